From an optimization exercise on the open Yosys and OpenROAD flow, aimed at small area, a short achievable clock period and few clock cycles per item; shortcuts taken in it are not production practice.
RTL that was checked went through simulation tests only; none was proved equivalent to the original.
Order is by start time. A run may have started before the one above it ended, and the first run may already hold edits.
Some runs may be left out. An edit can pass the tests and still lose a function that they never use.
For run 1, only the layout was checked, not whether the RTL still works.

==> flow/design.v <==
module tn48_check_engine (
    input  wire         clk,
    input  wire         rst,           
    input  wire         ctx_wr,
    input  wire [127:0] ctx_wdata,
    output wire [127:0] ctx_rdata,
    output wire         idle,
    output reg          selfcheck,
    input  wire         in_valid,
    output wire         in_ready,
    input  wire [63:0]  in_data,       
    input  wire [3:0]   in_nbytes,     
    input  wire         in_last,       
    input  wire [63:0]  in_check,      
    output reg          res_valid,
    output reg  [63:0]  res_crc,
    output reg          res_ok,
    output reg          res_pass
);
    localparam [1:0] M_ALIVE = 2'b10;
    reg [63:0] running;
    reg [24:0] count;
    reg [2:0]  poly;
    reg [1:0]  mode;
    reg [15:0] last_alive;
    reg        d_min;
    reg [3:0]  d_max;
    reg [12:0] alive_offset;
    reg [7:0]  cnt_hi;
    reg [7:0]  cnt_lo;
    reg        b_v;
    reg        b_last;
    reg [3:0]  b_nb;
    reg [63:0] b_data;
    reg [63:0] b_chk;
    assign ctx_rdata = {running, count, poly, mode, last_alive, d_min, d_max, alive_offset};
    assign in_ready  = 1'b1;
    assign idle      = ~b_v;
    wire w32 = (poly == 3'd0);
    wire w64 = (poly == 3'd1) || (poly == 3'd2);
    wire w16 = ~w32 & ~w64;
    wire [2:0] k = 3'd0 - b_nb[2:0];           
    wire [7:0] bv;                             
    genvar j;
    generate
        for (j = 0; j < 8; j = j + 1) begin : g_bv
            assign bv[j] = (b_nb > j);
        end
    endgenerate
    wire [63:0] y = w64 ? running
                  : w32 ? {running[7:0], running[15:8], running[23:16], running[31:24], 32'd0}
                  :       {running[15:0], 48'd0};
    wire [63:0] dtop;
    generate
        for (j = 0; j < 8; j = j + 1) begin : g_d
            assign dtop[63-8*j -: 8] = b_data[8*j +: 8] & {8{bv[j]}};
        end
    endgenerate
    wire [63:0] x  = y ^ dtop;
    wire [63:0] r1 = k[0] ? {x[7:0],   x[63:8]}   : x;
    wire [63:0] r2 = k[1] ? {r1[15:0], r1[63:16]} : r1;
    wire [63:0] rt = k[2] ? {r2[31:0], r2[63:32]} : r2;
    wire [63:0] fold_in, pass_on;
    generate
        for (j = 0; j < 8; j = j + 1) begin : g_split
            assign fold_in[8*j +: 8] = rt[8*j +: 8] & {8{bv[j]}};
            assign pass_on[8*j +: 8] = rt[8*j +: 8] & {8{~bv[j]}};
        end
    endgenerate
    wire [63:0] m64;
    wire [31:0] m32;
    wire [15:0] m16;
    wire xs0 = fold_in[17] ^ fold_in[53];
    wire xs1 = fold_in[18] ^ fold_in[54];
    wire xs2 = fold_in[9] ^ fold_in[16];
    wire xs3 = fold_in[15] ^ fold_in[24];
    wire xs4 = fold_in[37] ^ fold_in[42];
    wire xs5 = fold_in[30] ^ fold_in[55];
    wire xs6 = fold_in[5] ^ fold_in[59];
    wire xs7 = fold_in[23] ^ fold_in[51];
    wire xs8 = fold_in[4] ^ fold_in[56];
    wire xs9 = fold_in[12] ^ fold_in[52];
    wire xs10 = fold_in[19] ^ fold_in[57];
    wire xs11 = fold_in[7] ^ fold_in[11];
    wire xs12 = fold_in[22] ^ fold_in[28];
    wire xs13 = fold_in[0] ^ fold_in[63];
    wire xs14 = fold_in[1] ^ fold_in[29];
    wire xs15 = fold_in[14] ^ fold_in[58];
    wire xs16 = fold_in[20] ^ fold_in[32];
    wire xs17 = fold_in[36] ^ fold_in[41];
    wire xs18 = fold_in[8] ^ fold_in[31];
    wire xs19 = fold_in[10] ^ fold_in[47];
    wire xs20 = fold_in[2] ^ fold_in[13];
    wire xs21 = fold_in[21] ^ fold_in[34];
    wire xs22 = fold_in[38] ^ fold_in[45];
    wire xs23 = fold_in[35] ^ fold_in[40];
    wire xs24 = fold_in[6] ^ fold_in[39];
    wire xs25 = fold_in[33] ^ fold_in[43];
    wire xs26 = fold_in[3] ^ fold_in[46];
    wire xs27 = fold_in[25] ^ fold_in[50];
    wire xs28 = fold_in[26] ^ fold_in[48];
    wire xs29 = xs0 ^ xs2;
    wire xs30 = fold_in[44] ^ fold_in[49];
    wire xs31 = fold_in[27] ^ xs17;
    wire xs32 = fold_in[61] ^ xs7;
    wire xs33 = fold_in[62] ^ xs3;
    wire xs34 = fold_in[60] ^ xs12;
    wire xs35 = xs1 ^ xs4;
    wire xs36 = fold_in[57] ^ xs6;
    wire xs37 = xs5 ^ xs16;
    wire xs38 = fold_in[4] ^ xs13;
    wire xs39 = fold_in[13] ^ xs9;
    wire xs40 = xs8 ^ xs18;
    wire xs41 = xs10 ^ xs11;
    wire xs42 = xs15 ^ xs22;
    wire xs43 = fold_in[10] ^ xs20;
    wire xs44 = fold_in[27] ^ fold_in[41];
    wire xs45 = fold_in[51] ^ fold_in[55];
    wire xs46 = fold_in[20] ^ xs24;
    wire xs47 = fold_in[48] ^ xs14;
    wire xs48 = fold_in[58] ^ xs19;
    wire xs49 = fold_in[12] ^ fold_in[43];
    wire xs50 = fold_in[24] ^ fold_in[46];
    wire xs51 = fold_in[26] ^ fold_in[53];
    wire xs52 = fold_in[30] ^ fold_in[56];
    wire xs53 = fold_in[31] ^ fold_in[62];
    wire xs54 = fold_in[7] ^ xs4;
    wire xs55 = fold_in[23] ^ xs5;
    wire xs56 = fold_in[25] ^ xs28;
    wire xs57 = fold_in[50] ^ xs26;
    wire xs58 = xs23 ^ xs27;
    wire xs59 = xs25 ^ xs30;
    wire xs60 = fold_in[3] ^ fold_in[18];
    wire xs61 = fold_in[5] ^ fold_in[39];
    wire xs62 = fold_in[38] ^ fold_in[44];
    wire xs63 = fold_in[49] ^ fold_in[60];
    wire xs64 = fold_in[2] ^ xs6;
    wire xs65 = fold_in[17] ^ xs7;
    wire xs66 = xs3 ^ xs29;
    wire xs67 = fold_in[1] ^ fold_in[15];
    wire xs68 = fold_in[3] ^ fold_in[32];
    wire xs69 = fold_in[6] ^ fold_in[34];
    wire xs70 = fold_in[21] ^ fold_in[28];
    wire xs71 = fold_in[22] ^ fold_in[63];
    wire xs72 = fold_in[27] ^ fold_in[33];
    wire xs73 = fold_in[35] ^ fold_in[59];
    wire xs74 = fold_in[42] ^ fold_in[52];
    wire xs75 = fold_in[14] ^ xs1;
    wire xs76 = fold_in[26] ^ xs14;
    wire xs77 = fold_in[37] ^ xs21;
    wire xs78 = xs9 ^ xs13;
    wire xs79 = xs10 ^ xs18;
    wire xs80 = fold_in[19] ^ fold_in[54];
    wire xs81 = fold_in[25] ^ fold_in[29];
    wire xs82 = fold_in[33] ^ fold_in[45];
    wire xs83 = fold_in[8] ^ xs8;
    wire xs84 = fold_in[9] ^ xs21;
    wire xs85 = fold_in[16] ^ xs11;
    wire xs86 = fold_in[44] ^ xs0;
    wire xs87 = fold_in[47] ^ xs20;
    wire xs88 = fold_in[60] ^ xs19;
    wire xs89 = fold_in[61] ^ xs22;
    wire xs90 = xs13 ^ xs15;
    wire xs91 = fold_in[49] ^ xs39;
    wire xs92 = fold_in[50] ^ xs35;
    wire xs93 = xs14 ^ xs31;
    wire xs94 = xs23 ^ xs34;
    wire xs95 = fold_in[0] ^ fold_in[36];
    wire xs96 = fold_in[10] ^ fold_in[11];
    wire xs97 = fold_in[40] ^ xs16;
    wire xs98 = fold_in[45] ^ xs1;
    wire xs99 = xs11 ^ xs30;
    wire xs100 = fold_in[16] ^ xs38;
    wire xs101 = fold_in[29] ^ xs32;
    wire xs102 = fold_in[39] ^ xs33;
    wire xs103 = fold_in[2] ^ fold_in[31];
    wire xs104 = fold_in[3] ^ fold_in[55];
    wire xs105 = fold_in[8] ^ fold_in[52];
    wire xs106 = fold_in[12] ^ fold_in[22];
    wire xs107 = fold_in[13] ^ fold_in[21];
    wire xs108 = fold_in[15] ^ fold_in[45];
    wire xs109 = fold_in[21] ^ fold_in[56];
    wire xs110 = fold_in[28] ^ fold_in[32];
    wire xs111 = fold_in[31] ^ fold_in[59];
    wire xs112 = fold_in[35] ^ fold_in[42];
    wire xs113 = fold_in[35] ^ fold_in[53];
    wire xs114 = fold_in[40] ^ fold_in[53];
    wire xs115 = fold_in[47] ^ fold_in[48];
    wire xs116 = fold_in[61] ^ fold_in[63];
    wire xs117 = fold_in[11] ^ xs9;
    wire xs118 = fold_in[17] ^ xs3;
    wire xs119 = fold_in[19] ^ xs0;
    wire xs120 = fold_in[37] ^ xs17;
    wire xs121 = fold_in[46] ^ xs16;
    wire xs122 = fold_in[51] ^ xs15;
    wire xs123 = fold_in[54] ^ xs5;
    wire xs124 = xs2 ^ xs10;
    wire xs125 = xs6 ^ xs28;
    wire xs126 = xs8 ^ xs24;
    wire xs127 = xs21 ^ xs28;
    wire xs128 = fold_in[1] ^ xs42;
    wire xs129 = fold_in[20] ^ xs36;
    wire xs130 = fold_in[0] ^ fold_in[14];
    wire xs131 = fold_in[7] ^ fold_in[30];
    wire xs132 = fold_in[15] ^ fold_in[40];
    wire xs133 = fold_in[23] ^ fold_in[24];
    wire xs134 = fold_in[27] ^ fold_in[36];
    wire xs135 = fold_in[6] ^ xs20;
    wire xs136 = fold_in[7] ^ xs25;
    wire xs137 = fold_in[9] ^ xs27;
    wire xs138 = fold_in[19] ^ xs63;
    wire xs139 = fold_in[43] ^ xs2;
    wire xs140 = fold_in[49] ^ xs12;
    wire xs141 = fold_in[56] ^ xs23;
    wire xs142 = fold_in[58] ^ xs4;
    wire xs143 = xs2 ^ xs25;
    wire xs144 = xs12 ^ xs44;
    wire xs145 = xs19 ^ xs26;
    wire xs146 = fold_in[5] ^ xs41;
    wire xs147 = fold_in[25] ^ xs47;
    wire xs148 = fold_in[30] ^ xs32;
    wire xs149 = fold_in[32] ^ xs55;
    wire xs150 = fold_in[34] ^ xs64;
    wire xs151 = xs7 ^ xs31;
    wire xs152 = xs18 ^ xs33;
    wire xs153 = xs29 ^ xs70;
    wire xs154 = xs31 ^ xs85;
    wire xs155 = xs32 ^ xs37;
    wire xs156 = xs35 ^ xs65;
    wire xs157 = xs40 ^ xs51;
    wire xs158 = xs43 ^ xs46;
    wire xs159 = fold_in[38] ^ xs91;
    wire xs160 = fold_in[61] ^ xs94;
    wire xs161 = fold_in[0] ^ fold_in[52];
    wire xs162 = fold_in[6] ^ fold_in[47];
    wire xs163 = fold_in[8] ^ fold_in[11];
    wire xs164 = fold_in[14] ^ fold_in[17];
    wire xs165 = fold_in[18] ^ fold_in[50];
    wire xs166 = fold_in[23] ^ fold_in[50];
    wire xs167 = fold_in[33] ^ fold_in[34];
    wire xs168 = fold_in[36] ^ fold_in[48];
    wire xs169 = fold_in[37] ^ fold_in[59];
    wire xs170 = fold_in[44] ^ fold_in[46];
    wire xs171 = fold_in[1] ^ xs13;
    wire xs172 = fold_in[2] ^ xs17;
    wire xs173 = fold_in[7] ^ xs27;
    wire xs174 = fold_in[8] ^ xs52;
    wire xs175 = fold_in[10] ^ xs24;
    wire xs176 = fold_in[11] ^ xs45;
    wire xs177 = fold_in[13] ^ xs49;
    wire xs178 = fold_in[16] ^ xs9;
    wire xs179 = fold_in[24] ^ xs23;
    wire xs180 = fold_in[29] ^ xs103;
    wire xs181 = fold_in[40] ^ xs52;
    wire xs182 = fold_in[41] ^ xs61;
    wire xs183 = fold_in[46] ^ xs2;
    wire xs184 = fold_in[54] ^ xs72;
    wire xs185 = fold_in[56] ^ xs18;
    wire xs186 = fold_in[58] ^ xs82;
    wire xs187 = fold_in[62] ^ xs62;
    wire xs188 = fold_in[62] ^ xs116;
    wire xs189 = fold_in[63] ^ xs68;
    wire xs190 = xs4 ^ xs12;
    wire xs191 = xs6 ^ xs8;
    wire xs192 = xs19 ^ xs53;
    wire xs193 = xs21 ^ xs51;
    wire xs194 = xs21 ^ xs74;
    wire xs195 = xs25 ^ xs107;
    wire xs196 = xs27 ^ xs44;
    wire xs197 = fold_in[5] ^ xs79;
    wire xs198 = fold_in[8] ^ xs57;
    wire xs199 = fold_in[9] ^ xs43;
    wire xs200 = fold_in[18] ^ xs38;
    wire xs201 = fold_in[21] ^ xs40;
    wire xs202 = fold_in[22] ^ xs48;
    wire xs203 = fold_in[28] ^ xs54;
    wire xs204 = fold_in[39] ^ xs54;
    wire xs205 = fold_in[44] ^ xs40;
    wire xs206 = fold_in[51] ^ xs37;
    wire xs207 = fold_in[58] ^ xs78;
    wire xs208 = xs1 ^ xs137;
    wire xs209 = xs6 ^ xs39;
    wire xs210 = xs10 ^ xs83;
    wire xs211 = xs26 ^ xs76;
    wire xs212 = xs29 ^ xs61;
    wire xs213 = xs33 ^ xs69;
    wire xs214 = xs35 ^ xs37;
    wire xs215 = xs41 ^ xs98;
    wire xs216 = xs46 ^ xs65;
    wire xs217 = xs48 ^ xs73;
    wire xs218 = xs55 ^ xs58;
    wire xs219 = xs56 ^ xs75;
    wire xs220 = xs69 ^ xs86;
    wire xs221 = xs99 ^ xs171;
    wire xs222 = fold_in[46] ^ xs149;
    wire xs223 = xs7 ^ xs66;
    wire xs224 = xs66 ^ xs97;
    wire xs225 = xs102 ^ xs169;
    wire xs226 = fold_in[0] ^ fold_in[4];
    wire xs227 = fold_in[1] ^ fold_in[37];
    wire xs228 = fold_in[2] ^ fold_in[33];
    wire xs229 = fold_in[3] ^ fold_in[52];
    wire xs230 = fold_in[4] ^ fold_in[21];
    wire xs231 = fold_in[5] ^ fold_in[43];
    wire xs232 = fold_in[6] ^ fold_in[50];
    wire xs233 = fold_in[12] ^ fold_in[28];
    wire xs234 = fold_in[14] ^ fold_in[63];
    wire xs235 = fold_in[15] ^ fold_in[36];
    wire xs236 = fold_in[16] ^ fold_in[23];
    wire xs237 = fold_in[17] ^ fold_in[19];
    wire xs238 = fold_in[20] ^ fold_in[26];
    wire xs239 = fold_in[20] ^ fold_in[54];
    wire xs240 = fold_in[21] ^ fold_in[57];
    wire xs241 = fold_in[23] ^ fold_in[43];
    wire xs242 = fold_in[26] ^ fold_in[57];
    wire xs243 = fold_in[28] ^ fold_in[34];
    wire xs244 = fold_in[30] ^ fold_in[54];
    wire xs245 = fold_in[32] ^ fold_in[50];
    wire xs246 = fold_in[34] ^ fold_in[42];
    wire xs247 = fold_in[35] ^ fold_in[51];
    wire xs248 = fold_in[40] ^ fold_in[48];
    wire xs249 = fold_in[41] ^ fold_in[43];
    wire xs250 = fold_in[44] ^ fold_in[60];
    wire xs251 = fold_in[45] ^ fold_in[57];
    wire xs252 = fold_in[48] ^ fold_in[52];
    wire xs253 = fold_in[55] ^ fold_in[62];
    wire xs254 = fold_in[1] ^ xs19;
    wire xs255 = fold_in[4] ^ xs25;
    wire xs256 = fold_in[4] ^ xs67;
    wire xs257 = fold_in[5] ^ xs49;
    wire xs258 = fold_in[6] ^ xs21;
    wire xs259 = fold_in[6] ^ xs74;
    wire xs260 = fold_in[11] ^ xs110;
    wire xs261 = fold_in[12] ^ xs109;
    wire xs262 = fold_in[14] ^ xs45;
    wire xs263 = fold_in[16] ^ xs0;
    wire xs264 = fold_in[18] ^ xs62;
    wire xs265 = fold_in[18] ^ xs71;
    wire xs266 = fold_in[20] ^ xs60;
    wire xs267 = fold_in[22] ^ xs69;
    wire xs268 = fold_in[26] ^ xs23;
    wire xs269 = fold_in[27] ^ xs10;
    wire xs270 = fold_in[29] ^ xs16;
    wire xs271 = fold_in[29] ^ xs113;
    wire xs272 = fold_in[34] ^ xs67;
    wire xs273 = fold_in[36] ^ xs53;
    wire xs274 = fold_in[37] ^ xs96;
    wire xs275 = fold_in[38] ^ xs2;
    wire xs276 = fold_in[38] ^ xs26;
    wire xs277 = fold_in[38] ^ xs80;
    wire xs278 = fold_in[39] ^ xs106;
    wire xs279 = fold_in[41] ^ xs73;
    wire xs280 = fold_in[44] ^ xs1;
    wire xs281 = fold_in[49] ^ xs11;
    wire xs282 = fold_in[51] ^ xs17;
    wire xs283 = fold_in[51] ^ xs72;
    wire xs284 = fold_in[54] ^ xs111;
    wire xs285 = fold_in[55] ^ xs19;
    wire xs286 = fold_in[55] ^ xs44;
    wire xs287 = fold_in[58] ^ xs11;
    wire xs288 = fold_in[59] ^ xs24;
    wire xs289 = xs1 ^ xs111;
    wire xs290 = xs3 ^ xs22;
    wire xs291 = xs3 ^ xs130;
    wire xs292 = xs4 ^ xs70;
    wire xs293 = xs9 ^ xs22;
    wire xs294 = xs14 ^ xs20;
    wire xs295 = xs15 ^ xs28;
    wire xs296 = xs15 ^ xs53;
    wire xs297 = xs17 ^ xs81;
    wire xs298 = xs18 ^ xs131;
    wire xs299 = xs19 ^ xs22;
    wire xs300 = xs20 ^ xs26;
    wire xs301 = xs20 ^ xs50;
    wire xs302 = xs20 ^ xs95;
    wire xs303 = xs25 ^ xs45;
    wire xs304 = xs50 ^ xs105;
    wire xs305 = xs50 ^ xs167;
    wire xs306 = xs60 ^ xs227;
    wire xs307 = xs68 ^ xs114;
    wire xs308 = xs82 ^ xs115;
    wire xs309 = fold_in[0] ^ xs58;
    wire xs310 = fold_in[14] ^ xs38;
    wire xs311 = fold_in[18] ^ xs47;
    wire xs312 = fold_in[22] ^ xs42;
    wire xs313 = fold_in[24] ^ xs29;
    wire xs314 = fold_in[25] ^ xs36;
    wire xs315 = fold_in[30] ^ xs35;
    wire xs316 = fold_in[33] ^ xs33;
    wire xs317 = fold_in[36] ^ xs59;
    wire xs318 = fold_in[39] ^ xs36;
    wire xs319 = fold_in[42] ^ xs37;
    wire xs320 = fold_in[42] ^ xs75;
    wire xs321 = fold_in[44] ^ xs42;
    wire xs322 = fold_in[56] ^ xs84;
    wire xs323 = fold_in[57] ^ xs77;
    wire xs324 = xs0 ^ xs84;
    wire xs325 = xs1 ^ xs41;
    wire xs326 = xs5 ^ xs34;
    wire xs327 = xs6 ^ xs90;
    wire xs328 = xs10 ^ xs56;
    wire xs329 = xs12 ^ xs36;
    wire xs330 = xs14 ^ xs59;
    wire xs331 = xs14 ^ xs77;
    wire xs332 = xs22 ^ xs117;
    wire xs333 = xs24 ^ xs88;
    wire xs334 = xs26 ^ xs180;
    wire xs335 = xs27 ^ xs90;
    wire xs336 = xs30 ^ xs41;
    wire xs337 = xs31 ^ xs132;
    wire xs338 = xs32 ^ xs39;
    wire xs339 = xs34 ^ xs54;
    wire xs340 = xs34 ^ xs60;
    wire xs341 = xs34 ^ xs122;
    wire xs342 = xs36 ^ xs88;
    wire xs343 = xs40 ^ xs108;
    wire xs344 = xs43 ^ xs232;
    wire xs345 = xs45 ^ xs127;
    wire xs346 = xs47 ^ xs89;
    wire xs347 = xs48 ^ xs86;
    wire xs348 = xs49 ^ xs118;
    wire xs349 = xs55 ^ xs105;
    wire xs350 = xs56 ^ xs142;
    wire xs351 = xs57 ^ xs80;
    wire xs352 = xs58 ^ xs88;
    wire xs353 = xs59 ^ xs124;
    wire xs354 = xs63 ^ xs136;
    wire xs355 = xs64 ^ xs85;
    wire xs356 = xs65 ^ xs257;
    wire xs357 = xs67 ^ xs127;
    wire xs358 = xs71 ^ xs172;
    wire xs359 = xs76 ^ xs163;
    wire xs360 = xs81 ^ xs98;
    wire xs361 = xs87 ^ xs139;
    wire xs362 = xs89 ^ xs117;
    wire xs363 = xs104 ^ xs178;
    wire xs364 = xs109 ^ xs288;
    wire xs365 = xs138 ^ xs304;
    wire xs366 = xs141 ^ xs144;
    wire xs367 = xs162 ^ xs190;
    wire xs368 = fold_in[7] ^ xs156;
    wire xs369 = fold_in[8] ^ xs129;
    wire xs370 = fold_in[60] ^ xs157;
    wire xs371 = fold_in[61] ^ xs93;
    wire xs372 = xs0 ^ xs208;
    wire xs373 = xs5 ^ xs153;
    wire xs374 = xs9 ^ xs199;
    wire xs375 = xs34 ^ xs101;
    wire xs376 = xs37 ^ xs150;
    wire xs377 = xs43 ^ xs92;
    wire xs378 = xs49 ^ xs154;
    wire xs379 = xs57 ^ xs155;
    wire xs380 = xs64 ^ xs128;
    wire xs381 = xs77 ^ xs147;
    wire xs382 = xs78 ^ xs212;
    wire xs383 = xs87 ^ xs100;
    wire xs384 = xs91 ^ xs186;
    wire xs385 = xs92 ^ xs125;
    wire xs386 = xs92 ^ xs126;
    wire xs387 = xs93 ^ xs113;
    wire xs388 = xs100 ^ xs120;
    wire xs389 = xs106 ^ xs146;
    wire xs390 = xs119 ^ xs214;
    wire xs391 = xs119 ^ xs343;
    wire xs392 = xs123 ^ xs204;
    wire xs393 = xs158 ^ xs349;
    wire xs394 = fold_in[47] ^ xs159;
    wire xs395 = xs24 ^ xs160;
    wire xs396 = xs27 ^ xs38;
    wire xs397 = xs122 ^ xs135;
    wire xs398 = xs193 ^ xs275;
    wire xs399 = xs279 ^ xs203;
    wire xs400 = xs365 ^ xs396;
    wire xs401 = xs397 ^ xs398;
    wire xs402 = xs399 ^ xs400;
    wire xs403 = xs401 ^ xs402;
    wire xs404 = xs80 ^ xs231;
    wire xs405 = xs46 ^ xs48;
    wire xs406 = xs77 ^ xs118;
    wire xs407 = xs140 ^ xs300;
    wire xs408 = xs404 ^ xs100;
    wire xs409 = xs405 ^ xs406;
    wire xs410 = xs407 ^ xs371;
    wire xs411 = xs408 ^ xs409;
    wire xs412 = xs410 ^ xs411;
    wire xs413 = xs164 ^ xs230;
    wire xs414 = xs47 ^ xs187;
    wire xs415 = xs266 ^ xs413;
    wire xs416 = xs218 ^ xs355;
    wire xs417 = xs367 ^ xs414;
    wire xs418 = xs415 ^ xs416;
    wire xs419 = xs417 ^ xs418;
    wire xs420 = fold_in[29] ^ xs24;
    wire xs421 = xs28 ^ xs60;
    wire xs422 = xs131 ^ xs138;
    wire xs423 = xs290 ^ xs420;
    wire xs424 = xs421 ^ xs201;
    wire xs425 = xs356 ^ xs358;
    wire xs426 = xs422 ^ xs423;
    wire xs427 = xs424 ^ xs425;
    wire xs428 = xs426 ^ xs427;
    wire xs429 = xs16 ^ xs44;
    wire xs430 = xs60 ^ xs62;
    wire xs431 = xs103 ^ xs90;
    wire xs432 = xs193 ^ xs429;
    wire xs433 = xs430 ^ xs94;
    wire xs434 = xs148 ^ xs318;
    wire xs435 = xs431 ^ xs432;
    wire xs436 = xs433 ^ xs434;
    wire xs437 = xs435 ^ xs436;
    wire xs438 = fold_in[23] ^ xs68;
    wire xs439 = xs74 ^ xs80;
    wire xs440 = xs111 ^ xs230;
    wire xs441 = xs33 ^ xs186;
    wire xs442 = xs438 ^ xs439;
    wire xs443 = xs440 ^ xs93;
    wire xs444 = xs441 ^ xs442;
    wire xs445 = xs443 ^ xs444;
    wire xs446 = xs395 ^ xs445;
    wire xs447 = xs50 ^ xs114;
    wire xs448 = xs236 ^ xs188;
    wire xs449 = xs255 ^ xs297;
    wire xs450 = xs447 ^ xs339;
    wire xs451 = xs448 ^ xs449;
    wire xs452 = xs376 ^ xs450;
    wire xs453 = xs451 ^ xs452;
    wire xs454 = fold_in[28] ^ xs131;
    wire xs455 = xs161 ^ xs29;
    wire xs456 = xs59 ^ xs87;
    wire xs457 = xs191 ^ xs296;
    wire xs458 = xs454 ^ xs101;
    wire xs459 = xs351 ^ xs455;
    wire xs460 = xs456 ^ xs457;
    wire xs461 = xs458 ^ xs459;
    wire xs462 = xs460 ^ xs461;
    wire xs463 = fold_in[4] ^ fold_in[45];
    wire xs464 = fold_in[50] ^ fold_in[63];
    wire xs465 = xs229 ^ xs463;
    wire xs466 = xs464 ^ xs47;
    wire xs467 = xs75 ^ xs465;
    wire xs468 = xs152 ^ xs206;
    wire xs469 = xs220 ^ xs342;
    wire xs470 = xs466 ^ xs467;
    wire xs471 = xs468 ^ xs469;
    wire xs472 = xs470 ^ xs471;
    wire xs473 = fold_in[13] ^ fold_in[41];
    wire xs474 = xs5 ^ xs167;
    wire xs475 = xs473 ^ xs89;
    wire xs476 = xs185 ^ xs260;
    wire xs477 = xs291 ^ xs474;
    wire xs478 = xs475 ^ xs476;
    wire xs479 = xs477 ^ xs385;
    wire xs480 = xs478 ^ xs479;
    wire xs481 = fold_in[57] ^ xs70;
    wire xs482 = xs245 ^ xs136;
    wire xs483 = xs286 ^ xs294;
    wire xs484 = xs481 ^ xs157;
    wire xs485 = xs207 ^ xs482;
    wire xs486 = xs483 ^ xs225;
    wire xs487 = xs484 ^ xs485;
    wire xs488 = xs486 ^ xs487;
    wire xs489 = xs2 ^ xs62;
    wire xs490 = xs114 ^ xs246;
    wire xs491 = xs174 ^ xs184;
    wire xs492 = xs189 ^ xs294;
    wire xs493 = xs489 ^ xs490;
    wire xs494 = xs314 ^ xs341;
    wire xs495 = xs491 ^ xs492;
    wire xs496 = xs493 ^ xs494;
    wire xs497 = xs495 ^ xs496;
    wire xs498 = fold_in[10] ^ fold_in[49];
    wire xs499 = xs13 ^ xs26;
    wire xs500 = xs27 ^ xs498;
    wire xs501 = xs79 ^ xs195;
    wire xs502 = xs263 ^ xs290;
    wire xs503 = xs499 ^ xs500;
    wire xs504 = xs101 ^ xs501;
    wire xs505 = xs502 ^ xs503;
    wire xs506 = xs392 ^ xs504;
    wire xs507 = xs505 ^ xs506;
    wire xs508 = xs53 ^ xs249;
    wire xs509 = xs87 ^ xs508;
    wire xs510 = xs94 ^ xs221;
    wire xs511 = xs364 ^ xs509;
    wire xs512 = xs390 ^ xs510;
    wire xs513 = xs511 ^ xs512;
    wire xs514 = xs104 ^ xs166;
    wire xs515 = xs250 ^ xs79;
    wire xs516 = xs97 ^ xs136;
    wire xs517 = xs261 ^ xs514;
    wire xs518 = xs320 ^ xs346;
    wire xs519 = xs358 ^ xs515;
    wire xs520 = xs516 ^ xs517;
    wire xs521 = xs518 ^ xs519;
    wire xs522 = xs520 ^ xs521;
    wire xs523 = fold_in[22] ^ fold_in[41];
    wire xs524 = fold_in[45] ^ xs523;
    wire xs525 = xs59 ^ xs84;
    wire xs526 = xs142 ^ xs300;
    wire xs527 = xs524 ^ xs102;
    wire xs528 = xs155 ^ xs210;
    wire xs529 = xs525 ^ xs526;
    wire xs530 = xs527 ^ xs528;
    wire xs531 = xs529 ^ xs530;
    wire xs532 = xs8 ^ xs53;
    wire xs533 = xs71 ^ xs133;
    wire xs534 = xs58 ^ xs143;
    wire xs535 = xs145 ^ xs194;
    wire xs536 = xs532 ^ xs533;
    wire xs537 = xs129 ^ xs321;
    wire xs538 = xs534 ^ xs535;
    wire xs539 = xs536 ^ xs537;
    wire xs540 = xs538 ^ xs539;
    wire xs541 = fold_in[15] ^ fold_in[32];
    wire xs542 = fold_in[48] ^ xs61;
    wire xs543 = xs105 ^ xs164;
    wire xs544 = xs166 ^ xs541;
    wire xs545 = xs139 ^ xs190;
    wire xs546 = xs299 ^ xs302;
    wire xs547 = xs542 ^ xs543;
    wire xs548 = xs544 ^ xs336;
    wire xs549 = xs545 ^ xs546;
    wire xs550 = xs547 ^ xs548;
    wire xs551 = xs549 ^ xs550;
    wire xs552 = fold_in[12] ^ fold_in[40];
    wire xs553 = xs552 ^ xs42;
    wire xs554 = xs46 ^ xs59;
    wire xs555 = xs274 ^ xs198;
    wire xs556 = xs311 ^ xs553;
    wire xs557 = xs554 ^ xs223;
    wire xs558 = xs555 ^ xs556;
    wire xs559 = xs557 ^ xs558;
    wire xs560 = xs108 ^ xs163;
    wire xs561 = xs233 ^ xs86;
    wire xs562 = xs90 ^ xs268;
    wire xs563 = xs560 ^ xs315;
    wire xs564 = xs333 ^ xs561;
    wire xs565 = xs562 ^ xs563;
    wire xs566 = xs564 ^ xs565;
    wire xs567 = fold_in[19] ^ fold_in[55];
    wire xs568 = xs11 ^ xs567;
    wire xs569 = xs177 ^ xs183;
    wire xs570 = xs289 ^ xs568;
    wire xs571 = xs337 ^ xs346;
    wire xs572 = xs569 ^ xs570;
    wire xs573 = xs571 ^ xs572;
    wire xs574 = fold_in[24] ^ fold_in[26];
    wire xs575 = xs574 ^ xs78;
    wire xs576 = xs126 ^ xs173;
    wire xs577 = xs187 ^ xs206;
    wire xs578 = xs217 ^ xs324;
    wire xs579 = xs575 ^ xs576;
    wire xs580 = xs577 ^ xs578;
    wire xs581 = xs579 ^ xs580;
    wire xs582 = fold_in[0] ^ fold_in[5];
    wire xs583 = xs96 ^ xs103;
    wire xs584 = xs248 ^ xs582;
    wire xs585 = xs31 ^ xs124;
    wire xs586 = xs140 ^ xs305;
    wire xs587 = xs583 ^ xs584;
    wire xs588 = xs128 ^ xs585;
    wire xs589 = xs586 ^ xs587;
    wire xs590 = xs386 ^ xs588;
    wire xs591 = xs589 ^ xs590;
    wire xs592 = xs61 ^ xs104;
    wire xs593 = xs240 ^ xs241;
    wire xs594 = xs39 ^ xs88;
    wire xs595 = xs592 ^ xs593;
    wire xs596 = xs310 ^ xs359;
    wire xs597 = xs594 ^ xs595;
    wire xs598 = xs224 ^ xs596;
    wire xs599 = xs597 ^ xs598;
    wire xs600 = fold_in[10] ^ fold_in[38];
    wire xs601 = fold_in[46] ^ xs237;
    wire xs602 = xs600 ^ xs78;
    wire xs603 = xs99 ^ xs174;
    wire xs604 = xs272 ^ xs283;
    wire xs605 = xs601 ^ xs602;
    wire xs606 = xs603 ^ xs604;
    wire xs607 = xs160 ^ xs385;
    wire xs608 = xs605 ^ xs606;
    wire xs609 = xs607 ^ xs608;
    wire xs610 = xs63 ^ xs165;
    wire xs611 = xs243 ^ xs253;
    wire xs612 = xs32 ^ xs46;
    wire xs613 = xs79 ^ xs610;
    wire xs614 = xs611 ^ xs332;
    wire xs615 = xs361 ^ xs612;
    wire xs616 = xs613 ^ xs387;
    wire xs617 = xs614 ^ xs615;
    wire xs618 = xs616 ^ xs617;
    wire xs619 = xs52 ^ xs70;
    wire xs620 = xs168 ^ xs86;
    wire xs621 = xs122 ^ xs179;
    wire xs622 = xs188 ^ xs270;
    wire xs623 = xs619 ^ xs204;
    wire xs624 = xs351 ^ xs620;
    wire xs625 = xs621 ^ xs622;
    wire xs626 = xs374 ^ xs623;
    wire xs627 = xs624 ^ xs625;
    wire xs628 = xs626 ^ xs627;
    wire xs629 = fold_in[42] ^ xs5;
    wire xs630 = xs95 ^ xs238;
    wire xs631 = xs48 ^ xs57;
    wire xs632 = xs143 ^ xs180;
    wire xs633 = xs629 ^ xs630;
    wire xs634 = xs94 ^ xs213;
    wire xs635 = xs215 ^ xs631;
    wire xs636 = xs632 ^ xs633;
    wire xs637 = xs634 ^ xs635;
    wire xs638 = xs636 ^ xs637;
    wire xs639 = fold_in[63] ^ xs26;
    wire xs640 = xs237 ^ xs639;
    wire xs641 = xs155 ^ xs205;
    wire xs642 = xs217 ^ xs640;
    wire xs643 = xs378 ^ xs381;
    wire xs644 = xs641 ^ xs642;
    wire xs645 = xs643 ^ xs644;
    wire xs646 = fold_in[16] ^ fold_in[18];
    wire xs647 = xs52 ^ xs53;
    wire xs648 = xs646 ^ xs121;
    wire xs649 = xs282 ^ xs308;
    wire xs650 = xs647 ^ xs220;
    wire xs651 = xs335 ^ xs648;
    wire xs652 = xs649 ^ xs389;
    wire xs653 = xs650 ^ xs651;
    wire xs654 = xs652 ^ xs653;
    wire xs655 = fold_in[63] ^ xs73;
    wire xs656 = xs162 ^ xs79;
    wire xs657 = xs121 ^ xs655;
    wire xs658 = xs357 ^ xs656;
    wire xs659 = xs657 ^ xs368;
    wire xs660 = xs384 ^ xs658;
    wire xs661 = xs659 ^ xs660;
    wire xs662 = xs16 ^ xs31;
    wire xs663 = xs56 ^ xs303;
    wire xs664 = xs200 ^ xs367;
    wire xs665 = xs662 ^ xs663;
    wire xs666 = xs664 ^ xs665;
    wire xs667 = xs7 ^ xs50;
    wire xs668 = xs113 ^ xs250;
    wire xs669 = xs47 ^ xs83;
    wire xs670 = xs135 ^ xs143;
    wire xs671 = xs196 ^ xs667;
    wire xs672 = xs668 ^ xs327;
    wire xs673 = xs669 ^ xs670;
    wire xs674 = xs671 ^ xs672;
    wire xs675 = xs673 ^ xs674;
    wire xs676 = fold_in[5] ^ fold_in[35];
    wire xs677 = xs10 ^ xs67;
    wire xs678 = xs107 ^ xs244;
    wire xs679 = xs676 ^ xs89;
    wire xs680 = xs677 ^ xs678;
    wire xs681 = xs198 ^ xs347;
    wire xs682 = xs679 ^ xs680;
    wire xs683 = xs388 ^ xs681;
    wire xs684 = xs682 ^ xs683;
    wire xs685 = fold_in[4] ^ fold_in[17];
    wire xs686 = fold_in[22] ^ xs115;
    wire xs687 = xs685 ^ xs35;
    wire xs688 = xs46 ^ xs176;
    wire xs689 = xs183 ^ xs273;
    wire xs690 = xs686 ^ xs687;
    wire xs691 = xs688 ^ xs689;
    wire xs692 = xs380 ^ xs690;
    wire xs693 = xs691 ^ xs692;
    wire xs694 = xs60 ^ xs110;
    wire xs695 = xs246 ^ xs83;
    wire xs696 = xs177 ^ xs182;
    wire xs697 = xs285 ^ xs295;
    wire xs698 = xs694 ^ xs309;
    wire xs699 = xs695 ^ xs696;
    wire xs700 = xs697 ^ xs223;
    wire xs701 = xs698 ^ xs699;
    wire xs702 = xs700 ^ xs701;
    wire xs703 = fold_in[13] ^ fold_in[51];
    wire xs704 = xs23 ^ xs96;
    wire xs705 = xs703 ^ xs118;
    wire xs706 = xs191 ^ xs259;
    wire xs707 = xs704 ^ xs93;
    wire xs708 = xs219 ^ xs353;
    wire xs709 = xs705 ^ xs706;
    wire xs710 = xs707 ^ xs708;
    wire xs711 = xs709 ^ xs710;
    wire xs712 = fold_in[9] ^ xs5;
    wire xs713 = xs22 ^ xs96;
    wire xs714 = xs107 ^ xs134;
    wire xs715 = xs170 ^ xs247;
    wire xs716 = xs712 ^ xs713;
    wire xs717 = xs714 ^ xs715;
    wire xs718 = xs200 ^ xs348;
    wire xs719 = xs716 ^ xs717;
    wire xs720 = xs369 ^ xs718;
    wire xs721 = xs719 ^ xs720;
    wire xs722 = fold_in[24] ^ xs112;
    wire xs723 = xs165 ^ xs278;
    wire xs724 = xs282 ^ xs299;
    wire xs725 = xs722 ^ xs150;
    wire xs726 = xs157 ^ xs221;
    wire xs727 = xs723 ^ xs724;
    wire xs728 = xs725 ^ xs726;
    wire xs729 = xs727 ^ xs728;
    wire xs730 = fold_in[28] ^ fold_in[49];
    wire xs731 = fold_in[54] ^ xs133;
    wire xs732 = xs730 ^ xs38;
    wire xs733 = xs127 ^ xs307;
    wire xs734 = xs731 ^ xs128;
    wire xs735 = xs318 ^ xs732;
    wire xs736 = xs733 ^ xs378;
    wire xs737 = xs734 ^ xs735;
    wire xs738 = xs736 ^ xs737;
    wire xs739 = fold_in[7] ^ fold_in[22];
    wire xs740 = xs21 ^ xs62;
    wire xs741 = xs72 ^ xs80;
    wire xs742 = xs132 ^ xs739;
    wire xs743 = xs76 ^ xs262;
    wire xs744 = xs740 ^ xs741;
    wire xs745 = xs742 ^ xs743;
    wire xs746 = xs744 ^ xs382;
    wire xs747 = xs745 ^ xs746;
    wire xs748 = xs98 ^ xs263;
    wire xs749 = xs272 ^ xs366;
    wire xs750 = xs748 ^ xs393;
    wire xs751 = xs749 ^ xs750;
    wire xs752 = fold_in[55] ^ xs17;
    wire xs753 = xs133 ^ xs41;
    wire xs754 = xs141 ^ xs752;
    wire xs755 = xs153 ^ xs320;
    wire xs756 = xs334 ^ xs753;
    wire xs757 = xs754 ^ xs755;
    wire xs758 = xs756 ^ xs757;
    wire xs759 = fold_in[3] ^ xs297;
    wire xs760 = xs202 ^ xs210;
    wire xs761 = xs214 ^ xs348;
    wire xs762 = xs759 ^ xs760;
    wire xs763 = xs761 ^ xs762;
    wire xs764 = fold_in[11] ^ fold_in[20];
    wire xs765 = fold_in[31] ^ xs764;
    wire xs766 = xs55 ^ xs124;
    wire xs767 = xs191 ^ xs195;
    wire xs768 = xs264 ^ xs765;
    wire xs769 = xs350 ^ xs766;
    wire xs770 = xs767 ^ xs768;
    wire xs771 = xs769 ^ xs770;
    wire xs772 = fold_in[43] ^ xs27;
    wire xs773 = xs247 ^ xs251;
    wire xs774 = xs43 ^ xs54;
    wire xs775 = xs121 ^ xs144;
    wire xs776 = xs772 ^ xs773;
    wire xs777 = xs205 ^ xs774;
    wire xs778 = xs775 ^ xs776;
    wire xs779 = xs382 ^ xs777;
    wire xs780 = xs778 ^ xs779;
    wire xs781 = fold_in[17] ^ xs68;
    wire xs782 = xs133 ^ xs781;
    wire xs783 = xs150 ^ xs215;
    wire xs784 = xs330 ^ xs352;
    wire xs785 = xs782 ^ xs388;
    wire xs786 = xs783 ^ xs784;
    wire xs787 = xs785 ^ xs786;
    wire xs788 = fold_in[14] ^ fold_in[61];
    wire xs789 = xs82 ^ xs168;
    wire xs790 = xs788 ^ xs266;
    wire xs791 = xs789 ^ xs209;
    wire xs792 = xs221 ^ xs790;
    wire xs793 = xs373 ^ xs791;
    wire xs794 = xs792 ^ xs793;
    wire xs795 = fold_in[46] ^ fold_in[62];
    wire xs796 = xs63 ^ xs106;
    wire xs797 = xs795 ^ xs75;
    wire xs798 = xs796 ^ xs331;
    wire xs799 = xs344 ^ xs797;
    wire xs800 = xs391 ^ xs798;
    wire xs801 = xs799 ^ xs800;
    wire xs802 = fold_in[15] ^ fold_in[35];
    wire xs803 = xs71 ^ xs802;
    wire xs804 = xs75 ^ xs87;
    wire xs805 = xs275 ^ xs803;
    wire xs806 = xs146 ^ xs804;
    wire xs807 = xs805 ^ xs379;
    wire xs808 = xs806 ^ xs807;
    wire xs809 = fold_in[19] ^ xs15;
    wire xs810 = xs19 ^ xs168;
    wire xs811 = xs809 ^ xs810;
    wire xs812 = xs201 ^ xs216;
    wire xs813 = xs316 ^ xs363;
    wire xs814 = xs811 ^ xs812;
    wire xs815 = xs813 ^ xs814;
    wire xs816 = fold_in[13] ^ xs8;
    wire xs817 = xs252 ^ xs77;
    wire xs818 = xs265 ^ xs281;
    wire xs819 = xs816 ^ xs314;
    wire xs820 = xs817 ^ xs818;
    wire xs821 = xs224 ^ xs819;
    wire xs822 = xs820 ^ xs821;
    wire xs823 = xs38 ^ xs305;
    wire xs824 = xs329 ^ xs823;
    wire xs825 = xs368 ^ xs374;
    wire xs826 = xs824 ^ xs825;
    wire xs827 = fold_in[41] ^ xs7;
    wire xs828 = xs57 ^ xs64;
    wire xs829 = xs76 ^ xs139;
    wire xs830 = xs281 ^ xs285;
    wire xs831 = xs292 ^ xs827;
    wire xs832 = xs200 ^ xs828;
    wire xs833 = xs829 ^ xs830;
    wire xs834 = xs831 ^ xs832;
    wire xs835 = xs833 ^ xs834;
    wire xs836 = fold_in[35] ^ xs52;
    wire xs837 = xs29 ^ xs56;
    wire xs838 = xs99 ^ xs144;
    wire xs839 = xs145 ^ xs177;
    wire xs840 = xs836 ^ xs327;
    wire xs841 = xs331 ^ xs837;
    wire xs842 = xs838 ^ xs839;
    wire xs843 = xs840 ^ xs841;
    wire xs844 = xs842 ^ xs843;
    wire xs845 = fold_in[30] ^ fold_in[31];
    wire xs846 = xs170 ^ xs845;
    wire xs847 = xs78 ^ xs846;
    wire xs848 = xs66 ^ xs151;
    wire xs849 = xs202 ^ xs215;
    wire xs850 = xs847 ^ xs381;
    wire xs851 = xs848 ^ xs849;
    wire xs852 = xs850 ^ xs851;
    wire xs853 = fold_in[1] ^ xs18;
    wire xs854 = xs236 ^ xs56;
    wire xs855 = xs140 ^ xs301;
    wire xs856 = xs853 ^ xs217;
    wire xs857 = xs332 ^ xs854;
    wire xs858 = xs855 ^ xs390;
    wire xs859 = xs856 ^ xs857;
    wire xs860 = xs858 ^ xs859;
    wire xs861 = fold_in[35] ^ xs24;
    wire xs862 = xs25 ^ xs104;
    wire xs863 = xs115 ^ xs243;
    wire xs864 = xs40 ^ xs270;
    wire xs865 = xs861 ^ xs862;
    wire xs866 = xs863 ^ xs154;
    wire xs867 = xs156 ^ xs207;
    wire xs868 = xs864 ^ xs865;
    wire xs869 = xs866 ^ xs867;
    wire xs870 = xs868 ^ xs869;
    wire xs871 = fold_in[38] ^ xs5;
    wire xs872 = xs110 ^ xs54;
    wire xs873 = xs179 ^ xs871;
    wire xs874 = xs209 ^ xs210;
    wire xs875 = xs311 ^ xs317;
    wire xs876 = xs324 ^ xs872;
    wire xs877 = xs873 ^ xs874;
    wire xs878 = xs875 ^ xs876;
    wire xs879 = xs877 ^ xs878;
    wire xs880 = fold_in[34] ^ fold_in[60];
    wire xs881 = xs52 ^ xs880;
    wire xs882 = xs59 ^ xs120;
    wire xs883 = xs271 ^ xs881;
    wire xs884 = xs158 ^ xs197;
    wire xs885 = xs208 ^ xs312;
    wire xs886 = xs882 ^ xs883;
    wire xs887 = xs884 ^ xs885;
    wire xs888 = xs886 ^ xs887;
    wire xs889 = xs4 ^ xs235;
    wire xs890 = xs41 ^ xs84;
    wire xs891 = xs175 ^ xs268;
    wire xs892 = xs284 ^ xs889;
    wire xs893 = xs321 ^ xs890;
    wire xs894 = xs891 ^ xs892;
    wire xs895 = xs379 ^ xs893;
    wire xs896 = xs894 ^ xs895;
    wire xs897 = fold_in[60] ^ xs23;
    wire xs898 = xs121 ^ xs293;
    wire xs899 = xs303 ^ xs897;
    wire xs900 = xs154 ^ xs201;
    wire xs901 = xs202 ^ xs898;
    wire xs902 = xs899 ^ xs225;
    wire xs903 = xs900 ^ xs901;
    wire xs904 = xs902 ^ xs903;
    wire xs905 = fold_in[17] ^ fold_in[47];
    wire xs906 = xs30 ^ xs95;
    wire xs907 = xs228 ^ xs245;
    wire xs908 = xs905 ^ xs32;
    wire xs909 = xs126 ^ xs179;
    wire xs910 = xs295 ^ xs906;
    wire xs911 = xs907 ^ xs908;
    wire xs912 = xs909 ^ xs910;
    wire xs913 = xs389 ^ xs911;
    wire xs914 = xs912 ^ xs913;
    wire xs915 = xs248 ^ xs173;
    wire xs916 = xs306 ^ xs151;
    wire xs917 = xs213 ^ xs915;
    wire xs918 = xs369 ^ xs384;
    wire xs919 = xs916 ^ xs917;
    wire xs920 = xs918 ^ xs919;
    wire xs921 = xs12 ^ xs49;
    wire xs922 = xs142 ^ xs172;
    wire xs923 = xs921 ^ xs148;
    wire xs924 = xs211 ^ xs309;
    wire xs925 = xs922 ^ xs391;
    wire xs926 = xs923 ^ xs924;
    wire xs927 = xs925 ^ xs926;
    wire xs928 = xs161 ^ xs40;
    wire xs929 = xs187 ^ xs129;
    wire xs930 = xs151 ^ xs211;
    wire xs931 = xs315 ^ xs361;
    wire xs932 = xs928 ^ xs929;
    wire xs933 = xs930 ^ xs931;
    wire xs934 = xs932 ^ xs933;
    wire xs935 = fold_in[2] ^ fold_in[52];
    wire xs936 = xs4 ^ xs231;
    wire xs937 = xs935 ^ xs189;
    wire xs938 = xs269 ^ xs936;
    wire xs939 = xs128 ^ xs205;
    wire xs940 = xs333 ^ xs937;
    wire xs941 = xs938 ^ xs373;
    wire xs942 = xs939 ^ xs940;
    wire xs943 = xs941 ^ xs942;
    wire xs944 = fold_in[48] ^ xs89;
    wire xs945 = xs175 ^ xs255;
    wire xs946 = xs280 ^ xs287;
    wire xs947 = xs329 ^ xs334;
    wire xs948 = xs944 ^ xs945;
    wire xs949 = xs946 ^ xs224;
    wire xs950 = xs947 ^ xs948;
    wire xs951 = xs949 ^ xs950;
    wire xs952 = xs45 ^ xs193;
    wire xs953 = xs254 ^ xs92;
    wire xs954 = xs152 ^ xs317;
    wire xs955 = xs355 ^ xs952;
    wire xs956 = xs953 ^ xs954;
    wire xs957 = xs955 ^ xs395;
    wire xs958 = xs956 ^ xs957;
    wire xs959 = fold_in[1] ^ fold_in[27];
    wire xs960 = fold_in[63] ^ xs62;
    wire xs961 = xs74 ^ xs110;
    wire xs962 = xs959 ^ xs123;
    wire xs963 = xs183 ^ xs287;
    wire xs964 = xs960 ^ xs961;
    wire xs965 = xs213 ^ xs962;
    wire xs966 = xs963 ^ xs964;
    wire xs967 = xs370 ^ xs965;
    wire xs968 = xs966 ^ xs967;
    wire xs969 = fold_in[33] ^ xs71;
    wire xs970 = xs48 ^ xs124;
    wire xs971 = xs125 ^ xs256;
    wire xs972 = xs969 ^ xs151;
    wire xs973 = xs198 ^ xs970;
    wire xs974 = xs971 ^ xs392;
    wire xs975 = xs972 ^ xs973;
    wire xs976 = xs974 ^ xs975;
    wire xs977 = xs3 ^ xs37;
    wire xs978 = xs125 ^ xs137;
    wire xs979 = xs138 ^ xs145;
    wire xs980 = xs267 ^ xs362;
    wire xs981 = xs977 ^ xs978;
    wire xs982 = xs979 ^ xs387;
    wire xs983 = xs980 ^ xs981;
    wire xs984 = xs982 ^ xs983;
    wire xs985 = fold_in[12] ^ xs11;
    wire xs986 = xs51 ^ xs63;
    wire xs987 = xs58 ^ xs121;
    wire xs988 = xs126 ^ xs184;
    wire xs989 = xs192 ^ xs292;
    wire xs990 = xs302 ^ xs985;
    wire xs991 = xs986 ^ xs148;
    wire xs992 = xs987 ^ xs988;
    wire xs993 = xs989 ^ xs990;
    wire xs994 = xs991 ^ xs992;
    wire xs995 = xs993 ^ xs994;
    wire xs996 = fold_in[25] ^ xs0;
    wire xs997 = xs23 ^ xs33;
    wire xs998 = xs42 ^ xs184;
    wire xs999 = xs194 ^ xs996;
    wire xs1000 = xs146 ^ xs997;
    wire xs1001 = xs998 ^ xs999;
    wire xs1002 = xs222 ^ xs383;
    wire xs1003 = xs1000 ^ xs1001;
    wire xs1004 = xs1002 ^ xs1003;
    wire xs1005 = fold_in[19] ^ xs234;
    wire xs1006 = xs308 ^ xs1005;
    wire xs1007 = xs101 ^ xs1006;
    wire xs1008 = xs376 ^ xs386;
    wire xs1009 = xs1007 ^ xs1008;
    wire xs1010 = xs252 ^ xs33;
    wire xs1011 = xs141 ^ xs258;
    wire xs1012 = xs276 ^ xs197;
    wire xs1013 = xs206 ^ xs354;
    wire xs1014 = xs1010 ^ xs1011;
    wire xs1015 = xs1012 ^ xs1013;
    wire xs1016 = xs1014 ^ xs1015;
    wire xs1017 = fold_in[2] ^ fold_in[47];
    wire xs1018 = fold_in[63] ^ xs9;
    wire xs1019 = xs21 ^ xs108;
    wire xs1020 = xs1017 ^ xs174;
    wire xs1021 = xs1018 ^ xs1019;
    wire xs1022 = xs203 ^ xs211;
    wire xs1023 = xs216 ^ xs353;
    wire xs1024 = xs1020 ^ xs1021;
    wire xs1025 = xs1022 ^ xs1023;
    wire xs1026 = xs1024 ^ xs1025;
    wire xs1027 = xs3 ^ xs31;
    wire xs1028 = xs97 ^ xs254;
    wire xs1029 = xs264 ^ xs203;
    wire xs1030 = xs322 ^ xs328;
    wire xs1031 = xs338 ^ xs1027;
    wire xs1032 = xs1028 ^ xs1029;
    wire xs1033 = xs1030 ^ xs1031;
    wire xs1034 = xs1032 ^ xs1033;
    wire xs1035 = fold_in[39] ^ xs8;
    wire xs1036 = xs67 ^ xs72;
    wire xs1037 = xs96 ^ xs164;
    wire xs1038 = xs240 ^ xs57;
    wire xs1039 = xs97 ^ xs273;
    wire xs1040 = xs1035 ^ xs1036;
    wire xs1041 = xs1037 ^ xs148;
    wire xs1042 = xs1038 ^ xs1039;
    wire xs1043 = xs1040 ^ xs159;
    wire xs1044 = xs1041 ^ xs1042;
    wire xs1045 = xs1043 ^ xs1044;
    wire xs1046 = fold_in[33] ^ fold_in[53];
    wire xs1047 = xs12 ^ xs165;
    wire xs1048 = xs1046 ^ xs117;
    wire xs1049 = xs122 ^ xs182;
    wire xs1050 = xs1047 ^ xs152;
    wire xs1051 = xs323 ^ xs1048;
    wire xs1052 = xs1049 ^ xs383;
    wire xs1053 = xs1050 ^ xs1051;
    wire xs1054 = xs1052 ^ xs1053;
    wire xs1055 = xs68 ^ xs112;
    wire xs1056 = xs90 ^ xs267;
    wire xs1057 = xs277 ^ xs1055;
    wire xs1058 = xs147 ^ xs209;
    wire xs1059 = xs1056 ^ xs1057;
    wire xs1060 = xs223 ^ xs1058;
    wire xs1061 = xs1059 ^ xs1060;
    wire xs1062 = xs0 ^ xs73;
    wire xs1063 = xs95 ^ xs256;
    wire xs1064 = xs1062 ^ xs219;
    wire xs1065 = xs354 ^ xs1063;
    wire xs1066 = xs393 ^ xs1064;
    wire xs1067 = xs1065 ^ xs1066;
    wire xs1068 = xs8 ^ xs15;
    wire xs1069 = xs44 ^ xs50;
    wire xs1070 = xs112 ^ xs84;
    wire xs1071 = xs99 ^ xs1068;
    wire xs1072 = xs1069 ^ xs326;
    wire xs1073 = xs356 ^ xs360;
    wire xs1074 = xs1070 ^ xs1071;
    wire xs1075 = xs1072 ^ xs1073;
    wire xs1076 = xs1074 ^ xs1075;
    wire xs1077 = fold_in[41] ^ xs8;
    wire xs1078 = xs45 ^ xs161;
    wire xs1079 = xs36 ^ xs135;
    wire xs1080 = xs306 ^ xs1077;
    wire xs1081 = xs1078 ^ xs347;
    wire xs1082 = xs1079 ^ xs1080;
    wire xs1083 = xs1081 ^ xs1082;
    wire xs1084 = fold_in[60] ^ xs8;
    wire xs1085 = xs259 ^ xs307;
    wire xs1086 = xs1084 ^ xs325;
    wire xs1087 = xs1085 ^ xs380;
    wire xs1088 = xs1086 ^ xs1087;
    wire xs1089 = xs82 ^ xs95;
    wire xs1090 = xs36 ^ xs58;
    wire xs1091 = xs76 ^ xs123;
    wire xs1092 = xs185 ^ xs1089;
    wire xs1093 = xs216 ^ xs339;
    wire xs1094 = xs1090 ^ xs1091;
    wire xs1095 = xs1092 ^ xs1093;
    wire xs1096 = xs1094 ^ xs1095;
    wire xs1097 = fold_in[55] ^ xs112;
    wire xs1098 = xs226 ^ xs173;
    wire xs1099 = xs258 ^ xs269;
    wire xs1100 = xs293 ^ xs1097;
    wire xs1101 = xs66 ^ xs340;
    wire xs1102 = xs1098 ^ xs1099;
    wire xs1103 = xs1100 ^ xs1101;
    wire xs1104 = xs1102 ^ xs1103;
    wire xs1105 = fold_in[3] ^ fold_in[12];
    wire xs1106 = fold_in[20] ^ xs108;
    wire xs1107 = xs1105 ^ xs182;
    wire xs1108 = xs298 ^ xs1106;
    wire xs1109 = xs1107 ^ xs1108;
    wire xs1110 = xs377 ^ xs1109;
    wire xs1111 = fold_in[61] ^ xs12;
    wire xs1112 = xs42 ^ xs120;
    wire xs1113 = xs135 ^ xs261;
    wire xs1114 = xs1111 ^ xs66;
    wire xs1115 = xs218 ^ xs359;
    wire xs1116 = xs1112 ^ xs1113;
    wire xs1117 = xs1114 ^ xs1115;
    wire xs1118 = xs1116 ^ xs1117;
    wire xs1119 = fold_in[59] ^ fold_in[62];
    wire xs1120 = xs81 ^ xs130;
    wire xs1121 = xs242 ^ xs1119;
    wire xs1122 = xs276 ^ xs278;
    wire xs1123 = xs298 ^ xs1120;
    wire xs1124 = xs1121 ^ xs156;
    wire xs1125 = xs199 ^ xs337;
    wire xs1126 = xs1122 ^ xs1123;
    wire xs1127 = xs1124 ^ xs1125;
    wire xs1128 = xs1126 ^ xs1127;
    wire xs1129 = fold_in[29] ^ fold_in[39];
    wire xs1130 = xs134 ^ xs1129;
    wire xs1131 = xs29 ^ xs262;
    wire xs1132 = xs265 ^ xs301;
    wire xs1133 = xs1130 ^ xs352;
    wire xs1134 = xs362 ^ xs1131;
    wire xs1135 = xs1132 ^ xs1133;
    wire xs1136 = xs1134 ^ xs1135;
    wire xs1137 = xs119 ^ xs120;
    wire xs1138 = xs145 ^ xs181;
    wire xs1139 = xs260 ^ xs102;
    wire xs1140 = xs219 ^ xs338;
    wire xs1141 = xs1137 ^ xs1138;
    wire xs1142 = xs1139 ^ xs1140;
    wire xs1143 = xs1141 ^ xs1142;
    wire xs1144 = fold_in[11] ^ xs16;
    wire xs1145 = xs51 ^ xs81;
    wire xs1146 = xs35 ^ xs79;
    wire xs1147 = xs286 ^ xs1144;
    wire xs1148 = xs1145 ^ xs310;
    wire xs1149 = xs316 ^ xs1146;
    wire xs1150 = xs1147 ^ xs1148;
    wire xs1151 = xs1149 ^ xs394;
    wire xs1152 = xs1150 ^ xs1151;
    wire xs1153 = fold_in[13] ^ fold_in[27];
    wire xs1154 = xs61 ^ xs114;
    wire xs1155 = xs233 ^ xs1153;
    wire xs1156 = xs143 ^ xs277;
    wire xs1157 = xs1154 ^ xs1155;
    wire xs1158 = xs319 ^ xs335;
    wire xs1159 = xs357 ^ xs1156;
    wire xs1160 = xs1157 ^ xs1158;
    wire xs1161 = xs1159 ^ xs1160;
    wire xs1162 = xs130 ^ xs118;
    wire xs1163 = xs284 ^ xs158;
    wire xs1164 = xs330 ^ xs345;
    wire xs1165 = xs366 ^ xs1162;
    wire xs1166 = xs1163 ^ xs1164;
    wire xs1167 = xs1165 ^ xs1166;
    wire xs1168 = fold_in[2] ^ xs30;
    wire xs1169 = xs251 ^ xs85;
    wire xs1170 = xs194 ^ xs291;
    wire xs1171 = xs1168 ^ xs93;
    wire xs1172 = xs218 ^ xs340;
    wire xs1173 = xs1169 ^ xs1170;
    wire xs1174 = xs1171 ^ xs1172;
    wire xs1175 = xs1173 ^ xs1174;
    wire xs1176 = fold_in[19] ^ xs16;
    wire xs1177 = xs28 ^ xs72;
    wire xs1178 = xs112 ^ xs83;
    wire xs1179 = xs140 ^ xs176;
    wire xs1180 = xs1176 ^ xs1177;
    wire xs1181 = xs207 ^ xs1178;
    wire xs1182 = xs1179 ^ xs1180;
    wire xs1183 = xs1181 ^ xs1182;
    wire xs1184 = fold_in[28] ^ fold_in[53];
    wire xs1185 = xs14 ^ xs25;
    wire xs1186 = xs134 ^ xs166;
    wire xs1187 = xs1184 ^ xs1185;
    wire xs1188 = xs1186 ^ xs91;
    wire xs1189 = xs129 ^ xs322;
    wire xs1190 = xs1187 ^ xs1188;
    wire xs1191 = xs1189 ^ xs1190;
    wire xs1192 = fold_in[24] ^ fold_in[44];
    wire xs1193 = xs244 ^ xs1192;
    wire xs1194 = xs271 ^ xs1193;
    wire xs1195 = xs323 ^ xs341;
    wire xs1196 = xs344 ^ xs1194;
    wire xs1197 = xs1195 ^ xs1196;
    wire xs1198 = fold_in[31] ^ xs11;
    wire xs1199 = xs73 ^ xs81;
    wire xs1200 = xs229 ^ xs235;
    wire xs1201 = xs32 ^ xs123;
    wire xs1202 = xs1198 ^ xs1199;
    wire xs1203 = xs1200 ^ xs312;
    wire xs1204 = xs1201 ^ xs1202;
    wire xs1205 = xs1203 ^ xs1204;
    wire xs1206 = fold_in[36] ^ xs178;
    wire xs1207 = xs1206 ^ xs222;
    wire xs1208 = xs225 ^ xs370;
    wire xs1209 = xs1207 ^ xs1208;
    wire xs1210 = xs226 ^ xs239;
    wire xs1211 = xs176 ^ xs1210;
    wire xs1212 = xs197 ^ xs313;
    wire xs1213 = xs350 ^ xs1211;
    wire xs1214 = xs160 ^ xs1212;
    wire xs1215 = xs1213 ^ xs394;
    wire xs1216 = xs1214 ^ xs1215;
    wire xs1217 = xs15 ^ xs16;
    wire xs1218 = xs109 ^ xs241;
    wire xs1219 = xs253 ^ xs125;
    wire xs1220 = xs175 ^ xs1217;
    wire xs1221 = xs1218 ^ xs1219;
    wire xs1222 = xs1220 ^ xs159;
    wire xs1223 = xs371 ^ xs372;
    wire xs1224 = xs1221 ^ xs1222;
    wire xs1225 = xs1223 ^ xs1224;
    wire xs1226 = fold_in[40] ^ xs51;
    wire xs1227 = xs234 ^ xs33;
    wire xs1228 = xs283 ^ xs1226;
    wire xs1229 = xs326 ^ xs336;
    wire xs1230 = xs364 ^ xs1227;
    wire xs1231 = xs1228 ^ xs377;
    wire xs1232 = xs1229 ^ xs1230;
    wire xs1233 = xs1231 ^ xs1232;
    wire xs1234 = fold_in[34] ^ fold_in[43];
    wire xs1235 = fold_in[63] ^ xs132;
    wire xs1236 = xs239 ^ xs1234;
    wire xs1237 = xs41 ^ xs42;
    wire xs1238 = xs185 ^ xs196;
    wire xs1239 = xs1235 ^ xs1236;
    wire xs1240 = xs363 ^ xs1237;
    wire xs1241 = xs1238 ^ xs1239;
    wire xs1242 = xs375 ^ xs1240;
    wire xs1243 = xs1241 ^ xs1242;
    wire xs1244 = fold_in[58] ^ xs170;
    wire xs1245 = xs242 ^ xs39;
    wire xs1246 = xs83 ^ xs279;
    wire xs1247 = xs1244 ^ xs101;
    wire xs1248 = xs102 ^ xs153;
    wire xs1249 = xs319 ^ xs1245;
    wire xs1250 = xs1246 ^ xs1247;
    wire xs1251 = xs1248 ^ xs1249;
    wire xs1252 = xs1250 ^ xs1251;
    wire xs1253 = xs71 ^ xs74;
    wire xs1254 = xs134 ^ xs181;
    wire xs1255 = xs195 ^ xs296;
    wire xs1256 = xs1253 ^ xs313;
    wire xs1257 = xs342 ^ xs360;
    wire xs1258 = xs1254 ^ xs1255;
    wire xs1259 = xs1256 ^ xs1257;
    wire xs1260 = xs1258 ^ xs1259;
    wire xs1261 = fold_in[15] ^ xs15;
    wire xs1262 = xs116 ^ xs249;
    wire xs1263 = xs34 ^ xs274;
    wire xs1264 = xs289 ^ xs1261;
    wire xs1265 = xs1262 ^ xs220;
    wire xs1266 = xs328 ^ xs1263;
    wire xs1267 = xs1264 ^ xs222;
    wire xs1268 = xs1265 ^ xs1266;
    wire xs1269 = xs1267 ^ xs1268;
    wire xs1270 = fold_in[7] ^ fold_in[52];
    wire xs1271 = fold_in[59] ^ xs22;
    wire xs1272 = xs115 ^ xs1270;
    wire xs1273 = xs280 ^ xs1271;
    wire xs1274 = xs1272 ^ xs100;
    wire xs1275 = xs152 ^ xs1273;
    wire xs1276 = xs375 ^ xs1274;
    wire xs1277 = xs1275 ^ xs1276;
    wire xs1278 = fold_in[45] ^ xs188;
    wire xs1279 = xs147 ^ xs149;
    wire xs1280 = xs212 ^ xs365;
    wire xs1281 = xs1278 ^ xs1279;
    wire xs1282 = xs1280 ^ xs1281;
    wire xs1283 = fold_in[6] ^ fold_in[49];
    wire xs1284 = xs50 ^ xs116;
    wire xs1285 = xs228 ^ xs238;
    wire xs1286 = xs1283 ^ xs181;
    wire xs1287 = xs192 ^ xs1284;
    wire xs1288 = xs1285 ^ xs1286;
    wire xs1289 = xs1287 ^ xs372;
    wire xs1290 = xs1288 ^ xs1289;
    wire xs1291 = xs189 ^ xs192;
    wire xs1292 = xs196 ^ xs325;
    wire xs1293 = xs345 ^ xs1291;
    wire xs1294 = xs1292 ^ xs1293;
    assign m64[0] = xs403;
    assign m64[1] = xs412;
    assign m64[2] = xs419;
    assign m64[3] = xs428;
    assign m64[4] = xs437;
    assign m64[5] = xs446;
    assign m64[6] = xs453;
    assign m64[7] = xs462;
    assign m64[8] = xs472;
    assign m64[9] = xs480;
    assign m64[10] = xs488;
    assign m64[11] = xs497;
    assign m64[12] = xs507;
    assign m64[13] = xs513;
    assign m64[14] = xs522;
    assign m64[15] = xs531;
    assign m64[16] = xs540;
    assign m64[17] = xs551;
    assign m64[18] = xs559;
    assign m64[19] = xs566;
    assign m64[20] = xs573;
    assign m64[21] = xs581;
    assign m64[22] = xs591;
    assign m64[23] = xs599;
    assign m64[24] = xs609;
    assign m64[25] = xs618;
    assign m64[26] = xs628;
    assign m64[27] = xs638;
    assign m64[28] = xs645;
    assign m64[29] = xs654;
    assign m64[30] = xs661;
    assign m64[31] = xs666;
    assign m64[32] = xs675;
    assign m64[33] = xs684;
    assign m64[34] = xs693;
    assign m64[35] = xs702;
    assign m64[36] = xs711;
    assign m64[37] = xs721;
    assign m64[38] = xs729;
    assign m64[39] = xs738;
    assign m64[40] = xs747;
    assign m64[41] = xs751;
    assign m64[42] = xs758;
    assign m64[43] = xs763;
    assign m64[44] = xs771;
    assign m64[45] = xs780;
    assign m64[46] = xs787;
    assign m64[47] = xs794;
    assign m64[48] = xs801;
    assign m64[49] = xs808;
    assign m64[50] = xs815;
    assign m64[51] = xs822;
    assign m64[52] = xs826;
    assign m64[53] = xs835;
    assign m64[54] = xs844;
    assign m64[55] = xs852;
    assign m64[56] = xs860;
    assign m64[57] = xs870;
    assign m64[58] = xs879;
    assign m64[59] = xs888;
    assign m64[60] = xs896;
    assign m64[61] = xs904;
    assign m64[62] = xs914;
    assign m64[63] = xs920;
    assign m32[0] = xs927;
    assign m32[1] = xs934;
    assign m32[2] = xs943;
    assign m32[3] = xs951;
    assign m32[4] = xs958;
    assign m32[5] = xs968;
    assign m32[6] = xs976;
    assign m32[7] = xs984;
    assign m32[8] = xs995;
    assign m32[9] = xs1004;
    assign m32[10] = xs1009;
    assign m32[11] = xs1016;
    assign m32[12] = xs1026;
    assign m32[13] = xs1034;
    assign m32[14] = xs1045;
    assign m32[15] = xs1054;
    assign m32[16] = xs1061;
    assign m32[17] = xs1067;
    assign m32[18] = xs1076;
    assign m32[19] = xs1083;
    assign m32[20] = xs1088;
    assign m32[21] = xs1096;
    assign m32[22] = xs1104;
    assign m32[23] = xs1110;
    assign m32[24] = xs1118;
    assign m32[25] = xs1128;
    assign m32[26] = xs1136;
    assign m32[27] = xs1143;
    assign m32[28] = xs1152;
    assign m32[29] = xs1161;
    assign m32[30] = xs1167;
    assign m32[31] = xs1175;
    assign m16[0] = xs1183;
    assign m16[1] = xs1191;
    assign m16[2] = xs1197;
    assign m16[3] = xs1205;
    assign m16[4] = xs1209;
    assign m16[5] = xs1216;
    assign m16[6] = xs1225;
    assign m16[7] = xs1233;
    assign m16[8] = xs1243;
    assign m16[9] = xs1252;
    assign m16[10] = xs1260;
    assign m16[11] = xs1269;
    assign m16[12] = xs1277;
    assign m16[13] = xs1282;
    assign m16[14] = xs1290;
    assign m16[15] = xs1294;
    wire [63:0] t64 = m64 ^ pass_on;
    wire [31:0] t32 = m32 ^ {pass_on[39:32], pass_on[47:40], pass_on[55:48], pass_on[63:56]};
    wire [15:0] t16 = m16 ^ pass_on[63:48];
    wire [63:0] fold_out = w64 ? t64 : w32 ? {32'd0, t32} : {48'd0, t16};
    wire [63:0] init_v = {{32{poly == 3'd2}}, {16{w32 | (poly == 3'd2)}},
                          {16{w32 | (poly == 3'd2) | (poly == 3'd3)}}};
    wire [63:0] final_crc = fold_out ^ {32'd0, {32{w32}}};
    wire        check_ok  = (final_crc == b_chk);
    wire [24:0] dlt    = {12'd0, alive_offset} - count;
    wire [2:0]  hi_i   = dlt[2:0];
    wire [2:0]  lo_i   = dlt[2:0] + 3'd1;
    wire        hi_hit = (dlt[24:3] == 22'd0) && bv[hi_i];
    wire        lo_hit = ((dlt[24:3] == 22'd0) && (dlt[2:0] != 3'd7) && bv[lo_i])
                       || (&dlt);
    wire [7:0]  hi_nx  = hi_hit ? b_data[8*hi_i +: 8] : cnt_hi;
    wire [7:0]  lo_nx  = lo_hit ? b_data[8*lo_i +: 8] : cnt_lo;
    wire [15:0] alive_d  = {hi_nx, lo_nx} - last_alive;
    wire        d_in_win = (alive_d >= {15'd0, d_min}) && ((alive_d >> d_max) == 16'd0);
    wire        job_pass = check_ok && (mode != M_ALIVE || d_in_win);
    wire        ctx_bad  = (ctx_wdata[38:36] > 3'd4) || (ctx_wdata[35:34] == 2'b11)
                           || (ctx_wdata[16:13] == 4'd0);
    always @(posedge clk) begin
        b_last  <= in_last;
        b_nb    <= in_nbytes;
        b_data  <= in_data;
        b_chk   <= in_check;
        res_crc  <= final_crc;
        res_ok   <= check_ok;
        res_pass <= job_pass;
        if (rst) begin
            b_v          <= 1'b0;
            res_valid      <= 1'b0;
            running      <= 64'h0000_0000_FFFF_FFFF;
            count        <= 25'd0;
            poly         <= 3'd0;
            mode         <= 2'b00;
            last_alive   <= 16'd0;
            d_min        <= 1'b1;
            d_max        <= 4'd1;
            alive_offset <= 13'd0;
            cnt_hi       <= 8'd0;
            cnt_lo       <= 8'd0;
            selfcheck    <= 1'b0;
        end else begin
            b_v     <= in_valid;
            res_valid <= b_v & b_last;
            if (b_v) begin
                cnt_hi <= b_last ? 8'd0 : hi_nx;
                cnt_lo <= b_last ? 8'd0 : lo_nx;
            end
            if (ctx_wr) begin
                {running, count, poly, mode, last_alive, d_min, d_max, alive_offset} <= ctx_wdata;
                if (ctx_bad)
                    selfcheck <= 1'b1;
            end else if (b_v) begin
                if (b_last) begin
                    running <= init_v;
                    count   <= 25'd0;
                    if (mode == M_ALIVE && job_pass)
                        last_alive <= {hi_nx, lo_nx};
                end else begin
                    running <= fold_out;
                    count   <= count + {21'd0, b_nb};
                end
            end
        end
    end
endmodule
==> flow/run.sh <==
#!/bin/bash
# synth_recipe.tcl (not shown) runs the flow's synth.tcl, then flattens the netlist and writes it again
# the make line also repeats each setting of config.mk as NAME=value (left out here)
make -C /OpenROAD-flow-scripts/flow DESIGN_CONFIG=/design/flow/config.mk WORK_HOME=/design/flow/orfs CLKGATE_MAP_FILE= SYNTH_SCRIPT=/design/flow/synth_recipe.tcl finish
==> flow/config.mk <==
export PLATFORM = sky130hd
export DESIGN_NAME = tn48_check_engine
export DESIGN_NICKNAME = tn48_check_engine
export VERILOG_FILES = /design/flow/design.v
export SDC_FILE = /design/flow/constraint.sdc
export NUM_CORES = 4
export LEC_CHECK = 0
export CAP_MARGIN = 20
export CORE_MARGIN = 2
export CORE_UTILIZATION = 40
export PLACE_DENSITY = 0.6
export SETUP_SLACK_MARGIN = 0.3
export SLEW_MARGIN = 20
==> flow/constraint.sdc <==
create_clock -name core_clock -period 20.0 [get_ports {clk}]
set_input_delay 4.0000 -clock core_clock [delete_from_list [all_inputs] [get_ports {clk}]]
set_output_delay 4.0000 -clock core_clock [all_outputs]
set_load 0.01 [all_outputs]
==> results of run 1 <==
==> path summary, 6_finish.rpt <==
kind         startpoint       endpoint  cells after the start
max             b_nb[0]  last_alive[9]                     24
min           count[10]      count[10]                      2
max reg2reg     b_nb[0]  last_alive[9]                     24
min reg2reg   count[10]      count[10]                      2
==> layer usage <==
layer  vias to the layer above  global-route usage, %  wire [um]
li1                      16900                      -          -
met1                     20300                   61.7      97400
met2                      3562                   68.7     102000
met3                       818                   21.5      39300
met4                        16                   32.5      21500
met5                         -                      0        120
==> per-stage QoR <==
stage          hold WS (ns)  cells  area, um^2  setup WS [ns]  utilization, %
6_report              0.503   6194       47500           9.12            48.4
5_1_grt               0.521   6187       47500           9.09            48.3
4_1_cts               0.501   6185       47500           9.62            48.3
3_5_place_dp          0.490   6125       46300           9.66            47.1
3_3_place_gp          0.488   6124       46300           9.19            47.1
2_1_floorplan         0.473   4465       39600          11.25               -
==> cell families (layout without fill, tap and decap cells) <==
| kind of cell | Yosys count | after routing | share of synthesized area (%) |
|---|---|---|---|
| simple gates | 1145 | 1145 | 14.2 |
| flops | 346 | 346 | 17.5 |
| compound gates | 1049 | 1049 | 19.6 |
| fa+ha+maj | 42 | 42 | 1.38 |
| mux | 166 | 166 | 5.44 |
| xor+xnor | 1319 | 1319 | 37.3 |
| other cells | 1 | 9 | 0.00946 |
| buf+inv | 397 | 831 | 4.50 |
==> layout by cell type (no fill, tap or decap), types with 25 or more instances in the layout <==
cell type,instances
nor2b_1,34
nor2_1,331
nand3_1,86
nand2_1,244
dfxtp_1,341
a21oi_1,173
clkdlybuf4s50_1,459
o211ai_1,70
nor4_1,44
a21o_1,25
buf_4,217
nor3_1,122
nand3b_1,26
and2_1,40
o21ai_0,150
a211o_1,29
a221oi_1,48
xor2_1,302
and3_1,43
o22ai_1,38
a211oi_1,69
nand4_1,31
clkbuf_16,35
o21a_1,36
ha_1,37
xnor2_1,767
mux2i_1,105
inv_1,91
xnor3_1,191
a22oi_1,39
mux4_2,36
xnor2_2,25
a31oi_1,25
==> layout make-up <==
type	count	area (um^2)	area share, %
multi-input cells	3722	31200	65.6
clock inverters	16	238	0.500
repair buffers	677	6230	13.1
inverters	94	353	0.742
flip-flops and latches	346	6940	14.6
well taps	1287	1610	3.39
diodes	8	20.0	0.0421
clock buffers	44	970	2.04
==> state kept, by name (all words and copies together), names as in the netlist, 2 cells and up <==
name / flops
b_nb: 4
cnt_lo: 8
b_data: 64
last_alive: 16
poly: 3
alive_offset: 13
res_crc: 64
running: 64
b_chk: 64
cnt_hi: 8
d_max: 4
mode: 2
count: 25
==> worst min-delay path: cells and delay by family, from the launching register on <==
family	cells	cell delay, ns
simple gates	1	0.07
flops	1	0.34
compound gates	1	0.05
==> qor.yml, run 1 <==
slowest_stage: "a211oi_2"
synth.yosys.warnings: 1
grt_pass1_vias: 38300
wl_per_cell_um: 42.0
tns_ns: 0
firstDrtPassIters: 11
syn_to_final_growth_pct: 19.9
die_area_um2: 102000
critPathBufInv: 5
maxSlewHeadroom_pct: 5.54
crit_chain: "inv_1, buf_4, ha_4, xor2_4, buf_4, nor2_1, buf_4, a22oi_1, o211ai_1, a211oi_2, xnor2_1, xnor2_2, xnor3_1, xnor2_1, xnor3_1, xnor2_1, a211o_1, nor4_1, nand4_1, nor4_2, buf_4, nand3_2, nor4_1, a2111oi_2"
antenna_left: 0
synth_enable_flop_cells: 0
ys_ff_latch: 346
startpoint_type: "register"
die_w_um: 319
num_io_pins: 463
synth_cell_types: 122
cts_buffers: 35
outcome: "finished clean"
drc: 0
clk_pin_slew_ns: 0.06
h-tree-depth: 2
grt_setup_unrepaired: "no"
synth_most_common_cell: "xnor2_1"
nNetsFinal: 5183
fp.dieH_um: 319
cpMostUsedCell: "buf_4"
clock-sinks: 346
syn-num-nets: 4772
drv_cap: 0
crit_path_end_kind: "register"
cp_top_family: "XOR/XNOR gates"
path_class: "register to register"
ys_top_cells_by_area: "dfxtp_1 (17%), xnor2_1 (17%), xnor3_1 (11%)"
report.final.slew_viol_count: 0
slowest_delay_ns: 1.00
cts_setup_buffers: 0
port_buffers: 461
yosys-top-cells-count: "xnor2_1 (773), dfxtp_1 (346), nor2_1 (339)"
drt-initial-drc-count: 7234
synthArstFlopShare_pct: 0
rrSetupSlack_ns: 9.12
num-fill-cells: 9524
layout_min_cycle_time_ns: 10.88
synth_top_area_share_pct: 17.5
finalCritPeriodShare_pct: 54.4
crit_arrival_ns: 11.32
max_slew.worst_pin.slew_ns: 1.41
grt_pass1_wl_um: 343000
yosys.area.top_type: "dfxtp_1"
fmax_mhz: 91.9
routabilityCongestion: 1.12
cts_resized: 0
drive_above_1_share_pct: 10.5
rows: 115
vias_per_cell: 6.72
hold_path.class: "register to register"
seq_area_frac_synth_pct: 17.5
wirelength_um: 260000
clock_skew_ns: 0.0406
ys.flop_type: "dfxtp_1"
start_util_pct: 40.3
dr_total_vias: 41600
clock_latency_ns: 0.59
cts_root_buf: "clkbuf_16"
synthesis.area_um2: 39600
worstPathRequired_ns: 20.44
hpwl_um: 211000
critPathMaxFanout: 68
gr-total-overflow: 0
clockBufferDepth: 3
syn-instance-count: 4465
setup_viol: 0
core_um2: 98300
hold_viol: 0
syn_area_per_cell_um2: 8.88
grt_max_degree: 76
cts_tree: "done"
cts_hold_buffers: 0
grt_antenna_before_repair: 17
grt_util_all_layers_pct: 49.5
Power of run 1 is left out: the tool's default activity adds up to more than one toggle a clock period on the data nets, which glitch-free logic cannot reach.
==> inputs of run 2 (changes only) <==
==> flow/design.v (replaced) <==
module tn48_check_engine (
    input  wire         clk,
    input  wire         rst,           
    input  wire         ctx_wr,
    input  wire [127:0] ctx_wdata,
    output wire [127:0] ctx_rdata,
    output wire         idle,
    output reg          selfcheck,
    input  wire         in_valid,
    output wire         in_ready,
    input  wire [63:0]  in_data,       
    input  wire [3:0]   in_nbytes,     
    input  wire         in_last,       
    input  wire [63:0]  in_check,      
    output reg          res_valid,
    output reg  [63:0]  res_crc,
    output wire         res_ok,
    output wire         res_pass
);
    localparam [1:0] M_ALIVE = 2'b10;
    reg [63:0] running;
    reg [24:0] count;
    reg [2:0]  poly;
    reg [1:0]  mode;
    reg [15:0] last_alive;
    reg        d_min;
    reg [3:0]  d_max;
    reg [12:0] alive_offset;
    reg        p64, p32, p16;
    reg [7:0]  cnt_hi;
    reg [7:0]  cnt_lo;
    reg        cnt_clr;
    reg [24:0] dlt;
    reg        dlt_z;
    reg        dlt_m;
    reg        dlt_bad;
    reg        b_v;
    reg        b_last;
    reg [3:0]  b_nb;
    reg [7:0]  b_bv;           
    reg [7:0]  b_sel;          
    reg [63:0] b_data;
    reg [63:0] b_chk;          
    reg [1:0]  r_eq;
    reg        r_pw;
    reg        r_upd;
    assign ctx_rdata = {running, count, poly, mode, last_alive, d_min, d_max, alive_offset};
    assign in_ready  = 1'b1;
    assign idle      = ~b_v & ~r_upd;
    assign res_ok    = &r_eq;
    assign res_pass  = res_ok & r_pw;
    wire [7:0] in_bv;
    genvar j, q;
    generate
        for (j = 0; j < 8; j = j + 1) begin : g_bv
            assign in_bv[j] = (in_nbytes > j);
        end
    endgenerate
    wire [2:0] in_k = 3'd0 - in_nbytes[2:0];
    always @(posedge clk) begin
        b_last <= in_last;
        b_nb   <= in_nbytes;
        b_bv   <= in_bv;
        b_sel  <= 8'd1 << in_k;
        b_chk  <= in_check ^ {32'd0, {32{p32}}};
        b_data <= in_data;
    end
    wire w32 = p32;
    wire w64 = p64;
    wire w16 = p16;
    wire [2:0] wd_poly = ctx_wdata[38:36];
    wire [63:0] y = ({64{w64}} & running)
                  | ({64{w32}} & {running[7:0], running[15:8], running[23:16], running[31:24], 32'd0})
                  | ({64{w16}} & {running[15:0], 48'd0});
    wire [63:0] b_d = {b_data[7:0], b_data[15:8], b_data[23:16], b_data[31:24],
                       b_data[39:32], b_data[47:40], b_data[55:48], b_data[63:56]};
    wire [63:0] x = y ^ b_d;
    wire [63:0] fold_in, pass_on;
    generate
        for (j = 0; j < 8; j = j + 1) begin : g_rot
            wire [7:0] fi [0:8];
            wire [7:0] po [0:8];
            assign fi[0] = 8'd0;
            assign po[0] = 8'd0;
            for (q = 0; q < 8; q = q + 1) begin : g_k
                if (j + q < 8) begin : g_f
                    assign fi[q+1] = fi[q] | (x[8*(j+q) +: 8] & {8{b_sel[q]}});
                    assign po[q+1] = po[q];
                end else begin : g_p
                    assign fi[q+1] = fi[q];
                    assign po[q+1] = po[q] | (y[8*(j+q-8) +: 8] & {8{b_sel[q]}});
                end
            end
            assign fold_in[8*j +: 8] = fi[8];
            assign pass_on[8*j +: 8] = po[8];
        end
    endgenerate
    wire [63:0] t64;
    wire [31:0] t32;
    wire [15:0] t16;
    wire xs0 = fold_in[17] ^ fold_in[53];
    wire xs1 = fold_in[18] ^ fold_in[54];
    wire xs2 = fold_in[9] ^ fold_in[16];
    wire xs3 = fold_in[15] ^ fold_in[24];
    wire xs4 = fold_in[37] ^ fold_in[42];
    wire xs5 = fold_in[30] ^ fold_in[55];
    wire xs6 = fold_in[5] ^ fold_in[59];
    wire xs7 = fold_in[23] ^ fold_in[51];
    wire xs8 = fold_in[4] ^ fold_in[56];
    wire xs9 = fold_in[12] ^ fold_in[52];
    wire xs10 = fold_in[19] ^ fold_in[57];
    wire xs11 = fold_in[7] ^ fold_in[11];
    wire xs12 = fold_in[22] ^ fold_in[28];
    wire xs13 = fold_in[0] ^ fold_in[63];
    wire xs14 = fold_in[1] ^ fold_in[29];
    wire xs15 = fold_in[14] ^ fold_in[58];
    wire xs16 = fold_in[20] ^ fold_in[32];
    wire xs17 = fold_in[36] ^ fold_in[41];
    wire xs18 = fold_in[8] ^ fold_in[31];
    wire xs19 = fold_in[10] ^ fold_in[47];
    wire xs20 = fold_in[2] ^ fold_in[13];
    wire xs21 = fold_in[21] ^ fold_in[34];
    wire xs22 = fold_in[38] ^ fold_in[45];
    wire xs23 = fold_in[35] ^ fold_in[40];
    wire xs24 = fold_in[6] ^ fold_in[39];
    wire xs25 = fold_in[33] ^ fold_in[43];
    wire xs26 = fold_in[3] ^ fold_in[46];
    wire xs27 = fold_in[25] ^ fold_in[50];
    wire xs28 = fold_in[26] ^ fold_in[48];
    wire xs29 = xs0 ^ xs2;
    wire xs30 = fold_in[44] ^ fold_in[49];
    wire xs31 = fold_in[27] ^ xs17;
    wire xs32 = fold_in[61] ^ xs7;
    wire xs33 = fold_in[62] ^ xs3;
    wire xs34 = fold_in[60] ^ xs12;
    wire xs35 = xs1 ^ xs4;
    wire xs36 = fold_in[57] ^ xs6;
    wire xs37 = xs5 ^ xs16;
    wire xs38 = fold_in[4] ^ xs13;
    wire xs39 = fold_in[13] ^ xs9;
    wire xs40 = xs8 ^ xs18;
    wire xs41 = xs10 ^ xs11;
    wire xs42 = xs15 ^ xs22;
    wire xs43 = fold_in[10] ^ xs20;
    wire xs44 = fold_in[27] ^ fold_in[41];
    wire xs45 = fold_in[51] ^ fold_in[55];
    wire xs46 = fold_in[20] ^ xs24;
    wire xs47 = fold_in[48] ^ xs14;
    wire xs48 = fold_in[58] ^ xs19;
    wire xs49 = fold_in[12] ^ fold_in[43];
    wire xs50 = fold_in[24] ^ fold_in[46];
    wire xs51 = fold_in[26] ^ fold_in[53];
    wire xs52 = fold_in[30] ^ fold_in[56];
    wire xs53 = fold_in[31] ^ fold_in[62];
    wire xs54 = fold_in[7] ^ xs4;
    wire xs55 = fold_in[23] ^ xs5;
    wire xs56 = fold_in[25] ^ xs28;
    wire xs57 = fold_in[50] ^ xs26;
    wire xs58 = xs23 ^ xs27;
    wire xs59 = xs25 ^ xs30;
    wire xs60 = fold_in[3] ^ fold_in[18];
    wire xs61 = fold_in[5] ^ fold_in[39];
    wire xs62 = fold_in[38] ^ fold_in[44];
    wire xs63 = fold_in[49] ^ fold_in[60];
    wire xs64 = fold_in[2] ^ xs6;
    wire xs65 = fold_in[17] ^ xs7;
    wire xs66 = xs3 ^ xs29;
    wire xs67 = fold_in[1] ^ fold_in[15];
    wire xs68 = fold_in[3] ^ fold_in[32];
    wire xs69 = fold_in[6] ^ fold_in[34];
    wire xs70 = fold_in[21] ^ fold_in[28];
    wire xs71 = fold_in[22] ^ fold_in[63];
    wire xs72 = fold_in[27] ^ fold_in[33];
    wire xs73 = fold_in[35] ^ fold_in[59];
    wire xs74 = fold_in[42] ^ fold_in[52];
    wire xs75 = fold_in[14] ^ xs1;
    wire xs76 = fold_in[26] ^ xs14;
    wire xs77 = fold_in[37] ^ xs21;
    wire xs78 = xs9 ^ xs13;
    wire xs79 = xs10 ^ xs18;
    wire xs80 = fold_in[19] ^ fold_in[54];
    wire xs81 = fold_in[25] ^ fold_in[29];
    wire xs82 = fold_in[33] ^ fold_in[45];
    wire xs83 = fold_in[8] ^ xs8;
    wire xs84 = fold_in[9] ^ xs21;
    wire xs85 = fold_in[16] ^ xs11;
    wire xs86 = fold_in[44] ^ xs0;
    wire xs87 = fold_in[47] ^ xs20;
    wire xs88 = fold_in[60] ^ xs19;
    wire xs89 = fold_in[61] ^ xs22;
    wire xs90 = xs13 ^ xs15;
    wire xs91 = fold_in[49] ^ xs39;
    wire xs92 = fold_in[50] ^ xs35;
    wire xs93 = xs14 ^ xs31;
    wire xs94 = xs23 ^ xs34;
    wire xs95 = fold_in[0] ^ fold_in[36];
    wire xs96 = fold_in[10] ^ fold_in[11];
    wire xs97 = fold_in[40] ^ xs16;
    wire xs98 = fold_in[45] ^ xs1;
    wire xs99 = xs11 ^ xs30;
    wire xs100 = fold_in[16] ^ xs38;
    wire xs101 = fold_in[29] ^ xs32;
    wire xs102 = fold_in[39] ^ xs33;
    wire xs103 = fold_in[2] ^ fold_in[31];
    wire xs104 = fold_in[3] ^ fold_in[55];
    wire xs105 = fold_in[8] ^ fold_in[52];
    wire xs106 = fold_in[12] ^ fold_in[22];
    wire xs107 = fold_in[13] ^ fold_in[21];
    wire xs108 = fold_in[15] ^ fold_in[45];
    wire xs109 = fold_in[21] ^ fold_in[56];
    wire xs110 = fold_in[28] ^ fold_in[32];
    wire xs111 = fold_in[31] ^ fold_in[59];
    wire xs112 = fold_in[35] ^ fold_in[42];
    wire xs113 = fold_in[35] ^ fold_in[53];
    wire xs114 = fold_in[40] ^ fold_in[53];
    wire xs115 = fold_in[47] ^ fold_in[48];
    wire xs116 = fold_in[61] ^ fold_in[63];
    wire xs117 = fold_in[11] ^ xs9;
    wire xs118 = fold_in[17] ^ xs3;
    wire xs119 = fold_in[19] ^ xs0;
    wire xs120 = fold_in[37] ^ xs17;
    wire xs121 = fold_in[46] ^ xs16;
    wire xs122 = fold_in[51] ^ xs15;
    wire xs123 = fold_in[54] ^ xs5;
    wire xs124 = xs2 ^ xs10;
    wire xs125 = xs6 ^ xs28;
    wire xs126 = xs8 ^ xs24;
    wire xs127 = xs21 ^ xs28;
    wire xs128 = fold_in[1] ^ xs42;
    wire xs129 = fold_in[20] ^ xs36;
    wire xs130 = fold_in[0] ^ fold_in[14];
    wire xs131 = fold_in[7] ^ fold_in[30];
    wire xs132 = fold_in[15] ^ fold_in[40];
    wire xs133 = fold_in[23] ^ fold_in[24];
    wire xs134 = fold_in[27] ^ fold_in[36];
    wire xs135 = fold_in[6] ^ xs20;
    wire xs136 = fold_in[7] ^ xs25;
    wire xs137 = fold_in[9] ^ xs27;
    wire xs138 = fold_in[19] ^ xs63;
    wire xs139 = fold_in[43] ^ xs2;
    wire xs140 = fold_in[49] ^ xs12;
    wire xs141 = fold_in[56] ^ xs23;
    wire xs142 = fold_in[58] ^ xs4;
    wire xs143 = xs2 ^ xs25;
    wire xs144 = xs12 ^ xs44;
    wire xs145 = xs19 ^ xs26;
    wire xs146 = fold_in[5] ^ xs41;
    wire xs147 = fold_in[25] ^ xs47;
    wire xs148 = fold_in[30] ^ xs32;
    wire xs149 = fold_in[32] ^ xs55;
    wire xs150 = fold_in[34] ^ xs64;
    wire xs151 = xs7 ^ xs31;
    wire xs152 = xs18 ^ xs33;
    wire xs153 = xs29 ^ xs70;
    wire xs154 = xs31 ^ xs85;
    wire xs155 = xs32 ^ xs37;
    wire xs156 = xs35 ^ xs65;
    wire xs157 = xs40 ^ xs51;
    wire xs158 = xs43 ^ xs46;
    wire xs159 = fold_in[38] ^ xs91;
    wire xs160 = fold_in[61] ^ xs94;
    wire xs161 = fold_in[0] ^ fold_in[52];
    wire xs162 = fold_in[6] ^ fold_in[47];
    wire xs163 = fold_in[8] ^ fold_in[11];
    wire xs164 = fold_in[14] ^ fold_in[17];
    wire xs165 = fold_in[18] ^ fold_in[50];
    wire xs166 = fold_in[23] ^ fold_in[50];
    wire xs167 = fold_in[33] ^ fold_in[34];
    wire xs168 = fold_in[33] ^ pass_on[62];
    wire xs169 = fold_in[36] ^ fold_in[48];
    wire xs170 = fold_in[37] ^ fold_in[59];
    wire xs171 = fold_in[44] ^ fold_in[46];
    wire xs172 = fold_in[52] ^ pass_on[51];
    wire xs173 = fold_in[1] ^ xs13;
    wire xs174 = fold_in[2] ^ xs17;
    wire xs175 = fold_in[7] ^ xs27;
    wire xs176 = fold_in[8] ^ xs52;
    wire xs177 = fold_in[10] ^ xs24;
    wire xs178 = fold_in[11] ^ xs45;
    wire xs179 = fold_in[13] ^ xs49;
    wire xs180 = fold_in[16] ^ xs9;
    wire xs181 = fold_in[24] ^ xs23;
    wire xs182 = fold_in[29] ^ xs103;
    wire xs183 = fold_in[40] ^ xs52;
    wire xs184 = fold_in[41] ^ xs61;
    wire xs185 = fold_in[46] ^ xs2;
    wire xs186 = fold_in[54] ^ xs72;
    wire xs187 = fold_in[56] ^ xs18;
    wire xs188 = fold_in[58] ^ xs82;
    wire xs189 = fold_in[62] ^ xs62;
    wire xs190 = fold_in[62] ^ xs116;
    wire xs191 = fold_in[63] ^ xs68;
    wire xs192 = pass_on[59] ^ xs1;
    wire xs193 = xs4 ^ xs12;
    wire xs194 = xs6 ^ xs8;
    wire xs195 = xs19 ^ xs53;
    wire xs196 = xs21 ^ xs51;
    wire xs197 = xs21 ^ xs74;
    wire xs198 = xs25 ^ xs107;
    wire xs199 = xs27 ^ xs44;
    wire xs200 = fold_in[5] ^ xs79;
    wire xs201 = fold_in[8] ^ xs57;
    wire xs202 = fold_in[9] ^ xs43;
    wire xs203 = fold_in[18] ^ xs38;
    wire xs204 = fold_in[21] ^ xs40;
    wire xs205 = fold_in[22] ^ xs48;
    wire xs206 = fold_in[28] ^ xs54;
    wire xs207 = fold_in[39] ^ xs54;
    wire xs208 = fold_in[44] ^ xs40;
    wire xs209 = fold_in[51] ^ xs37;
    wire xs210 = fold_in[58] ^ xs78;
    wire xs211 = xs6 ^ xs39;
    wire xs212 = xs10 ^ xs83;
    wire xs213 = xs26 ^ xs76;
    wire xs214 = xs29 ^ xs61;
    wire xs215 = xs33 ^ xs69;
    wire xs216 = xs35 ^ xs37;
    wire xs217 = xs41 ^ xs98;
    wire xs218 = xs46 ^ xs65;
    wire xs219 = xs48 ^ xs73;
    wire xs220 = xs55 ^ xs58;
    wire xs221 = xs56 ^ xs75;
    wire xs222 = xs69 ^ xs86;
    wire xs223 = xs99 ^ xs173;
    wire xs224 = fold_in[46] ^ xs149;
    wire xs225 = xs7 ^ xs66;
    wire xs226 = xs66 ^ xs97;
    wire xs227 = xs102 ^ xs170;
    wire xs228 = fold_in[0] ^ fold_in[4];
    wire xs229 = fold_in[1] ^ fold_in[37];
    wire xs230 = fold_in[2] ^ fold_in[47];
    wire xs231 = fold_in[4] ^ fold_in[21];
    wire xs232 = fold_in[5] ^ fold_in[43];
    wire xs233 = fold_in[6] ^ fold_in[50];
    wire xs234 = fold_in[12] ^ fold_in[28];
    wire xs235 = fold_in[14] ^ fold_in[63];
    wire xs236 = fold_in[15] ^ fold_in[36];
    wire xs237 = fold_in[16] ^ fold_in[23];
    wire xs238 = fold_in[17] ^ fold_in[19];
    wire xs239 = fold_in[19] ^ pass_on[50];
    wire xs240 = fold_in[20] ^ fold_in[26];
    wire xs241 = fold_in[20] ^ fold_in[54];
    wire xs242 = fold_in[20] ^ pass_on[47];
    wire xs243 = fold_in[21] ^ fold_in[57];
    wire xs244 = fold_in[22] ^ pass_on[40];
    wire xs245 = fold_in[23] ^ fold_in[43];
    wire xs246 = fold_in[26] ^ fold_in[57];
    wire xs247 = fold_in[28] ^ fold_in[34];
    wire xs248 = fold_in[30] ^ fold_in[54];
    wire xs249 = fold_in[32] ^ fold_in[50];
    wire xs250 = fold_in[34] ^ fold_in[42];
    wire xs251 = fold_in[35] ^ fold_in[51];
    wire xs252 = fold_in[40] ^ fold_in[48];
    wire xs253 = fold_in[41] ^ fold_in[43];
    wire xs254 = fold_in[44] ^ fold_in[60];
    wire xs255 = fold_in[44] ^ pass_on[60];
    wire xs256 = fold_in[45] ^ fold_in[57];
    wire xs257 = fold_in[55] ^ fold_in[62];
    wire xs258 = fold_in[60] ^ pass_on[61];
    wire xs259 = fold_in[1] ^ xs19;
    wire xs260 = fold_in[3] ^ xs81;
    wire xs261 = fold_in[4] ^ xs25;
    wire xs262 = fold_in[4] ^ xs67;
    wire xs263 = fold_in[5] ^ xs49;
    wire xs264 = fold_in[6] ^ xs1;
    wire xs265 = fold_in[6] ^ xs21;
    wire xs266 = fold_in[11] ^ xs110;
    wire xs267 = fold_in[12] ^ xs109;
    wire xs268 = fold_in[14] ^ xs45;
    wire xs269 = fold_in[16] ^ xs0;
    wire xs270 = fold_in[18] ^ xs62;
    wire xs271 = fold_in[18] ^ xs71;
    wire xs272 = fold_in[22] ^ xs113;
    wire xs273 = fold_in[26] ^ xs23;
    wire xs274 = fold_in[27] ^ xs10;
    wire xs275 = fold_in[29] ^ xs16;
    wire xs276 = fold_in[34] ^ xs67;
    wire xs277 = fold_in[36] ^ xs53;
    wire xs278 = fold_in[37] ^ xs96;
    wire xs279 = fold_in[38] ^ xs2;
    wire xs280 = fold_in[38] ^ xs26;
    wire xs281 = fold_in[38] ^ xs80;
    wire xs282 = fold_in[39] ^ xs106;
    wire xs283 = fold_in[41] ^ xs73;
    wire xs284 = fold_in[48] ^ xs11;
    wire xs285 = fold_in[51] ^ xs17;
    wire xs286 = fold_in[51] ^ xs72;
    wire xs287 = fold_in[54] ^ xs111;
    wire xs288 = fold_in[55] ^ xs11;
    wire xs289 = fold_in[55] ^ xs44;
    wire xs290 = fold_in[55] ^ xs60;
    wire xs291 = fold_in[59] ^ xs24;
    wire xs292 = pass_on[41] ^ xs105;
    wire xs293 = pass_on[48] ^ xs63;
    wire xs294 = pass_on[52] ^ xs9;
    wire xs295 = pass_on[58] ^ xs5;
    wire xs296 = xs3 ^ xs22;
    wire xs297 = xs3 ^ xs130;
    wire xs298 = xs4 ^ xs70;
    wire xs299 = xs9 ^ xs22;
    wire xs300 = xs14 ^ xs20;
    wire xs301 = xs15 ^ xs19;
    wire xs302 = xs15 ^ xs53;
    wire xs303 = xs18 ^ xs131;
    wire xs304 = xs19 ^ xs22;
    wire xs305 = xs20 ^ xs26;
    wire xs306 = xs20 ^ xs50;
    wire xs307 = xs20 ^ xs95;
    wire xs308 = xs25 ^ xs45;
    wire xs309 = xs50 ^ xs81;
    wire xs310 = xs50 ^ xs105;
    wire xs311 = xs50 ^ xs167;
    wire xs312 = xs60 ^ xs229;
    wire xs313 = xs68 ^ xs74;
    wire xs314 = xs68 ^ xs133;
    wire xs315 = xs82 ^ xs115;
    wire xs316 = fold_in[0] ^ xs58;
    wire xs317 = fold_in[14] ^ xs38;
    wire xs318 = fold_in[18] ^ xs47;
    wire xs319 = fold_in[24] ^ xs29;
    wire xs320 = fold_in[25] ^ xs36;
    wire xs321 = fold_in[30] ^ xs35;
    wire xs322 = fold_in[33] ^ xs33;
    wire xs323 = fold_in[34] ^ xs42;
    wire xs324 = fold_in[36] ^ xs59;
    wire xs325 = fold_in[39] ^ xs36;
    wire xs326 = fold_in[42] ^ xs37;
    wire xs327 = fold_in[42] ^ xs75;
    wire xs328 = fold_in[52] ^ xs88;
    wire xs329 = fold_in[56] ^ xs84;
    wire xs330 = fold_in[57] ^ xs77;
    wire xs331 = pass_on[32] ^ xs135;
    wire xs332 = pass_on[45] ^ xs54;
    wire xs333 = pass_on[49] ^ xs87;
    wire xs334 = pass_on[53] ^ xs56;
    wire xs335 = pass_on[56] ^ xs119;
    wire xs336 = pass_on[57] ^ xs40;
    wire xs337 = xs0 ^ xs84;
    wire xs338 = xs0 ^ xs137;
    wire xs339 = xs5 ^ xs34;
    wire xs340 = xs6 ^ xs90;
    wire xs341 = xs11 ^ xs123;
    wire xs342 = xs12 ^ xs36;
    wire xs343 = xs14 ^ xs59;
    wire xs344 = xs14 ^ xs77;
    wire xs345 = xs22 ^ xs117;
    wire xs346 = xs26 ^ xs182;
    wire xs347 = xs27 ^ xs90;
    wire xs348 = xs28 ^ xs83;
    wire xs349 = xs30 ^ xs41;
    wire xs350 = xs31 ^ xs132;
    wire xs351 = xs32 ^ xs39;
    wire xs352 = xs34 ^ xs114;
    wire xs353 = xs34 ^ xs187;
    wire xs354 = xs40 ^ xs108;
    wire xs355 = xs41 ^ xs199;
    wire xs356 = xs42 ^ xs197;
    wire xs357 = xs42 ^ xs236;
    wire xs358 = xs43 ^ xs233;
    wire xs359 = xs45 ^ xs127;
    wire xs360 = xs47 ^ xs89;
    wire xs361 = xs48 ^ xs86;
    wire xs362 = xs49 ^ xs118;
    wire xs363 = xs55 ^ xs292;
    wire xs364 = xs57 ^ xs80;
    wire xs365 = xs58 ^ xs88;
    wire xs366 = xs59 ^ xs124;
    wire xs367 = xs60 ^ xs85;
    wire xs368 = xs63 ^ xs136;
    wire xs369 = xs65 ^ xs263;
    wire xs370 = xs67 ^ xs127;
    wire xs371 = xs71 ^ xs174;
    wire xs372 = xs76 ^ xs163;
    wire xs373 = xs87 ^ xs139;
    wire xs374 = xs89 ^ xs117;
    wire xs375 = xs104 ^ xs180;
    wire xs376 = xs109 ^ xs291;
    wire xs377 = xs137 ^ xs272;
    wire xs378 = xs138 ^ xs310;
    wire xs379 = xs141 ^ xs144;
    wire xs380 = xs162 ^ xs193;
    wire xs381 = fold_in[7] ^ xs156;
    wire xs382 = fold_in[8] ^ xs129;
    wire xs383 = fold_in[61] ^ xs93;
    wire xs384 = xs37 ^ xs150;
    wire xs385 = xs43 ^ xs92;
    wire xs386 = xs49 ^ xs154;
    wire xs387 = xs57 ^ xs155;
    wire xs388 = xs64 ^ xs128;
    wire xs389 = xs77 ^ xs147;
    wire xs390 = xs78 ^ xs214;
    wire xs391 = xs91 ^ xs188;
    wire xs392 = xs92 ^ xs125;
    wire xs393 = xs92 ^ xs126;
    wire xs394 = xs100 ^ xs120;
    wire xs395 = xs100 ^ xs152;
    wire xs396 = xs106 ^ xs146;
    wire xs397 = xs122 ^ xs330;
    wire xs398 = xs123 ^ xs207;
    wire xs399 = xs146 ^ xs333;
    wire xs400 = xs158 ^ xs363;
    wire xs401 = xs220 ^ xs367;
    wire xs402 = fold_in[47] ^ xs159;
    wire xs403 = pass_on[54] ^ xs159;
    wire xs404 = xs24 ^ xs160;
    wire xs405 = xs157 ^ xs227;
    wire xs406 = xs226 ^ xs284;
    wire xs407 = pass_on[0] ^ xs27;
    wire xs408 = xs38 ^ xs122;
    wire xs409 = xs135 ^ xs196;
    wire xs410 = xs279 ^ xs283;
    wire xs411 = xs407 ^ xs206;
    wire xs412 = xs378 ^ xs408;
    wire xs413 = xs409 ^ xs410;
    wire xs414 = xs411 ^ xs412;
    wire xs415 = xs413 ^ xs414;
    wire xs416 = pass_on[1] ^ xs80;
    wire xs417 = xs232 ^ xs46;
    wire xs418 = xs48 ^ xs77;
    wire xs419 = xs118 ^ xs140;
    wire xs420 = xs305 ^ xs416;
    wire xs421 = xs100 ^ xs417;
    wire xs422 = xs418 ^ xs419;
    wire xs423 = xs420 ^ xs383;
    wire xs424 = xs421 ^ xs422;
    wire xs425 = xs423 ^ xs424;
    wire xs426 = fold_in[20] ^ pass_on[2];
    wire xs427 = xs164 ^ xs231;
    wire xs428 = xs426 ^ xs47;
    wire xs429 = xs64 ^ xs189;
    wire xs430 = xs427 ^ xs380;
    wire xs431 = xs428 ^ xs429;
    wire xs432 = xs401 ^ xs430;
    wire xs433 = xs431 ^ xs432;
    wire xs434 = fold_in[29] ^ pass_on[3];
    wire xs435 = xs24 ^ xs28;
    wire xs436 = xs60 ^ xs131;
    wire xs437 = xs434 ^ xs138;
    wire xs438 = xs296 ^ xs435;
    wire xs439 = xs436 ^ xs204;
    wire xs440 = xs369 ^ xs371;
    wire xs441 = xs437 ^ xs438;
    wire xs442 = xs439 ^ xs440;
    wire xs443 = xs441 ^ xs442;
    wire xs444 = pass_on[4] ^ xs16;
    wire xs445 = xs44 ^ xs60;
    wire xs446 = xs62 ^ xs103;
    wire xs447 = xs90 ^ xs196;
    wire xs448 = xs444 ^ xs445;
    wire xs449 = xs446 ^ xs94;
    wire xs450 = xs148 ^ xs325;
    wire xs451 = xs447 ^ xs448;
    wire xs452 = xs449 ^ xs450;
    wire xs453 = xs451 ^ xs452;
    wire xs454 = fold_in[23] ^ pass_on[5];
    wire xs455 = xs80 ^ xs111;
    wire xs456 = xs231 ^ xs454;
    wire xs457 = xs33 ^ xs188;
    wire xs458 = xs313 ^ xs455;
    wire xs459 = xs456 ^ xs93;
    wire xs460 = xs457 ^ xs458;
    wire xs461 = xs459 ^ xs460;
    wire xs462 = xs404 ^ xs461;
    wire xs463 = pass_on[6] ^ xs17;
    wire xs464 = xs237 ^ xs54;
    wire xs465 = xs190 ^ xs261;
    wire xs466 = xs309 ^ xs463;
    wire xs467 = xs352 ^ xs464;
    wire xs468 = xs465 ^ xs466;
    wire xs469 = xs384 ^ xs467;
    wire xs470 = xs468 ^ xs469;
    wire xs471 = fold_in[28] ^ pass_on[7];
    wire xs472 = xs131 ^ xs161;
    wire xs473 = xs471 ^ xs29;
    wire xs474 = xs59 ^ xs87;
    wire xs475 = xs194 ^ xs302;
    wire xs476 = xs472 ^ xs101;
    wire xs477 = xs364 ^ xs473;
    wire xs478 = xs474 ^ xs475;
    wire xs479 = xs476 ^ xs477;
    wire xs480 = xs478 ^ xs479;
    wire xs481 = fold_in[3] ^ fold_in[4];
    wire xs482 = fold_in[45] ^ fold_in[50];
    wire xs483 = fold_in[63] ^ pass_on[8];
    wire xs484 = xs481 ^ xs482;
    wire xs485 = xs483 ^ xs36;
    wire xs486 = xs47 ^ xs75;
    wire xs487 = xs484 ^ xs152;
    wire xs488 = xs209 ^ xs222;
    wire xs489 = xs328 ^ xs485;
    wire xs490 = xs486 ^ xs487;
    wire xs491 = xs488 ^ xs489;
    wire xs492 = xs490 ^ xs491;
    wire xs493 = fold_in[13] ^ fold_in[41];
    wire xs494 = pass_on[9] ^ xs5;
    wire xs495 = xs167 ^ xs493;
    wire xs496 = xs89 ^ xs187;
    wire xs497 = xs266 ^ xs297;
    wire xs498 = xs494 ^ xs495;
    wire xs499 = xs496 ^ xs497;
    wire xs500 = xs498 ^ xs392;
    wire xs501 = xs499 ^ xs500;
    wire xs502 = fold_in[57] ^ pass_on[10];
    wire xs503 = xs70 ^ xs249;
    wire xs504 = xs502 ^ xs136;
    wire xs505 = xs289 ^ xs300;
    wire xs506 = xs503 ^ xs210;
    wire xs507 = xs504 ^ xs505;
    wire xs508 = xs506 ^ xs507;
    wire xs509 = xs405 ^ xs508;
    wire xs510 = pass_on[11] ^ xs2;
    wire xs511 = xs62 ^ xs250;
    wire xs512 = xs122 ^ xs176;
    wire xs513 = xs186 ^ xs191;
    wire xs514 = xs300 ^ xs510;
    wire xs515 = xs511 ^ xs320;
    wire xs516 = xs352 ^ xs512;
    wire xs517 = xs513 ^ xs514;
    wire xs518 = xs515 ^ xs516;
    wire xs519 = xs517 ^ xs518;
    wire xs520 = fold_in[10] ^ fold_in[49];
    wire xs521 = pass_on[12] ^ xs13;
    wire xs522 = xs26 ^ xs27;
    wire xs523 = xs520 ^ xs79;
    wire xs524 = xs198 ^ xs269;
    wire xs525 = xs296 ^ xs521;
    wire xs526 = xs522 ^ xs101;
    wire xs527 = xs523 ^ xs524;
    wire xs528 = xs525 ^ xs398;
    wire xs529 = xs526 ^ xs527;
    wire xs530 = xs528 ^ xs529;
    wire xs531 = pass_on[13] ^ xs53;
    wire xs532 = xs253 ^ xs87;
    wire xs533 = xs119 ^ xs531;
    wire xs534 = xs94 ^ xs216;
    wire xs535 = xs223 ^ xs376;
    wire xs536 = xs532 ^ xs533;
    wire xs537 = xs534 ^ xs535;
    wire xs538 = xs536 ^ xs537;
    wire xs539 = pass_on[14] ^ xs104;
    wire xs540 = xs166 ^ xs254;
    wire xs541 = xs79 ^ xs97;
    wire xs542 = xs136 ^ xs267;
    wire xs543 = xs539 ^ xs540;
    wire xs544 = xs327 ^ xs360;
    wire xs545 = xs371 ^ xs541;
    wire xs546 = xs542 ^ xs543;
    wire xs547 = xs544 ^ xs545;
    wire xs548 = xs546 ^ xs547;
    wire xs549 = fold_in[22] ^ fold_in[41];
    wire xs550 = fold_in[45] ^ pass_on[15];
    wire xs551 = xs549 ^ xs550;
    wire xs552 = xs59 ^ xs84;
    wire xs553 = xs142 ^ xs305;
    wire xs554 = xs551 ^ xs102;
    wire xs555 = xs155 ^ xs212;
    wire xs556 = xs552 ^ xs553;
    wire xs557 = xs554 ^ xs555;
    wire xs558 = xs556 ^ xs557;
    wire xs559 = fold_in[44] ^ pass_on[16];
    wire xs560 = xs8 ^ xs53;
    wire xs561 = xs71 ^ xs133;
    wire xs562 = xs559 ^ xs58;
    wire xs563 = xs143 ^ xs145;
    wire xs564 = xs560 ^ xs561;
    wire xs565 = xs129 ^ xs356;
    wire xs566 = xs562 ^ xs563;
    wire xs567 = xs564 ^ xs565;
    wire xs568 = xs566 ^ xs567;
    wire xs569 = fold_in[15] ^ fold_in[32];
    wire xs570 = fold_in[48] ^ pass_on[17];
    wire xs571 = xs61 ^ xs105;
    wire xs572 = xs164 ^ xs166;
    wire xs573 = xs569 ^ xs570;
    wire xs574 = xs139 ^ xs193;
    wire xs575 = xs304 ^ xs307;
    wire xs576 = xs571 ^ xs572;
    wire xs577 = xs573 ^ xs349;
    wire xs578 = xs574 ^ xs575;
    wire xs579 = xs576 ^ xs577;
    wire xs580 = xs578 ^ xs579;
    wire xs581 = fold_in[12] ^ fold_in[40];
    wire xs582 = pass_on[18] ^ xs581;
    wire xs583 = xs42 ^ xs46;
    wire xs584 = xs59 ^ xs278;
    wire xs585 = xs582 ^ xs201;
    wire xs586 = xs318 ^ xs583;
    wire xs587 = xs584 ^ xs225;
    wire xs588 = xs585 ^ xs586;
    wire xs589 = xs587 ^ xs588;
    wire xs590 = pass_on[19] ^ xs24;
    wire xs591 = xs108 ^ xs163;
    wire xs592 = xs234 ^ xs86;
    wire xs593 = xs88 ^ xs90;
    wire xs594 = xs273 ^ xs590;
    wire xs595 = xs591 ^ xs321;
    wire xs596 = xs592 ^ xs593;
    wire xs597 = xs594 ^ xs595;
    wire xs598 = xs596 ^ xs597;
    wire xs599 = fold_in[19] ^ pass_on[20];
    wire xs600 = xs1 ^ xs111;
    wire xs601 = xs599 ^ xs179;
    wire xs602 = xs185 ^ xs288;
    wire xs603 = xs600 ^ xs350;
    wire xs604 = xs360 ^ xs601;
    wire xs605 = xs602 ^ xs603;
    wire xs606 = xs604 ^ xs605;
    wire xs607 = fold_in[24] ^ fold_in[26];
    wire xs608 = pass_on[21] ^ xs607;
    wire xs609 = xs78 ^ xs126;
    wire xs610 = xs175 ^ xs189;
    wire xs611 = xs608 ^ xs209;
    wire xs612 = xs219 ^ xs337;
    wire xs613 = xs609 ^ xs610;
    wire xs614 = xs611 ^ xs612;
    wire xs615 = xs613 ^ xs614;
    wire xs616 = fold_in[0] ^ fold_in[5];
    wire xs617 = pass_on[22] ^ xs96;
    wire xs618 = xs103 ^ xs252;
    wire xs619 = xs616 ^ xs31;
    wire xs620 = xs124 ^ xs140;
    wire xs621 = xs311 ^ xs617;
    wire xs622 = xs618 ^ xs128;
    wire xs623 = xs619 ^ xs620;
    wire xs624 = xs621 ^ xs393;
    wire xs625 = xs622 ^ xs623;
    wire xs626 = xs624 ^ xs625;
    wire xs627 = pass_on[23] ^ xs61;
    wire xs628 = xs104 ^ xs243;
    wire xs629 = xs245 ^ xs39;
    wire xs630 = xs88 ^ xs627;
    wire xs631 = xs628 ^ xs317;
    wire xs632 = xs372 ^ xs629;
    wire xs633 = xs630 ^ xs226;
    wire xs634 = xs631 ^ xs632;
    wire xs635 = xs633 ^ xs634;
    wire xs636 = fold_in[10] ^ fold_in[38];
    wire xs637 = fold_in[46] ^ pass_on[24];
    wire xs638 = xs238 ^ xs636;
    wire xs639 = xs637 ^ xs78;
    wire xs640 = xs99 ^ xs176;
    wire xs641 = xs276 ^ xs286;
    wire xs642 = xs638 ^ xs639;
    wire xs643 = xs640 ^ xs641;
    wire xs644 = xs160 ^ xs392;
    wire xs645 = xs642 ^ xs643;
    wire xs646 = xs644 ^ xs645;
    wire xs647 = pass_on[25] ^ xs63;
    wire xs648 = xs113 ^ xs165;
    wire xs649 = xs247 ^ xs257;
    wire xs650 = xs32 ^ xs46;
    wire xs651 = xs79 ^ xs647;
    wire xs652 = xs648 ^ xs649;
    wire xs653 = xs93 ^ xs345;
    wire xs654 = xs373 ^ xs650;
    wire xs655 = xs651 ^ xs652;
    wire xs656 = xs653 ^ xs654;
    wire xs657 = xs655 ^ xs656;
    wire xs658 = pass_on[26] ^ xs9;
    wire xs659 = xs52 ^ xs70;
    wire xs660 = xs169 ^ xs86;
    wire xs661 = xs122 ^ xs181;
    wire xs662 = xs190 ^ xs275;
    wire xs663 = xs658 ^ xs659;
    wire xs664 = xs202 ^ xs207;
    wire xs665 = xs364 ^ xs660;
    wire xs666 = xs661 ^ xs662;
    wire xs667 = xs663 ^ xs664;
    wire xs668 = xs665 ^ xs666;
    wire xs669 = xs667 ^ xs668;
    wire xs670 = fold_in[42] ^ pass_on[27];
    wire xs671 = xs5 ^ xs95;
    wire xs672 = xs240 ^ xs670;
    wire xs673 = xs48 ^ xs57;
    wire xs674 = xs143 ^ xs182;
    wire xs675 = xs671 ^ xs672;
    wire xs676 = xs94 ^ xs215;
    wire xs677 = xs217 ^ xs673;
    wire xs678 = xs674 ^ xs675;
    wire xs679 = xs676 ^ xs677;
    wire xs680 = xs678 ^ xs679;
    wire xs681 = fold_in[63] ^ pass_on[28];
    wire xs682 = xs26 ^ xs238;
    wire xs683 = xs681 ^ xs682;
    wire xs684 = xs155 ^ xs208;
    wire xs685 = xs219 ^ xs683;
    wire xs686 = xs386 ^ xs389;
    wire xs687 = xs684 ^ xs685;
    wire xs688 = xs686 ^ xs687;
    wire xs689 = fold_in[16] ^ fold_in[18];
    wire xs690 = pass_on[29] ^ xs52;
    wire xs691 = xs53 ^ xs689;
    wire xs692 = xs121 ^ xs285;
    wire xs693 = xs315 ^ xs690;
    wire xs694 = xs691 ^ xs222;
    wire xs695 = xs347 ^ xs692;
    wire xs696 = xs693 ^ xs396;
    wire xs697 = xs694 ^ xs695;
    wire xs698 = xs696 ^ xs697;
    wire xs699 = fold_in[63] ^ pass_on[30];
    wire xs700 = xs73 ^ xs162;
    wire xs701 = xs699 ^ xs79;
    wire xs702 = xs121 ^ xs700;
    wire xs703 = xs370 ^ xs701;
    wire xs704 = xs702 ^ xs381;
    wire xs705 = xs391 ^ xs703;
    wire xs706 = xs704 ^ xs705;
    wire xs707 = pass_on[31] ^ xs16;
    wire xs708 = xs31 ^ xs56;
    wire xs709 = xs308 ^ xs707;
    wire xs710 = xs203 ^ xs380;
    wire xs711 = xs708 ^ xs709;
    wire xs712 = xs710 ^ xs711;
    wire xs713 = xs7 ^ xs50;
    wire xs714 = xs113 ^ xs254;
    wire xs715 = xs47 ^ xs83;
    wire xs716 = xs143 ^ xs199;
    wire xs717 = xs713 ^ xs714;
    wire xs718 = xs331 ^ xs340;
    wire xs719 = xs715 ^ xs716;
    wire xs720 = xs717 ^ xs718;
    wire xs721 = xs719 ^ xs720;
    wire xs722 = fold_in[5] ^ fold_in[35];
    wire xs723 = pass_on[33] ^ xs10;
    wire xs724 = xs67 ^ xs107;
    wire xs725 = xs248 ^ xs722;
    wire xs726 = xs89 ^ xs723;
    wire xs727 = xs724 ^ xs725;
    wire xs728 = xs201 ^ xs361;
    wire xs729 = xs726 ^ xs727;
    wire xs730 = xs394 ^ xs728;
    wire xs731 = xs729 ^ xs730;
    wire xs732 = fold_in[4] ^ fold_in[17];
    wire xs733 = fold_in[22] ^ pass_on[34];
    wire xs734 = xs115 ^ xs732;
    wire xs735 = xs733 ^ xs35;
    wire xs736 = xs46 ^ xs178;
    wire xs737 = xs185 ^ xs277;
    wire xs738 = xs734 ^ xs735;
    wire xs739 = xs736 ^ xs737;
    wire xs740 = xs388 ^ xs738;
    wire xs741 = xs739 ^ xs740;
    wire xs742 = pass_on[35] ^ xs110;
    wire xs743 = xs250 ^ xs179;
    wire xs744 = xs184 ^ xs290;
    wire xs745 = xs301 ^ xs742;
    wire xs746 = xs316 ^ xs348;
    wire xs747 = xs743 ^ xs744;
    wire xs748 = xs745 ^ xs225;
    wire xs749 = xs746 ^ xs747;
    wire xs750 = xs748 ^ xs749;
    wire xs751 = fold_in[6] ^ fold_in[13];
    wire xs752 = fold_in[51] ^ pass_on[36];
    wire xs753 = xs23 ^ xs74;
    wire xs754 = xs96 ^ xs751;
    wire xs755 = xs752 ^ xs118;
    wire xs756 = xs194 ^ xs753;
    wire xs757 = xs754 ^ xs93;
    wire xs758 = xs221 ^ xs366;
    wire xs759 = xs755 ^ xs756;
    wire xs760 = xs757 ^ xs758;
    wire xs761 = xs759 ^ xs760;
    wire xs762 = fold_in[9] ^ pass_on[37];
    wire xs763 = xs5 ^ xs22;
    wire xs764 = xs96 ^ xs107;
    wire xs765 = xs134 ^ xs171;
    wire xs766 = xs251 ^ xs762;
    wire xs767 = xs763 ^ xs764;
    wire xs768 = xs765 ^ xs766;
    wire xs769 = xs203 ^ xs362;
    wire xs770 = xs767 ^ xs768;
    wire xs771 = xs382 ^ xs769;
    wire xs772 = xs770 ^ xs771;
    wire xs773 = fold_in[24] ^ pass_on[38];
    wire xs774 = xs112 ^ xs165;
    wire xs775 = xs773 ^ xs282;
    wire xs776 = xs285 ^ xs304;
    wire xs777 = xs774 ^ xs150;
    wire xs778 = xs157 ^ xs223;
    wire xs779 = xs775 ^ xs776;
    wire xs780 = xs777 ^ xs778;
    wire xs781 = xs779 ^ xs780;
    wire xs782 = fold_in[28] ^ fold_in[49];
    wire xs783 = fold_in[54] ^ pass_on[39];
    wire xs784 = xs114 ^ xs782;
    wire xs785 = xs783 ^ xs38;
    wire xs786 = xs127 ^ xs314;
    wire xs787 = xs784 ^ xs128;
    wire xs788 = xs325 ^ xs785;
    wire xs789 = xs786 ^ xs386;
    wire xs790 = xs787 ^ xs788;
    wire xs791 = xs789 ^ xs790;
    wire xs792 = fold_in[7] ^ xs21;
    wire xs793 = xs62 ^ xs72;
    wire xs794 = xs80 ^ xs132;
    wire xs795 = xs244 ^ xs76;
    wire xs796 = xs268 ^ xs792;
    wire xs797 = xs793 ^ xs794;
    wire xs798 = xs795 ^ xs796;
    wire xs799 = xs797 ^ xs390;
    wire xs800 = xs798 ^ xs799;
    wire xs801 = xs98 ^ xs269;
    wire xs802 = xs276 ^ xs379;
    wire xs803 = xs801 ^ xs400;
    wire xs804 = xs802 ^ xs803;
    wire xs805 = fold_in[55] ^ pass_on[42];
    wire xs806 = xs17 ^ xs133;
    wire xs807 = xs805 ^ xs41;
    wire xs808 = xs141 ^ xs806;
    wire xs809 = xs153 ^ xs327;
    wire xs810 = xs346 ^ xs807;
    wire xs811 = xs808 ^ xs809;
    wire xs812 = xs810 ^ xs811;
    wire xs813 = pass_on[43] ^ xs17;
    wire xs814 = xs260 ^ xs813;
    wire xs815 = xs205 ^ xs212;
    wire xs816 = xs216 ^ xs362;
    wire xs817 = xs814 ^ xs815;
    wire xs818 = xs816 ^ xs817;
    wire xs819 = fold_in[11] ^ fold_in[20];
    wire xs820 = fold_in[31] ^ pass_on[44];
    wire xs821 = xs819 ^ xs820;
    wire xs822 = xs55 ^ xs56;
    wire xs823 = xs124 ^ xs142;
    wire xs824 = xs194 ^ xs198;
    wire xs825 = xs270 ^ xs821;
    wire xs826 = xs822 ^ xs823;
    wire xs827 = xs824 ^ xs825;
    wire xs828 = xs826 ^ xs827;
    wire xs829 = fold_in[43] ^ xs27;
    wire xs830 = xs251 ^ xs256;
    wire xs831 = xs43 ^ xs121;
    wire xs832 = xs144 ^ xs829;
    wire xs833 = xs830 ^ xs208;
    wire xs834 = xs332 ^ xs831;
    wire xs835 = xs832 ^ xs390;
    wire xs836 = xs833 ^ xs834;
    wire xs837 = xs835 ^ xs836;
    wire xs838 = fold_in[17] ^ pass_on[46];
    wire xs839 = xs838 ^ xs314;
    wire xs840 = xs150 ^ xs217;
    wire xs841 = xs343 ^ xs365;
    wire xs842 = xs839 ^ xs394;
    wire xs843 = xs840 ^ xs841;
    wire xs844 = xs842 ^ xs843;
    wire xs845 = fold_in[14] ^ fold_in[61];
    wire xs846 = xs5 ^ xs60;
    wire xs847 = xs82 ^ xs169;
    wire xs848 = xs242 ^ xs845;
    wire xs849 = xs846 ^ xs847;
    wire xs850 = xs848 ^ xs153;
    wire xs851 = xs211 ^ xs223;
    wire xs852 = xs849 ^ xs850;
    wire xs853 = xs851 ^ xs852;
    wire xs854 = fold_in[46] ^ fold_in[62];
    wire xs855 = xs106 ^ xs854;
    wire xs856 = xs75 ^ xs119;
    wire xs857 = xs293 ^ xs855;
    wire xs858 = xs344 ^ xs354;
    wire xs859 = xs358 ^ xs856;
    wire xs860 = xs857 ^ xs858;
    wire xs861 = xs859 ^ xs860;
    wire xs862 = fold_in[15] ^ fold_in[35];
    wire xs863 = xs71 ^ xs862;
    wire xs864 = xs75 ^ xs279;
    wire xs865 = xs863 ^ xs864;
    wire xs866 = xs387 ^ xs399;
    wire xs867 = xs865 ^ xs866;
    wire xs868 = xs169 ^ xs239;
    wire xs869 = xs301 ^ xs868;
    wire xs870 = xs204 ^ xs218;
    wire xs871 = xs322 ^ xs375;
    wire xs872 = xs869 ^ xs870;
    wire xs873 = xs871 ^ xs872;
    wire xs874 = fold_in[13] ^ fold_in[49];
    wire xs875 = xs8 ^ xs172;
    wire xs876 = xs874 ^ xs77;
    wire xs877 = xs271 ^ xs875;
    wire xs878 = xs320 ^ xs876;
    wire xs879 = xs877 ^ xs878;
    wire xs880 = xs406 ^ xs879;
    wire xs881 = xs38 ^ xs294;
    wire xs882 = xs311 ^ xs202;
    wire xs883 = xs342 ^ xs881;
    wire xs884 = xs381 ^ xs882;
    wire xs885 = xs883 ^ xs884;
    wire xs886 = fold_in[41] ^ fold_in[49];
    wire xs887 = pass_on[53] ^ xs7;
    wire xs888 = xs19 ^ xs886;
    wire xs889 = xs57 ^ xs64;
    wire xs890 = xs76 ^ xs139;
    wire xs891 = xs288 ^ xs298;
    wire xs892 = xs887 ^ xs888;
    wire xs893 = xs203 ^ xs889;
    wire xs894 = xs890 ^ xs891;
    wire xs895 = xs892 ^ xs893;
    wire xs896 = xs894 ^ xs895;
    wire xs897 = fold_in[35] ^ pass_on[54];
    wire xs898 = xs52 ^ xs897;
    wire xs899 = xs29 ^ xs56;
    wire xs900 = xs99 ^ xs144;
    wire xs901 = xs145 ^ xs179;
    wire xs902 = xs898 ^ xs340;
    wire xs903 = xs344 ^ xs899;
    wire xs904 = xs900 ^ xs901;
    wire xs905 = xs902 ^ xs903;
    wire xs906 = xs904 ^ xs905;
    wire xs907 = fold_in[30] ^ fold_in[31];
    wire xs908 = pass_on[55] ^ xs171;
    wire xs909 = xs907 ^ xs78;
    wire xs910 = xs908 ^ xs66;
    wire xs911 = xs151 ^ xs205;
    wire xs912 = xs217 ^ xs909;
    wire xs913 = xs389 ^ xs910;
    wire xs914 = xs911 ^ xs912;
    wire xs915 = xs913 ^ xs914;
    wire xs916 = fold_in[1] ^ xs18;
    wire xs917 = xs237 ^ xs56;
    wire xs918 = xs140 ^ xs306;
    wire xs919 = xs916 ^ xs216;
    wire xs920 = xs219 ^ xs335;
    wire xs921 = xs345 ^ xs917;
    wire xs922 = xs918 ^ xs919;
    wire xs923 = xs920 ^ xs921;
    wire xs924 = xs922 ^ xs923;
    wire xs925 = fold_in[35] ^ xs24;
    wire xs926 = xs25 ^ xs104;
    wire xs927 = xs115 ^ xs247;
    wire xs928 = xs275 ^ xs925;
    wire xs929 = xs926 ^ xs927;
    wire xs930 = xs154 ^ xs156;
    wire xs931 = xs210 ^ xs336;
    wire xs932 = xs928 ^ xs929;
    wire xs933 = xs930 ^ xs931;
    wire xs934 = xs932 ^ xs933;
    wire xs935 = fold_in[38] ^ xs110;
    wire xs936 = xs54 ^ xs181;
    wire xs937 = xs295 ^ xs935;
    wire xs938 = xs211 ^ xs212;
    wire xs939 = xs318 ^ xs324;
    wire xs940 = xs337 ^ xs936;
    wire xs941 = xs937 ^ xs938;
    wire xs942 = xs939 ^ xs940;
    wire xs943 = xs941 ^ xs942;
    wire xs944 = fold_in[29] ^ fold_in[60];
    wire xs945 = xs52 ^ xs944;
    wire xs946 = xs59 ^ xs120;
    wire xs947 = xs192 ^ xs945;
    wire xs948 = xs158 ^ xs200;
    wire xs949 = xs323 ^ xs377;
    wire xs950 = xs946 ^ xs947;
    wire xs951 = xs948 ^ xs949;
    wire xs952 = xs950 ^ xs951;
    wire xs953 = xs4 ^ xs255;
    wire xs954 = xs41 ^ xs84;
    wire xs955 = xs177 ^ xs273;
    wire xs956 = xs287 ^ xs953;
    wire xs957 = xs357 ^ xs954;
    wire xs958 = xs955 ^ xs956;
    wire xs959 = xs387 ^ xs957;
    wire xs960 = xs958 ^ xs959;
    wire xs961 = xs23 ^ xs258;
    wire xs962 = xs121 ^ xs299;
    wire xs963 = xs308 ^ xs961;
    wire xs964 = xs154 ^ xs204;
    wire xs965 = xs205 ^ xs962;
    wire xs966 = xs963 ^ xs227;
    wire xs967 = xs964 ^ xs965;
    wire xs968 = xs966 ^ xs967;
    wire xs969 = fold_in[17] ^ xs15;
    wire xs970 = xs28 ^ xs30;
    wire xs971 = xs95 ^ xs168;
    wire xs972 = xs230 ^ xs249;
    wire xs973 = xs32 ^ xs126;
    wire xs974 = xs181 ^ xs969;
    wire xs975 = xs970 ^ xs971;
    wire xs976 = xs972 ^ xs973;
    wire xs977 = xs974 ^ xs975;
    wire xs978 = xs396 ^ xs976;
    wire xs979 = xs977 ^ xs978;
    wire xs980 = pass_on[63] ^ xs252;
    wire xs981 = xs175 ^ xs312;
    wire xs982 = xs980 ^ xs151;
    wire xs983 = xs215 ^ xs981;
    wire xs984 = xs382 ^ xs391;
    wire xs985 = xs982 ^ xs983;
    wire xs986 = xs984 ^ xs985;
    wire xs987 = xs12 ^ xs49;
    wire xs988 = xs142 ^ xs174;
    wire xs989 = xs987 ^ xs148;
    wire xs990 = xs213 ^ xs316;
    wire xs991 = xs335 ^ xs354;
    wire xs992 = xs988 ^ xs989;
    wire xs993 = xs990 ^ xs991;
    wire xs994 = xs992 ^ xs993;
    wire xs995 = xs161 ^ xs189;
    wire xs996 = xs129 ^ xs151;
    wire xs997 = xs213 ^ xs321;
    wire xs998 = xs336 ^ xs373;
    wire xs999 = xs995 ^ xs996;
    wire xs1000 = xs997 ^ xs998;
    wire xs1001 = xs999 ^ xs1000;
    wire xs1002 = fold_in[2] ^ xs4;
    wire xs1003 = xs24 ^ xs232;
    wire xs1004 = xs191 ^ xs274;
    wire xs1005 = xs295 ^ xs1002;
    wire xs1006 = xs1003 ^ xs128;
    wire xs1007 = xs153 ^ xs208;
    wire xs1008 = xs328 ^ xs1004;
    wire xs1009 = xs1005 ^ xs1006;
    wire xs1010 = xs1007 ^ xs1008;
    wire xs1011 = xs1009 ^ xs1010;
    wire xs1012 = fold_in[44] ^ fold_in[58];
    wire xs1013 = xs1012 ^ xs89;
    wire xs1014 = xs177 ^ xs192;
    wire xs1015 = xs261 ^ xs342;
    wire xs1016 = xs346 ^ xs1013;
    wire xs1017 = xs1014 ^ xs1015;
    wire xs1018 = xs1016 ^ xs406;
    wire xs1019 = xs1017 ^ xs1018;
    wire xs1020 = pass_on[60] ^ xs45;
    wire xs1021 = xs64 ^ xs85;
    wire xs1022 = xs196 ^ xs259;
    wire xs1023 = xs1020 ^ xs92;
    wire xs1024 = xs152 ^ xs324;
    wire xs1025 = xs1021 ^ xs1022;
    wire xs1026 = xs1023 ^ xs1024;
    wire xs1027 = xs1025 ^ xs404;
    wire xs1028 = xs1026 ^ xs1027;
    wire xs1029 = fold_in[1] ^ fold_in[27];
    wire xs1030 = fold_in[58] ^ fold_in[63];
    wire xs1031 = xs62 ^ xs74;
    wire xs1032 = xs110 ^ xs258;
    wire xs1033 = xs1029 ^ xs1030;
    wire xs1034 = xs185 ^ xs1031;
    wire xs1035 = xs1032 ^ xs1033;
    wire xs1036 = xs157 ^ xs215;
    wire xs1037 = xs341 ^ xs1034;
    wire xs1038 = xs1035 ^ xs1036;
    wire xs1039 = xs1037 ^ xs1038;
    wire xs1040 = xs71 ^ xs168;
    wire xs1041 = xs48 ^ xs124;
    wire xs1042 = xs125 ^ xs262;
    wire xs1043 = xs1040 ^ xs151;
    wire xs1044 = xs201 ^ xs1041;
    wire xs1045 = xs1042 ^ xs398;
    wire xs1046 = xs1043 ^ xs1044;
    wire xs1047 = xs1045 ^ xs1046;
    wire xs1048 = pass_on[63] ^ xs3;
    wire xs1049 = xs69 ^ xs37;
    wire xs1050 = xs125 ^ xs138;
    wire xs1051 = xs145 ^ xs1048;
    wire xs1052 = xs93 ^ xs374;
    wire xs1053 = xs377 ^ xs1049;
    wire xs1054 = xs1050 ^ xs1051;
    wire xs1055 = xs1052 ^ xs1053;
    wire xs1056 = xs1054 ^ xs1055;
    wire xs1057 = fold_in[12] ^ xs11;
    wire xs1058 = xs51 ^ xs58;
    wire xs1059 = xs121 ^ xs126;
    wire xs1060 = xs186 ^ xs195;
    wire xs1061 = xs293 ^ xs298;
    wire xs1062 = xs307 ^ xs1057;
    wire xs1063 = xs148 ^ xs1058;
    wire xs1064 = xs1059 ^ xs1060;
    wire xs1065 = xs1061 ^ xs1062;
    wire xs1066 = xs1063 ^ xs1064;
    wire xs1067 = xs1065 ^ xs1066;
    wire xs1068 = fold_in[25] ^ xs0;
    wire xs1069 = xs23 ^ xs33;
    wire xs1070 = xs186 ^ xs1068;
    wire xs1071 = xs100 ^ xs356;
    wire xs1072 = xs1069 ^ xs1070;
    wire xs1073 = xs224 ^ xs399;
    wire xs1074 = xs1071 ^ xs1072;
    wire xs1075 = xs1073 ^ xs1074;
    wire xs1076 = xs235 ^ xs239;
    wire xs1077 = xs315 ^ xs1076;
    wire xs1078 = xs101 ^ xs1077;
    wire xs1079 = xs384 ^ xs393;
    wire xs1080 = xs1078 ^ xs1079;
    wire xs1081 = fold_in[48] ^ xs172;
    wire xs1082 = xs33 ^ xs141;
    wire xs1083 = xs265 ^ xs280;
    wire xs1084 = xs1081 ^ xs200;
    wire xs1085 = xs209 ^ xs368;
    wire xs1086 = xs1082 ^ xs1083;
    wire xs1087 = xs1084 ^ xs1085;
    wire xs1088 = xs1086 ^ xs1087;
    wire xs1089 = fold_in[63] ^ xs21;
    wire xs1090 = xs108 ^ xs230;
    wire xs1091 = xs176 ^ xs294;
    wire xs1092 = xs1089 ^ xs1090;
    wire xs1093 = xs206 ^ xs213;
    wire xs1094 = xs218 ^ xs366;
    wire xs1095 = xs1091 ^ xs1092;
    wire xs1096 = xs1093 ^ xs1094;
    wire xs1097 = xs1095 ^ xs1096;
    wire xs1098 = xs3 ^ xs10;
    wire xs1099 = xs31 ^ xs97;
    wire xs1100 = xs259 ^ xs270;
    wire xs1101 = xs1098 ^ xs206;
    wire xs1102 = xs329 ^ xs334;
    wire xs1103 = xs351 ^ xs1099;
    wire xs1104 = xs1100 ^ xs1101;
    wire xs1105 = xs1102 ^ xs1103;
    wire xs1106 = xs1104 ^ xs1105;
    wire xs1107 = fold_in[39] ^ xs8;
    wire xs1108 = xs67 ^ xs72;
    wire xs1109 = xs96 ^ xs164;
    wire xs1110 = xs243 ^ xs57;
    wire xs1111 = xs97 ^ xs277;
    wire xs1112 = xs1107 ^ xs1108;
    wire xs1113 = xs1109 ^ xs148;
    wire xs1114 = xs1110 ^ xs1111;
    wire xs1115 = xs1112 ^ xs1113;
    wire xs1116 = xs1114 ^ xs403;
    wire xs1117 = xs1115 ^ xs1116;
    wire xs1118 = fold_in[33] ^ fold_in[53];
    wire xs1119 = pass_on[55] ^ xs12;
    wire xs1120 = xs165 ^ xs1118;
    wire xs1121 = xs87 ^ xs117;
    wire xs1122 = xs184 ^ xs1119;
    wire xs1123 = xs1120 ^ xs1121;
    wire xs1124 = xs1122 ^ xs395;
    wire xs1125 = xs397 ^ xs1123;
    wire xs1126 = xs1124 ^ xs1125;
    wire xs1127 = xs68 ^ xs69;
    wire xs1128 = xs112 ^ xs244;
    wire xs1129 = xs90 ^ xs281;
    wire xs1130 = xs1127 ^ xs1128;
    wire xs1131 = xs147 ^ xs211;
    wire xs1132 = xs1129 ^ xs1130;
    wire xs1133 = xs225 ^ xs1131;
    wire xs1134 = xs1132 ^ xs1133;
    wire xs1135 = xs0 ^ xs73;
    wire xs1136 = xs95 ^ xs262;
    wire xs1137 = xs1135 ^ xs221;
    wire xs1138 = xs368 ^ xs1136;
    wire xs1139 = xs400 ^ xs1137;
    wire xs1140 = xs1138 ^ xs1139;
    wire xs1141 = pass_on[42] ^ xs8;
    wire xs1142 = xs15 ^ xs44;
    wire xs1143 = xs112 ^ xs84;
    wire xs1144 = xs98 ^ xs99;
    wire xs1145 = xs309 ^ xs1141;
    wire xs1146 = xs1142 ^ xs339;
    wire xs1147 = xs369 ^ xs1143;
    wire xs1148 = xs1144 ^ xs1145;
    wire xs1149 = xs1146 ^ xs1147;
    wire xs1150 = xs1148 ^ xs1149;
    wire xs1151 = fold_in[41] ^ pass_on[43];
    wire xs1152 = xs8 ^ xs45;
    wire xs1153 = xs161 ^ xs1151;
    wire xs1154 = xs36 ^ xs135;
    wire xs1155 = xs312 ^ xs1152;
    wire xs1156 = xs1153 ^ xs361;
    wire xs1157 = xs1154 ^ xs1155;
    wire xs1158 = xs1156 ^ xs1157;
    wire xs1159 = fold_in[60] ^ pass_on[44];
    wire xs1160 = xs8 ^ xs114;
    wire xs1161 = xs1159 ^ xs41;
    wire xs1162 = xs264 ^ xs313;
    wire xs1163 = xs1160 ^ xs1161;
    wire xs1164 = xs1162 ^ xs388;
    wire xs1165 = xs1163 ^ xs1164;
    wire xs1166 = xs82 ^ xs95;
    wire xs1167 = xs36 ^ xs58;
    wire xs1168 = xs76 ^ xs123;
    wire xs1169 = xs1166 ^ xs218;
    wire xs1170 = xs332 ^ xs353;
    wire xs1171 = xs1167 ^ xs1168;
    wire xs1172 = xs1169 ^ xs1170;
    wire xs1173 = xs1171 ^ xs1172;
    wire xs1174 = pass_on[46] ^ xs112;
    wire xs1175 = xs228 ^ xs34;
    wire xs1176 = xs175 ^ xs265;
    wire xs1177 = xs274 ^ xs290;
    wire xs1178 = xs299 ^ xs1174;
    wire xs1179 = xs66 ^ xs1175;
    wire xs1180 = xs1176 ^ xs1177;
    wire xs1181 = xs1178 ^ xs1179;
    wire xs1182 = xs1180 ^ xs1181;
    wire xs1183 = fold_in[3] ^ fold_in[12];
    wire xs1184 = xs108 ^ xs242;
    wire xs1185 = xs1183 ^ xs184;
    wire xs1186 = xs303 ^ xs1184;
    wire xs1187 = xs1185 ^ xs1186;
    wire xs1188 = xs385 ^ xs1187;
    wire xs1189 = fold_in[61] ^ xs12;
    wire xs1190 = xs42 ^ xs120;
    wire xs1191 = xs267 ^ xs1189;
    wire xs1192 = xs66 ^ xs220;
    wire xs1193 = xs331 ^ xs372;
    wire xs1194 = xs1190 ^ xs1191;
    wire xs1195 = xs1192 ^ xs1193;
    wire xs1196 = xs1194 ^ xs1195;
    wire xs1197 = fold_in[59] ^ fold_in[62];
    wire xs1198 = pass_on[33] ^ xs81;
    wire xs1199 = xs130 ^ xs246;
    wire xs1200 = xs1197 ^ xs280;
    wire xs1201 = xs282 ^ xs303;
    wire xs1202 = xs1198 ^ xs1199;
    wire xs1203 = xs156 ^ xs202;
    wire xs1204 = xs350 ^ xs1200;
    wire xs1205 = xs1201 ^ xs1202;
    wire xs1206 = xs1203 ^ xs1204;
    wire xs1207 = xs1205 ^ xs1206;
    wire xs1208 = fold_in[29] ^ fold_in[39];
    wire xs1209 = pass_on[34] ^ xs134;
    wire xs1210 = xs1208 ^ xs29;
    wire xs1211 = xs268 ^ xs271;
    wire xs1212 = xs306 ^ xs1209;
    wire xs1213 = xs365 ^ xs374;
    wire xs1214 = xs1210 ^ xs1211;
    wire xs1215 = xs1212 ^ xs1213;
    wire xs1216 = xs1214 ^ xs1215;
    wire xs1217 = pass_on[35] ^ xs119;
    wire xs1218 = xs120 ^ xs145;
    wire xs1219 = xs183 ^ xs266;
    wire xs1220 = xs102 ^ xs221;
    wire xs1221 = xs351 ^ xs1217;
    wire xs1222 = xs1218 ^ xs1219;
    wire xs1223 = xs1220 ^ xs1221;
    wire xs1224 = xs1222 ^ xs1223;
    wire xs1225 = fold_in[11] ^ pass_on[36];
    wire xs1226 = xs16 ^ xs51;
    wire xs1227 = xs81 ^ xs1225;
    wire xs1228 = xs35 ^ xs79;
    wire xs1229 = xs289 ^ xs1226;
    wire xs1230 = xs1227 ^ xs317;
    wire xs1231 = xs322 ^ xs1228;
    wire xs1232 = xs1229 ^ xs1230;
    wire xs1233 = xs1231 ^ xs402;
    wire xs1234 = xs1232 ^ xs1233;
    wire xs1235 = fold_in[13] ^ fold_in[27];
    wire xs1236 = pass_on[37] ^ xs61;
    wire xs1237 = xs114 ^ xs234;
    wire xs1238 = xs1235 ^ xs143;
    wire xs1239 = xs281 ^ xs1236;
    wire xs1240 = xs1237 ^ xs326;
    wire xs1241 = xs347 ^ xs370;
    wire xs1242 = xs1238 ^ xs1239;
    wire xs1243 = xs1240 ^ xs1241;
    wire xs1244 = xs1242 ^ xs1243;
    wire xs1245 = pass_on[38] ^ xs130;
    wire xs1246 = xs118 ^ xs287;
    wire xs1247 = xs1245 ^ xs158;
    wire xs1248 = xs343 ^ xs359;
    wire xs1249 = xs379 ^ xs1246;
    wire xs1250 = xs1247 ^ xs1248;
    wire xs1251 = xs1249 ^ xs1250;
    wire xs1252 = fold_in[2] ^ pass_on[39];
    wire xs1253 = xs30 ^ xs256;
    wire xs1254 = xs1252 ^ xs34;
    wire xs1255 = xs197 ^ xs297;
    wire xs1256 = xs1253 ^ xs93;
    wire xs1257 = xs1254 ^ xs1255;
    wire xs1258 = xs401 ^ xs1256;
    wire xs1259 = xs1257 ^ xs1258;
    wire xs1260 = fold_in[19] ^ pass_on[48];
    wire xs1261 = xs16 ^ xs72;
    wire xs1262 = xs112 ^ xs1260;
    wire xs1263 = xs140 ^ xs178;
    wire xs1264 = xs1261 ^ xs1262;
    wire xs1265 = xs210 ^ xs348;
    wire xs1266 = xs1263 ^ xs1264;
    wire xs1267 = xs1265 ^ xs1266;
    wire xs1268 = fold_in[28] ^ fold_in[53];
    wire xs1269 = pass_on[49] ^ xs14;
    wire xs1270 = xs25 ^ xs134;
    wire xs1271 = xs166 ^ xs1268;
    wire xs1272 = xs1269 ^ xs1270;
    wire xs1273 = xs1271 ^ xs91;
    wire xs1274 = xs129 ^ xs329;
    wire xs1275 = xs1272 ^ xs1273;
    wire xs1276 = xs1274 ^ xs1275;
    wire xs1277 = fold_in[24] ^ fold_in[29];
    wire xs1278 = fold_in[44] ^ pass_on[50];
    wire xs1279 = xs113 ^ xs248;
    wire xs1280 = xs1277 ^ xs1278;
    wire xs1281 = xs34 ^ xs1279;
    wire xs1282 = xs1280 ^ xs358;
    wire xs1283 = xs1281 ^ xs397;
    wire xs1284 = xs1282 ^ xs1283;
    wire xs1285 = fold_in[22] ^ fold_in[31];
    wire xs1286 = xs73 ^ xs172;
    wire xs1287 = xs1285 ^ xs32;
    wire xs1288 = xs260 ^ xs1286;
    wire xs1289 = xs341 ^ xs357;
    wire xs1290 = xs1287 ^ xs1288;
    wire xs1291 = xs1289 ^ xs1290;
    wire xs1292 = fold_in[36] ^ fold_in[60];
    wire xs1293 = pass_on[52] ^ xs1292;
    wire xs1294 = xs180 ^ xs1293;
    wire xs1295 = xs1294 ^ xs224;
    wire xs1296 = xs405 ^ xs1295;
    wire xs1297 = xs228 ^ xs241;
    wire xs1298 = xs142 ^ xs178;
    wire xs1299 = xs1297 ^ xs200;
    wire xs1300 = xs319 ^ xs334;
    wire xs1301 = xs1298 ^ xs160;
    wire xs1302 = xs1299 ^ xs1300;
    wire xs1303 = xs402 ^ xs1301;
    wire xs1304 = xs1302 ^ xs1303;
    wire xs1305 = xs1 ^ xs15;
    wire xs1306 = xs16 ^ xs109;
    wire xs1307 = xs245 ^ xs257;
    wire xs1308 = xs125 ^ xs177;
    wire xs1309 = xs1305 ^ xs1306;
    wire xs1310 = xs1307 ^ xs338;
    wire xs1311 = xs1308 ^ xs1309;
    wire xs1312 = xs383 ^ xs1310;
    wire xs1313 = xs1311 ^ xs403;
    wire xs1314 = xs1312 ^ xs1313;
    wire xs1315 = fold_in[40] ^ pass_on[55];
    wire xs1316 = xs51 ^ xs235;
    wire xs1317 = xs1315 ^ xs33;
    wire xs1318 = xs286 ^ xs1316;
    wire xs1319 = xs339 ^ xs349;
    wire xs1320 = xs376 ^ xs1317;
    wire xs1321 = xs1318 ^ xs385;
    wire xs1322 = xs1319 ^ xs1320;
    wire xs1323 = xs1321 ^ xs1322;
    wire xs1324 = fold_in[43] ^ fold_in[63];
    wire xs1325 = pass_on[56] ^ xs132;
    wire xs1326 = xs241 ^ xs1324;
    wire xs1327 = xs1325 ^ xs1326;
    wire xs1328 = xs101 ^ xs323;
    wire xs1329 = xs353 ^ xs355;
    wire xs1330 = xs375 ^ xs1327;
    wire xs1331 = xs1328 ^ xs1329;
    wire xs1332 = xs1330 ^ xs1331;
    wire xs1333 = fold_in[58] ^ pass_on[57];
    wire xs1334 = xs171 ^ xs246;
    wire xs1335 = xs1333 ^ xs39;
    wire xs1336 = xs83 ^ xs283;
    wire xs1337 = xs1334 ^ xs101;
    wire xs1338 = xs102 ^ xs153;
    wire xs1339 = xs326 ^ xs1335;
    wire xs1340 = xs1336 ^ xs1337;
    wire xs1341 = xs1338 ^ xs1339;
    wire xs1342 = xs1340 ^ xs1341;
    wire xs1343 = pass_on[58] ^ xs71;
    wire xs1344 = xs74 ^ xs81;
    wire xs1345 = xs134 ^ xs36;
    wire xs1346 = xs88 ^ xs98;
    wire xs1347 = xs183 ^ xs198;
    wire xs1348 = xs302 ^ xs1343;
    wire xs1349 = xs1344 ^ xs319;
    wire xs1350 = xs1345 ^ xs1346;
    wire xs1351 = xs1347 ^ xs1348;
    wire xs1352 = xs1349 ^ xs1350;
    wire xs1353 = xs1351 ^ xs1352;
    wire xs1354 = fold_in[15] ^ xs10;
    wire xs1355 = xs15 ^ xs111;
    wire xs1356 = xs116 ^ xs253;
    wire xs1357 = xs34 ^ xs56;
    wire xs1358 = xs192 ^ xs278;
    wire xs1359 = xs1354 ^ xs1355;
    wire xs1360 = xs1356 ^ xs222;
    wire xs1361 = xs1357 ^ xs1358;
    wire xs1362 = xs1359 ^ xs224;
    wire xs1363 = xs1360 ^ xs1361;
    wire xs1364 = xs1362 ^ xs1363;
    wire xs1365 = fold_in[7] ^ fold_in[52];
    wire xs1366 = fold_in[59] ^ xs1;
    wire xs1367 = xs22 ^ xs115;
    wire xs1368 = xs255 ^ xs1365;
    wire xs1369 = xs34 ^ xs1366;
    wire xs1370 = xs1367 ^ xs1368;
    wire xs1371 = xs101 ^ xs1369;
    wire xs1372 = xs1370 ^ xs395;
    wire xs1373 = xs1371 ^ xs1372;
    wire xs1374 = fold_in[45] ^ pass_on[61];
    wire xs1375 = xs1374 ^ xs190;
    wire xs1376 = xs147 ^ xs149;
    wire xs1377 = xs214 ^ xs378;
    wire xs1378 = xs1375 ^ xs1376;
    wire xs1379 = xs1377 ^ xs1378;
    wire xs1380 = fold_in[2] ^ fold_in[49];
    wire xs1381 = xs50 ^ xs116;
    wire xs1382 = xs168 ^ xs240;
    wire xs1383 = xs1380 ^ xs183;
    wire xs1384 = xs195 ^ xs264;
    wire xs1385 = xs1381 ^ xs1382;
    wire xs1386 = xs338 ^ xs1383;
    wire xs1387 = xs1384 ^ xs1385;
    wire xs1388 = xs1386 ^ xs1387;
    wire xs1389 = pass_on[63] ^ xs1;
    wire xs1390 = xs191 ^ xs195;
    wire xs1391 = xs1389 ^ xs355;
    wire xs1392 = xs359 ^ xs1390;
    wire xs1393 = xs1391 ^ xs1392;
    assign t64[0] = xs415;
    assign t64[1] = xs425;
    assign t64[2] = xs433;
    assign t64[3] = xs443;
    assign t64[4] = xs453;
    assign t64[5] = xs462;
    assign t64[6] = xs470;
    assign t64[7] = xs480;
    assign t64[8] = xs492;
    assign t64[9] = xs501;
    assign t64[10] = xs509;
    assign t64[11] = xs519;
    assign t64[12] = xs530;
    assign t64[13] = xs538;
    assign t64[14] = xs548;
    assign t64[15] = xs558;
    assign t64[16] = xs568;
    assign t64[17] = xs580;
    assign t64[18] = xs589;
    assign t64[19] = xs598;
    assign t64[20] = xs606;
    assign t64[21] = xs615;
    assign t64[22] = xs626;
    assign t64[23] = xs635;
    assign t64[24] = xs646;
    assign t64[25] = xs657;
    assign t64[26] = xs669;
    assign t64[27] = xs680;
    assign t64[28] = xs688;
    assign t64[29] = xs698;
    assign t64[30] = xs706;
    assign t64[31] = xs712;
    assign t64[32] = xs721;
    assign t64[33] = xs731;
    assign t64[34] = xs741;
    assign t64[35] = xs750;
    assign t64[36] = xs761;
    assign t64[37] = xs772;
    assign t64[38] = xs781;
    assign t64[39] = xs791;
    assign t64[40] = xs800;
    assign t64[41] = xs804;
    assign t64[42] = xs812;
    assign t64[43] = xs818;
    assign t64[44] = xs828;
    assign t64[45] = xs837;
    assign t64[46] = xs844;
    assign t64[47] = xs853;
    assign t64[48] = xs861;
    assign t64[49] = xs867;
    assign t64[50] = xs873;
    assign t64[51] = xs880;
    assign t64[52] = xs885;
    assign t64[53] = xs896;
    assign t64[54] = xs906;
    assign t64[55] = xs915;
    assign t64[56] = xs924;
    assign t64[57] = xs934;
    assign t64[58] = xs943;
    assign t64[59] = xs952;
    assign t64[60] = xs960;
    assign t64[61] = xs968;
    assign t64[62] = xs979;
    assign t64[63] = xs986;
    assign t32[0] = xs994;
    assign t32[1] = xs1001;
    assign t32[2] = xs1011;
    assign t32[3] = xs1019;
    assign t32[4] = xs1028;
    assign t32[5] = xs1039;
    assign t32[6] = xs1047;
    assign t32[7] = xs1056;
    assign t32[8] = xs1067;
    assign t32[9] = xs1075;
    assign t32[10] = xs1080;
    assign t32[11] = xs1088;
    assign t32[12] = xs1097;
    assign t32[13] = xs1106;
    assign t32[14] = xs1117;
    assign t32[15] = xs1126;
    assign t32[16] = xs1134;
    assign t32[17] = xs1140;
    assign t32[18] = xs1150;
    assign t32[19] = xs1158;
    assign t32[20] = xs1165;
    assign t32[21] = xs1173;
    assign t32[22] = xs1182;
    assign t32[23] = xs1188;
    assign t32[24] = xs1196;
    assign t32[25] = xs1207;
    assign t32[26] = xs1216;
    assign t32[27] = xs1224;
    assign t32[28] = xs1234;
    assign t32[29] = xs1244;
    assign t32[30] = xs1251;
    assign t32[31] = xs1259;
    assign t16[0] = xs1267;
    assign t16[1] = xs1276;
    assign t16[2] = xs1284;
    assign t16[3] = xs1291;
    assign t16[4] = xs1296;
    assign t16[5] = xs1304;
    assign t16[6] = xs1314;
    assign t16[7] = xs1323;
    assign t16[8] = xs1332;
    assign t16[9] = xs1342;
    assign t16[10] = xs1353;
    assign t16[11] = xs1364;
    assign t16[12] = xs1373;
    assign t16[13] = xs1379;
    assign t16[14] = xs1388;
    assign t16[15] = xs1393;
    wire [63:0] fold_out = ({64{w64}} & t64) | ({64{w32}} & {32'd0, t32}) | ({64{w16}} & {48'd0, t16});
    wire [63:0] fold_crc = fold_out ^ {32'd0, {32{w32}}};
    wire [63:0] init_v = {{32{poly == 3'd2}}, {16{(poly == 3'd0) | (poly == 3'd2)}},
                          {16{(poly == 3'd0) | (poly == 3'd2) | (poly == 3'd3)}}};
    wire [63:0] diff = fold_out ^ b_chk;
    wire [1:0]  eq_nx = {~|diff[63:32], ~|diff[31:0]};
    wire [7:0]  hsel, lsel;
    generate
        for (j = 0; j < 8; j = j + 1) begin : g_sel
            assign hsel[j] = dlt_z && (dlt[2:0] == j) && b_bv[j];
            if (j == 0) begin : g_l0
                assign lsel[j] = dlt_m && (dlt[2:0] == 3'd7) && b_bv[j];
            end else begin : g_l
                assign lsel[j] = dlt_z && (dlt[2:0] == j - 1) && b_bv[j];
            end
        end
    endgenerate
    reg [7:0] hi_nx, lo_nx;
    integer i;
    always @* begin
        hi_nx = cnt_hi & {8{~cnt_clr & ~|hsel}};
        lo_nx = cnt_lo & {8{~cnt_clr & ~|lsel}};
        for (i = 0; i < 8; i = i + 1) begin
            hi_nx = hi_nx | (b_data[8*i +: 8] & {8{hsel[i]}});
            lo_nx = lo_nx | (b_data[8*i +: 8] & {8{lsel[i]}});
        end
    end
    wire [3:0]  dlo_nx = {1'b0, dlt[2:0]} - b_nb;
    wire        dborrow = dlo_nx[3];
    wire [21:0] dup_dec;
    generate
        for (j = 0; j < 22; j = j + 1) begin : g_dec
            if (j == 0) begin : g_d0
                assign dup_dec[j] = ~dlt[3];
            end else begin : g_dj
                assign dup_dec[j] = dlt[3+j] ^ ~|dlt[3+j-1:3];
            end
        end
    endgenerate
    wire        dup_one = (dlt[24:3] == 22'd1);
    wire [24:0] dlt_new = {12'd0, alive_offset} - count;
    wire        upd_now  = r_upd & res_ok;
    wire [15:0] ctr_nx   = {hi_nx, lo_nx};
    wire [15:0] d_old    = ctr_nx - last_alive;
    wire [15:0] d_fwd    = ctr_nx - {cnt_hi, cnt_lo};
    wire [15:0] d_hi_ok;                     
    generate
        for (j = 0; j < 16; j = j + 1) begin : g_dmax
            assign d_hi_ok[j] = (d_max > j);
        end
    endgenerate
    wire        win_old  = ~(d_min & (ctr_nx == last_alive)) && ~|(d_old & ~d_hi_ok);
    wire        win_fwd  = ~(d_min & (ctr_nx == {cnt_hi, cnt_lo})) && ~|(d_fwd & ~d_hi_ok);
    wire        d_in_win = upd_now ? win_fwd : win_old;
    wire        alive    = (mode == M_ALIVE);
    wire        ctx_bad  = (ctx_wdata[38:36] > 3'd4) || (ctx_wdata[35:34] == 2'b11)
                           || (ctx_wdata[16:13] == 4'd0);
    always @(posedge clk) begin
        res_crc <= fold_crc;
        r_eq    <= eq_nx;
        r_pw    <= ~alive | d_in_win;
        if (rst) begin
            b_v          <= 1'b0;
            res_valid    <= 1'b0;
            r_upd        <= 1'b0;
            running      <= 64'h0000_0000_FFFF_FFFF;
            p64          <= 1'b0;
            p32          <= 1'b1;
            p16          <= 1'b0;
            count        <= 25'd0;
            poly         <= 3'd0;
            mode         <= 2'b00;
            last_alive   <= 16'd0;
            d_min        <= 1'b1;
            d_max        <= 4'd1;
            alive_offset <= 13'd0;
            cnt_hi       <= 8'd0;
            cnt_lo       <= 8'd0;
            cnt_clr      <= 1'b0;
            dlt          <= 25'd0;
            dlt_z        <= 1'b1;
            dlt_m        <= 1'b0;
            dlt_bad      <= 1'b0;
            selfcheck    <= 1'b0;
        end else begin
            b_v       <= in_valid;
            res_valid <= b_v & b_last;
            r_upd     <= b_v & b_last & alive & d_in_win & ~ctx_wr;
            if (b_v) begin
                cnt_hi  <= hi_nx;
                cnt_lo  <= lo_nx;
                cnt_clr <= b_last;
            end
            if (ctx_wr) begin
                {running, count, poly, mode, last_alive, d_min, d_max, alive_offset} <= ctx_wdata;
                p64     <= (wd_poly == 3'd1) || (wd_poly == 3'd2);
                p32     <= (wd_poly == 3'd0);
                p16     <= (wd_poly == 3'd3) || wd_poly[2];
                dlt_bad <= 1'b1;
                if (ctx_bad)
                    selfcheck <= 1'b1;
            end else begin
                if (upd_now)
                    last_alive <= {cnt_hi, cnt_lo};
                if (dlt_bad) begin
                    dlt     <= dlt_new;
                    dlt_z   <= (dlt_new[24:3] == 22'd0);
                    dlt_m   <= (&dlt_new[24:3]);
                    dlt_bad <= 1'b0;
                end else if (b_v) begin
                    if (b_last) begin
                        dlt   <= {12'd0, alive_offset};
                        dlt_z <= (alive_offset[12:3] == 10'd0);
                        dlt_m <= 1'b0;
                    end else begin
                        dlt   <= {dborrow ? dup_dec : dlt[24:3], dlo_nx[2:0]};
                        dlt_z <= dborrow ? dup_one : dlt_z;
                        dlt_m <= dborrow ? dlt_z : dlt_m;
                    end
                end
                if (b_v) begin
                    if (b_last) begin
                        running <= init_v;
                        count   <= 25'd0;
                    end else begin
                        running <= fold_out;
                        count   <= count + {21'd0, b_nb};
                    end
                end
            end
        end
    end
endmodule
==> flow/flow/run.sh (new file) <==
#!/bin/bash
# Layout: the standard flow (standard.sh, unchanged synthesis) with two
# changes to how the layout is made:
#  - the port buffers are sky130_fd_sc_hd__buf_2 instead of the default
#    delay-cell buffer;
#  - timing repair works to a setup margin of 14 ns instead of 0.3 ns, so it
#    sizes the design for about a 6 ns path; the clock and constraints are
#    the design's.
set -euo pipefail
export BUFFER_PORTS_ARGS="-buffer_cell sky130_fd_sc_hd__buf_2"
bash standard.sh SETUP_SLACK_MARGIN=14 finish > standard.log 2>&1
==> flow/standard.sh (new file) <==
#!/bin/bash
# synth_recipe.tcl (not shown) runs the flow's synth.tcl, then flattens the netlist and writes it again
# the make line also repeats each setting of config.mk as NAME=value (left out here)
make -C /OpenROAD-flow-scripts/flow DESIGN_CONFIG=/design/flow/config.mk WORK_HOME=/design/flow/orfs CLKGATE_MAP_FILE= SYNTH_SCRIPT=/design/flow/synth_recipe.tcl "${@:-finish}"
removed: flow/run.sh
==> run 2 against run 1 <==
Register-to-register slack improved by 4.5 ns. Fmax rose by 71%. Clock skew fell by 0.0068 ns. Highest routed layer unchanged. Final area fell by 7.6%. Setup slack improved by 4.5 ns. Global-route usage fell by 0.78 points. Sequential share of layout area rose by 3.6 points. Die area fell by 6.8%.
==> qor.yml, run 2 <==
clock-sinks: 396  # +14%
outcome: "finished clean"
synth_enable_flop_cells: 0  # unchanged
die_area_um2: 94700  # -6.8%
synth-compound-area-share_pct: 16.4  # -3.3 points
yosys-top-cells-count: "xnor2_1 (991), dfxtp_1 (396), xor2_1 (366)"
synthArstFlopShare_pct: 0  # unchanged
ys_ff_latch: 396  # +14%
h-tree-depth: 2  # unchanged
synth-simple-area-share_pct: 12.3  # -1.9 points
clockBufferDepth: 3  # unchanged
firstDrtPassIters: 12  # +1
drv_cap: 0  # unchanged
critPathBufInv: 1  # -4
startpoint_type: "register"
synth_xor_xnor_area_share_pct: 40.8  # +3.5 points
synth_most_common_cell: "xnor2_1"
grt_max_degree: 114  # +50%
hold_path.class: "register to register"
syn_to_final_growth_pct: 19.0
critPathMaxFanout: 37  # -46%
grt_setup_unrepaired: "yes"
crit_chain: "buf_12, a22o_1, xor2_1, a222oi_1, nand2_2, xor2_4, xnor2_2, xnor2_1, xnor2_1, xnor2_1, xnor2_1, a22oi_1, o22ai_1, or4_1, nor4_1, and4_1"
synth_fa_ha_area_share_pct: 2.17  # +0.79 points
setup_viol: 0  # unchanged
gr-total-overflow: 0  # unchanged
grt_antenna_before_repair: 27  # +10
slowest_delay_ns: 0.81  # -0.19 ns
antenna_left: 0  # unchanged
start_util_pct: 40.3  # about the same
port_buffers: 461  # unchanged
seq_area_frac_synth_pct: 21.5  # +4.0 points
cts_root_buf: "clkbuf_16"
synth_cell_types: 89  # -27%
maxSlewHeadroom_pct: 19.6  # +14 points
max_slew.worst_pin.slew_ns: 1.19  # -0.214 ns
drc: 0  # unchanged
wl_per_cell_um: 40.2  # -4.3%
rows: 111  # -3.5%
clk_pin_slew_ns: 0.07  # about the same
core_um2: 91500  # -6.9%
grt_pass1_wl_um: 312000  # -8.8%
ys.flop_type: "dfxtp_1"
wirelength_um: 238000  # -8.7%
vias_per_cell: 6.41  # -4.7%
hpwl_um: 188000  # -11%
routabilityCongestion: 1.11  # -1.1%
synthesis.area_um2: 36900  # -6.9%
die_w_um: 308  # -3.5%
layout_commonest_cell: "xnor2_1"
nNetsFinal: 4997  # -3.6%
ys_top_cells_by_area: "xnor2_1 (24%), dfxtp_1 (21%), xor2_1 (8.7%)"
dpl_cell_area_um2: 40800  # -12%
syn-instance-count: 4247  # -4.9%
num_io_pins: 463  # unchanged
yosys.area.top_type: "xnor2_1"
synth.yosys.warnings: 1  # unchanged
synthMuxAreaShare_pct: 2.31  # -3.1 points
cp_top_family: "XOR/XNOR gates"
cpMostUsedCell: "xnor2_1"
drt-initial-drc-count: 6737  # -6.9%
grt_util_all_layers_pct: 48.7  # -0.78 points
clock_skew_ns: 0.0338  # -0.00681 ns
postLayoutCellArea_um2: 43900  # -7.6%
dr_total_vias: 37900  # -9.1%
cts_buffers: 45  # +29%
report.final.slew_viol_count: 0  # unchanged
finalCritPeriodShare_pct: 31.7  # -23 points
cts_tree: "done"
crit_arrival_ns: 6.92  # -4.40 ns
slowest_stage: "xnor2_1"
drive_above_1_share_pct: 20.8  # +10 points
grt_pass1_vias: 35300  # -7.8%
setup_ws_ns: 13.65  # +4.53 ns
fmax_mhz: 158  # +71%
tns_ns: 0  # unchanged
cts_hold_buffers: 0  # unchanged
crit_path_end_kind: "register"
clock_latency_ns: 0.63  # +0.04 ns
path_class: "register to register"
worstPathRequired_ns: 20.58  # +0.14 ns
layout_min_cycle_time_ns: 6.35  # -4.53 ns
synth_top_area_share_pct: 23.5  # +6.0 points
layout_common_cells: "xnor2_1 (933), buf_2 (460), dfxtp_1 (371)"
pre_cts_ws_ns: 12.81  # +3.16 ns
fp.dieH_um: 308  # -3.5%
syn-num-nets: 4573  # -4.2%
synth_comb_area_leader: "XOR/XNOR gates"
hold_viol: 0  # unchanged
syn_area_per_cell_um2: 8.69  # -2.1%
run 2: area by class of cell:
type                       count  area (um^2)
fill                        9053        47600
multi-input combinational   3452        28400
sequential                   396         7970
timing repair buffer         665         3930
tap                         1186         1480
clock buffer                  61         1290
inverter                     111          420
clock inverter                21          320
antenna                       17         42.5
run 2: cell families after synthesis:
group	Yosys count
muxes	85
and+or+nand+nor	989
AOI/OAI and AO/OA	814
other	1
xor gates and xnor gates	1502
adders and majority gates	61
DFF	396
buffers and inverters	399
run 2: tightest hold or removal path: stages, from the launching register on:
cell	delay [ns]
dfxtp_1	0.33
a21oi_1	0.04
nor2_1	0.07
run 2: what timing repair did:
| item | in CTS | in global routing |
|---|---|---|
| setup endpoints to repair | 72 | 36 |
| pin swaps | 11 | 11 |
| setup buffers | 25 | 21 |
| gates resized for setup | 82 | 102 |
run 2: worst paths after layout:
| path | from | to | slack [ns] | cells past startpoint |
|---|---|---|---|---|
| worst max-delay path | p64 | r_eq[0] | 13.65 | 16 |
| worst max register to register | p64 | r_eq[0] | 13.65 | 16 |
| worst min register to register | selfcheck | selfcheck | 0.48 | 2 |
| worst min-delay path | selfcheck | selfcheck | 0.48 | 2 |
run 2: metrics by stage:
| stage | cells | utilization [%] | hold slack [ns] |
|---|---|---|---|
| floorplan | 4247 | - | 0.459 |
| global placement | 5759 | 44.5 | 0.445 |
| detailed placement | 5762 | 44.6 | 0.462 |
| CTS | 5869 | 47.1 | 0.475 |
| global route | 5899 | 47.9 | 0.490 |
| finish | 5909 | 48.0 | 0.480 |
run 2: per-layer routing:
metal  track usage (%)  wire length (um)  vias to the layer above
li1                  -                 -                    15600
met1              58.4             86200                    18300
met2              71.8             98100                     3053
met3              14.3             28000                      884
met4              40.0             25200                       18
met5                 0               121                        -
Testbench counts for the RTL of run 2, summed over its fixed seeds: cycles 68,624, bytes 505,136.
Power of run 2 is not shown: the default activity estimate is doubtful for this run.
==> inputs of run 3 (changes only) <==
--- a/flow/design.v
+++ b/flow/design.v
@@ -28,4 +28,5 @@
     reg [12:0] alive_offset;
     reg        p64, p32, p16;
+    reg        top;
     reg [7:0]  cnt_hi;
     reg [7:0]  cnt_lo;
@@ -47,5 +48,5 @@
     assign ctx_rdata = {running, count, poly, mode, last_alive, d_min, d_max, alive_offset};
     assign in_ready  = 1'b1;
-    assign idle      = ~b_v & ~r_upd;
+    assign idle      = ~b_v & ~r_upd & ~top;
     assign res_ok    = &r_eq;
     assign res_pass  = res_ok & r_pw;
@@ -70,7 +71,11 @@
     wire w16 = p16;
     wire [2:0] wd_poly = ctx_wdata[38:36];
-    wire [63:0] y = ({64{w64}} & running)
-                  | ({64{w32}} & {running[7:0], running[15:8], running[23:16], running[31:24], 32'd0})
-                  | ({64{w16}} & {running[15:0], 48'd0});
+    wire [63:0] y = running;
+    wire [63:0] run_top = ({64{w64}} & running)
+                        | ({64{w32}} & {running[7:0], running[15:8], running[23:16], running[31:24], 32'd0})
+                        | ({64{w16}} & {running[15:0], 48'd0});
+    wire [63:0] run_std = ({64{w64}} & running)
+                        | ({64{w32}} & {32'd0, running[39:32], running[47:40], running[55:48], running[63:56]})
+                        | ({64{w16}} & {48'd0, running[63:48]});
     wire [63:0] b_d = {b_data[7:0], b_data[15:8], b_data[23:16], b_data[31:24],
                        b_data[39:32], b_data[47:40], b_data[55:48], b_data[63:56]};
@@ -1606,7 +1611,10 @@
     assign t16[15] = xs1393;
     wire [63:0] fold_out = ({64{w64}} & t64) | ({64{w32}} & {32'd0, t32}) | ({64{w16}} & {48'd0, t16});
+    wire [63:0] fold_top = ({64{w64}} & t64)
+                         | ({64{w32}} & {t32[7:0], t32[15:8], t32[23:16], t32[31:24], 32'd0})
+                         | ({64{w16}} & {t16, 48'd0});
     wire [63:0] fold_crc = fold_out ^ {32'd0, {32{w32}}};
-    wire [63:0] init_v = {{32{poly == 3'd2}}, {16{(poly == 3'd0) | (poly == 3'd2)}},
-                          {16{(poly == 3'd0) | (poly == 3'd2) | (poly == 3'd3)}}};
+    wire [63:0] init_v = {{16{(poly == 3'd0) | (poly == 3'd2) | (poly == 3'd3)}},
+                          {16{(poly == 3'd0) | (poly == 3'd2)}}, {32{poly == 3'd2}}};
     wire [63:0] diff = fold_out ^ b_chk;
     wire [1:0]  eq_nx = {~|diff[63:32], ~|diff[31:0]};
@@ -1647,7 +1655,7 @@
     wire [24:0] dlt_new = {12'd0, alive_offset} - count;
     wire        upd_now  = r_upd & res_ok;
+    wire [15:0] la_now   = upd_now ? {cnt_hi, cnt_lo} : last_alive;
     wire [15:0] ctr_nx   = {hi_nx, lo_nx};
-    wire [15:0] d_old    = ctr_nx - last_alive;
-    wire [15:0] d_fwd    = ctr_nx - {cnt_hi, cnt_lo};
+    wire [15:0] alive_d  = ctr_nx - la_now;
     wire [15:0] d_hi_ok;                     
     generate
@@ -1656,7 +1664,5 @@
         end
     endgenerate
-    wire        win_old  = ~(d_min & (ctr_nx == last_alive)) && ~|(d_old & ~d_hi_ok);
-    wire        win_fwd  = ~(d_min & (ctr_nx == {cnt_hi, cnt_lo})) && ~|(d_fwd & ~d_hi_ok);
-    wire        d_in_win = upd_now ? win_fwd : win_old;
+    wire        d_in_win = ~(d_min & (ctr_nx == la_now)) && ~|(alive_d & ~d_hi_ok);
     wire        alive    = (mode == M_ALIVE);
     wire        ctx_bad  = (ctx_wdata[38:36] > 3'd4) || (ctx_wdata[35:34] == 2'b11)
@@ -1674,4 +1680,5 @@
             p32          <= 1'b1;
             p16          <= 1'b0;
+            top          <= 1'b0;
             count        <= 25'd0;
             poly         <= 3'd0;
@@ -1703,4 +1710,5 @@
                 p32     <= (wd_poly == 3'd0);
                 p16     <= (wd_poly == 3'd3) || wd_poly[2];
+                top     <= 1'b0;
                 dlt_bad <= 1'b1;
                 if (ctx_bad)
@@ -1730,7 +1738,13 @@
                         count   <= 25'd0;
                     end else begin
-                        running <= fold_out;
+                        running <= fold_top;
                         count   <= count + {21'd0, b_nb};
                     end
+                end else if (in_valid && !top) begin
+                    running <= run_top;
+                    top     <= 1'b1;
+                end else if (!in_valid && top) begin
+                    running <= run_std;
+                    top     <= 1'b0;
                 end
             end
==> flow/flow/run.sh (replaced) <==
#!/bin/bash
# Layout: the standard flow (standard.sh, unchanged synthesis) with two
# changes to how the layout is made:
#  - the port buffers are sky130_fd_sc_hd__buf_2 instead of the default
#    delay-cell buffer;
#  - timing repair works to a setup margin of 14.5 ns instead of 0.3 ns, so it
#    sizes the design for about a 5.5 ns path; the clock and constraints are
#    the design's.
set -euo pipefail
export BUFFER_PORTS_ARGS="-buffer_cell sky130_fd_sc_hd__buf_2"
bash standard.sh SETUP_SLACK_MARGIN=14.5 finish > standard.log 2>&1
==> run 3 against run 2 <==
Cell count decreased by 2.6%. Fmax up 13%. Largest cell class unchanged. Still clean. Routed wire length shrank 8.1%. Non-clock buffer count did not move. Die area up 0.63%. Synthesized cell count decreased by 4.5%. Sequential share of layout area rose by 0.19 points. First-iteration DRC count down 18%. Area after synthesis increased by 0.64%. Via count decreased by 5.3%. Final area decreased by 0.16%. Setup slack gained 0.72 ns.
==> qor.yml, run 3 <==
crit_path_end_kind: "register"
crit_arrival_ns: 6.13  # -0.79 ns
yosys.area.top_type: "dfxtp_1"
yosys-top-cells-count: "xnor2_1 (852), xor2_1 (420), dfxtp_1 (397)"
synth_most_common_cell: "xnor2_1"
ys_top_cells_by_area: "dfxtp_1 (21%), xnor2_1 (20%), xor2_1 (9.9%)"
wirelength_um: 218000  # -8.1%
dr.max_layer_used: "met5"
synth_top_area_share_pct: 21.4  # -2.1 points
clockBufferDepth: 3  # unchanged
slowest_delay_ns: 0.75  # -0.06 ns
wl_per_cell_um: 37.9  # -5.6%
grt_setup_unrepaired: "yes"
cts_tree: "done"
firstDrtPassIters: 10  # -2
synth_enable_flop_cells: 0  # unchanged
max_slew.worst_pin.slew_ns: 1.27  # +0.0801 ns
worstPathRequired_ns: 20.50  # -0.08 ns
synthesis.area_um2: 37100  # +0.64%
startpoint_type: "register"
cpMostUsedCell: "xnor2_1"
rows: 111  # unchanged
num_io_pins: 463  # unchanged
clock_latency_ns: 0.63  # about the same
synth.yosys.warnings: 1  # unchanged
grt_pass1_wl_um: 289000  # -7.5%
tns_ns: 0  # unchanged
synth_cell_types: 90  # +1.1%
hold_path.class: "register to register"
setup_viol: 0  # unchanged
layout_min_cycle_time_ns: 5.63  # -0.716 ns
vias_per_cell: 6.23  # -2.7%
drive_above_1_share_pct: 21.7  # +0.94 points
layout_commonest_cell: "xnor2_1"
synthArstFlopShare_pct: 0  # unchanged
die_area_um2: 95300  # +0.63%
slowest_stage: "xnor2_1"
grt_max_degree: 105  # -7.9%
antenna_left: 0  # unchanged
hpwl_um: 169000  # -10%
wl_met3_um: 23500  # -16%
start_util_pct: 40.5  # +0.13 points
hold_viol: 0  # unchanged
h-tree-depth: 2  # unchanged
clock-sinks: 397  # +0.25%
report.final.slew_viol_count: 0  # unchanged
path_class: "register to register"
grt_util_all_layers_pct: 44.5  # -4.2 points
cp_top_family: "XOR/XNOR gates"
clk_pin_slew_ns: 0.06  # about the same
port_buffers: 461  # unchanged
maxSlewHeadroom_pct: 14.5  # -5.1 points
grt_antenna_before_repair: 23  # -15%
ys.flop_type: "dfxtp_1"
clock_skew_ns: 0.0468  # +0.0130 ns
routabilityCongestion: 1.11  # unchanged
syn-instance-count: 4058  # -4.5%
critPathMaxFanout: 13  # -65%
gr-total-overflow: 0  # unchanged
fp.dieH_um: 309  # +0.31%
finalCritPeriodShare_pct: 28.2  # -3.6 points
pre_cts_ws_ns: 13.07  # +0.259 ns
cts_buffers: 45  # unchanged
rrSetupSlack_ns: 14.37  # +0.72 ns
drv_cap: 0  # unchanged
cts_root_buf: "clkbuf_16"
syn_to_final_growth_pct: 18.0
seq_area_frac_synth_pct: 21.4  # -0.082 points
setup_ws_ns: 14.37  # +0.716 ns
syn_area_per_cell_um2: 9.15  # +5.3%
syn-num-nets: 4369  # -4.5%
nNetsFinal: 4779  # -4.4%
grt_pass1_vias: 33300  # -5.5%
layout_common_cells: "xnor2_1 (828), buf_2 (459), xor2_1 (400)"
dr_total_vias: 35900  # -5.3%
crit_chain: "xor2_1, a22oi_1, nand3_1, buf_4, xnor2_4, buf_4, xnor2_1, xnor2_1, xnor2_1, xnor3_1, nand2_1, and2_1, xnor2_1, nor4_1, nand3_1, nor4_2"
fmax_mhz: 178  # +13%
wl_met1_um: 81400  # -5.5%
critPathBufInv: 2  # +1
outcome: "finished clean"
core_um2: 91800  # +0.30%
wl_met2_um: 92600  # -5.6%
ys_ff_latch: 397  # +0.25%
die_w_um: 309  # +0.31%
drc: 0  # unchanged
drt-initial-drc-count: 5500  # -18%
==> run 3: metrics by stage <==
stage | std cells | hold WS [ns] | area [um^2] | util [%]
5_1_grt | 5751 | 0.474 | 43800 | 47.7
3_5_place_dp | 5612 | 0.436 | 41000 | 44.6
3_3_place_gp | 5612 | 0.433 | 41000 | 44.6
6_report | 5755 | 0.449 | 43800 | 47.7
4_1_cts | 5729 | 0.452 | 43300 | 47.2
2_1_floorplan | 4058 | 0.436 | 37200 | -
==> run 3: logic make-up after synthesis <==
family	after synthesis	synth area share [%]
XOR/XNOR	1506	43.9
AO/OA/AOI/OAI	841	16.6
AND/OR/NAND/NOR	800	9.98
flip-flops	397	21.4
buffers and inverters	394	4.52
multiplexers	72	1.96
adder cells (fa/ha/maj)	47	1.66
other	1	0.0101
==> run 3: layer usage <==
| metal | up-vias | global-route usage (%) |
|---|---|---|
| met5 | - | 0 |
| met4 | 16 | 33.7 |
| met3 | 686 | 10.9 |
| met2 | 2700 | 67.1 |
| met1 | 17500 | 54.7 |
| li1 | 15000 | - |
==> run 3: final timing paths <==
check,depth (start not counted),from,end
setup / recovery,16,running[41],r_eq[0]
hold / removal,1,mode[1],r_pw
setup reg to reg,16,running[41],r_eq[0]
hold reg to reg,1,mode[1],r_pw
==> run 3: repair_timing <==
action | in CTS | in global routing
resized for setup | 113 | 61
gates cloned | 4 | 1
setup buffers | 32 | 14
setup endpoints to repair | 99 | 24
pin swaps | 10 | 8
hold buffers | 0 | 0
==> run 3: layout make-up <==
class | instances | area, um^2
Timing Repair Buffer | 665 | 4180
Inverter | 91 | 342
Tap cell | 1243 | 1560
Clock inverter | 19 | 198
Antenna cell | 10 | 25.0
Fill cell | 8882 | 48000
Sequential cell | 397 | 8040
Multi-Input combinational cell | 3268 | 28200
Clock buffer | 62 | 1260
Testbench counts for the RTL of run 3, summed over its fixed seeds: cycles 68,632, bytes 505,136.
Power of run 3 is not shown: the default activity estimate is doubtful for this run.
==> inputs of run 4 (changes only) <==
--- a/flow/design.v
+++ b/flow/design.v
@@ -32,8 +32,7 @@
     reg [7:0]  cnt_lo;
     reg        cnt_clr;
-    reg [24:0] dlt;
+    wire [24:0] dlt = count;
     reg        dlt_z;
     reg        dlt_m;
-    reg        dlt_bad;
     reg        b_v;
     reg        b_last;
@@ -1691,8 +1690,6 @@
             cnt_lo       <= 8'd0;
             cnt_clr      <= 1'b0;
-            dlt          <= 25'd0;
             dlt_z        <= 1'b1;
             dlt_m        <= 1'b0;
-            dlt_bad      <= 1'b0;
             selfcheck    <= 1'b0;
         end else begin
@@ -1711,5 +1708,4 @@
                 p16     <= (wd_poly == 3'd3) || wd_poly[2];
                 top     <= 1'b0;
-                dlt_bad <= 1'b1;
                 if (ctx_bad)
                     selfcheck <= 1'b1;
@@ -1717,33 +1713,25 @@
                 if (upd_now)
                     last_alive <= {cnt_hi, cnt_lo};
-                if (dlt_bad) begin
-                    dlt     <= dlt_new;
-                    dlt_z   <= (dlt_new[24:3] == 22'd0);
-                    dlt_m   <= (&dlt_new[24:3]);
-                    dlt_bad <= 1'b0;
-                end else if (b_v) begin
-                    if (b_last) begin
-                        dlt   <= {12'd0, alive_offset};
-                        dlt_z <= (alive_offset[12:3] == 10'd0);
-                        dlt_m <= 1'b0;
-                    end else begin
-                        dlt   <= {dborrow ? dup_dec : dlt[24:3], dlo_nx[2:0]};
-                        dlt_z <= dborrow ? dup_one : dlt_z;
-                        dlt_m <= dborrow ? dlt_z : dlt_m;
-                    end
-                end
                 if (b_v) begin
                     if (b_last) begin
                         running <= init_v;
-                        count   <= 25'd0;
+                        count   <= {12'd0, alive_offset};
+                        dlt_z   <= (alive_offset[12:3] == 10'd0);
+                        dlt_m   <= 1'b0;
                     end else begin
                         running <= fold_top;
-                        count   <= count + {21'd0, b_nb};
+                        count   <= {dborrow ? dup_dec : dlt[24:3], dlo_nx[2:0]};
+                        dlt_z   <= dborrow ? dup_one : dlt_z;
+                        dlt_m   <= dborrow ? dlt_z : dlt_m;
                     end
                 end else if (in_valid && !top) begin
                     running <= run_top;
+                    count   <= dlt_new;
+                    dlt_z   <= (dlt_new[24:3] == 22'd0);
+                    dlt_m   <= (&dlt_new[24:3]);
                     top     <= 1'b1;
                 end else if (!in_valid && top) begin
                     running <= run_std;
+                    count   <= dlt_new;
                     top     <= 1'b0;
                 end
==> flow/flow/run.sh (replaced) <==
#!/bin/bash
# Layout: the standard flow (standard.sh, unchanged synthesis) with these
# changes to how the layout is made:
#  - the port buffers are sky130_fd_sc_hd__buf_2 instead of the default
#    delay-cell buffer;
#  - timing repair works to a setup margin of 14.5 ns instead of 0.3 ns, so it
#    sizes the design for about a 5.5 ns path; the clock and constraints are
#    the design's;
#  - clock tree sinks are clustered up to 30 per buffer within 100 um.
set -euo pipefail
export BUFFER_PORTS_ARGS="-buffer_cell sky130_fd_sc_hd__buf_2"
bash standard.sh SETUP_SLACK_MARGIN=14.5 CTS_CLUSTER_SIZE=30 CTS_CLUSTER_DIAMETER=100 finish > standard.log 2>&1
==> run 4 against run 3 <==
Still clean on timing, DRC and antenna. Flip-flop and latch count is 26 lower. Fmax is 3.1% lower. Register-to-register slack worse by 0.18 ns. Setup slack worse by 0.18 ns. Hold slack better by 0.039 ns. First-iteration DRC count is 11% higher. Cell count is 2.9% lower. Final area is 4.3% lower. Sequential share of layout area is 0.41 points lower. Clock-buffer cell count is 42 lower.
==> qor.yml, run 4 <==
outcome: "finished clean"
hold_path.class: "register to register"
yosys.area.top_type: "xnor2_1"
rows: 109  # -1.8%
slowest_delay_ns: 0.67  # -0.08 ns
port_buffers: 461  # unchanged
timing.hold.ws_ns: 0.489  # +0.0394 ns
cp_top_family: "XOR/XNOR gates"
num-fill-cells: 8638  # -2.7%
die_w_um: 303  # -1.9%
grt_setup_unrepaired: "yes"
drv_cap: 0  # unchanged
report.final.slew_viol_count: 0  # unchanged
hpwl_um: 175000  # +3.4%
dr_total_vias: 35500  # -0.90%
syn-num-nets: 4284  # -1.9%
synth_enable_flop_cells: 0  # unchanged
worstPathRequired_ns: 20.57  # +0.07 ns
layout_common_cells: "xnor2_1 (859), buf_2 (459), xor2_1 (354)"
ys_top_cells_by_area: "xnor2_1 (22%), dfxtp_1 (21%), xnor3_1 (9.7%)"
layout_min_cycle_time_ns: 5.81  # +0.179 ns
multiInputGateArea_um2: 27600  # -2.3%
instances_no_fill: 5586  # -2.9%
reg2reg_from: "running[41]"
drc: 0  # unchanged
synth.yosys.warnings: 1  # unchanged
h-tree-depth: 1  # -1
critPathBufInv: 1  # -1
slowest_stage: "xnor2_1"
finalCritPeriodShare_pct: 29.1  # +0.89 points
hold_viol: 0  # unchanged
dpl.cell_count: 5498  # -2.0%
max_slew.worst_pin.slew_ns: 1.32  # +0.0421 ns
synth_top_area_share_pct: 21.9  # +0.48 points
critical_path.startpoint: "running[41]"
nNetsFinal: 4710  # -1.4%
grt_antenna_before_repair: 21  # -8.7%
firstDrtPassIters: 11  # +1
synth_cell_types: 84  # -6.7%
crit_path_end_kind: "register"
drt-initial-drc-count: 6079  # +11%
fin_util_pct: 47.5  # -0.29 points
wirelength_um: 224000  # +2.4%
die_area_um2: 91700  # -3.8%
gr-total-overflow: 0  # unchanged
min_from: "count[4]"
grt_pass1_wl_um: 294000  # +1.8%
clock-sinks: 371  # -6.5%
maxSlewHeadroom_pct: 12.3  # -2.2 points
tns_ns: 0  # unchanged
ys.flop_type: "dfxtp_1"
grt_pass1_vias: 32800  # -1.5%
syn_to_final_growth_pct: 17.5
clk_pin_slew_ns: 0.12  # +0.06 ns
cts_hold_buffers: 0  # unchanged
seq_area_frac_synth_pct: 20.8  # -0.60 points
vias_per_cell: 6.36  # +2.1%
antenna_left: 0  # unchanged
syn-instance-count: 3978  # -2.0%
clock_latency_ns: 0.63  # about the same
cts_buffers: 19  # -58%
grt_util_all_layers_pct: 47.5  # +3.1 points
synth_most_common_cell: "xnor2_1"
crit_chain: "buf_4, xor2_1, a22oi_1, nand2_2, xnor2_4, xnor2_1, xnor2_1, xnor2_1, xnor2_1, xnor2_1, o211ai_1, xor2_1, a2111o_1, nor4_1, and4_1"
synthesis.area_um2: 35700  # -3.9%
crit_arrival_ns: 6.38  # +0.25 ns
seq_area_um2: 7520  # -6.4%
syn_area_per_cell_um2: 8.98  # -1.9%
critPathMaxFanout: 9  # -4
setup_viol: 0  # unchanged
drive_above_1_share_pct: 21.7  # about the same
yosys-top-cells-count: "xnor2_1 (892), dfxtp_1 (371), xor2_1 (370)"
path_class: "register to register"
routabilityCongestion: 1.11  # +0.87%
cpMostUsedCell: "xnor2_1"
num_io_pins: 463  # unchanged
cts_tree: "done"
core_um2: 88400  # -3.7%
fp.dieH_um: 303  # -1.9%
clockBufferDepth: 3  # unchanged
wl_per_cell_um: 40.0  # +5.5%
fmax_mhz: 172  # -3.1%
layout_commonest_cell: "xnor2_1"
cts_root_buf: "clkbuf_16"
start_util_pct: 40.4  # -0.051 points
clock_skew_ns: 0.0620  # +0.0152 ns
startpoint_type: "register"
grt_max_degree: 81  # -23%
ys_ff_latch: 371  # -6.5%
synthArstFlopShare_pct: 0  # unchanged
run 4: final cells by class:
cell class | count | area share (%)
Sequential cell | 371 | 17.9
Timing Repair Buffer | 692 | 10.4
Multi-Input combinational cell | 3232 | 65.8
Timing Repair inverter | 1 | 0.0119
Antenna cell | 7 | 0.0418
Clock inverter | 11 | 0.445
Tap cell | 1165 | 3.48
Inverter | 87 | 0.788
Clock buffer | 20 | 1.14
run 4: worst min-delay path, stage by stage (launching register included):
cell,delay [ns]
dfxtp_1,0.34
nand2_1,0.06
a21oi_1,0.05
run 4: worst paths after layout:
| check | to | slack (ns) | depth (start not counted) |
|---|---|---|---|
| setup / recovery | r_eq[0] | 14.19 | 15 |
| hold / removal | count[4] | 0.49 | 2 |
| setup reg to reg | r_eq[0] | 14.19 | 15 |
| hold reg to reg | count[4] | 0.49 | 2 |
run 4: repair_timing:
item,in CTS,in global routing
endpoints found under the setup margin,126,99
cloned,6,2
pin swaps,18,5
gates resized for setup,151,47
setup buffers,28,10
run 4: cells by family (layout without fill, tap and decap cells):
family,Yosys count,count (layout),synth area share [%]
other,1,8,0.0105
xor gates and xnor gates,1479,1479,44.2
AOI/OAI and AO/OA,777,778,15.8
buffers and inverters,378,811,4.47
and+or+nand+nor,867,869,11.4
adders and majority gates,42,42,1.53
muxes,63,63,1.78
DFF,371,371,20.8
run 4: routing by layer:
metal	track usage (%)	share of wire [%]
met1	58.2	37
met2	70.1	42
met3	13.3	11
met4	37.7	10
met5	0.414	0.036
run 4: per-stage QoR:
stage | instance area [um^2] | setup WS, ns
after global placement | 39700 | 12.53
after detailed placement | 39700 | 12.51
after global routing | 41900 | 14.24
final | 41900 | 14.19
after CTS | 41500 | 14.33
after floorplan | 35700 | 13.88
Testbench counts for the RTL of run 4, summed over its fixed seeds: cycles 68,632, bytes 505,136.
Power of run 4 is not shown: the default activity estimate is doubtful for this run.
==> inputs of run 5 (changes only) <==
--- a/flow/design.v
+++ b/flow/design.v
@@ -42,4 +42,6 @@
     reg [63:0] b_data;
     reg [63:0] b_chk;          
+    reg        b_hz32;         
+    reg        b_hz16;         
     reg [1:0]  r_eq;
     reg        r_pw;
@@ -64,4 +66,6 @@
         b_sel  <= 8'd1 << in_k;
         b_chk  <= in_check ^ {32'd0, {32{p32}}};
+        b_hz32 <= (in_check[63:32] == 32'd0);
+        b_hz16 <= (in_check[63:16] == 48'd0);
         b_data <= in_data;
     end
@@ -1616,6 +1620,28 @@
     wire [63:0] init_v = {{16{(poly == 3'd0) | (poly == 3'd2) | (poly == 3'd3)}},
                           {16{(poly == 3'd0) | (poly == 3'd2)}}, {32{poly == 3'd2}}};
-    wire [63:0] diff = fold_out ^ b_chk;
-    wire [1:0]  eq_nx = {~|diff[63:32], ~|diff[31:0]};
+    wire        eq64_lo = ~|(t64[31:0] ^ b_chk[31:0]);
+    wire        eq64_hi = ~|(t64[63:32] ^ b_chk[63:32]);
+    wire        eq32    = ~|(t32 ^ b_chk[31:0]);
+    wire        eq16    = ~|(t16 ^ b_chk[15:0]);
+    wire [1:0]  eq_nx   = {~w64 | eq64_hi,
+                           (w64 & eq64_lo) | (w32 & b_hz32 & eq32) | (w16 & b_hz16 & eq16)};
+    function [24:0] sub_ks(input [24:0] a, input [24:0] b, input integer w);
+        reg [24:0] p0, p, g;
+        integer i, s;
+        begin
+            p0 = a ^ ~b;
+            p  = p0;
+            g  = a & ~b;
+            for (s = 1; s < 25; s = s * 2)
+                for (i = 24; i >= 0; i = i - 1)
+                    if (i >= s && i < w) begin
+                        g[i] = g[i] | (p[i] & g[i-s]);
+                        p[i] = p[i] & p[i-s];
+                    end
+            sub_ks[0] = ~p0[0];
+            for (i = 1; i < 25; i = i + 1)
+                sub_ks[i] = p0[i] ^ (g[i-1] | p[i-1]);
+        end
+    endfunction
     wire [7:0]  hsel, lsel;
     generate
@@ -1652,9 +1678,10 @@
     endgenerate
     wire        dup_one = (dlt[24:3] == 22'd1);
-    wire [24:0] dlt_new = {12'd0, alive_offset} - count;
+    wire [24:0] dlt_new = sub_ks({12'd0, alive_offset}, count, 25);
     wire        upd_now  = r_upd & res_ok;
     wire [15:0] la_now   = upd_now ? {cnt_hi, cnt_lo} : last_alive;
     wire [15:0] ctr_nx   = {hi_nx, lo_nx};
-    wire [15:0] alive_d  = ctr_nx - la_now;
+    wire [24:0] alive_dw = sub_ks({9'd0, ctr_nx}, {9'd0, la_now}, 16);
+    wire [15:0] alive_d  = alive_dw[15:0];
     wire [15:0] d_hi_ok;                     
     generate
==> flow/flow/run.sh (replaced) <==
#!/bin/bash
# Layout: the standard flow (standard.sh, unchanged synthesis) with two
# changes to how the layout is made:
#  - the port buffers are sky130_fd_sc_hd__buf_2 instead of the default
#    delay-cell buffer;
#  - timing repair works to a setup margin of 14.5 ns instead of 0.3 ns, so it
#    sizes the design for about a 5.5 ns path; the clock and constraints are
#    the design's.
set -euo pipefail
export BUFFER_PORTS_ARGS="-buffer_cell sky130_fd_sc_hd__buf_2"
bash standard.sh SETUP_SLACK_MARGIN=14.5 finish > standard.log 2>&1
==> run 5 against run 4 <==
Still clean. Cell count grew 1.3%. Synthesized cell count grew 0.68%. Final area grew 0.37%. Fmax grew 4.2%. Die area shrank 1.1%. Utilization grew 0.84 points. Sequential share of layout area shrank 0.051 points. Critical path type unchanged. Highest routed layer unchanged.
==> qor.yml, run 5 <==
outcome: "finished clean"
path_class: "register to register"
drc: 0  # unchanged
gr-total-overflow: 0  # unchanged
clock_latency_ns: 0.65  # +0.02 ns
grt_antenna_before_repair: 33  # +57%
ys.flop_type: "dfxtp_1"
layout_commonest_cell: "xnor2_1"
syn_to_final_growth_pct: 19.2
syn-instance-count: 4005  # +0.68%
dr_total_vias: 35500  # +0.020%
hold_viol: 0  # unchanged
synth_most_common_cell: "xnor2_1"
drt-initial-drc-count: 5996  # -1.4%
num-fill-cells: 8568  # -0.81%
grt_pass1_vias: 32900  # +0.13%
cts_buffers: 44  # +25
critPathBufInv: 1  # unchanged
synth.yosys.warnings: 1  # unchanged
layout_min_cycle_time_ns: 5.57  # -0.237 ns
synthArstFlopShare_pct: 0  # unchanged
fmax_mhz: 179  # +4.2%
max_slew.worst_pin.slew_ns: 1.37  # +0.0564 ns
ys_ff_latch: 373  # +0.54%
wirelength_um: 224000  # +0.16%
hpwl_um: 179000  # +2.5%
cts_root_buf: "clkbuf_16"
synthesis.area_um2: 35300  # -1.1%
routabilityCongestion: 1.12  # +0.33%
ys_top_cells_by_area: "xnor2_1 (26%), dfxtp_1 (21%), xor2_1 (12%)"
setup_viol: 0  # unchanged
start_util_pct: 40.5  # +0.12 points
startpoint_type: "register"
grt_pass1_wl_um: 294000  # about the same
slowest_stage: "xnor2_1"
yosys.area.top_type: "xnor2_1"
synth_top_area_share_pct: 26.1  # +4.2 points
antenna_left: 0  # unchanged
clock-sinks: 373  # +0.54%
clock_skew_ns: 0.0662  # +0.00422 ns
synth_enable_flop_cells: 0  # unchanged
drive_above_1_share_pct: 22.7  # +1.0 points
core_um2: 87200  # -1.4%
cp_top_family: "XOR/XNOR gates"
timing.hold.ws_ns: 0.454  # -0.0346 ns
port_buffers: 461  # unchanged
die_area_um2: 90700  # -1.1%
drv_cap: 0  # unchanged
synth_fa_ha_area_share_pct: 1.51  # -0.019 points
cpMostUsedCell: "xnor2_1"
synth-compound-area-share_pct: 17.3  # +1.5 points
finalCritPeriodShare_pct: 27.9  # -1.2 points
nNetsFinal: 4753  # +0.91%
grt_setup_unrepaired: "yes"
crit_arrival_ns: 6.04  # -0.34 ns
clk_pin_slew_ns: 0.06  # -0.06 ns
wl_per_cell_um: 39.6  # -1.1%
num_io_pins: 463  # unchanged
firstDrtPassIters: 13  # +2
yosys-top-cells-count: "xnor2_1 (1,051), xor2_1 (479), dfxtp_1 (373)"
rows: 108  # -0.92%
clockBufferDepth: 3  # unchanged
report.final.slew_viol_count: 0  # unchanged
synth_comb_area_leader: "XOR/XNOR gates"
tns_ns: 0  # unchanged
layout_common_cells: "xnor2_1 (1,022), xor2_1 (461), buf_2 (459)"
crit_chain: "xor2_1, a22oi_1, nand2_4, xnor2_1, buf_4, xnor2_1, xnor2_1, xnor2_1, xnor2_1, xnor2_1, xor2_1, nor3_1, nand3_1, o41ai_2"
seq_area_frac_synth_pct: 21.1  # +0.34 points
syn_area_per_cell_um2: 8.82  # -1.8%
syn-num-nets: 4312  # +0.65%
maxSlewHeadroom_pct: 7.92  # -4.4 points
die_w_um: 301  # -0.54%
vias_per_cell: 6.28  # -1.2%
cts_tree: "done"
fp.dieH_um: 301  # -0.54%
synth_xor_xnor_area_share_pct: 44.3  # about the same
worstPathRequired_ns: 20.47  # -0.10 ns
synthMuxAreaShare_pct: 2.22  # +0.44 points
crit_path_end_kind: "register"
hold_path.class: "register to register"
synth-simple-area-share_pct: 9.57  # -1.8 points
critPathMaxFanout: 11  # +2
grt_max_degree: 92  # +14%
h-tree-depth: 2  # +1
synth_cell_types: 90  # +7.1%
grt_util_all_layers_pct: 47.8  # +0.24 points
slowest_delay_ns: 1.08  # +0.41 ns
## run 5: cell types whose count changed in the layout (fill, tap and decap cells not counted), moves of 27 or more
cell       before   now
xnor2_1       859  1022
xnor3_1       151    13
xor2_1        354   461
nand2_1       263   178
o21ai_0        87   145
nor2_1        248   191
inv_1          83    36
o221ai_1        7    49
nand2b_1       43     9
a2111oi_0      32     2
nor3_1         59    30
clkbuf_16      20    47
o211ai_1       22    49
## run 5: cell families after synthesis
kind of cell,count (synthesis)
adder cells (fa/ha/maj),42
other,1
multiplexers,76
AND/OR/NAND/NOR,687
AO/OA/AOI/OAI,862
XOR/XNOR,1637
flip-flops,373
buffers and inverters,327
## run 5: final timing paths
kind | cells after the start | startpoint | slack, ns | end
min | 1 | mode[1] | 0.45 | r_pw
max | 14 | running[51] | 14.43 | r_eq[1]
min reg2reg | 1 | mode[1] | 0.45 | r_pw
max reg2reg | 14 | running[51] | 14.43 | r_eq[1]
## run 5: area by class of cell
| type | instances | area (um^2) | area share, % |
|---|---|---|---|
| Tap cell | 1155 | 1450 | 3.43 |
| Antenna cell | 21 | 52.6 | 0.125 |
| Clock buffer | 57 | 1250 | 2.98 |
| Clock inverter | 24 | 352 | 0.835 |
| Sequential cell | 373 | 7530 | 17.9 |
| Inverter | 38 | 144 | 0.342 |
| Timing Repair Buffer | 684 | 4240 | 10.1 |
| Multi-Input combinational cell | 3305 | 27100 | 64.3 |
## run 5: metrics by stage
stage          utilization, %  instances  setup slack (ns)  cell area [um^2]
5_1_grt                  48.3       5650             14.49             42100
6_report                 48.3       5657             14.43             42100
3_5_place_dp             45.1       5517             13.22             39300
3_3_place_gp             45.1       5517             13.22             39300
4_1_cts                  47.7       5622             14.46             41600
2_1_floorplan               -       4005             14.43             35300
## run 5: routing by layer
| layer | up-vias | track usage [%] | part of all wire (%) |
|---|---|---|---|
| met5 | - | 0 | 0.029 |
| li1 | 14800 | - | - |
| met2 | 2877 | 70.4 | 42 |
| met3 | 697 | 14.0 | 12 |
| met4 | 10 | 35.2 | 9.1 |
| met1 | 17200 | 59.0 | 37 |
## run 5: worst reg2reg max path, stage by stage (launching register included)
cell and delay, ns:
dfxtp_1 0.56, xor2_1 0.48, a22oi_1 0.22, nand2_4 0.37, xnor2_1 0.18, buf_4 0.43
xnor2_1 0.16, xnor2_1 0.50, xnor2_1 0.25, xnor2_1 0.19, xnor2_1 1.08, xor2_1 0.15
nor3_1 0.33, nand3_1 0.14, o41ai_2 0.34
## run 5: timing repair
| action | CTS | global route |
|---|---|---|
| gates cloned | 0 | 1 |
| gates resized for setup | 80 | 53 |
| setup buffers | 24 | 13 |
| pin swaps | 10 | 9 |
| setup endpoints to repair | 109 | 37 |
| hold buffers | 0 | 0 |
Testbench counts for the RTL of run 5, summed over its fixed seeds: cycles 68,632, bytes 505,136.
Power of run 5 is left out: the tool's default activity adds up to more than one toggle a clock period on the data nets, which glitch-free logic cannot reach.
==> inputs of run 6 (changes only) <==
==> flow/flow/run.sh (replaced) <==
#!/bin/bash
# Layout: the standard flow (standard.sh, unchanged synthesis) with these
# changes to how the layout is made:
#  - the port buffers are sky130_fd_sc_hd__buf_2 instead of the default
#    delay-cell buffer;
#  - timing repair works to a setup margin of 14.5 ns instead of 0.3 ns, so it
#    sizes the design for about a 5.5 ns path; the clock and constraints are
#    the design's;
#  - clock tree sinks are clustered up to 22 per buffer within 80 um.
set -euo pipefail
export BUFFER_PORTS_ARGS="-buffer_cell sky130_fd_sc_hd__buf_2"
bash standard.sh SETUP_SLACK_MARGIN=14.5 CTS_CLUSTER_SIZE=22 CTS_CLUSTER_DIAMETER=80 finish > standard.log 2>&1
==> run 6 against run 5 <==
Still clean on timing, DRC and antenna. Flip-flop and latch count is the same. Register-to-register slack lost 0.17 ns. Utilization shrank 0.94 points. Synthesized cell count is the same. Global-route usage shrank 0.31 points. Non-clock buffer count shrank 12. Critical path type unchanged. Critical endpoint is now r_eq[0]. Largest cell class unchanged. Highest routed layer unchanged.
==> qor.yml, run 6 <==
layout_commonest_cell: "xnor2_1"
die_w_um: 301  # unchanged
layout_common_cells: "xnor2_1 (1,023), xor2_1 (462), buf_2 (459)"
die_area_um2: 90700  # unchanged
r2r_end: "r_eq[0]"
synthesis.area_um2: 35300  # unchanged
critical_path.startpoint: "running[51]"
num_io_pins: 463  # unchanged
layout_min_cycle_time_ns: 5.74  # +0.169 ns
crit_path_end_kind: "register"
synth_most_common_cell: "xnor2_1"
cts_tree: "done"
synth_enable_flop_cells: 0  # unchanged
maxSlewHeadroom_pct: 12.0  # +4.1 points
ys.flop_type: "dfxtp_1"
reg2reg_from: "running[51]"
drv_cap: 0  # unchanged
worstPathRequired_ns: 20.53  # +0.06 ns
rrSetupSlack_ns: 14.26  # -0.17 ns
clk_pin_slew_ns: 0.09  # +0.03 ns
rows: 108  # unchanged
critPathMaxFanout: 9  # -2
drc: 0  # unchanged
antenna_left: 0  # unchanged
setup_viol: 0  # unchanged
core_um2: 87200  # unchanged
max_slew.worst_pin.slew_ns: 1.31  # -0.0615 ns
nNetsFinal: 4725  # -0.59%
fmax_mhz: 174  # -2.9%
yosys-top-cells-count: "xnor2_1 (1,051), xor2_1 (479), dfxtp_1 (373)"
ys_ff_latch: 373  # unchanged
grt_pass1_vias: 32800  # -0.29%
hold_depth: 1  # unchanged
hold_viol: 0  # unchanged
finalCritPeriodShare_pct: 28.7  # +0.84 points
clock_latency_ns: 0.64  # about the same
syn_to_final_growth_pct: 16.9
crit_arrival_ns: 6.27  # +0.23 ns
drive_above_1_share_pct: 21.9  # -0.86 points
dr_total_vias: 35400  # -0.27%
hpwl_um: 179000  # unchanged
ys_top_cells_by_area: "xnor2_1 (26%), dfxtp_1 (21%), xor2_1 (12%)"
timing.hold.ws_ns: 0.458  # +0.00404 ns
grt_setup_unrepaired: "yes"
drt-initial-drc-count: 5575  # -7.0%
synthArstFlopShare_pct: 0  # unchanged
port_buffers: 461  # unchanged
firstDrtPassIters: 14  # +1
gr-total-overflow: 0  # unchanged
cts_root_buf: "clkbuf_16"
syn_area_per_cell_um2: 8.82  # unchanged
h-tree-depth: 1  # -1
clock-sinks: 373  # unchanged
grt_antenna_before_repair: 39  # +18%
yosys.area.top_type: "xnor2_1"
critPathCapture: "r_eq[0]"
routabilityCongestion: 1.12  # unchanged
report.final.slew_viol_count: 0  # unchanged
wirelength_um: 223000  # -0.25%
syn-num-nets: 4312  # unchanged
seq_area_frac_synth_pct: 21.1  # unchanged
grt_util_all_layers_pct: 47.5  # -0.31 points
cts_buffers: 28  # -36%
synth_cell_types: 90  # unchanged
grt_max_degree: 92  # unchanged
clock_skew_ns: 0.0235  # -0.0427 ns
dpl.cell_count: 5517  # unchanged
synth_top_area_share_pct: 26.1  # unchanged
wl_per_cell_um: 39.8  # +0.53%
outcome: "finished clean"
start_util_pct: 40.5  # unchanged
clockBufferDepth: 3  # unchanged
hold_path.class: "register to register"
tns_ns: 0  # unchanged
cts_hold_buffers: 0  # unchanged
r2r_cells: 14  # unchanged
vias_per_cell: 6.32  # +0.51%
syn-instance-count: 4005  # unchanged
path_class: "register to register"
fp.dieH_um: 301  # unchanged
synth.yosys.warnings: 1  # unchanged
instances_no_fill: 5613  # -0.78%
startpoint_type: "register"
grt_pass1_wl_um: 293000  # -0.35%
-- run 6: cell types whose count changed in the layout (fill, tap and decap cells not counted), moves of 3 or more --
cell	delta
diode_2	+4
dfxtp_1	+3
clkinv_8	+5
inv_16	+3
nand2_1	+3
clkbuf_16	-17
clkinv_2	-6
clkbuf_1	-5
clkinvlp_4	-5
bufinv_16	-6
buf_12	-5
clkbuf_8	-6
buf_4	-6
-- run 6: kinds of logic after synthesis --
family / synth area share [%]
adder cells (fa/ha/maj): 1.51
AND/OR/NAND/NOR: 9.57
multiplexers: 2.22
XOR/XNOR: 44.3
buffers and inverters: 4.00
flip-flops: 21.1
AO/OA/AOI/OAI: 17.3
other: 0.0106
-- run 6: area by class of cell --
| class | count | area (um^2) |
|---|---|---|
| inverters | 38 | 144 |
| diodes | 25 | 62.6 |
| clock buffers | 29 | 726 |
| repair buffers | 672 | 4070 |
| clock inverters | 16 | 243 |
| multi-input cells | 3305 | 27100 |
| well taps | 1155 | 1450 |
| flip-flops and latches | 373 | 7520 |
| fillers | 8643 | 45900 |
-- run 6: how the worst min path moves through the flow --
stage,startpoint,endpoint,slack (ns)
2_1_floorplan,mode[1],r_pw,0.45
3_3_place_gp,mode[1],r_pw,0.44
3_5_place_dp,mode[1],r_pw,0.44
4_1_cts,mode[1],r_pw,0.46
5_1_grt,mode[1],r_pw,0.49
6_report,mode[1],r_pw,0.46
-- run 6: what timing repair did --
item                                   CTS  global route
setup endpoints to repair              109            30
gates resized for setup                 78            44
gates cloned                             0             1
pin swaps                               11             4
endpoints found under the hold margin    0             0
setup buffers                           22             3
-- run 6: per-stage QoR --
stage | instance area (um^2) | setup WS, ns | utilization (%)
after floorplan | 35300 | 14.43 | -
after global placement | 39300 | 13.22 | 45.1
after detailed placement | 39300 | 13.22 | 45.1
after CTS | 40900 | 14.50 | 47.0
after global routing | 41300 | 14.34 | 47.3
final | 41300 | 14.26 | 47.4
-- run 6: metal layers --
layer	up-vias	GRT usage (%)	routed length [um]
met5	-	0	97
met4	16	35.9	20800
met3	687	14.7	27100
met2	2873	69.8	92900
met1	17100	57.9	82600
li1	14700	-	-
-- run 6: critical path, stage by stage, from the launching register on --
cell	delay (ns)
dfxtp_1	0.60
xor2_1	0.48
a22oi_1	0.19
nand2_2	0.57
xor2_1	0.91
xnor2_1	0.17
xnor2_1	0.73
xnor2_1	0.33
xnor2_1	0.24
xor2_1	0.54
xnor2_1	0.19
nand4_1	0.15
nor3_1	0.26
nand4_1	0.12
o311ai_1	0.12
Power of run 6 is left out for the same reason.
==> inputs of run 7 (changes only) <==
==> flow/flow/run.sh (replaced) <==
#!/bin/bash
# Layout: the standard flow (standard.sh, unchanged synthesis) with these
# changes to how the layout is made:
#  - the port buffers are sky130_fd_sc_hd__buf_1 instead of the default
#    delay-cell buffer (timing repair may size them up);
#  - timing repair works to a setup margin of 14.5 ns instead of 0.3 ns, so it
#    sizes the design for about a 5.5 ns path; the clock and constraints are
#    the design's;
#  - clock tree sinks are clustered up to 22 per buffer within 80 um.
set -euo pipefail
export BUFFER_PORTS_ARGS="-buffer_cell sky130_fd_sc_hd__buf_1"
bash standard.sh SETUP_SLACK_MARGIN=14.5 CTS_CLUSTER_SIZE=22 CTS_CLUSTER_DIAMETER=80 finish > standard.log 2>&1
==> run 7 against run 6 <==
Critical endpoint is now running[54]. Sequential share of layout area up 0.16 points. Register-to-register slack gained 0.17 ns. Critical path type unchanged. Final area fell by 0.36%.
==> qor.yml, run 7 <==
layout_common_cells: "xnor2_1 (1,003), xor2_1 (462), buf_1 (452)"
critPathMaxFanout: 8  # -1
maxSlewHeadroom_pct: 26.2  # +14 points
layout_min_cycle_time_ns: 5.58  # -0.166 ns
core_um2: 87200  # unchanged
synthMuxAreaShare_pct: 2.22  # unchanged
ys_ff_latch: 373  # unchanged
grt_max_degree: 92  # unchanged
cp_top_family: "XOR/XNOR gates"
wl_met2_um: 90700  # -2.3%
h-tree-depth: 1  # unchanged
nNetsFinal: 4755  # +0.63%
layout_commonest_cell: "xnor2_1"
seq_area_frac_synth_pct: 21.1  # unchanged
report.final.slew_viol_count: 0  # unchanged
clock-sinks: 373  # unchanged
synth_enable_flop_cells: 0  # unchanged
multiInputGateArea_um2: 27200  # +0.65%
slowest_delay_ns: 0.76  # -0.15 ns
synthArstFlopShare_pct: 0  # unchanged
crit_path_end_kind: "register"
hold_path.class: "register to register"
syn_area_per_cell_um2: 8.82  # unchanged
rows: 108  # unchanged
finalCritPeriodShare_pct: 27.9  # -0.83 points
die_w_um: 301  # unchanged
critPathCapture: "running[54]"
outcome: "finished clean"
synth_top_area_share_pct: 26.1  # unchanged
clockBufferDepth: 3  # unchanged
cts_root_buf: "clkbuf_16"
synth-simple-area-share_pct: 9.57  # unchanged
gr-total-overflow: 0  # unchanged
reg2reg_from: "running[41]"
crit_chain: "buf_4, xor2_1, a222oi_1, nand2_2, xor2_4, buf_12, xnor2_1, xnor2_1, xnor2_1, xnor2_1, xnor2_1, or2_2, o221ai_1, a21oi_1, o31a_1, nor2_1"
ys_top_cells_by_area: "xnor2_1 (26%), dfxtp_1 (21%), xor2_1 (12%)"
num_io_pins: 463  # unchanged
num-fill-cells: 8804  # +1.9%
crit_arrival_ns: 6.12  # -0.15 ns
synth-compound-area-share_pct: 17.3  # unchanged
clk_pin_slew_ns: 0.10  # about the same
grt_pass1_wl_um: 291000  # -0.61%
wl_per_cell_um: 39.2  # -1.6%
cp_num_cells: 16  # +2
r2r_end: "running[54]"
cts_buffers: 26  # -7.1%
syn-instance-count: 4005  # unchanged
syn_to_final_growth_pct: 16.5
yosys-top-cells-count: "xnor2_1 (1,051), xor2_1 (479), dfxtp_1 (373)"
synth_cell_types: 90  # unchanged
synth_most_common_cell: "xnor2_1"
drc: 0  # unchanged
hpwl_um: 177000  # -1.4%
synthesis.area_um2: 35300  # unchanged
drt-initial-drc-count: 5888  # +5.6%
path_class: "register to register"
critPathBufInv: 2  # +2
fmax_mhz: 179  # +3.0%
drive_above_1_share_pct: 12.9  # -9.0 points
wirelength_um: 221000  # -1.3%
grt_pass1_vias: 32900  # +0.42%
cpMostUsedCell: "xnor2_1"
wl_met1_um: 82000  # -0.64%
ys.flop_type: "dfxtp_1"
firstDrtPassIters: 12  # -2
cts_tree: "done"
slowest_stage: "xnor2_1"
seq_area_um2: 7560  # +0.50%
worstPathRequired_ns: 20.54  # about the same
tns_ns: 0  # unchanged
clock_skew_ns: 0.0523  # +0.0288 ns
grt_util_all_layers_pct: 46.9  # -0.55 points
yosys.area.top_type: "xnor2_1"
wl_met3_um: 27400  # +1.2%
port_buffers: 461  # unchanged
antenna_left: 0  # unchanged
rrSetupSlack_ns: 14.42  # +0.17 ns
vias_per_cell: 6.29  # -0.47%
fp.dieH_um: 301  # unchanged
clock_latency_ns: 0.65  # about the same
setup_viol: 0  # unchanged
hold_viol: 0  # unchanged
synth_xor_xnor_area_share_pct: 44.3  # unchanged
synth_fa_ha_area_share_pct: 1.51  # unchanged
dr_total_vias: 35400  # -0.20%
max_slew.worst_pin.slew_ns: 1.10  # -0.206 ns
grt_antenna_before_repair: 29  # -26%
critical_path.startpoint: "running[41]"
syn-num-nets: 4312  # unchanged
r2r_cells: 16  # +2
die_area_um2: 90700  # unchanged
routabilityCongestion: 1.11  # -0.68%
startpoint_type: "register"
drv_cap: 0  # unchanged
start_util_pct: 40.5  # unchanged
grt_setup_unrepaired: "yes"
synth.yosys.warnings: 1  # unchanged
synth_comb_area_leader: "XOR/XNOR gates"
dr.max_layer_used: "met5"
run 7: changes by cell type in the layout (fill, tap and decap cells not counted), moves of 5 or more:
cell and change:
buf_2 -456, buf_1 +452, buf_4 +21, xnor2_1 -20, xnor2_2 +17, diode_2 -13
dfxtp_1 -12, dfxtp_4 +9, buf_12 +5
run 7: how the worst min path moves through the flow:
stage	start	to	slack (ns)	cells after the start
final	mode[1]	r_pw	0.46	1
after floorplan	mode[1]	r_pw	0.45	1
after global placement	mode[1]	r_pw	0.44	1
after detailed placement	mode[1]	r_pw	0.45	1
after global routing	mode[1]	r_pw	0.48	1
after CTS	mode[1]	r_pw	0.47	1
run 7: worst reg2reg max path: stages (launching register included):
cell and delay [ns]:
dfxtp_1 0.32, buf_4 0.27, xor2_1 0.25, a222oi_1 0.43, nand2_2 0.41, xor2_4 0.32, buf_12 0.18, xnor2_1 0.29
xnor2_1 0.15, xnor2_1 0.74, xnor2_1 0.21, xnor2_1 0.76, or2_2 0.25, o221ai_1 0.41, a21oi_1 0.30, o31a_1 0.14
nor2_1 0.04
run 7: kinds of logic (layout without fill, tap and decap cells):
group           Yosys count  after routing
mux                      76             76
simple gates            687            687
compound gates          862            862
other cells               1             13
fa+ha+maj                42             42
xor+xnor               1637           1637
flops                   373            373
buf+inv                 327            783
run 7: per-layer routing:
layer,global-route usage (%),vias to the layer above
met5,0,-
met4,34.8,26
met3,14.9,706
met2,68.3,2862
met1,57.8,17000
li1,-,14800
run 7: through the flow:
| stage | instance area [um^2] | worst slack (ns) | hold slack, ns | util, % | cells |
|---|---|---|---|---|---|
| floorplan | 35300 | 14.43 | 0.446 | - | 4005 |
| global placement | 38800 | 13.38 | 0.441 | 44.5 | 5523 |
| detailed placement | 38800 | 13.30 | 0.448 | 44.5 | 5523 |
| CTS | 40500 | 14.50 | 0.470 | 46.4 | 5585 |
| global route | 41100 | 14.34 | 0.484 | 47.2 | 5622 |
| finish | 41100 | 14.42 | 0.464 | 47.2 | 5628 |
run 7: repair_timing:
action / CTS / global route
gates resized for setup: 112 / 61
pin swaps: 10 / 9
gates cloned: 2 / 0
endpoints found under the hold margin: 0 / 0
hold buffers: 0 / 0
setup endpoints to repair: 118 / 38
setup buffers: 19 / 31
run 7: cell type report:
| type | count | area share, % |
|---|---|---|
| clock inverter | 14 | 0.520 |
| inverter | 38 | 0.350 |
| timing repair buffer | 704 | 9.35 |
| clock buffer | 27 | 1.59 |
| tap | 1155 | 3.51 |
| sequential | 373 | 18.4 |
| multi-input combinational | 3305 | 66.2 |
| antenna | 12 | 0.0730 |
Power of run 7 is left out for the same reason.
==> inputs of run 8 (changes only) <==
==> flow/flow/run.sh (replaced) <==
#!/bin/bash
# Layout: the standard flow (standard.sh, unchanged synthesis) with two
# changes to how the layout is made:
#  - the port buffers are sky130_fd_sc_hd__buf_1 instead of the default
#    delay-cell buffer (timing repair may size them up);
#  - timing repair works to a setup margin of 14.5 ns instead of 0.3 ns, so it
#    sizes the design for about a 5.5 ns path; the clock and constraints are
#    the design's.
set -euo pipefail
export BUFFER_PORTS_ARGS="-buffer_cell sky130_fd_sc_hd__buf_1"
bash standard.sh SETUP_SLACK_MARGIN=14.5 finish > standard.log 2>&1
==> run 8 against run 7 <==
Still clean on timing, DRC and antenna. Die area stayed put. Critical endpoint unchanged. Synthesized cell count stayed put. Global-route usage hardly changed. Non-clock buffer count is 14 lower. Final area is 0.83% higher. Via count is 0.57% higher. First-iteration DRC count is 2.6% higher. Critical path depth is 1 lower. Flip-flop and latch count stayed put. Clock-buffer cell count is 27 higher. Clock skew is 0.013 ns lower.
==> qor.yml, run 8 <==
synth_most_common_cell: "xnor2_1"
setup_viol: 0  # unchanged
dr_total_vias: 35600  # +0.57%
wl_met3_um: 27900  # +1.6%
syn_to_final_growth_pct: 17.4
slowest_delay_ns: 0.76  # about the same
routabilityCongestion: 1.11  # unchanged
die_area_um2: 90700  # unchanged
seq_area_frac_synth_pct: 21.1  # unchanged
start_util_pct: 40.5  # unchanged
dr.max_layer_used: "met5"
gr-total-overflow: 0  # unchanged
cts_buffers: 44  # +69%
rows: 108  # unchanged
synth_top_area_share_pct: 26.1  # unchanged
hold_viol: 0  # unchanged
grt_util_all_layers_pct: 46.9  # about the same
finalCritPeriodShare_pct: 29.0  # +1.1 points
clock_skew_ns: 0.0394  # -0.0130 ns
firstDrtPassIters: 17  # +5
antenna_left: 0  # unchanged
drive_above_1_share_pct: 12.9  # +0.017 points
h-tree-depth: 2  # +1
path_class: "register to register"
clock-sinks: 373  # unchanged
syn_area_per_cell_um2: 8.82  # unchanged
vias_per_cell: 6.29  # about the same
clock_latency_ns: 0.62  # -0.03 ns
startpoint_type: "register"
outcome: "finished clean"
tns_ns: 0  # unchanged
grt_pass1_vias: 33000  # +0.16%
critPathMaxFanout: 8  # unchanged
port_buffers: 461  # unchanged
drt-initial-drc-count: 6039  # +2.6%
ys.flop_type: "dfxtp_1"
cts_tree: "done"
hpwl_um: 177000  # unchanged
syn-instance-count: 4005  # unchanged
layout_min_cycle_time_ns: 5.80  # +0.220 ns
report.final.slew_viol_count: 0  # unchanged
fp.dieH_um: 301  # unchanged
synth_cell_types: 90  # unchanged
hold_path.class: "register to register"
cts_root_buf: "clkbuf_16"
layout_commonest_cell: "xnor2_1"
yosys.area.top_type: "xnor2_1"
nNetsFinal: 4759  # +0.084%
slowest_stage: "xnor2_1"
max_slew.worst_pin.slew_ns: 1.15  # +0.0496 ns
crit_arrival_ns: 6.29  # +0.17 ns
yosys-top-cells-count: "xnor2_1 (1,051), xor2_1 (479), dfxtp_1 (373)"
wl_met1_um: 82300  # +0.29%
drv_cap: 0  # unchanged
layout_common_cells: "xnor2_1 (1,009), xor2_1 (468), buf_1 (456)"
synthArstFlopShare_pct: 0  # unchanged
clk_pin_slew_ns: 0.07  # -0.03 ns
ys_ff_latch: 373  # unchanged
wl_per_cell_um: 39.1  # -0.21%
crit_path_end_kind: "register"
grt_pass1_wl_um: 291000  # about the same
synth.yosys.warnings: 1  # unchanged
timing.hold.ws_ns: 0.471  # +0.00791 ns
worstPathRequired_ns: 20.50  # -0.04 ns
grt_setup_unrepaired: "yes"
maxSlewHeadroom_pct: 22.5  # -3.6 points
ys_top_cells_by_area: "xnor2_1 (26%), dfxtp_1 (21%), xor2_1 (12%)"
drc: 0  # unchanged
num_io_pins: 463  # unchanged
clockBufferDepth: 3  # unchanged
die_w_um: 301  # unchanged
cpMostUsedCell: "xnor2_1"
num-fill-cells: 8716  # -1.0%
wl_met2_um: 91200  # +0.51%
fmax_mhz: 173  # -3.8%
syn-num-nets: 4312  # unchanged
seq_area_um2: 7540  # -0.30%
synth_enable_flop_cells: 0  # unchanged
core_um2: 87200  # unchanged
synthesis.area_um2: 35300  # unchanged
grt_max_degree: 92  # unchanged
wirelength_um: 221000  # +0.27%
multiInputGateArea_um2: 27100  # -0.47%
crit_chain: "buf_4, xor2_1, a222oi_1, nand2_2, xor2_4, xnor2_1, xnor2_1, xnor2_1, xnor2_1, xnor2_1, or2_2, o221ai_1, a21oi_1, o31a_1, nor2_1"
grt_antenna_before_repair: 23  # -21%
## run 8: metal layers
layer | track usage (%) | vias up
met5 | 0.847 | -
met4 | 33.8 | 8
met3 | 15.1 | 696
met2 | 68.6 | 2890
met1 | 57.8 | 17200
li1 | - | 14800
## run 8: cell type report
cell class              count  area share (%)
diodes                     14          0.0845
clock buffers              54            2.92
clock inverters            26           0.778
inverters                  38           0.347
multi-input cells        3305            65.4
flip-flops and latches    373            18.2
well taps                1155            3.48
repair buffers            690            8.85
## run 8: timing repair
item,4_1_cts,5_1_grt
pin swaps,7,6
resized for setup,98,42
setup buffers,12,24
hold endpoints to repair,0,0
endpoints found under the setup margin,115,40
hold buffers,0,0
gates cloned,0,2
## run 8: path summary, 6_finish.rpt
kind	start	to	slack (ns)	cells after the start
setup / recovery	running[41]	running[54]	14.20	15
hold / removal	mode[1]	r_pw	0.47	1
setup reg to reg	running[41]	running[54]	14.20	15
hold reg to reg	mode[1]	r_pw	0.47	1
## run 8: cells by family (layout without fill, tap and decap cells)
logic type,Yosys count,count (layout),share of synthesized area (%)
simple gates,687,687,9.57
buf+inv,327,808,4.00
other cells,1,15,0.0106
flops,373,373,21.1
mux,76,76,2.22
xor+xnor,1637,1637,44.3
fa+ha+maj,42,42,1.51
compound gates,862,862,17.3
## run 8: through the flow
step                setup slack, ns  util, %  cell area, um^2  std cells
floorplan                     14.43        -            35300       4005
global placement              13.38     44.5            38800       5523
detailed placement            13.30     44.5            38800       5523
CTS                           14.40     46.9            40900       5615
global route                  14.22     47.6            41400       5645
finish                        14.20     47.6            41500       5655
## run 8: critical path, delay by kind of cell (launching register included)
kind,cells,cell delay [ns]
simple gates,3,0.72
xor+xnor,7,3.25
flops,1,0.31
compound gates,4,1.10
buf+inv,1,0.27
Power of run 8 is left out for the same reason.

-- what the ideal ports hide --
No port has a modelled driver above. Below, the same layouts with a new extraction and two added sets of constraints.
Step 1 assumes that a clkbuf_16 drives the clock port and a buf_2 every other input.
Step 2 also shifts input and output timing later by t, the mid clock arrival at the registers, as if the neighbouring blocks saw the same clock.
Slacks: ideal / step 1 / step 2; pairs: ideal / step 1.
run	t, ns	setup slack, ns	worst setup path at the end	latest minus earliest clock arrival (ns)	slew at the worst register clock pin (ns)
run 1	0.645	9.120 / 9.120 / 9.120	register to register	0.041 / 0.041	0.07 / 0.07
run 2	0.688	13.652 / 13.652 / 13.489	input to register	0.033 / 0.034	0.07 / 0.07
run 3	0.688	14.368 / 14.338 / 13.650	input to register	0.048 / 0.048	0.07 / 0.07
run 4	0.674	14.189 / 14.189 / 13.623	input to register	0.062 / 0.062	0.12 / 0.12
run 5	0.688	14.426 / 14.426 / 13.857	input to register	0.068 / 0.067	0.07 / 0.07
run 6	0.688	14.257 / 14.257 / 13.876	input to register	0.033 / 0.032	0.10 / 0.10
run 7	0.691	14.424 / 14.418 / 13.833	input to register	0.052 / 0.052	0.10 / 0.10
run 8	0.673	14.204 / 14.204 / 13.866	input to register	0.040 / 0.040	0.07 / 0.07
After both steps every run listed still meets setup and hold. For run 3, which loses most, drivers alone change the setup slack by -0.030 ns; drivers and shift together by -0.718 ns.
